Background: an optimization exercise with open tools, aiming at small area, a short achievable clock period and few clock cycles per item. Do not read the settings as production practice. Function was checked by simulation only, so behaviour that the tests miss may differ from the original. Runs are listed by start time; runs that overlapped did not see each other's results, and the first one shown may already differ from the original design. Some runs may be left out. An edit can pass the tests and still lose a function that they never use. Power figures rest on the tool's default switching activity, not on a simulated workload.

### flow/config.mk
export PLATFORM = sky130hd
export DESIGN_NAME = zx36_exec
export DESIGN_NICKNAME = zx36_exec
export VERILOG_FILES = /design/flow/design.v
export SDC_FILE = /design/flow/constraint.sdc
export NUM_CORES = 4
export LEC_CHECK = 0
export CAP_MARGIN = 35
export CORE_MARGIN = 2
export CORE_UTILIZATION = 35
export PLACE_DENSITY = 0.45
export SLEW_MARGIN = 20
### flow/constraint.sdc
create_clock -name core_clock -period 15.0 [get_ports {clk}]
set_input_delay 3.0000 -clock core_clock [delete_from_list [all_inputs] [get_ports {clk}]]
set_output_delay 3.0000 -clock core_clock [all_outputs]
set_load 0.01 [all_outputs]
### flow/design.v
module zx36_exec (
    input  wire        clk,
    input  wire        rst,
    input  wire        in_valid,
    output wire        in_ready,
    input  wire        in_dalu,
    input  wire [5:0]  in_fn,
    input  wire [71:0] in_a,
    input  wire [71:0] in_b,
    input  wire [3:0]  in_flags,
    input  wire        in_sat,
    output reg         out_valid,
    output reg  [71:0] out_result,
    output reg  [3:0]  out_flags,
    output reg         out_wr,
    output reg         out_ill
);
    localparam FZ = 0, FN = 1, FC = 2, FV = 3;
    localparam [35:0] MIN36 = 36'h800000000;
    localparam [35:0] MAX36 = 36'h7FFFFFFFF;
    reg        v1;           
    reg        busy;         
    reg [4:0]  cnt;          
    reg        dalu1;
    reg [5:0]  fn1;
    reg [71:0] a1;
    reg [71:0] b1;
    reg [3:0]  f1;
    reg        sat1;
    reg [37:0] ms;           
    reg [37:0] mc;           
    reg        mcy;          
    reg        yprev;        
    assign in_ready = !busy;
    wire in_mul = in_dalu ? (in_fn == 6'd4 || in_fn == 6'd5)
                          : (in_fn == 6'd14 || in_fn == 6'd15 || in_fn == 6'd16 || in_fn == 6'd26);
    wire in_div = !in_dalu && (in_fn == 6'd17 || in_fn == 6'd18 || in_fn == 6'd19);
    wire in_qmul = !in_dalu && (in_fn == 6'd26);
    wire alu = !dalu1;
    wire f_add   = alu & (fn1 == 6'd0);
    wire f_adc   = alu & (fn1 == 6'd1);
    wire f_sub   = alu & (fn1 == 6'd2);
    wire f_sbc   = alu & (fn1 == 6'd3);
    wire f_cmp   = alu & (fn1 == 6'd4);
    wire f_and   = alu & (fn1 == 6'd5);
    wire f_or    = alu & (fn1 == 6'd6);
    wire f_xor   = alu & (fn1 == 6'd7);
    wire f_andn  = alu & (fn1 == 6'd8);
    wire f_tst   = alu & (fn1 == 6'd9);
    wire f_shl   = alu & (fn1 == 6'd10);
    wire f_shr   = alu & (fn1 == 6'd11);
    wire f_sar   = alu & (fn1 == 6'd12);
    wire f_rol   = alu & (fn1 == 6'd13);
    wire f_mul   = alu & (fn1 == 6'd14);
    wire f_mulh  = alu & (fn1 == 6'd15);
    wire f_mulhu = alu & (fn1 == 6'd16);
    wire f_div   = alu & (fn1 == 6'd17);
    wire f_divu  = alu & (fn1 == 6'd18);
    wire f_rem   = alu & (fn1 == 6'd19);
    wire f_min   = alu & (fn1 == 6'd20);
    wire f_max   = alu & (fn1 == 6'd21);
    wire f_minu  = alu & (fn1 == 6'd22);
    wire f_maxu  = alu & (fn1 == 6'd23);
    wire f_qadd  = alu & (fn1 == 6'd24);
    wire f_qsub  = alu & (fn1 == 6'd25);
    wire f_qmul  = alu & (fn1 == 6'd26);
    wire f_neg   = alu & (fn1 == 6'd27);
    wire f_not   = alu & (fn1 == 6'd28);
    wire f_abs   = alu & (fn1 == 6'd29);
    wire f_mov   = alu & (fn1 == 6'd30);
    wire f_exth  = alu & (fn1 == 6'd31);
    wire f_exthu = alu & (fn1 == 6'd32);
    wire f_swaph = alu & (fn1 == 6'd33);
    wire f_dadd  = dalu1 & (fn1 == 6'd0);
    wire f_dsub  = dalu1 & (fn1 == 6'd1);
    wire f_dcmp  = dalu1 & (fn1 == 6'd2);
    wire f_dneg  = dalu1 & (fn1 == 6'd3);
    wire f_dmul  = dalu1 & (fn1 == 6'd4);
    wire f_dmulu = dalu1 & (fn1 == 6'd5);
    wire f_ill   = alu ? (fn1 > 6'd33) : (fn1 > 6'd5);
    wire is_mul  = f_mul | f_mulh | f_mulhu | f_qmul | f_dmul | f_dmulu;
    wire is_div  = f_div | f_divu | f_rem;
    wire mul_signed = f_mul | f_mulh | f_qmul | f_dmul;
    wire [35:0] a = a1[35:0];
    wire [35:0] b = b1[35:0];
    wire [36:0] mx = {mul_signed & a[35], a};
    wire        yext = mul_signed & b1[5];    
    wire [9:0]  yw = (cnt[1:0] == 2'd3) ? {{4{yext}}, b1[5:0]} : b1[9:0];
    wire [10:0] yb = {yw, yprev};
    reg [47:0] pp [0:5];
    reg [5:0]  pneg;
    integer j;
    always @* begin
        for (j = 0; j < 5; j = j + 1) begin : booth
            reg y0, y1, y2, s1x, s2x;
            reg [37:0] mag;
            reg [37:0] r;
            y0 = yb[2*j];
            y1 = yb[2*j+1];
            y2 = yb[2*j+2];
            s1x = y0 ^ y1;
            s2x = (y2 & ~y1 & ~y0) | (~y2 & y1 & y0);
            mag = ({38{s1x}} & {mx[36], mx}) | ({38{s2x}} & {mx, 1'b0});
            r = mag ^ {38{y2}};
            pneg[j] = y2;
            pp[j] = {9'd0, 1'b1, ~r[37], r[36:0]} << (2*j);
        end
        pp[5] = {38'd0, 1'b0, pneg[4], 1'b0, pneg[3], 1'b0, pneg[2], 1'b0, pneg[1], 1'b0, pneg[0]};
    end
    function [95:0] csa;
        input [47:0] x, y, z;
        reg [47:0] s, c;
        begin
            s = x ^ y ^ z;
            c = (x & y) | (x & z) | (y & z);
            csa = {c[46:0], 1'b0, s};
        end
    endfunction
    wire [95:0] l1a = csa({10'd0, ms}, {10'd0, mc}, pp[0]);
    wire [95:0] l1b = csa(pp[1], pp[2], pp[3]);
    wire [95:0] l2a = csa(l1a[47:0], l1a[95:48], l1b[47:0]);
    wire [95:0] l2b = csa(l1b[95:48], pp[4], pp[5]);
    wire [95:0] l3  = csa(l2a[47:0], l2a[95:48], l2b[47:0]);
    wire [95:0] l4  = csa(l3[47:0], l3[95:48], l2b[95:48]);
    wire [47:0] m_s = l4[47:0];
    wire [47:0] m_c = l4[95:48];
    wire [10:0] m_lo = {1'b0, m_s[9:0]} + {1'b0, m_c[9:0]} + {10'd0, mcy};
    wire [35:0] dd  = b1[71:36];
    wire [36:0] dt1 = {ms[35:0], a1[71]};
    wire [37:0] dr1 = {1'b0, dt1} - {2'b00, dd};
    wire        dq1 = !dr1[37];
    wire [35:0] dm1 = dq1 ? dr1[35:0] : dt1[35:0];
    wire [36:0] dt2 = {dm1, a1[70]};
    wire [37:0] dr2 = {1'b0, dt2} - {2'b00, dd};
    wire        dq2 = !dr2[37];
    wire [35:0] dm2 = dq2 ? dr2[35:0] : dt2[35:0];
    wire a_neg   = a[35] & ~f_divu;
    wire b_neg   = b[35] & ~f_divu;
    wire b_zero  = (b == 36'd0);
    wire q_neg   = a_neg ^ b_neg;
    wire [35:0] dquo = a1[71:36];
    wire [35:0] drem = ms[35:0];
    reg  [72:0] ax, ay;
    reg         acin;
    wire [72:0] asum = ax + ay + {72'd0, acin};
    wire        div_pre = busy & is_div;    
    wire        cin_f = f1[FC];
    reg         dfix_neg;
    reg  [35:0] dfix_v;
    always @* begin
        dfix_neg = f_rem ? a_neg : q_neg;
        dfix_v   = f_rem ? drem : dquo;
        ax = 73'd0; ay = 73'd0; acin = 1'b0;
        if (div_pre) begin
            ax = {1'b0, ~b, ~a};
            ay = {36'd0, 1'b1, 36'd0};
            acin = 1'b1;
        end else if (is_mul) begin
            ax = {1'b0, ms[31:0], b1[71:32]};
            ay = {1'b0, mc[31:0], {40{mcy}}};
            acin = mcy;
        end else if (is_div) begin
            if (b_zero)
                ax = {37'd0, f_rem ? a : 36'd0};
            else
                ax = {37'd0, dfix_neg ? ~dfix_v : dfix_v};
            acin = ~b_zero & dfix_neg;
        end else if (dalu1) begin
            ax = {1'b0, f_dneg ? ~a1 : a1};
            ay = {1'b0, (f_dneg) ? 72'd0 : (f_dadd ? b1 : ~b1)};
            acin = ~f_dadd;
        end else begin
            if (f_neg | (f_abs & a[35]))
                ax = {37'd0, ~a};
            else
                ax = {37'd0, a};
            if (f_add | f_adc | f_qadd)
                ay = {37'd0, b};
            else if (f_neg | f_abs)
                ay = 73'd0;
            else
                ay = {37'd0, ~b};
            acin = f_adc ? cin_f : f_sbc ? ~cin_f : (f_add | f_qadd) ? 1'b0 :
                   f_abs ? a[35] : 1'b1;
        end
    end
    wire v36 = (ax[35] == ay[35]) && (asum[35] != ax[35]);
    wire v72 = (ax[71] == ay[71]) && (asum[71] != ax[71]);
    wire [5:0] s = b[5:0];
    wire shr_any = f_shr | f_sar;
    wire [5:0] ramt = shr_any ? (6'd36 - s) : f_swaph ? 6'd18 : s;
    reg  [35:0] rot;
    integer k;
    always @* begin
        rot = a;
        if (ramt[0]) rot = {rot[34:0], rot[35]};
        if (ramt[1]) rot = {rot[33:0], rot[35:34]};
        if (ramt[2]) rot = {rot[31:0], rot[35:32]};
        if (ramt[3]) rot = {rot[27:0], rot[35:28]};
        if (ramt[4]) rot = {rot[19:0], rot[35:20]};
        if (ramt[5]) rot = {rot[3:0], rot[35:4]};
    end
    reg [35:0] therm;        
    always @* begin
        for (k = 0; k < 36; k = k + 1) therm[k] = (s > k);
    end
    wire s_zero = (s == 6'd0);
    wire s_big  = (s > 6'd36);
    reg [35:0] shres;
    reg        shc;
    always @* begin
        for (k = 0; k < 36; k = k + 1) begin
            if (f_shl)
                shres[k] = rot[k] & ~therm[k];
            else
                shres[k] = therm[35-k] ? (f_sar & a[35]) : rot[k];
        end
        if (s_big)
            shc = f_sar & a[35];
        else if (f_shl)
            shc = rot[0];
        else
            shc = rot[35];
    end
    reg [71:0] res;
    reg [3:0]  rflags;
    reg        rwr, rill, wide, set_c, set_v, new_c, new_v;
    wire       lt_s = asum[35] ^ v36;
    wire       lt_u = ~asum[36];
    wire       qm_v = asum[71] ^ asum[70];
    wire [35:0] qm_r = {asum[70:36], asum[35] & ~(b1[66:32] == 35'd0)};
    always @* begin
        res = 72'd0; rwr = 1'b1; rill = 1'b0; wide = 1'b0;
        set_c = 1'b0; set_v = 1'b0; new_c = 1'b0; new_v = 1'b0;
        if (f_ill) begin
            rill = 1'b1; rwr = 1'b0;
        end else if (dalu1) begin
            wide = 1'b1;
            if (f_dmul | f_dmulu) begin
                res = asum[71:0]; set_v = 1'b1;
            end else begin
                res = asum[71:0];
                set_c = 1'b1; new_c = f_dadd ? asum[72] : ~asum[72];
                set_v = 1'b1; new_v = v72;
                rwr = ~f_dcmp;
            end
        end else if (f_add | f_adc | f_sub | f_sbc | f_cmp | f_neg) begin
            res[35:0] = asum[35:0];
            set_c = 1'b1; new_c = (f_add | f_adc) ? asum[36] : ~asum[36];
            set_v = 1'b1; new_v = v36;
            rwr = ~f_cmp;
        end else if (f_abs) begin
            res[35:0] = asum[35:0];
            set_v = 1'b1; new_v = v36;
        end else if (f_qadd | f_qsub) begin
            set_v = 1'b1; new_v = v36;
            res[35:0] = (v36 & sat1) ? (ax[35] ? MIN36 : MAX36) : asum[35:0];
        end else if (f_min | f_max | f_minu | f_maxu) begin
            res[35:0] = ((f_min & lt_s) | (f_max & ~lt_s) | (f_minu & lt_u) | (f_maxu & ~lt_u)) ? a : b;
        end else if (f_and | f_tst) begin
            res[35:0] = a & b; rwr = f_and;
        end else if (f_or)   res[35:0] = a | b;
        else if (f_xor)  res[35:0] = a ^ b;
        else if (f_andn) res[35:0] = a & ~b;
        else if (f_not)  res[35:0] = ~a;
        else if (f_mov)  res[35:0] = a;
        else if (f_exth) res[35:0] = {{18{a[17]}}, a[17:0]};
        else if (f_exthu) res[35:0] = {18'd0, a[17:0]};
        else if (f_swaph | f_rol) res[35:0] = rot;
        else if (f_shl | f_shr | f_sar) begin
            res[35:0] = shres;
            set_c = ~s_zero; new_c = shc;
        end else if (f_mul) begin
            res[35:0] = asum[35:0];
            set_v = 1'b1; new_v = !((&asum[71:35]) || !(|asum[71:35]));
        end else if (f_mulh | f_mulhu) begin
            res[35:0] = asum[71:36];
        end else if (f_qmul) begin
            set_v = 1'b1; new_v = qm_v;
            res[35:0] = (qm_v & sat1) ? (asum[71] ? MIN36 : MAX36) : qm_r;
        end else begin
            res[35:0] = asum[35:0];
            set_v = 1'b1;
            new_v = b_zero | (f_div & ~q_neg & dquo[35]);
        end
        rflags = f1;
        if (!rill) begin
            rflags[FZ] = (res == 72'd0);
            rflags[FN] = wide ? res[71] : res[35];
            if (set_c) rflags[FC] = new_c;
            if (set_v) rflags[FV] = new_v;
        end
    end
    wire last_it = is_mul ? (cnt[1:0] == 2'd3) : (cnt == 5'd18);
    always @(posedge clk) begin
        if (rst) begin
            v1 <= 1'b0;
            busy <= 1'b0;
            out_valid <= 1'b0;
        end else begin
            if (!busy) begin
                v1 <= in_valid;
                busy <= in_valid & (in_mul | in_div);
            end else if (last_it) begin
                busy <= 1'b0;
            end
            out_valid <= v1 & ~busy;
        end
        out_result <= res;
        out_flags  <= rflags;
        out_wr     <= rwr;
        out_ill    <= rill;
        if (!busy) begin
            cnt   <= 5'd0;
            dalu1 <= in_dalu;
            fn1   <= in_fn;
            a1    <= in_a;
            b1    <= in_b;
            f1    <= in_flags;
            sat1  <= in_sat;
            ms    <= {1'b1, 2'b00, in_qmul, 34'd0};
            mc    <= 38'd0;
            mcy   <= 1'b0;
            yprev <= 1'b0;
        end else begin
            cnt <= cnt + 5'd1;
            if (is_mul) begin
                ms    <= m_s[47:10];
                mc    <= m_c[47:10];
                mcy   <= m_lo[10];
                yprev <= b1[9];
                b1    <= {m_lo[9:0], b1[71:10]};
            end else if (cnt == 5'd0) begin
                a1[71:36] <= a_neg ? asum[35:0] : a;
                b1[71:36] <= b_neg ? asum[71:36] : b;
                ms <= 38'd0;
            end else begin
                ms[35:0]  <= dm2;
                a1[71:36] <= {a1[69:36], dq1, dq2};
            end
        end
    end
endmodule
### flow/run.sh
#!/bin/bash
# synth_recipe.tcl (not shown) runs the flow's synth.tcl, then flattens the netlist and writes it again
# the make line also repeats each setting of config.mk as NAME=value (left out here)
make -C /OpenROAD-flow-scripts/flow DESIGN_CONFIG=/design/flow/config.mk WORK_HOME=/design/flow/orfs CLKGATE_MAP_FILE= SYNTH_SCRIPT=/design/flow/synth_recipe.tcl finish
==> reports/results.txt, run 1 <==
status: finished clean
Slowest cell on crit path: nor2_4
Std-Cell Rows: 133
Max H-tree Level: 2
Min-Delay Endpoint: cnt[0]$_SDFF_PN0_
maximum vdd ir drop: 0.000191 V
hold slack: 454 ps
Crit path depth: 36
Hold Path Depth: 1
Post-synth EDFFs: 156
worst path arrival time: 11090 ps
Post-Syn Nets: 6720
fmax: 0.0953 GHz
initial antenna violation count: 20
post-synthesis cell count: 6047
number of global-route vias before repair: 50200
critical path required time: 15600 ps
Max-Cap Viols: 0
synthesized cell area: 0.0465 mm2
first-pass GRT wire length: 435000 um
Worst-Margin Slew: 1110 ps
post-route setup TNS: 0 ps
class of the worst hold path: flop to flop
WS Path Type: flop to flop
crit-path max FO: 37
Final Hold Fails: 0
post-layout min period: 10490 ps
Die Footprint: 0.136 mm2
Reg2Reg Setup Slack: 4510 ps
initial core utilization: 35.3%
cell family with most CP delay: compound AO/OA/AOI/OAI gates
Rel. slew slack: 25.7%
WL per Instance: 40.7 um
port bufs: 238
syn_area_per_cell: 7.69 um2
CTS Buf Count: 45
RD Place Congestion: 1.06
Clock Sinks: 319
Worst-path clk slew: 70 ps
share of cells above drive strength 1: 9.31%
Final nets: 6802
setup bufs post-CTS: 0
min-delay src: cnt[0]$_SDFF_PN0_
crit share post-route: 70.0%
Max Slew Vio Count: 0
Longest Clk Path Bufs: 3
Crit. End Element: flop
total wire length: 323000 um
origin of the critical flop-to-flop path: b1[37]$_DFFE_PP_
pin count of the biggest net entering global routing: 146
register bit count reported by yosys: 319
Routed Antenna Nets: 0
Total GRT Usage: 46.1%
FFs w/ async S/R, synth: 0%
drt pass-1 iters: 7
# setup viols final: 0
worst-skew pair later-pin latency: 670 ps
RSZ-0062 raised after global routing: false
Buf/Inv on CP: 4
post-DP HPWL: 247000 um
P_leak: 0.0223 uW
cts hold-fix bufs: 0
die width: 368 um
P per Cell Area: 139 mW/mm2
DRC Markers: 0
Crit Reg-Reg Endpoint: ms[14]$_SDFF_PN0_
core area: 0.132 mm2
grt ovf: 0
drt initial violations: 8036
Die Y: 368 um
post_cts resized: 0
number of unique standard cell types used by synthesis: 97
commonest cells after routing, fill and taps aside: nand2_1 (552), a21oi_1 (487), nor2_1 (430), inv_1 (397), o21ai_0 (395)
YS warnings: 2
routed via count: 53500
CP most frequent cell: o21ai_0
Main synth FF type: dfxtp_1
most common cell after layout, fill and taps aside: nand2_1
Root Buffer: clkbuf_16
Register-to-Register Path Depth: 36
P&R area growth vs syn: 14.8%
CP max stage delay: 740 ps
Worst Clk Skew: 50.9 ps
sequential area share after synthesis: 17.1%
CTS tree: built
CP Launch Type: flop
Vias/cell: 6.74
IO Count: 239
==> layout make-up <==
class                           count  area [um2]
Tap cell                         1755        2200
Sequential cell                   319        7950
Antenna cell                       12        30.0
Clock buffer                       64        1350
Multi-Input combinational cell   4814       35400
Clock inverter                     20         190
Fill cell                       13800       78300
Timing Repair Buffer              543        4740
Inverter                          406        1530
==> layer usage <==
metal | global-route usage (%) | wire length, um | part of all wire (%)
met2 | 67.7 | 135000 | 42
met5 | 0 | 111 | 0.034
met4 | 34.4 | 29400 | 9.1
met1 | 58.5 | 124000 | 38
met3 | 10.8 | 34700 | 11
==> how the worst max path moves through the flow <==
stage	from	to	slack, ps
floorplan	b1[37]$_DFFE_PP_	ms[14]$_SDFF_PN0_	6740
global placement	b1[37]$_DFFE_PP_	ms[14]$_SDFF_PN0_	4760
detailed placement	b1[37]$_DFFE_PP_	ms[14]$_SDFF_PN0_	4660
CTS	b1[37]$_DFFE_PP_	ms[14]$_SDFF_PN0_	4600
global route	b1[37]$_DFFE_PP_	ms[14]$_SDFF_PN0_	3880
finish	b1[37]$_DFFE_PP_	ms[14]$_SDFF_PN0_	4510
==> state kept, by name, indices dropped and copies added (netlist names), 4 cells and up <==
| register | flops |
|---|---|
| a1 | 72 |
| b1 | 72 |
| out_result | 72 |
| ms | 38 |
| mc | 37 |
| fn1 | 6 |
| cnt | 5 |
| f1 | 4 |
| out_flags | 4 |
==> metrics by stage <==
stage                     power [uW]  instances  utilization (%)  worst slack (ps)  area [um2]
after detailed placement        6010       7822             39.2              4660       51600
final                           7390       7933             40.5              4510       53400
after global routing            7650       7921             40.5              3880       53300
after CTS                       7220       7906             40.4              4600       53200
after floorplan                 3710       6047                -              6740       46500
after global placement          6020       7800             39.1              4760       51400
==> cells in the mapped netlist, drive strengths merged, types with 19 or more instances <==
cell type  instances  area [um2]
a2111oi           19         174
a211oi            81         626
a21o             107         803
a21oi            492        2460
a221oi            69         611
a22o              45         394
a22oi            170        1280
a31oi             49         307
and2              24         150
and3              45         282
buf               95         415
clkbuf           413        1550
dfxtp            163        3260
edfxtp           156        4680
fa               185        3700
ha               329        4120
inv              403        1510
mux2              93        1050
mux2i            167        1680
nand2            554        2080
nand2b            39         244
nand3            100         500
nand4             36         225
nor2             439        1650
nor2b             38         238
nor3             129         651
nor4              39         244
o2111ai           23         201
o211ai           163        1220
o21a              24         180
o21ai            415        2080
o221ai            46         403
o22ai            122         763
or3               28         175
xnor2            354        3110
xor2             121        1060
==> logic make-up after synthesis <==
logic type / after synthesis / share of synthesized area, %
buffers and inverters: 914 / 7.51
and+or+nand+nor: 1539 / 15.0
xor gates and xnor gates: 475 / 8.97
AOI/OAI and AO/OA: 2023 / 28.6
muxes: 263 / 6.01
adders and majority gates: 514 / 16.8
DFF: 319 / 17.1
==> report_power, final <==
part	internal [uW]	leakage (uW)	switching [uW]
Combinational	1780	0.0185	3360
Sequential	1000	0.00297	83.1
Clock	667	0.000761	503
Total	3440	0.0223	3950
Testbench counts, summed over its fixed seeds: cycles 51,155, items 16,000.
==> run 2: changes to the inputs <==
==> flow/design.v (replaced) <==
module zx36_exec (
    input  wire        clk,
    input  wire        rst,
    input  wire        in_valid,
    output wire        in_ready,
    input  wire        in_dalu,
    input  wire [5:0]  in_fn,
    input  wire [71:0] in_a,
    input  wire [71:0] in_b,
    input  wire [3:0]  in_flags,
    input  wire        in_sat,
    output reg         out_valid,
    output reg  [71:0] out_result,
    output wire [3:0]  out_flags,
    output reg         out_wr,
    output reg         out_ill
);
    localparam FZ = 0, FN = 1, FC = 2, FV = 3;
    localparam [35:0] MIN36 = 36'h800000000;
    localparam [35:0] MAX36 = 36'h7FFFFFFFF;
    wire       ia = !in_dalu;
    wire [5:0] fn = in_fn;
    wire i_add   = ia & (fn == 6'd0);
    wire i_adc   = ia & (fn == 6'd1);
    wire i_sub   = ia & (fn == 6'd2);
    wire i_sbc   = ia & (fn == 6'd3);
    wire i_cmp   = ia & (fn == 6'd4);
    wire i_and   = ia & (fn == 6'd5);
    wire i_or    = ia & (fn == 6'd6);
    wire i_xor   = ia & (fn == 6'd7);
    wire i_andn  = ia & (fn == 6'd8);
    wire i_tst   = ia & (fn == 6'd9);
    wire i_shl   = ia & (fn == 6'd10);
    wire i_shr   = ia & (fn == 6'd11);
    wire i_sar   = ia & (fn == 6'd12);
    wire i_rol   = ia & (fn == 6'd13);
    wire i_mul   = ia & (fn == 6'd14);
    wire i_mulh  = ia & (fn == 6'd15);
    wire i_mulhu = ia & (fn == 6'd16);
    wire i_div   = ia & (fn == 6'd17);
    wire i_divu  = ia & (fn == 6'd18);
    wire i_rem   = ia & (fn == 6'd19);
    wire i_min   = ia & (fn == 6'd20);
    wire i_max   = ia & (fn == 6'd21);
    wire i_minu  = ia & (fn == 6'd22);
    wire i_maxu  = ia & (fn == 6'd23);
    wire i_qadd  = ia & (fn == 6'd24);
    wire i_qsub  = ia & (fn == 6'd25);
    wire i_qmul  = ia & (fn == 6'd26);
    wire i_neg   = ia & (fn == 6'd27);
    wire i_not   = ia & (fn == 6'd28);
    wire i_abs   = ia & (fn == 6'd29);
    wire i_mov   = ia & (fn == 6'd30);
    wire i_exth  = ia & (fn == 6'd31);
    wire i_exthu = ia & (fn == 6'd32);
    wire i_swaph = ia & (fn == 6'd33);
    wire i_dadd  = in_dalu & (fn == 6'd0);
    wire i_dsub  = in_dalu & (fn == 6'd1);
    wire i_dcmp  = in_dalu & (fn == 6'd2);
    wire i_dneg  = in_dalu & (fn == 6'd3);
    wire i_dmul  = in_dalu & (fn == 6'd4);
    wire i_dmulu = in_dalu & (fn == 6'd5);
    wire i_ill   = ia ? (fn > 6'd33) : (fn > 6'd5);
    wire i_isdiv  = i_div | i_divu | i_rem;
    wire i_ismul  = i_mul | i_mulh | i_mulhu | i_qmul | i_dmul | i_dmulu;
    wire i_msgn   = i_mul | i_mulh | i_qmul | i_dmul;
    wire i_dsgn   = i_div | i_rem;
    wire [5:0] i_s = in_b[5:0];
    wire i_sbig  = (i_s > 6'd36);
    wire i_szero = (i_s == 6'd0);
    reg        v1;           
    reg        busy;         
    reg [71:0] a1;
    reg [71:0] b1;
    reg [3:0]  f1;
    reg        sat1;
    reg k_ill, k_wr, k_wide;
    reg k_arith;             
    reg k_qas;               
    reg k_mm;                
    reg mm_s, mm_max;
    reg k_lg;                
    reg [3:0] lg_t;          
    reg lg_ext, lg_exts;     
    reg k_rot;               
    reg k_sh;                
    reg sh_l, sh_sar, sh_big, sh_zero;
    reg [5:0] ramt;          
    reg k_mul, k_mulh, k_qmul, k_mlo, m_sgn;
    reg k_div, d_rem, d_sdiv, d_aneg, d_bneg, d_b0;
    reg xinv_lo, xinv_hi, xen_hi, yen_lo, yen_hi, yinv_lo, yinv_hi, y36, acin;
    reg fc_keep, fc_add, fc_sub, fc_dadd, fc_dsub, fc_sh;
    reg fv_keep, fv_36, fv_72, fv_mul, fv_qm, fv_div;
    reg [5:0]  cnt;
    reg        dph0, dph1;   
    reg [37:0] ms, mc;       
    reg [9:0]  lo_s, lo_c;   
    reg        mcy;          
    reg        yprev;        
    reg        qzero_r;      
    assign in_ready = !busy;
    wire [36:0] mx = {m_sgn & a1[35], a1[35:0]};
    wire        mlast = (cnt[1:0] == 2'd3);
    wire [9:0]  yw = mlast ? {{4{m_sgn & b1[5]}}, b1[5:0]} : b1[9:0];
    wire [10:0] yb = {yw, yprev};
    reg [47:0] pp0, pp1, pp2, pp3, pp4, pp5;
    reg [4:0]  pneg;
    reg [47:0] ppr [0:4];
    integer j;
    always @* begin
        for (j = 0; j < 5; j = j + 1) begin : booth
            reg y0, y1, y2, s1x, s2x;
            reg [37:0] mag, r;
            y0 = yb[2*j];
            y1 = yb[2*j+1];
            y2 = yb[2*j+2];
            s1x = y0 ^ y1;
            s2x = (y2 & ~y1 & ~y0) | (~y2 & y1 & y0);
            mag = ({38{s1x}} & {mx[36], mx}) | ({38{s2x}} & {mx, 1'b0});
            r = mag ^ {38{y2}};
            pneg[j] = y2;
            ppr[j] = {9'd0, 1'b1, ~r[37], r[36:0]} << (2*j);
        end
        pp0 = ppr[0];
        pp1 = ppr[1] | {47'd0, pneg[0]};
        pp2 = ppr[2] | {45'd0, pneg[1], 2'd0};
        pp3 = ppr[3] | {43'd0, pneg[2], 4'd0};
        pp4 = ppr[4] | {41'd0, pneg[3], 6'd0};
        pp5 = {39'd0, pneg[4], 8'd0};
    end
    function [95:0] csa;
        input [47:0] x, y, z;
        reg [47:0] s, c;
        begin
            s = x ^ y ^ z;
            c = (x & y) | (x & z) | (y & z);
            csa = {c[46:0], 1'b0, s};
        end
    endfunction
    wire [95:0] l1a = csa({10'd0, ms}, {10'd0, mc}, pp0);
    wire [95:0] l1b = csa(pp1, pp2, pp3);
    wire [95:0] l2a = csa(l1a[47:0], l1a[95:48], l1b[47:0]);
    wire [95:0] l2b = csa(l1b[95:48], pp4, pp5);
    wire [95:0] l3  = csa(l2a[47:0], l2a[95:48], l2b[47:0]);
    wire [95:0] l4  = csa(l3[47:0], l3[95:48], l2b[95:48]);
    wire [47:0] m_s = l4[47:0];
    wire [47:0] m_c = l4[95:48];
    wire [10:0] m_g = {1'b0, lo_s} + {1'b0, lo_c} + {10'd0, mcy};
    wire [35:0] dm    = b1[35:0];
    wire [36:0] dt    = {a1[35:0], a1[71]};
    wire [37:0] dtr   = {1'b0, dt} + {2'b11, dm} + {37'd0, ~d_bneg};
    wire        dq    = !dtr[37];
    wire [35:0] dnr   = dq ? dtr[35:0] : dt[35:0];
    function [5:0] lzc36;
        input [35:0] v;
        integer i;
        begin
            lzc36 = 6'd36;
            for (i = 0; i < 36; i = i + 1)
                if (v[i]) lzc36 = 6'd35 - i;
        end
    endfunction
    wire [5:0] lza_r = lzc36(a1[35:0] ^ {36{d_aneg}});
    wire [5:0] lza   = (d_aneg && lza_r != 6'd0) ? lza_r - 6'd1 : lza_r;
    wire [5:0] lzb_r = lzc36(~b1[35:0]);
    wire [5:0] lzb   = (d_bneg && lzb_r == 6'd36) ? 6'd35 : lzb_r;
    wire       b0    = (lzb_r == 6'd36) & ~d_bneg;
    wire       qzero = b0 | (lzb < lza);
    wire [5:0] dn    = lzb - lza + 6'd1;      
    wire [5:0] s0    = 6'd36 - dn;
    wire        d_qneg = d_aneg ^ d_bneg;
    wire [72:0] ax = {1'b0, (a1[71:36] & {36{xen_hi}}) ^ {36{xinv_hi}}, a1[35:0] ^ {36{xinv_lo}}};
    wire [72:0] ay = {1'b0, ((b1[71:36] & {36{yen_hi}}) ^ {36{yinv_hi}}) | {35'd0, y36},
                            (b1[35:0] & {36{yen_lo}}) ^ {36{yinv_lo}}};
    wire [73:0] asum_c = {ax, 1'b1} + {ay, acin};
    wire [72:0] asum = asum_c[73:1];
    wire v36 = (ax[35] == ay[35]) && (asum[35] != ax[35]);
    wire v72 = (ax[71] == ay[71]) && (asum[71] != ax[71]);
    reg [35:0] rot;
    always @* begin
        rot = a1[35:0];
        if (ramt[0]) rot = {rot[34:0], rot[35]};
        if (ramt[1]) rot = {rot[33:0], rot[35:34]};
        if (ramt[2]) rot = {rot[31:0], rot[35:32]};
        if (ramt[3]) rot = {rot[27:0], rot[35:28]};
        if (ramt[4]) rot = {rot[19:0], rot[35:20]};
        if (ramt[5]) rot = {rot[3:0], rot[35:4]};
    end
    reg [35:0] therm;        
    integer k;
    always @* begin
        for (k = 0; k < 36; k = k + 1) therm[k] = (ramt > k);
    end
    wire        a35 = a1[35];
    wire [35:0] shres = sh_l ? (rot & ~therm)
                             : ((rot & therm) | ({36{sh_sar & a35}} & ~therm));
    wire        shc = sh_big ? (sh_sar & a35) : sh_l ? rot[0] : rot[35];
    wire lt_s = asum[35] ^ v36;
    wire lt_u = ~asum[36];
    wire mm_lt = mm_s ? lt_s : lt_u;
    wire mm_a  = mm_max ^ mm_lt;
    wire qm_tie = (asum[34:30] == 5'd0) && (a1[29:0] == 30'd0);
    wire qm_v   = asum[71] ^ asum[70];
    reg  [35:0] lg;
    always @* begin
        for (k = 0; k < 36; k = k + 1) lg[k] = lg_t[{a1[k], b1[k]}];
        if (lg_ext) lg[35:18] = {18{lg_exts & a1[17]}};
    end
    reg [71:0] res;
    reg        n_f, c_f, v_f;
    always @* begin
        res = 72'd0;
        if (k_arith) begin
            res[35:0] = asum[35:0];
            if (k_wide) res[71:36] = asum[71:36];
        end
        if (k_qas)
            res[35:0] = (v36 & sat1) ? (ax[35] ? MIN36 : MAX36) : asum[35:0];
        if (k_mm)
            res[35:0] = mm_a ? a1[35:0] : b1[35:0];
        if (k_lg)
            res[35:0] = lg;
        if (k_rot)
            res[35:0] = rot;
        if (k_sh)
            res[35:0] = shres;
        if (k_mulh)
            res[35:0] = asum[71:36];
        if (k_qmul)
            res[35:0] = (qm_v & sat1) ? (asum[71] ? MIN36 : MAX36)
                                      : {asum[70:36], asum[35] & ~qm_tie};
        n_f = k_wide ? res[71] : res[35];
        c_f = (fc_keep & f1[FC]) | (fc_add & asum[36]) | (fc_sub & ~asum[36]) |
              (fc_dadd & asum[72]) | (fc_dsub & ~asum[72]) | (fc_sh & shc);
        v_f = (fv_keep & f1[FV]) | (fv_36 & v36) | (fv_72 & v72) |
              (fv_mul & !((&asum[71:35]) || !(|asum[71:35]))) | (fv_qm & qm_v) |
              (fv_div & (d_b0 | (d_sdiv & ~d_qneg & a1[71])));
    end
    reg  [3:1] out_fl;
    reg        out_zc;       
    reg        out_z0;       
    assign out_flags = {out_fl[3:1], out_zc ? (out_result == 72'd0) : out_z0};
    always @(posedge clk) begin
        if (rst) begin
            v1 <= 1'b0;
            busy <= 1'b0;
            out_valid <= 1'b0;
        end else begin
            if (!busy) begin
                v1 <= in_valid;
                busy <= in_valid & (i_ismul | i_isdiv);
            end else if (k_mul ? mlast : (dph1 ? (qzero_r) : (!dph0 && cnt == 6'd1))) begin
                busy <= 1'b0;
            end
            out_valid <= v1 & ~busy;
        end
        out_result <= res;
        out_fl     <= k_ill ? f1[3:1] : {v_f, c_f, n_f};
        out_zc     <= ~k_ill;
        out_z0     <= f1[FZ];
        out_wr     <= k_wr;
        out_ill    <= k_ill;
        if (!busy) begin
            a1   <= in_a;
            b1   <= {in_b[71:36], in_b[35:0] ^ {36{i_isdiv & ~(i_dsgn & in_b[35])}}};
            f1   <= in_flags;
            sat1 <= in_sat;
            k_ill   <= i_ill;
            k_wr    <= ~(i_ill | i_cmp | i_tst | i_dcmp);
            k_wide  <= in_dalu;
            k_arith <= i_add | i_adc | i_sub | i_sbc | i_cmp | i_neg | i_abs |
                       i_dadd | i_dsub | i_dcmp | i_dneg | i_mul | i_dmul | i_dmulu | i_rem;
            k_qas   <= i_qadd | i_qsub;
            k_mm    <= i_min | i_max | i_minu | i_maxu;
            mm_s    <= i_min | i_max;
            mm_max  <= i_max | i_maxu;
            k_lg    <= i_and | i_tst | i_or | i_xor | i_andn | i_not | i_mov | i_exth | i_exthu;
            lg_t    <= (i_and | i_tst) ? 4'b1000 : i_or ? 4'b1110 : i_xor ? 4'b0110 :
                       i_andn ? 4'b0100 : i_not ? 4'b0011 : 4'b1100;
            lg_ext  <= i_exth | i_exthu;
            lg_exts <= i_exth;
            k_rot   <= i_rol | i_swaph;
            k_sh    <= i_shl | i_shr | i_sar;
            sh_l    <= i_shl;
            sh_sar  <= i_sar;
            sh_big  <= i_sbig;
            sh_zero <= i_szero;
            ramt    <= i_swaph ? 6'd18 :
                       (i_shr | i_sar) ? (i_sbig ? 6'd0 : 6'd36 - i_s) : i_s;
            k_mul   <= i_ismul;
            k_mulh  <= i_mulh | i_mulhu | i_div | i_divu;
            k_qmul  <= i_qmul;
            k_mlo   <= i_mul;
            m_sgn   <= i_msgn;
            k_div   <= i_isdiv;
            d_rem   <= i_rem;
            d_sdiv  <= i_div;
            d_aneg  <= i_dsgn & in_a[35];
            d_bneg  <= i_dsgn & in_b[35];
            xinv_lo <= i_neg | i_dneg | (i_abs & in_a[35]) | (i_dsgn & in_a[35]);
            xinv_hi <= i_dneg;
            xen_hi  <= in_dalu;
            yen_lo  <= ~(i_neg | i_abs | i_dneg | i_isdiv);
            yen_hi  <= in_dalu & ~i_dneg;
            yinv_lo <= i_sub | i_sbc | i_cmp | i_min | i_max | i_minu | i_maxu | i_qsub |
                       i_dsub | i_dcmp;
            yinv_hi <= i_dsub | i_dcmp;
            y36     <= 1'b0;
            acin    <= i_adc ? in_flags[FC] : i_sbc ? ~in_flags[FC] :
                       (i_abs | i_dsgn) ? in_a[35] :
                       (i_sub | i_cmp | i_min | i_max | i_minu | i_maxu | i_qsub |
                        i_neg | i_dsub | i_dcmp | i_dneg);
            fc_add  <= i_add | i_adc;
            fc_sub  <= i_sub | i_sbc | i_cmp | i_neg;
            fc_dadd <= i_dadd;
            fc_dsub <= i_dsub | i_dcmp | i_dneg;
            fc_sh   <= (i_shl | i_shr | i_sar) & ~i_szero;
            fc_keep <= ~(i_add | i_adc | i_sub | i_sbc | i_cmp | i_neg | i_dadd | i_dsub |
                         i_dcmp | i_dneg | ((i_shl | i_shr | i_sar) & ~i_szero));
            fv_36   <= i_add | i_adc | i_sub | i_sbc | i_cmp | i_neg | i_abs | i_qadd | i_qsub;
            fv_72   <= i_dadd | i_dsub | i_dcmp | i_dneg;
            fv_mul  <= i_mul;
            fv_qm   <= i_qmul;
            fv_div  <= i_isdiv;
            fv_keep <= ~(i_add | i_adc | i_sub | i_sbc | i_cmp | i_neg | i_abs | i_qadd |
                         i_qsub | i_dadd | i_dsub | i_dcmp | i_dneg | i_mul | i_qmul |
                         i_isdiv | i_dmul | i_dmulu);
            cnt   <= 6'd0;
            dph0  <= 1'b1;
            dph1  <= 1'b0;
            ms    <= {1'b1, 2'b00, i_qmul, 34'd0};
            mc    <= 38'd0;
            lo_s  <= 10'd0;
            lo_c  <= 10'd0;
            mcy   <= 1'b0;
            yprev <= 1'b0;
        end else if (k_mul) begin
            cnt   <= cnt + 6'd1;
            ms    <= m_s[47:10];
            mc    <= m_c[47:10];
            lo_s  <= m_s[9:0];
            lo_c  <= m_c[9:0];
            mcy   <= m_g[10];
            yprev <= b1[9];
            if (mlast) begin
                xinv_lo <= 1'b0; xinv_hi <= 1'b0; xen_hi <= 1'b1;
                yen_lo <= 1'b1; yen_hi <= 1'b1; yinv_lo <= 1'b0; yinv_hi <= 1'b0;
                acin <= m_g[10];
                a1 <= {m_s[41:0], m_g[9:0], b1[71:52]};
                b1 <= {m_c[41:0], {30{m_g[10]}}};
            end else begin
                b1 <= {m_g[9:0], b1[71:10]};
            end
        end else begin
            dph0 <= 1'b0;
            dph1 <= dph0;
            if (dph0) begin
                a1[35:0] <= asum[35:0];
                d_b0     <= b0;
                qzero_r  <= qzero;
                cnt      <= dn;
                ramt     <= qzero ? 6'd36 : s0;
                xinv_lo <= d_rem & d_aneg; acin <= d_rem & d_aneg;
                xinv_hi <= ~d_rem & d_qneg; y36 <= ~d_rem & d_qneg; xen_hi <= 1'b1;
            end else if (dph1) begin
                a1 <= {rot & ~therm, rot & therm};
            end else begin
                cnt <= cnt - 6'd1;
                a1  <= {a1[70:36], dq, dnr};
            end
        end
    end
endmodule
==> run 2 against run 1 <==
Effect of this change:
- critical path type unchanged
- still clean on timing, DRC and antenna
- global-route usage fell by 9.4 points
- worst hold slack got worse by 110 ps
- cell count decreased by 5.0%
- non-clock buffer count fell by 113
==> reports/results.txt, run 2 <==
status: finished clean
Slowest cell on crit path: xor2_1
Hold Path Depth: 0 (-1)
biggest regs: a1 (72), b1 (72), out_result (72)
Total GRT Usage: 36.7% (-9.4 points)
min-delay src: f1[0]$_DFFE_PN_
CP max stage delay: 700 ps (-40 ps)
Final nets: 6264 (-7.9%)
worst path arrival time: 7620 ps (-3470 ps)
# setup viols final: 0 (unchanged)
post-route setup TNS: 0 ps (unchanged)
Buf/Inv on CP: 1 (-3)
P_leak: 0.0200 uW (-10%)
number of global-route vias before repair: 43900 (-13%)
Crit. End Element: flop
synthesized cell area: 0.0461 mm2 (-0.88%)
post_cts resized: 0 (unchanged)
post-layout min period: 7050 ps (-3440 ps)
slack of the critical path: 7950 ps (+3440 ps)
Rel. slew slack: 29.5% (+3.8 points)
Placed Cells: 7418 (-5.2%)
grt ovf: 0 (unchanged)
Routed Antenna Nets: 0 (unchanged)
Final Hold Fails: 0 (unchanged)
WS Path Type: flop to flop
post-synthesis cell count: 5773 (-4.5%)
register bit count reported by yosys: 389 (+22%)
RSZ-0062 raised after global routing: false
initial antenna violation count: 28 (+40%)
commonest cells after routing, fill and taps aside: nand2_1 (717), a21oi_1 (514), nor2_1 (424), o21ai_0 (399), inv_1 (289)
P&R area growth vs syn: 13.0%
Finished Layout Cells: 7534 (-5.0%)
Synth top cells by count: nand2_1 (720), a21oi_1 (514), nor2_1 (432)
worst-skew pair later-pin latency: 710 ps (+40 ps)
origin of the critical flop-to-flop path: xinv_lo$_DFFE_PP_
final core utilization: 39.7% (-0.83 points)
CTS tree: built
Die Y: 367 um (-0.43%)
Max H-tree Level: 2 (unchanged)
Std-Cell Rows: 133 (unchanged)
total wire length: 255000 um (-21%)
class of the worst hold path: flop to flop
drt pass-1 iters: 6 (-1)
CP most frequent cell: a21oi_1
post-DP HPWL: 194000 um (-21%)
die width: 367 um (-0.43%)
crit share post-route: 47.0% (-23 points)
most numerous cell in the Yosys netlist: nand2_1
drt initial violations: 6147 (-24%)
Worst Clk Skew: 52.2 ps (+1.24 ps)
maximum vdd ir drop: 0.000103 V (-46%)
share of cells above drive strength 1: 9.43% (+0.12 points)
most common cell after layout, fill and taps aside: nand2_1
number of unique standard cell types used by synthesis: 103 (+6.2%)
RD Place Congestion: 1.02 (-4.3%)
Longest Clk Path Bufs: 3 (unchanged)
critical path required time: 15560 ps (-40 ps)
WL per Instance: 33.9 um (-17%)
cts hold-fix bufs: 0 (unchanged)
FFs w/ async S/R, synth: 0% (unchanged)
Main synth FF type: edfxtp_1
CTS Buf Count: 54 (+20%)
Root Buffer: clkbuf_16
IO Count: 239 (unchanged)
P per Cell Area: 138 mW/mm2 (-0.13%)
dpl ws: 8220 ps (+3570 ps)
Post-Syn Nets: 6311 (-6.1%)
fmax: 0.142 GHz (+49%)
Power Total: 7200 uW (-2.5%)
DRC Markers: 0 (unchanged)
syn_area_per_cell: 7.98 um2 (+3.8%)
pin count of the biggest net entering global routing: 184 (+26%)
Vias/cell: 6.21 (-7.9%)
Min-Delay Endpoint: out_z0$_DFF_P_
setup bufs post-CTS: 0 (unchanged)
Max Slew Vio Count: 0 (unchanged)
YS warnings: 2 (unchanged)
Reg2Reg Setup Slack: 7950 ps (+3440 ps)
Max-Cap Viols: 0 (unchanged)
core area: 0.131 mm2 (-0.38%)
synth top area cells: edfxtp_1 (13%), fa_1 (8.1%), dfxtp_1 (8.0%)
cell family with most CP delay: compound AO/OA/AOI/OAI gates
Register-to-Register Path Depth: 19 (-47%)
Worst-Margin Slew: 1040 ps (-64.7 ps)
port bufs: 238 (unchanged)
first-pass GRT wire length: 353000 um (-19%)
sequential area share after synthesis: 21.4% (+4.3 points)
CP Launch Type: flop
largest area contributor in the netlist: edfxtp_1
initial core utilization: 35.1% (-0.18 points)
crit-path max FO: 36 (-2.7%)
Yosys top cell area share: 13.4% (+3.3 points)
Crit path depth: 19 (-47%)
crit-path cells: buf_4, xor2_1, ha_1, a21oi_1, o21ai_0, a2111oi_2, a21oi_1, o211ai_1, o211ai_1, a21oi_1, o21ai_1, xor2_1, nand4_1, or4_1, nor3_1, nand4_1, or4_1, nor4_1, o32ai_1
Crit Reg-Reg Endpoint: out_fl[3]$_DFF_P_
Post-synth EDFFs: 205 (+31%)
Clock Sinks: 389 (+22%)
Die Footprint: 0.135 mm2 (-0.86%)
routed via count: 46800 (-13%)
Worst-path clk slew: 60 ps (about the same)
==> run 2: changes by cell type in the layout (fill, tap and decap cells not counted), sizes merged, moves of 47 or more <==
cell	change
xnor2	-88
mux4	+81
inv	-101
buf	-107
maj3	+57
a31oi	+47
o211ai	-99
ha	-136
a22oi	-58
edfxtp	+49
nor3	-58
nand2	+168
nor2b	+53
o22ai	-55
==> run 2: cell families after synthesis <==
| logic type | after synthesis | synth area share (%) |
|---|---|---|
| buffers and inverters | 831 | 6.89 |
| AND/OR/NAND/NOR | 1651 | 16.0 |
| XOR/XNOR | 395 | 7.66 |
| AO/OA/AOI/OAI | 1749 | 24.1 |
| flip-flops | 389 | 21.4 |
| multiplexers | 322 | 9.47 |
| adder cells (fa/ha/maj) | 436 | 14.6 |
==> run 2: cell type report <==
cell class	count	area [um2]
inverter	298	1130
clock inverter	30	274
tap	1755	2200
multi-input combinational	4553	33200
clock buffer	71	1560
antenna	8	20.0
sequential	389	9850
timing repair buffer	430	3870
fill	13700	79100
==> run 2: worst max-delay path by stage <==
stage | start | endpoint | slack (ps)
2_1_floorplan | a1[1]$_DFFE_PP_ | ramt[5]$_DFFE_PP_ | 9430
3_3_place_gp | in_dalu | fc_keep$_DFFE_PN_ | 8130
3_5_place_dp | in_fn[2] | b1[1]$_DFFE_PP_ | 8220
4_1_cts | yinv_hi$_SDFFCE_PP0P_ | out_fl[3]$_DFF_P_ | 8250
5_1_grt | a1[4]$_DFFE_PP_ | ramt[5]$_DFFE_PP_ | 7760
6_report | xinv_lo$_DFFE_PP_ | out_fl[3]$_DFF_P_ | 7950
==> run 2: per-layer routing <==
metal / GRT usage [%] / vias up / part of all wire [%]
met5: 0 / - / 0.018
met4: 18.5 / 8 / 6.0
met3: 7.75 / 486 / 8.6
met2: 56.1 / 2413 / 43
met1: 48.9 / 23300 / 42
li1: - / 20500 / -
==> run 2: through the flow <==
| stage | hold WS (ps) | instance area (um2) |
|---|---|---|
| 6_report | 344 | 52100 |
| 5_1_grt | 348 | 52000 |
| 4_1_cts | 345 | 52000 |
| 3_5_place_dp | 331 | 50100 |
| 3_3_place_gp | 326 | 50000 |
| 2_1_floorplan | 323 | 46100 |
==> run 2: power breakdown <==
group | switching [uW] | internal, uW | total (uW)
clock | 607 | 778 | 1390
sequential | 128 | 1220 | 1350
combinational | 2910 | 1560 | 4470
total | 3650 | 3550 | 7200
Testbench counts for the RTL of run 2, summed over its fixed seeds: cycles 38,327, items 16,000.
==> run 3: changes to the inputs <==
--- a/flow/design.v
+++ b/flow/design.v
@@ -86,14 +86,14 @@
     reg k_sh;                
     reg sh_l, sh_sar, sh_big, sh_zero;
     reg [5:0] ramt;          
-    reg k_mul, k_mulh, k_qmul, k_mlo, m_sgn;
+    reg k_mul, k_mulh, k_qmul, k_mlo, m_sgn, qm_ovf;
     reg k_div, d_rem, d_sdiv, d_aneg, d_bneg, d_b0;
     reg xinv_lo, xinv_hi, xen_hi, yen_lo, yen_hi, yinv_lo, yinv_hi, y36, acin;
     reg fc_keep, fc_add, fc_sub, fc_dadd, fc_dsub, fc_sh;
     reg fv_keep, fv_36, fv_72, fv_mul, fv_qm, fv_div;
     reg [5:0]  cnt;
     reg        dph0, dph1;   
-    reg [37:0] ms, mc;       
+    reg [1:0]  ms_x, mc_x;   
     reg [9:0]  lo_s, lo_c;   
     reg        mcy;          
     reg        yprev;        
@@ -137,7 +137,7 @@
             csa = {c[46:0], 1'b0, s};
         end
     endfunction
-    wire [95:0] l1a = csa({10'd0, ms}, {10'd0, mc}, pp0);
+    wire [95:0] l1a = csa({10'd0, ms_x, a1[71:36]}, {10'd0, mc_x, b1[71:36]}, pp0);
     wire [95:0] l1b = csa(pp1, pp2, pp3);
     wire [95:0] l2a = csa(l1a[47:0], l1a[95:48], l1b[47:0]);
     wire [95:0] l2b = csa(l1b[95:48], pp4, pp5);
@@ -153,11 +153,22 @@
     wire [35:0] dnr   = dq ? dtr[35:0] : dt[35:0];
     function [5:0] lzc36;
         input [35:0] v;
+        reg [8:0]  nz;
+        reg [17:0] lz2;
+        reg [3:0]  g;
+        reg [3:0]  hi;
+        reg [1:0]  lo;
         integer i;
         begin
-            lzc36 = 6'd36;
-            for (i = 0; i < 36; i = i + 1)
-                if (v[i]) lzc36 = 6'd35 - i;
+            for (i = 0; i < 9; i = i + 1) begin
+                g = v[35-4*i -: 4];
+                nz[i] = |g;
+                lz2[2*i +: 2] = g[3] ? 2'd0 : g[2] ? 2'd1 : g[1] ? 2'd2 : 2'd3;
+            end
+            hi = nz[0] ? 4'd0 : nz[1] ? 4'd1 : nz[2] ? 4'd2 : nz[3] ? 4'd3 :
+                 nz[4] ? 4'd4 : nz[5] ? 4'd5 : nz[6] ? 4'd6 : nz[7] ? 4'd7 : 4'd8;
+            lo = lz2[2*hi +: 2];
+            lzc36 = (nz == 9'd0) ? 6'd36 : {hi, 2'b00} + {4'd0, lo};
         end
     endfunction
     wire [5:0] lza_r = lzc36(a1[35:0] ^ {36{d_aneg}});
@@ -174,6 +185,15 @@
                             (b1[35:0] & {36{yen_lo}}) ^ {36{yinv_lo}}};
     wire [73:0] asum_c = {ax, 1'b1} + {ay, acin};
     wire [72:0] asum = asum_c[73:1];
+    wire [36:0] mv_x = a1[71:35];
+    wire [36:0] mv_y = b1[71:35];
+    wire [36:0] mv_p = mv_x ^ mv_y;
+    wire [36:0] mv_g = mv_x & mv_y;
+    wire [36:0] mv_o = mv_x | mv_y;
+    wire mv_z = &(mv_p[36:1] ~^ (mv_g[35:0] | (mv_o[35:0] & mv_p[35:0])));
+    wire mv_1 = &(~mv_p[36:1] ~^ (mv_g[35:0] | (mv_o[35:0] & ~mv_p[35:0])));
+    wire mv_c35 = asum[35] ^ ax[35] ^ ay[35];
+    wire mul_v = ~((mv_z & (mv_p[0] == mv_c35)) | (mv_1 & (mv_p[0] != mv_c35)));
     wire v36 = (ax[35] == ay[35]) && (asum[35] != ax[35]);
     wire v72 = (ax[71] == ay[71]) && (asum[71] != ax[71]);
     reg [35:0] rot;
@@ -200,7 +220,7 @@
     wire mm_lt = mm_s ? lt_s : lt_u;
     wire mm_a  = mm_max ^ mm_lt;
     wire qm_tie = (asum[34:30] == 5'd0) && (a1[29:0] == 30'd0);
-    wire qm_v   = asum[71] ^ asum[70];
+    wire qm_v   = qm_ovf;      
     reg  [35:0] lg;
     always @* begin
         for (k = 0; k < 36; k = k + 1) lg[k] = lg_t[{a1[k], b1[k]}];
@@ -227,13 +247,13 @@
         if (k_mulh)
             res[35:0] = asum[71:36];
         if (k_qmul)
-            res[35:0] = (qm_v & sat1) ? (asum[71] ? MIN36 : MAX36)
+            res[35:0] = (qm_v & sat1) ? MAX36
                                       : {asum[70:36], asum[35] & ~qm_tie};
         n_f = k_wide ? res[71] : res[35];
         c_f = (fc_keep & f1[FC]) | (fc_add & asum[36]) | (fc_sub & ~asum[36]) |
               (fc_dadd & asum[72]) | (fc_dsub & ~asum[72]) | (fc_sh & shc);
         v_f = (fv_keep & f1[FV]) | (fv_36 & v36) | (fv_72 & v72) |
-              (fv_mul & !((&asum[71:35]) || !(|asum[71:35]))) | (fv_qm & qm_v) |
+              (fv_mul & mul_v) | (fv_qm & qm_ovf) |
               (fv_div & (d_b0 | (d_sdiv & ~d_qneg & a1[71])));
     end
     reg  [3:1] out_fl;
@@ -261,8 +281,8 @@
         out_wr     <= k_wr;
         out_ill    <= k_ill;
         if (!busy) begin
-            a1   <= in_a;
-            b1   <= {in_b[71:36], in_b[35:0] ^ {36{i_isdiv & ~(i_dsgn & in_b[35])}}};
+            a1   <= {in_a[71:36] & {36{~i_ismul}} | {1'b0, i_qmul, 34'd0}, in_a[35:0]};
+            b1   <= {in_b[71:36] & {36{~i_ismul}}, in_b[35:0] ^ {36{i_isdiv & ~(i_dsgn & in_b[35])}}};
             f1   <= in_flags;
             sat1 <= in_sat;
             k_ill   <= i_ill;
@@ -290,6 +310,7 @@
             k_mul   <= i_ismul;
             k_mulh  <= i_mulh | i_mulhu | i_div | i_divu;
             k_qmul  <= i_qmul;
+            qm_ovf  <= (in_a[35:0] == MIN36) && (in_b[35:0] == MIN36);
             k_mlo   <= i_mul;
             m_sgn   <= i_msgn;
             k_div   <= i_isdiv;
@@ -328,16 +349,16 @@
             cnt   <= 6'd0;
             dph0  <= 1'b1;
             dph1  <= 1'b0;
-            ms    <= {1'b1, 2'b00, i_qmul, 34'd0};
-            mc    <= 38'd0;
+            ms_x  <= 2'b10;
+            mc_x  <= 2'b00;
             lo_s  <= 10'd0;
             lo_c  <= 10'd0;
             mcy   <= 1'b0;
             yprev <= 1'b0;
         end else if (k_mul) begin
             cnt   <= cnt + 6'd1;
-            ms    <= m_s[47:10];
-            mc    <= m_c[47:10];
+            ms_x  <= m_s[47:46];
+            mc_x  <= m_c[47:46];
             lo_s  <= m_s[9:0];
             lo_c  <= m_c[9:0];
             mcy   <= m_g[10];
@@ -346,10 +367,11 @@
                 xinv_lo <= 1'b0; xinv_hi <= 1'b0; xen_hi <= 1'b1;
                 yen_lo <= 1'b1; yen_hi <= 1'b1; yinv_lo <= 1'b0; yinv_hi <= 1'b0;
                 acin <= m_g[10];
-                a1 <= {m_s[41:0], m_g[9:0], b1[71:52]};
+                a1 <= {m_s[41:0], m_g[9:0], b1[35:16]};
                 b1 <= {m_c[41:0], {30{m_g[10]}}};
             end else begin
-                b1 <= {m_g[9:0], b1[71:10]};
+                a1[71:36] <= m_s[45:10];
+                b1 <= {m_c[45:10], m_g[9:0], b1[35:10]};
             end
         end else begin
             dph0 <= 1'b0;
==> run 3 against run 2 <==
Effect of this change:
- count of clock-buffer cells in the layout decreased by 15
- largest power group unchanged
- sequential share of layout area decreased by 2.5 points
- still clean on timing, DRC and antenna
- clock power decreased by about 20%
- critical path type unchanged
- fmax increased by 0.64%
- global-route usage about the same
- largest cell class unchanged
- power increased by 23%
- utilization about the same
- worst setup slack improved by 45 ps
- combinational power increased by 46%
==> reports/results.txt, run 3 <==
status: finished clean
number of global-route vias before repair: 42900 (-2.3%)
Slowest cell on crit path: edfxtp_1
Crit. End Element: flop
Yosys top cell area share: 13.5% (+0.13 points)
met1 usage: 50.0% (+1.1 points)
commonest cells after routing, fill and taps aside: nand2_1 (609), a21oi_1 (429), nor2_1 (368), inv_1 (360), o21ai_0 (319)
WL per Instance: 33.9 um (about the same)
critical path required time: 15550 ps (about the same)
Die Y: 365 um (-0.49%)
Worst-path clk slew: 70 ps (about the same)
Total GRT Usage: 36.7% (about the same)
Routed Antenna Nets: 0 (unchanged)
YS warnings: 2 (unchanged)
Rel. slew slack: 29.1% (-0.41 points)
Max-Cap Viols: 0 (unchanged)
RD Place Congestion: 1.02 (+0.60%)
Longest Clk Path Bufs: 3 (unchanged)
most common cell after layout, fill and taps aside: nand2_1
total wire length: 251000 um (-1.6%)
Final nets: 6240 (-0.38%)
min-delay src: k_wr$_DFFE_PN_
Synth top cells by count: nand2_1 (611), a21oi_1 (429), clkbuf_1 (388)
Die Footprint: 0.133 mm2 (-0.97%)
syn_area_per_cell: 8.07 um2 (+1.2%)
largest area contributor in the netlist: edfxtp_1
sequential area share after synthesis: 18.5% (-2.9 points)
dpl ws: 8260 ps (+33.4 ps)
biggest regs: a1 (72), b1 (72), out_result (72)
Finished Layout Cells: 7411 (-1.6%)
Worst-Margin Slew: 1060 ps (+15.1 ps)
Post-Syn Nets: 6264 (-0.74%)
Worst Clk Skew: 32.2 ps (-20.0 ps)
post-DP HPWL: 191000 um (-1.6%)
Max Slew Vio Count: 0 (unchanged)
die width: 365 um (-0.49%)
class of the worst hold path: flop to flop
crit-path cells: nand2_1, xnor2_1, ha_1, a211oi_1, o21ai_1, o2111a_1, o21ai_0, o21ai_0, a21oi_1, o21ai_0, a21o_1, fa_1, xnor2_1, xnor2_1, nand4_1, o211ai_1, nand4_1, a31oi_1, a21oi_1
first-pass GRT wire length: 346000 um (-2.2%)
crit share post-route: 46.7% (-0.30 points)
slack of the critical path: 7990 ps (+45.1 ps)
CTS Buf Count: 45 (-17%)
Post-synth EDFFs: 205 (unchanged)
# setup viols final: 0 (unchanged)
synthesized cell area: 0.0456 mm2 (-0.98%)
Reg area: 0.00843 mm2 (-14%)
worst-skew pair later-pin latency: 680 ps (-30 ps)
CP max stage delay: 940 ps (+240 ps)
post-route setup TNS: 0 ps (unchanged)
grt ovf: 0 (unchanged)
setup bufs post-CTS: 0 (unchanged)
P_leak: 0.0204 uW (+2.1%)
FFs w/ async S/R, synth: 0% (unchanged)
maximum vdd ir drop: 0.000173 V (+68%)
IO Count: 239 (unchanged)
Std-Cell Rows: 132 (-0.75%)
origin of the critical flop-to-flop path: b1[1]$_DFFE_PP_
Clock Sinks: 318 (-18%)
CP Launch Type: flop
Placed Cells: 7314 (-1.4%)
number of unique standard cell types used by synthesis: 100 (-2.9%)
CTS tree: built
multi-input combinational cell area: 0.0339 mm2 (+2.3%)
initial core utilization: 35.2% (+0.098 points)
P&R area growth vs syn: 12.6%
routed via count: 46600 (-0.35%)
Final Hold Fails: 0 (unchanged)
gr busiest metal: met2
fmax: 0.143 GHz (+0.64%)
Vias/cell: 6.29 (+1.3%)
register bit count reported by yosys: 318 (-18%)
M2 GR Usage: 52.0% (-4.1 points)
Critical Path Start: b1[1]$_DFFE_PP_
port bufs: 238 (unchanged)
WS Path Type: flop to flop
core area: 0.129 mm2 (-1.3%)
initial antenna violation count: 29 (+3.6%)
Max H-tree Level: 2 (unchanged)
Root Buffer: clkbuf_16
Main synth FF type: edfxtp_1
crit-path max FO: 7 (-81%)
RSZ-0062 raised after global routing: false
share of cells above drive strength 1: 9.84% (+0.41 points)
drt pass-1 iters: 6 (unchanged)
P per Cell Area: 172 mW/mm2 (+25%)
worst path arrival time: 7560 ps (-60 ps)
synth top area cells: edfxtp_1 (13%), fa_1 (8.2%), ha_1 (7.3%)
drt initial violations: 6437 (+4.7%)
post_cts resized: 0 (unchanged)
Fillers: 13500 (-1.9%)
most numerous cell in the Yosys netlist: nand2_1
post-layout min period: 7010 ps (-45.1 ps)
cts hold-fix bufs: 0 (unchanged)
post-synthesis cell count: 5651 (-2.1%)
DRC Markers: 0 (unchanged)
pin count of the biggest net entering global routing: 74 (-60%)
GRT met3 Usage: 12.1% (+4.3 points)
-- run 3: cell types whose count changed after synthesis, sizes merged, moves of 70 or more --
| cell | before | now |
|---|---|---|
| o21ai | 416 | 332 |
| inv | 293 | 365 |
| xor2 | 129 | 199 |
| dfxtp | 184 | 113 |
| nand2 | 722 | 612 |
| a21oi | 519 | 429 |
| ha | 193 | 267 |
-- run 3: final timing paths --
kind	end	slack (ps)	depth (start not counted)
setup / recovery	out_fl[3]$_DFF_P_	7990	19
hold / removal	out_wr$_DFF_P_	340	0
setup reg to reg	out_fl[3]$_DFF_P_	7990	19
hold reg to reg	out_wr$_DFF_P_	340	0
-- run 3: worst max-delay path, delay by kind of cell (launching register included) --
family                     cells  cell delay [ps]
adders and majority gates      2             1200
and+or+nand+nor                3              760
DFF                            1              940
AOI/OAI and AO/OA             11             2920
xor gates and xnor gates       3             1050
-- run 3: layer usage --
| layer | vias to the layer above | share of wire [%] |
|---|---|---|
| li1 | 20200 | - |
| met5 | - | 0.027 |
| met4 | 10 | 5.6 |
| met3 | 542 | 13 |
| met1 | 22900 | 41 |
| met2 | 2909 | 41 |
-- run 3: where the power goes --
part / switching [uW] / internal (uW) / total (uW) / leakage, uW
clock network: 519 / 595 / 1110 / 0.000709
registers: 194 / 1040 / 1240 / 0.00315
logic: 4240 / 2270 / 6510 / 0.0166
total: 4950 / 3910 / 8860 / 0.0204
-- run 3: cell families after synthesis --
kind of cell,count (synthesis),synth area share [%]
AO/OA/AOI/OAI,1577,22.5
XOR/XNOR,464,8.95
adder cells (fa/ha/maj),488,16.3
buffers and inverters,882,7.46
flip-flops,318,18.5
multiplexers,372,10.9
AND/OR/NAND/NOR,1550,15.4
-- run 3: layout make-up --
cell class                 instances  share of cell area, %
inverter                         371                   2.72
sequential                       318                   16.4
antenna                            6                 0.0292
clock buffer                      56                   2.34
tap                             1742                   4.24
clock inverter                    27                  0.463
timing repair buffer             440                   7.79
multi-input combinational       4451                   66.0
-- run 3: stage by stage --
step / power (uW) / hold WS, ps / utilization (%) / area (um2)
finish: 8860 / 341 / 39.7 / 51400
global route: 9230 / 345 / 39.7 / 51400
CTS: 8590 / 343 / 39.6 / 51300
detailed placement: 7450 / 329 / 38.5 / 49800
global placement: 7440 / 326 / 38.3 / 49600
floorplan: 4660 / 323 / - / 45600
Testbench counts for the RTL of run 3, summed over its fixed seeds: cycles 38,327, items 16,000.
==> run 4: changes to the inputs <==
==> flow/flow/run.sh (new file) <==
#!/bin/bash
set -euo pipefail
bash standard.sh SETUP_SLACK_MARGIN=9 finish > flow_make.log 2>&1
==> flow/standard.sh (new file) <==
#!/bin/bash
# synth_recipe.tcl (not shown) runs the flow's synth.tcl, then flattens the netlist and writes it again
# the make line also repeats each setting of config.mk as NAME=value (left out here)
make -C /OpenROAD-flow-scripts/flow DESIGN_CONFIG=/design/flow/config.mk WORK_HOME=/design/flow/orfs CLKGATE_MAP_FILE= SYNTH_SCRIPT=/design/flow/synth_recipe.tcl "${@:-finish}"
removed: flow/run.sh
==> run 4 against run 3 <==
Effect of this change:
- still clean
- sequential share of layout area down 0.12 points
- via count up 0.53%
- utilization up 0.30 points
- clock power about the same
- cell count up 0.16%
==> reports/results.txt, run 4 <==
WL per Instance: 34.0 um (+0.18%)
final non-filler cell area: 0.0518 mm2 (+0.76%)
Final Hold Fails: 0 (unchanged)
drt pass-1 iters: 6 (unchanged)
port bufs: 238 (unchanged)
Max H-tree Level: 2 (unchanged)
Final nets: 6252 (+0.19%)
Post-Syn Nets: 6264 (unchanged)
Total GRT Usage: 36.8% (+0.11 points)
biggest regs: a1 (72), b1 (72), out_result (72)
Reg area: 0.00843 mm2 (unchanged)
number of unique standard cell types used by synthesis: 100 (unchanged)
Die Y: 365 um (unchanged)
first-pass GRT wire length: 346000 um (+0.22%)
worst-skew pair later-pin latency: 680 ps (about the same)
post-DP HPWL: 191000 um (unchanged)
crit share post-route: 39.0% (-7.7 points)
Clock Sinks: 318 (unchanged)
crit path capture: b1[26]$_DFFE_PP_
post-route setup TNS: 0 ps (unchanged)
Placed Cells: 7314 (unchanged)
Crit. End Element: flop
Slowest cell on crit path: clkdlybuf4s50_1
routed via count: 46800 (+0.53%)
register bit count reported by yosys: 318 (unchanged)
Max Slew Vio Count: 0 (unchanged)
Longest Clk Path Bufs: 3 (unchanged)
share of cells above drive strength 1: 10.5% (+0.65 points)
worst path arrival time: 6240 ps (-1320 ps)
most numerous cell in the Yosys netlist: nand2_1
CP Launch Type: input port
class of the worst hold path: flop to flop
Max-Cap Viols: 0 (unchanged)
crit-path max FO: 35 (+28)
critical path required time: 15390 ps (-160 ps)
RSZ-0062 raised after global routing: false
largest area contributor in the netlist: edfxtp_1
min-delay src: k_wr$_DFFE_PN_
DRC Markers: 0 (unchanged)
CP most frequent cell: nor2_1
Die Footprint: 0.133 mm2 (unchanged)
total wire length: 252000 um (+0.34%)
status: finished clean
final core utilization: 40.0% (+0.30 points)
post-synthesis cell count: 5651 (unchanged)
crit-path cells: clkdlybuf4s50_1, nor2_1, nand2_1, nor2_1, nor2_1, nor2b_1, nor3_2, buf_4, xnor2_1, o21ai_0
sequential area share after synthesis: 18.5% (unchanged)
multi-input combinational cell area: 0.0341 mm2 (+0.59%)
RD Place Congestion: 1.02 (unchanged)
number of global-route vias before repair: 42900 (+0.17%)
Crit Reg-Reg Endpoint: out_fl[3]$_DFF_P_
die width: 365 um (unchanged)
synth top area cells: edfxtp_1 (13%), fa_1 (8.2%), ha_1 (7.3%)
Main synth FF type: edfxtp_1
IO Count: 239 (unchanged)
grt ovf: 0 (unchanged)
Routed Antenna Nets: 0 (unchanged)
Critical Path Start: in_fn[3]
Reg2Reg Setup Slack: 9240 ps (+1250 ps)
initial core utilization: 35.2% (unchanged)
Std-Cell Rows: 132 (unchanged)
Root Buffer: clkbuf_16
fmax: 0.171 GHz (+20%)
maximum vdd ir drop: 0.000173 V (+0.16%)
CP max stage delay: 920 ps (-20 ps)
most common cell after layout, fill and taps aside: nand2_1
origin of the critical flop-to-flop path: a1[0]$_DFFE_PP_
DP Area: 0.0498 mm2 (unchanged)
Vias/cell: 6.31 (+0.37%)
Register-to-Register Path Depth: 19 (unchanged)
Worst-Margin Slew: 1120 ps (+61.7 ps)
FFs w/ async S/R, synth: 0% (unchanged)
Hold Path Depth: 0 (unchanged)
# setup viols final: 0 (unchanged)
initial antenna violation count: 29 (unchanged)
Rel. slew slack: 24.7% (-4.4 points)
P&R area growth vs syn: 13.5%
pin count of the biggest net entering global routing: 74 (unchanged)
Finished Layout Cells: 7423 (+0.16%)
Synth top cells by count: nand2_1 (611), a21oi_1 (429), clkbuf_1 (388)
Post-synth EDFFs: 205 (unchanged)
commonest cells after routing, fill and taps aside: nand2_1 (608), a21oi_1 (428), nor2_1 (367), inv_1 (360), o21ai_0 (317)
synthesized cell area: 0.0456 mm2 (unchanged)
Yosys top cell area share: 13.5% (unchanged)
Worst Clk Skew: 30.3 ps (-1.86 ps)
Worst-path clk slew: 60 ps (about the same)
syn_area_per_cell: 8.07 um2 (unchanged)
post-layout min period: 5850 ps (-1160 ps)
Fillers: 13400 (-0.21%)
Power Total: 8920 uW (+0.60%)
P per Cell Area: 172 mW/mm2 (-0.17%)
CTS tree: built
YS warnings: 2 (unchanged)
CTS Buf Count: 45 (unchanged)
drt initial violations: 6518 (+1.3%)
WS Path Type: input port to flop
P_leak: 0.0206 uW (+0.66%)
core area: 0.129 mm2 (unchanged)
## run 4: worst min-delay path by stage
| stage | to | slack (ps) |
|---|---|---|
| after CTS | out_z0$_DFF_P_ | 340 |
| after detailed placement | out_wr$_DFF_P_ | 330 |
| after floorplan | out_wr$_DFF_P_ | 320 |
| after global placement | out_z0$_DFF_P_ | 330 |
| after global routing | out_z0$_DFF_P_ | 340 |
| final | out_wr$_DFF_P_ | 340 |
## run 4: stage by stage
step,hold WS [ps],setup slack (ps)
floorplan,323,9070
global placement,326,8070
detailed placement,329,8260
CTS,343,9010
global route,345,8980
finish,341,9150
## run 4: power breakdown
group / internal, uW / switching, uW
sequential: 1040 / 191
clock: 595 / 516
combinational: 2300 / 4270
## run 4: repair_timing
action                     CTS  global route
setup endpoints to repair  109           149
hold buffers                 0             0
pin swaps                    1             3
setup buffers                8             5
gates cloned                 0             0
gates resized for setup     20            47
## run 4: cells by family after synthesis
| group | synth area share (%) |
|---|---|
| muxes | 10.9 |
| DFF | 18.5 |
| and+or+nand+nor | 15.4 |
| buffers and inverters | 7.46 |
| xor gates and xnor gates | 8.95 |
| AOI/OAI and AO/OA | 22.5 |
| adders and majority gates | 16.3 |
## run 4: area by class of cell
cell class | count | area share (%)
Antenna cell | 6 | 0.0290
Clock buffer | 56 | 2.32
Clock inverter | 27 | 0.459
Inverter | 371 | 2.71
Multi-Input combinational cell | 4451 | 65.9
Sequential cell | 318 | 16.3
Tap cell | 1742 | 4.21
Timing Repair Buffer | 452 | 8.10
## run 4: worst max-delay path, delay by kind of cell
family | cells | cell delay, ps
xor+xnor | 1 | 200
simple gates | 6 | 1390
compound gates | 1 | 100
buf+inv | 2 | 1480
## run 4: layer usage
layer / wire length [um] / track usage, % / vias up
li1: - / - / 20300
met1: 104000 / 50.1 / 23100
met2: 103000 / 52.4 / 2883
met3: 31000 / 12.3 / 520
met4: 14000 / 16.8 / 12
met5: 81 / 0 / -
==> run 5: changes to the inputs <==
==> flow/design.v (replaced) <==
module zx36_exec (
    input  wire        clk,
    input  wire        rst,
    input  wire        in_valid,
    output wire        in_ready,
    input  wire        in_dalu,
    input  wire [5:0]  in_fn,
    input  wire [71:0] in_a,
    input  wire [71:0] in_b,
    input  wire [3:0]  in_flags,
    input  wire        in_sat,
    output reg         out_valid,
    output wire [71:0] out_result,
    output wire [3:0]  out_flags,
    output reg         out_wr,
    output reg         out_ill
);
    localparam FZ = 0, FN = 1, FC = 2, FV = 3;
    localparam [35:0] MIN36 = 36'h800000000;
    localparam [35:0] MAX36 = 36'h7FFFFFFFF;
    wire       ia = !in_dalu;
    wire [5:0] fn = in_fn;
    wire i_add   = ia & (fn == 6'd0);
    wire i_adc   = ia & (fn == 6'd1);
    wire i_sub   = ia & (fn == 6'd2);
    wire i_sbc   = ia & (fn == 6'd3);
    wire i_cmp   = ia & (fn == 6'd4);
    wire i_and   = ia & (fn == 6'd5);
    wire i_or    = ia & (fn == 6'd6);
    wire i_xor   = ia & (fn == 6'd7);
    wire i_andn  = ia & (fn == 6'd8);
    wire i_tst   = ia & (fn == 6'd9);
    wire i_shl   = ia & (fn == 6'd10);
    wire i_shr   = ia & (fn == 6'd11);
    wire i_sar   = ia & (fn == 6'd12);
    wire i_rol   = ia & (fn == 6'd13);
    wire i_mul   = ia & (fn == 6'd14);
    wire i_mulh  = ia & (fn == 6'd15);
    wire i_mulhu = ia & (fn == 6'd16);
    wire i_div   = ia & (fn == 6'd17);
    wire i_divu  = ia & (fn == 6'd18);
    wire i_rem   = ia & (fn == 6'd19);
    wire i_min   = ia & (fn == 6'd20);
    wire i_max   = ia & (fn == 6'd21);
    wire i_minu  = ia & (fn == 6'd22);
    wire i_maxu  = ia & (fn == 6'd23);
    wire i_qadd  = ia & (fn == 6'd24);
    wire i_qsub  = ia & (fn == 6'd25);
    wire i_qmul  = ia & (fn == 6'd26);
    wire i_neg   = ia & (fn == 6'd27);
    wire i_not   = ia & (fn == 6'd28);
    wire i_abs   = ia & (fn == 6'd29);
    wire i_mov   = ia & (fn == 6'd30);
    wire i_exth  = ia & (fn == 6'd31);
    wire i_exthu = ia & (fn == 6'd32);
    wire i_swaph = ia & (fn == 6'd33);
    wire i_dadd  = in_dalu & (fn == 6'd0);
    wire i_dsub  = in_dalu & (fn == 6'd1);
    wire i_dcmp  = in_dalu & (fn == 6'd2);
    wire i_dneg  = in_dalu & (fn == 6'd3);
    wire i_dmul  = in_dalu & (fn == 6'd4);
    wire i_dmulu = in_dalu & (fn == 6'd5);
    wire i_ill   = ia ? (fn > 6'd33) : (fn > 6'd5);
    wire i_isdiv = i_div | i_divu | i_rem;
    wire i_ismul = i_mul | i_mulh | i_mulhu | i_qmul | i_dmul | i_dmulu;
    wire i_msgn  = i_mul | i_mulh | i_qmul | i_dmul;
    wire i_dsgn  = i_div | i_rem;
    wire i_sh    = i_shl | i_shr | i_sar;
    wire i_mm    = i_min | i_max | i_minu | i_maxu;
    wire [5:0] i_s = in_b[5:0];
    wire i_sbig  = (i_s > 6'd36);
    wire i_szero = (i_s == 6'd0);
    wire i_w0    = i_add | i_adc | i_sub | i_sbc | i_cmp | i_neg | i_abs | i_mul | i_rem |
                   i_qadd | i_qsub;
    wire i_w72   = i_dadd | i_dsub | i_dcmp | i_dneg | i_dmul | i_dmulu;
    wire i_whi   = i_mulh | i_mulhu | i_div | i_divu;
    function [14:0] booth5;      
        input [10:0] w;          
        integer d;
        reg y0, y1, y2;
        begin
            for (d = 0; d < 5; d = d + 1) begin
                y0 = w[2*d]; y1 = w[2*d+1]; y2 = w[2*d+2];
                booth5[d]      = y0 ^ y1;
                booth5[5 + d]  = (y2 & ~y1 & ~y0) | (~y2 & y1 & y0);
                booth5[10 + d] = y2;
            end
        end
    endfunction
    reg        v1;           
    reg        busy;         
    reg [71:0] a1;
    reg [71:0] b1;
    reg [3:0]  f1;
    reg        sat1;
    reg k_ill, k_wr, k_wide;
    reg s_w0, s_w72, s_whi, s_qm;  
    reg k_qas;               
    reg k_mm, mm_s, mm_max;  
    reg k_lg;                
    reg [3:0] lg_t;          
    reg lg_ext, lg_exts;     
    reg k_rot;               
    reg k_sh, sh_l, sh_sar, sh_big;
    reg [5:0] ramt;          
    reg k_mul, m_sgn, k_qmul;
    reg k_div, d_rem, d_sdiv, d_aneg, d_bneg, d_b0;
    reg xinv_lo, xinv_hi, xen_hi, yen_lo, yen_hi, yinv_lo, yinv_hi, y36, acin;
    reg fc_keep, fc_add, fc_sub, fc_dadd, fc_dsub, fc_sh;
    reg fv_keep, fv_36, fv_72, fv_mul, fv_div;
    reg [5:0]  cnt;
    reg        dph0, dph1;   
    reg [1:0]  ms_x, mc_x;   
    reg        mfirst;       
    reg [9:0]  lo_s, lo_c;   
    reg        mcy;          
    reg [14:0] bsel;         
    assign in_ready = !busy;
    wire [36:0] mx = {m_sgn & a1[35], a1[35:0]};
    wire        mlast = (cnt[1:0] == 2'd3);
    reg [47:0] pp0, pp1, pp2, pp3, pp4, pp5;
    reg [47:0] ppr [0:4];
    integer j;
    always @* begin
        for (j = 0; j < 5; j = j + 1) begin : booth
            reg [37:0] mag, r;
            mag = ({38{bsel[j]}} & {mx[36], mx}) | ({38{bsel[5+j]}} & {mx, 1'b0});
            r = mag ^ {38{bsel[10+j]}};
            ppr[j] = {9'd0, 1'b1, ~r[37], r[36:0]} << (2*j);
        end
        pp0 = ppr[0];
        pp1 = ppr[1] | {47'd0, bsel[10]};
        pp2 = ppr[2] | {45'd0, bsel[11], 2'd0};
        pp3 = ppr[3] | {43'd0, bsel[12], 4'd0};
        pp4 = ppr[4] | {41'd0, bsel[13], 6'd0};
        pp5 = {39'd0, bsel[14], 8'd0};
    end
    function [95:0] csa;
        input [47:0] x, y, z;
        reg [47:0] s, c;
        begin
            s = x ^ y ^ z;
            c = (x & y) | (x & z) | (y & z);
            csa = {c[46:0], 1'b0, s};
        end
    endfunction
    wire [37:0] acc_s = mfirst ? {1'b1, 2'b00, k_qmul, 34'd0} : {ms_x, a1[71:36]};
    wire [37:0] acc_c = {mc_x, b1[71:36]} & {38{~mfirst}};
    wire [95:0] l1a = csa({10'd0, acc_s}, {10'd0, acc_c}, pp0);
    wire [95:0] l1b = csa(pp1, pp2, pp3);
    wire [95:0] l2a = csa(l1a[47:0], l1a[95:48], l1b[47:0]);
    wire [95:0] l2b = csa(l1b[95:48], pp4, pp5);
    wire [95:0] l3  = csa(l2a[47:0], l2a[95:48], l2b[47:0]);
    wire [95:0] l4  = csa(l3[47:0], l3[95:48], l2b[95:48]);
    wire [47:0] m_s = l4[47:0];
    wire [47:0] m_c = l4[95:48];
    wire [10:0] m_g = {1'b0, lo_s} + {1'b0, lo_c} + {10'd0, mcy};
    wire [9:0]  m_nw = (cnt[1:0] == 2'd2) ? {{4{m_sgn & b1[15]}}, b1[15:10]} : b1[19:10];
    wire [36:0] dt    = {a1[35:0], a1[71]};
    wire [37:0] dtr   = {1'b0, dt} + {2'b11, b1[35:0]} + {37'd0, ~d_bneg};
    wire        dq    = !dtr[37];
    wire [35:0] dnr   = dq ? dtr[35:0] : dt[35:0];
    function [5:0] lzc36;
        input [35:0] v;
        reg [8:0]  nz;
        reg [17:0] lz2;
        reg [3:0]  g;
        reg [3:0]  hi;
        reg [1:0]  lo;
        integer i;
        begin
            for (i = 0; i < 9; i = i + 1) begin
                g = v[35-4*i -: 4];
                nz[i] = |g;
                lz2[2*i +: 2] = g[3] ? 2'd0 : g[2] ? 2'd1 : g[1] ? 2'd2 : 2'd3;
            end
            hi = nz[0] ? 4'd0 : nz[1] ? 4'd1 : nz[2] ? 4'd2 : nz[3] ? 4'd3 :
                 nz[4] ? 4'd4 : nz[5] ? 4'd5 : nz[6] ? 4'd6 : nz[7] ? 4'd7 : 4'd8;
            lo = lz2[2*hi +: 2];
            lzc36 = (nz == 9'd0) ? 6'd36 : {hi, lo};
        end
    endfunction
    wire [5:0] lza_r = lzc36(a1[35:0] ^ {36{d_aneg}});
    wire [5:0] lza_e = (d_aneg && lza_r != 6'd0) ? lza_r - 6'd1 : lza_r;
    wire [5:0] lzb_r = lzc36(b1[35:0] ^ {36{d_bneg}});
    wire [5:0] lzb_e = (d_bneg && lzb_r == 6'd36) ? 6'd35 : lzb_r;
    wire       qzero = d_b0 | (cnt < ramt);
    wire [5:0] dn    = cnt - ramt + 6'd1;      
    wire [5:0] s0    = 6'd35 + ramt - cnt;
    wire        d_qneg = d_aneg ^ d_bneg;
    wire [72:0] ax = {1'b0, (a1[71:36] & {36{xen_hi}}) ^ {36{xinv_hi}}, a1[35:0] ^ {36{xinv_lo}}};
    wire [72:0] ay = {1'b0, ((b1[71:36] & {36{yen_hi}}) ^ {36{yinv_hi}}) | {35'd0, y36},
                            (b1[35:0] & {36{yen_lo}}) ^ {36{yinv_lo}}};
    wire [73:0] asum_c = {ax, 1'b1} + {ay, acin};
    wire [72:0] asum = asum_c[73:1];
    wire c35 = asum[35] ^ ax[35] ^ ay[35];
    wire c36 = asum[36] ^ ax[36] ^ ay[36];
    wire v36 = (ax[35] == ay[35]) && (asum[35] != ax[35]);
    wire v72 = (ax[71] == ay[71]) && (asum[71] != ax[71]);
    wire [71:0] zp = ax[71:0] ^ ay[71:0];
    wire [71:0] zo = ax[71:0] | ay[71:0];
    wire [71:0] zk = zp ~^ {zo[70:0], acin};      
    wire z_lo  = &zk[35:0];                       
    wire z_h37 = &zk[71:37];                      
    wire z_all = z_lo & zk[36] & z_h37;           
    wire z_hi  = z_h37 & (zp[36] == c36);         
    wire [36:0] mv_p = zp[71:35];
    wire [36:0] mv_g = ax[71:35] & ay[71:35];
    wire [36:0] mv_o = zo[71:35];
    wire mv_z = &zk[71:36];
    wire mv_1 = &(~mv_p[36:1] ~^ (mv_g[35:0] | (mv_o[35:0] & ~mv_p[35:0])));
    wire mul_v = ~((mv_z & (mv_p[0] == c35)) | (mv_1 & (mv_p[0] != c35)));
    reg  qm_ovf_r;
    wire qm_ovf = mfirst ? ((a1[35:0] == MIN36) && (b1[35:0] == MIN36)) : qm_ovf_r;
    wire qm_tie = (asum[34:30] == 5'd0) && (a1[29:0] == 30'd0);
    wire z_qm   = &zk[70:37] & (zp[36] == c36) & (~(zp[35] ^ c35) | qm_tie);
    wire [5:0] amt = dph1 ? (qzero ? 6'd36 : s0) : ramt;
    reg [35:0] rot;
    always @* begin
        rot = a1[35:0];
        if (amt[0]) rot = {rot[34:0], rot[35]};
        if (amt[1]) rot = {rot[33:0], rot[35:34]};
        if (amt[2]) rot = {rot[31:0], rot[35:32]};
        if (amt[3]) rot = {rot[27:0], rot[35:28]};
        if (amt[4]) rot = {rot[19:0], rot[35:20]};
        if (amt[5]) rot = {rot[3:0], rot[35:4]};
    end
    reg [35:0] therm;        
    integer k;
    always @* begin
        for (k = 0; k < 36; k = k + 1) therm[k] = (amt > k);
    end
    wire        a35 = a1[35];
    wire [35:0] shres = sh_l ? (rot & ~therm)
                             : ((rot & therm) | ({36{sh_sar & a35}} & ~therm));
    wire        shc = sh_big ? (sh_sar & a35) : sh_l ? rot[0] : rot[35];
    wire lt_s = $signed(a1[35:0]) < $signed(b1[35:0]);
    wire lt_u = a1[35:0] < b1[35:0];
    wire mm_a = mm_max ^ (mm_s ? lt_s : lt_u);
    reg  [35:0] lg;
    always @* begin
        for (k = 0; k < 36; k = k + 1) lg[k] = lg_t[{a1[k], b1[k]}];
        if (lg_ext) lg[35:18] = {18{lg_exts & a1[17]}};
    end
    wire [35:0] er = ({36{k_lg}} & lg) | ({36{k_rot}} & rot) | ({36{k_sh}} & shres) |
                     ({36{k_mm & mm_a}} & a1[35:0]) | ({36{k_mm & ~mm_a}} & b1[35:0]) |
                     ({36{k_qmul & qm_ovf & sat1}} & MAX36);
    wire        s_qmr = s_qm & ~(qm_ovf & sat1);
    wire [71:0] res;
    assign res[35:0]  = er | ({36{s_w0 | s_w72}} & asum[35:0]) | ({36{s_whi}} & asum[71:36]) |
                        ({36{s_qmr}} & {asum[70:36], asum[35] & ~qm_tie});
    assign res[71:36] = {36{s_w72}} & asum[71:36];
    wire z_er  = (er == 36'd0);
    wire q_sat = k_qas & sat1 & v36;        
    wire z_f = (z_er & ~(s_w0 | s_w72 | s_whi | s_qmr)) | (s_w0 & z_lo & ~q_sat) |
               (s_w72 & z_all) | (s_whi & z_hi) | (s_qmr & z_qm);
    wire n_f = k_wide ? asum[71] : q_sat ? a35 : res[35];
    wire c_f = (fc_keep & f1[FC]) | (fc_add & asum[36]) | (fc_sub & ~asum[36]) |
               (fc_dadd & asum[72]) | (fc_dsub & ~asum[72]) | (fc_sh & shc);
    wire v_f = (fv_keep & f1[FV]) | (fv_36 & v36) | (fv_72 & v72) | (fv_mul & mul_v) |
               (k_qmul & qm_ovf) | (fv_div & (d_b0 | (d_sdiv & ~d_qneg & a1[71])));
    reg  [71:0] out_r;
    reg  [3:0]  out_fl;
    reg         out_max, out_min;    
    assign out_result = {out_r[71:36], (out_r[35] | out_min) & ~out_max,
                         (out_r[34:0] | {35{out_max}}) & ~{35{out_min}}};
    assign out_flags  = out_fl;
    always @(posedge clk) begin
        if (rst) begin
            v1 <= 1'b0;
            busy <= 1'b0;
            out_valid <= 1'b0;
        end else begin
            if (!busy) begin
                v1 <= in_valid;
                busy <= in_valid & (i_ismul | i_isdiv);
            end else if (k_mul ? mlast : (dph1 ? qzero : (!dph0 && cnt == 6'd1))) begin
                busy <= 1'b0;
            end
            out_valid <= v1 & ~busy;
        end
        out_r    <= res;
        out_fl   <= k_ill ? f1 : {v_f, c_f, n_f, z_f};
        out_max  <= q_sat & ~a35;
        out_min  <= q_sat & a35;
        out_wr   <= k_wr;
        out_ill  <= k_ill;
        if (!busy) begin
            a1   <= in_a;
            b1   <= in_b;
            f1   <= in_flags;
            sat1 <= in_sat;
            k_ill   <= i_ill;
            k_wr    <= ~(i_ill | i_cmp | i_tst | i_dcmp);
            k_wide  <= in_dalu & ~i_ill;
            s_w0    <= i_w0;
            s_w72   <= i_w72;
            s_whi   <= i_whi;
            s_qm    <= i_qmul;
            k_qas   <= i_qadd | i_qsub;
            k_mm    <= i_mm;
            mm_s    <= i_min | i_max;
            mm_max  <= i_max | i_maxu;
            k_lg    <= i_and | i_tst | i_or | i_xor | i_andn | i_not | i_mov | i_exth | i_exthu;
            lg_t    <= (i_and | i_tst) ? 4'b1000 : i_or ? 4'b1110 : i_xor ? 4'b0110 :
                       i_andn ? 4'b0100 : i_not ? 4'b0011 : 4'b1100;
            lg_ext  <= i_exth | i_exthu;
            lg_exts <= i_exth;
            k_rot   <= i_rol | i_swaph;
            k_sh    <= i_sh;
            sh_l    <= i_shl;
            sh_sar  <= i_sar;
            sh_big  <= i_sbig;
            ramt    <= i_swaph ? 6'd18 :
                       (i_shr | i_sar) ? (i_sbig ? 6'd0 : 6'd36 - i_s) : i_s;
            k_mul   <= i_ismul;
            m_sgn   <= i_msgn;
            k_qmul  <= i_qmul;
            k_div   <= i_isdiv;
            d_rem   <= i_rem;
            d_sdiv  <= i_div;
            d_aneg  <= i_dsgn & in_a[35];
            d_bneg  <= i_dsgn & in_b[35];
            xinv_lo <= i_neg | i_dneg | (i_abs & in_a[35]) | (i_dsgn & in_a[35]);
            xinv_hi <= i_dneg;
            xen_hi  <= in_dalu;
            yen_lo  <= ~(i_neg | i_abs | i_dneg | i_isdiv);
            yen_hi  <= in_dalu & ~i_dneg;
            yinv_lo <= i_sub | i_sbc | i_cmp | i_mm | i_qsub | i_dsub | i_dcmp;
            yinv_hi <= i_dsub | i_dcmp;
            y36     <= 1'b0;
            acin    <= i_adc ? in_flags[FC] : i_sbc ? ~in_flags[FC] :
                       (i_abs | i_dsgn) ? in_a[35] :
                       (i_sub | i_cmp | i_mm | i_qsub | i_neg | i_dsub | i_dcmp | i_dneg);
            fc_add  <= i_add | i_adc;
            fc_sub  <= i_sub | i_sbc | i_cmp | i_neg;
            fc_dadd <= i_dadd;
            fc_dsub <= i_dsub | i_dcmp | i_dneg;
            fc_sh   <= i_sh & ~i_szero;
            fc_keep <= ~(i_add | i_adc | i_sub | i_sbc | i_cmp | i_neg | i_dadd | i_dsub |
                         i_dcmp | i_dneg | (i_sh & ~i_szero));
            fv_36   <= i_add | i_adc | i_sub | i_sbc | i_cmp | i_neg | i_abs | i_qadd | i_qsub;
            fv_72   <= i_dadd | i_dsub | i_dcmp | i_dneg;
            fv_mul  <= i_mul;
            fv_div  <= i_isdiv;
            fv_keep <= ~(i_add | i_adc | i_sub | i_sbc | i_cmp | i_neg | i_abs | i_qadd |
                         i_qsub | i_dadd | i_dsub | i_dcmp | i_dneg | i_mul | i_qmul |
                         i_isdiv | i_dmul | i_dmulu);
            cnt    <= 6'd0;
            dph0   <= 1'b1;
            dph1   <= 1'b0;
            mfirst <= 1'b1;
            lo_s   <= 10'd0;
            lo_c   <= 10'd0;
            mcy    <= 1'b0;
            bsel   <= booth5({in_b[9:0], 1'b0});
        end else if (k_mul) begin
            cnt    <= cnt + 6'd1;
            ms_x   <= m_s[47:46];
            mc_x   <= m_c[47:46];
            mfirst <= 1'b0;
            if (mfirst) qm_ovf_r <= qm_ovf;
            lo_s   <= m_s[9:0];
            lo_c   <= m_c[9:0];
            mcy    <= m_g[10];
            bsel   <= booth5({m_nw, b1[9]});
            if (mlast) begin
                xinv_lo <= 1'b0; xinv_hi <= 1'b0; xen_hi <= 1'b1;
                yen_lo <= 1'b1; yen_hi <= 1'b1; yinv_lo <= 1'b0; yinv_hi <= 1'b0;
                acin <= m_g[10];
                a1 <= {m_s[41:0], m_g[9:0], b1[35:16]};
                b1 <= {m_c[41:0], {30{m_g[10]}}};
            end else begin
                a1[71:36] <= m_s[45:10];
                b1 <= {m_c[45:10], m_g[9:0], b1[35:10]};
            end
        end else begin
            dph0 <= 1'b0;
            dph1 <= dph0;
            if (dph0) begin
                a1[35:0] <= asum[35:0];
                b1[35:0] <= b1[35:0] ^ {36{~d_bneg}};
                d_b0     <= (lzb_r == 6'd36) & ~d_bneg;
                ramt     <= lza_e;
                cnt      <= lzb_e;
            end else if (dph1) begin
                a1  <= {rot & ~therm, rot & therm};
                cnt <= dn;
                xinv_lo <= d_rem & d_aneg; acin <= d_rem & d_aneg;
                xinv_hi <= ~d_rem & d_qneg; y36 <= ~d_rem & d_qneg; xen_hi <= 1'b1;
            end else begin
                cnt <= cnt - 6'd1;
                a1  <= {a1[70:36], dq, dnr};
            end
        end
    end
endmodule
==> flow/flow/run.sh (replaced) <==
#!/bin/bash
# Layout flow: the standard flow (standard.sh: standard synthesis,
# floorplan, placement, CTS, routing, finish) with three settings changed:
#  - ABC_AREA=1: ABC's area script for technology mapping;
#  - port buffers are buf_2 cells (every input and output still gets one);
set -euo pipefail
bash standard.sh ABC_AREA=1 SETUP_SLACK_MARGIN=10 \
  "BUFFER_PORTS_ARGS=-buffer_cell sky130_fd_sc_hd__buf_2" finish > flow_make.log 2>&1
==> run 5 against run 4 <==
Effect of this change:
- worst setup slack gained 660 ps
- first-iteration DRC count is 8.9% higher
- critical path type is now flop to flop
- die area up 5.5%
- largest cell class unchanged
- synthesized area is 5.5% higher
- worst hold slack gained 1.8 ps
- non-clock buffer count up 8
- routed wire length increased by 15%
- highest routed layer unchanged
- flip-flop and latch count increased by 14
- sequential share of layout area up 0.27 points
==> reports/results.txt, run 5 <==
Routed Antenna Nets: 0 (unchanged)
number of global-route vias before repair: 50000 (+17%)
largest area contributor in the netlist: edfxtp_1
first-pass GRT wire length: 398000 um (+15%)
Vias/cell: 5.92 (-6.2%)
IO Count: 239 (unchanged)
P&R area growth vs syn: 11.3%
total wire length: 290000 um (+15%)
Synth top cells by count: nand2_1 (1174), inv_1 (978), nor2_1 (694)
Rel. slew slack: 28.4% (+3.7 points)
Post-synth EDFFs: 221 (+7.8%)
Worst-path clk slew: 60 ps (about the same)
CP Launch Type: flop
initial antenna violation count: 19 (-34%)
Crit Reg-Reg Endpoint: out_r[26]$_DFF_P_
Crit. End Element: flop
fmax: 0.193 GHz (+13%)
commonest cells after routing, fill and taps aside: nand2_1 (1172), inv_1 (963), nor2_1 (688), nand3_1 (663), xor2_1 (421)
pin count of the biggest net entering global routing: 78 (+5.4%)
cts hold-fix bufs: 0 (unchanged)
sequential area share after synthesis: 18.4% (-0.053 points)
origin of the critical flop-to-flop path: b1[19]$_DFFE_PP_
WL per Instance: 32.4 um (-4.6%)
DRC Markers: 0 (unchanged)
Min-Delay Endpoint: out_wr$_DFF_P_
Worst-Margin Slew: 1070 ps (-43.7 ps)
class of the worst hold path: flop to flop
Fillers: 14800 (+10%)
Hold Path Depth: 0 (unchanged)
biggest regs: a1 (72), b1 (72), out_r (72)
min-delay src: k_wr$_DFFE_PN_
Register-to-Register Path Depth: 21 (+2)
die width: 375 um (+2.7%)
Die Footprint: 0.141 mm2 (+5.5%)
Worst Clk Skew: 46.0 ps (+15.6 ps)
RD Place Congestion: 1.08 (+5.6%)
Placed Cells: 8823 (+21%)
dpl ws: 9000 ps (+739 ps)
routed via count: 53100 (+13%)
Max Slew Vio Count: 0 (unchanged)
Std-Cell Rows: 136 (+3.0%)
Die Y: 375 um (+2.7%)
Max-Cap Viols: 0 (unchanged)
number of unique standard cell types used by synthesis: 78 (-22%)
Total GRT Usage: 40.1% (+3.3 points)
critical path required time: 15500 ps (+110 ps)
crit share post-route: 34.6% (-4.4 points)
worst-skew pair later-pin latency: 690 ps (about the same)
Final nets: 7812 (+25%)
hold slack: 343 ps (+1.79 ps)
grt ovf: 0 (unchanged)
status: finished clean
core area: 0.137 mm2 (+5.8%)
Root Buffer: clkbuf_16
Reg2Reg Setup Slack: 9810 ps (+570 ps)
post-synthesis cell count: 7115 (+26%)
slack of the critical path: 9810 ps (+658 ps)
most common cell after layout, fill and taps aside: nand2_1
initial core utilization: 35.1% (-0.085 points)
port bufs: 238 (unchanged)
Final Hold Fails: 0 (unchanged)
syn_area_per_cell: 6.77 um2 (-16%)
post-layout min period: 5190 ps (-658 ps)
RSZ-0062 raised after global routing: true
Finished Layout Cells: 8961 (+21%)
Main synth FF type: edfxtp_1
drt initial violations: 7099 (+8.9%)
CTS Buf Count: 48 (+6.7%)
CTS tree: built
Post-Syn Nets: 7805 (+25%)
post-route setup TNS: 0 ps (unchanged)
# setup viols final: 0 (unchanged)
Clock Sinks: 332 (+4.4%)
WS Path Type: flop to flop
FFs w/ async S/R, synth: 0% (unchanged)
post-DP HPWL: 229000 um (+20%)
most numerous cell in the Yosys netlist: nand2_1
crit-path max FO: 30 (-14%)
Longest Clk Path Bufs: 3 (unchanged)
share of cells above drive strength 1: 9.61% (-0.88 points)
drt pass-1 iters: 8 (+2)
Max H-tree Level: 2 (unchanged)
synth top area cells: edfxtp_1 (14%), nand2_1 (9.2%), ha_1 (8.9%)
register bit count reported by yosys: 332 (+4.4%)
YS warnings: 2 (unchanged)
Yosys top cell area share: 13.8% (+0.29 points)
worst path arrival time: 5690 ps (-550 ps)
synthesized cell area: 0.0481 mm2 (+5.5%)
==> run 5: kinds of logic (layout without fill, tap and decap cells) <==
family / Yosys count / count (layout) / share of synthesized area, %
compound gates: 1431 / 1431 / 17.9
xor+xnor: 566 / 566 / 10.3
fa+ha+maj: 531 / 531 / 16.7
buf+inv: 1515 / 1561 / 12.4
flops: 332 / 332 / 18.4
other cells: 0 / 6 / 0
simple gates: 2740 / 2740 / 24.3
==> run 5: worst max-delay path by stage <==
stage | end | from | depth (start not counted)
floorplan | in_ready | busy$_SDFF_PP0_ | 5
global placement | out_fl[0]$_DFF_P_ | yinv_lo$_SDFFCE_PP0P_ | 22
detailed placement | fc_keep$_DFFE_PN_ | in_fn[5] | 9
CTS | out_r[31]$_DFF_P_ | yen_lo$_SDFFCE_PP1P_ | 19
global route | out_fl[0]$_DFF_P_ | b1[19]$_DFFE_PP_ | 24
finish | out_r[26]$_DFF_P_ | b1[19]$_DFFE_PP_ | 21
==> run 5: what timing repair did <==
action                                  4_1_cts  5_1_grt
resized for setup                            39       81
gates cloned                                  0        0
endpoints found under the setup margin       50       58
pin swaps                                     0        6
setup buffers                                 7       30
endpoints found under the hold margin         0        0
==> run 5: area by class of cell <==
type / count / area, um2 / share of cell area, %
diodes: 6 / 15.0 / 0.0280
clock buffers: 52 / 1240 / 2.31
clock inverters: 37 / 469 / 0.876
inverters: 1012 / 3850 / 7.19
multi-input cells: 5268 / 33800 / 63.0
flip-flops and latches: 332 / 8870 / 16.5
well taps: 1794 / 2240 / 4.19
repair buffers: 460 / 3130 / 5.85
==> run 5: critical path, stage by stage (launching register included) <==
cell      delay, ps
edfxtp_1        320
buf_4           330
inv_1           360
ha_1            410
nand2_1          50
inv_1            60
nand3_1         100
nor2_1          390
nand2_1         100
nand2_1         230
nand2_1         140
nand3_1          90
nand2_1          90
nand3_2         250
inv_1            60
buf_4           290
a21oi_1         500
o211ai_1        170
inv_1            80
nand2_1         190
a21oi_1         520
o221ai_1        250
==> run 5: metal layers <==
metal / vias to the layer above / routed length (um) / global-route usage [%]
met3: 617 / 32000 / 10.4
li1: 23500 / - / -
met1: 25700 / 120000 / 54.1
met2: 3168 / 118000 / 57.5
met5: - / 116 / 0
met4: 16 / 20500 / 23.4
==> run 5: metrics by stage <==
step,util [%],instance area (um2)
2_1_floorplan,-,48100
3_3_place_gp,37.0,50700
3_5_place_dp,37.2,50900
4_1_cts,38.6,52900
5_1_grt,39.1,53600
6_report,39.1,53600
Testbench counts for the RTL of run 5, summed over its fixed seeds: cycles 38,327, items 16,000.
Power of run 5 is not shown: default switching activity piles up to over one toggle a cycle in this logic, so the estimate is an artifact.
==> run 6: changes to the inputs <==
--- a/flow/design.v
+++ b/flow/design.v
@@ -74,16 +74,16 @@
                    i_qadd | i_qsub;
     wire i_w72   = i_dadd | i_dsub | i_dcmp | i_dneg | i_dmul | i_dmulu;
     wire i_whi   = i_mulh | i_mulhu | i_div | i_divu;
-    function [14:0] booth5;      
-        input [10:0] w;          
+    function [17:0] booth6;      
+        input [12:0] w;          
         integer d;
         reg y0, y1, y2;
         begin
-            for (d = 0; d < 5; d = d + 1) begin
+            for (d = 0; d < 6; d = d + 1) begin
                 y0 = w[2*d]; y1 = w[2*d+1]; y2 = w[2*d+2];
-                booth5[d]      = y0 ^ y1;
-                booth5[5 + d]  = (y2 & ~y1 & ~y0) | (~y2 & y1 & y0);
-                booth5[10 + d] = y2;
+                booth6[d]      = y0 ^ y1;
+                booth6[6 + d]  = (y2 & ~y1 & ~y0) | (~y2 & y1 & y0);
+                booth6[12 + d] = y2;
             end
         end
     endfunction
@@ -112,50 +112,52 @@
     reg        dph0, dph1;   
     reg [1:0]  ms_x, mc_x;   
     reg        mfirst;       
-    reg [9:0]  lo_s, lo_c;   
+    reg [11:0] lo_s, lo_c;   
     reg        mcy;          
-    reg [14:0] bsel;         
+    reg [17:0] bsel;         
     assign in_ready = !busy;
     wire [36:0] mx = {m_sgn & a1[35], a1[35:0]};
-    wire        mlast = (cnt[1:0] == 2'd3);
-    reg [47:0] pp0, pp1, pp2, pp3, pp4, pp5;
-    reg [47:0] ppr [0:4];
+    wire        mlast = (cnt[1:0] == 2'd2);
+    wire        m_xr = mlast & ~m_sgn & b1[11];
+    reg [49:0] ppr [0:5];
+    reg [49:0] pp0, pp1, pp2, pp3, pp4, pp5, pp6;
     integer j;
     always @* begin
-        for (j = 0; j < 5; j = j + 1) begin : booth
+        for (j = 0; j < 6; j = j + 1) begin : booth
             reg [37:0] mag, r;
-            mag = ({38{bsel[j]}} & {mx[36], mx}) | ({38{bsel[5+j]}} & {mx, 1'b0});
-            r = mag ^ {38{bsel[10+j]}};
-            ppr[j] = {9'd0, 1'b1, ~r[37], r[36:0]} << (2*j);
+            mag = ({38{bsel[j]}} & {mx[36], mx}) | ({38{bsel[6+j]}} & {mx, 1'b0});
+            r = mag ^ {38{bsel[12+j]}};
+            ppr[j] = {11'd0, 1'b1, ~r[37], r[36:0]} << (2*j);
         end
         pp0 = ppr[0];
-        pp1 = ppr[1] | {47'd0, bsel[10]};
-        pp2 = ppr[2] | {45'd0, bsel[11], 2'd0};
-        pp3 = ppr[3] | {43'd0, bsel[12], 4'd0};
-        pp4 = ppr[4] | {41'd0, bsel[13], 6'd0};
-        pp5 = {39'd0, bsel[14], 8'd0};
+        pp1 = ppr[1] | {49'd0, bsel[12]};
+        pp2 = ppr[2] | {47'd0, bsel[13], 2'd0};
+        pp3 = ppr[3] | {45'd0, bsel[14], 4'd0};
+        pp4 = ppr[4] | {43'd0, bsel[15], 6'd0};
+        pp5 = ppr[5] | {41'd0, bsel[16], 8'd0};
+        pp6 = {1'b0, {37{m_xr}} & mx, 1'b0, bsel[17], 10'd0};
     end
-    function [95:0] csa;
-        input [47:0] x, y, z;
-        reg [47:0] s, c;
+    function [99:0] csa;
+        input [49:0] x, y, z;
+        reg [49:0] s, c;
         begin
             s = x ^ y ^ z;
             c = (x & y) | (x & z) | (y & z);
-            csa = {c[46:0], 1'b0, s};
+            csa = {c[48:0], 1'b0, s};
         end
     endfunction
     wire [37:0] acc_s = mfirst ? {1'b1, 2'b00, k_qmul, 34'd0} : {ms_x, a1[71:36]};
     wire [37:0] acc_c = {mc_x, b1[71:36]} & {38{~mfirst}};
-    wire [95:0] l1a = csa({10'd0, acc_s}, {10'd0, acc_c}, pp0);
-    wire [95:0] l1b = csa(pp1, pp2, pp3);
-    wire [95:0] l2a = csa(l1a[47:0], l1a[95:48], l1b[47:0]);
-    wire [95:0] l2b = csa(l1b[95:48], pp4, pp5);
-    wire [95:0] l3  = csa(l2a[47:0], l2a[95:48], l2b[47:0]);
-    wire [95:0] l4  = csa(l3[47:0], l3[95:48], l2b[95:48]);
-    wire [47:0] m_s = l4[47:0];
-    wire [47:0] m_c = l4[95:48];
-    wire [10:0] m_g = {1'b0, lo_s} + {1'b0, lo_c} + {10'd0, mcy};
-    wire [9:0]  m_nw = (cnt[1:0] == 2'd2) ? {{4{m_sgn & b1[15]}}, b1[15:10]} : b1[19:10];
+    wire [99:0] l1a = csa({12'd0, acc_s}, {12'd0, acc_c}, pp0);
+    wire [99:0] l1b = csa(pp1, pp2, pp3);
+    wire [99:0] l1c = csa(pp4, pp5, pp6);
+    wire [99:0] l2a = csa(l1a[49:0], l1a[99:50], l1b[49:0]);
+    wire [99:0] l2b = csa(l1b[99:50], l1c[49:0], l1c[99:50]);
+    wire [99:0] l3  = csa(l2a[49:0], l2a[99:50], l2b[49:0]);
+    wire [99:0] l4  = csa(l3[49:0], l3[99:50], l2b[99:50]);
+    wire [49:0] m_s = l4[49:0];
+    wire [49:0] m_c = l4[99:50];
+    wire [12:0] m_g = {1'b0, lo_s} + {1'b0, lo_c} + {12'd0, mcy};
     wire [36:0] dt    = {a1[35:0], a1[71]};
     wire [37:0] dtr   = {1'b0, dt} + {2'b11, b1[35:0]} + {37'd0, ~d_bneg};
     wire        dq    = !dtr[37];
@@ -212,7 +214,7 @@
     wire mul_v = ~((mv_z & (mv_p[0] == c35)) | (mv_1 & (mv_p[0] != c35)));
     reg  qm_ovf_r;
     wire qm_ovf = mfirst ? ((a1[35:0] == MIN36) && (b1[35:0] == MIN36)) : qm_ovf_r;
-    wire qm_tie = (asum[34:30] == 5'd0) && (a1[29:0] == 30'd0);
+    wire qm_tie = (asum[34:24] == 11'd0) && (a1[23:0] == 24'd0);
     wire z_qm   = &zk[70:37] & (zp[36] == c36) & (~(zp[35] ^ c35) | qm_tie);
     wire [5:0] amt = dph1 ? (qzero ? 6'd36 : s0) : ramt;
     reg [35:0] rot;
@@ -242,28 +244,27 @@
         for (k = 0; k < 36; k = k + 1) lg[k] = lg_t[{a1[k], b1[k]}];
         if (lg_ext) lg[35:18] = {18{lg_exts & a1[17]}};
     end
-    wire [35:0] er = ({36{k_lg}} & lg) | ({36{k_rot}} & rot) | ({36{k_sh}} & shres) |
+    wire [35:0] q_c = {1'b0, ax[34:0]} + {1'b0, ay[34:0]} + {35'd0, acin};
+    wire q_sat = k_qas & sat1 & (ax[35] == ay[35]) & (q_c[35] != ax[35]);
+    wire [35:0] er = ({36{q_sat}} & {a35, {35{~a35}}}) | ({36{k_lg}} & lg) | ({36{k_rot}} & rot) | ({36{k_sh}} & shres) |
                      ({36{k_mm & mm_a}} & a1[35:0]) | ({36{k_mm & ~mm_a}} & b1[35:0]) |
                      ({36{k_qmul & qm_ovf & sat1}} & MAX36);
     wire        s_qmr = s_qm & ~(qm_ovf & sat1);
     wire [71:0] res;
-    assign res[35:0]  = er | ({36{s_w0 | s_w72}} & asum[35:0]) | ({36{s_whi}} & asum[71:36]) |
+    assign res[35:0]  = er | ({36{(s_w0 & ~q_sat) | s_w72}} & asum[35:0]) | ({36{s_whi}} & asum[71:36]) |
                         ({36{s_qmr}} & {asum[70:36], asum[35] & ~qm_tie});
     assign res[71:36] = {36{s_w72}} & asum[71:36];
     wire z_er  = (er == 36'd0);
-    wire q_sat = k_qas & sat1 & v36;        
-    wire z_f = (z_er & ~(s_w0 | s_w72 | s_whi | s_qmr)) | (s_w0 & z_lo & ~q_sat) |
+    wire z_f = (z_er & ~((s_w0 & ~q_sat) | s_w72 | s_whi | s_qmr)) | (s_w0 & z_lo & ~q_sat) |
                (s_w72 & z_all) | (s_whi & z_hi) | (s_qmr & z_qm);
-    wire n_f = k_wide ? asum[71] : q_sat ? a35 : res[35];
+    wire n_f = k_wide ? asum[71] : res[35];
     wire c_f = (fc_keep & f1[FC]) | (fc_add & asum[36]) | (fc_sub & ~asum[36]) |
                (fc_dadd & asum[72]) | (fc_dsub & ~asum[72]) | (fc_sh & shc);
     wire v_f = (fv_keep & f1[FV]) | (fv_36 & v36) | (fv_72 & v72) | (fv_mul & mul_v) |
                (k_qmul & qm_ovf) | (fv_div & (d_b0 | (d_sdiv & ~d_qneg & a1[71])));
     reg  [71:0] out_r;
     reg  [3:0]  out_fl;
-    reg         out_max, out_min;    
-    assign out_result = {out_r[71:36], (out_r[35] | out_min) & ~out_max,
-                         (out_r[34:0] | {35{out_max}}) & ~{35{out_min}}};
+    assign out_result = out_r;
     assign out_flags  = out_fl;
     always @(posedge clk) begin
         if (rst) begin
@@ -281,8 +282,6 @@
         end
         out_r    <= res;
         out_fl   <= k_ill ? f1 : {v_f, c_f, n_f, z_f};
-        out_max  <= q_sat & ~a35;
-        out_min  <= q_sat & a35;
         out_wr   <= k_wr;
         out_ill  <= k_ill;
         if (!busy) begin
@@ -350,29 +349,29 @@
             dph0   <= 1'b1;
             dph1   <= 1'b0;
             mfirst <= 1'b1;
-            lo_s   <= 10'd0;
-            lo_c   <= 10'd0;
+            lo_s   <= 12'd0;
+            lo_c   <= 12'd0;
             mcy    <= 1'b0;
-            bsel   <= booth5({in_b[9:0], 1'b0});
+            bsel   <= booth6({in_b[11:0], 1'b0});
         end else if (k_mul) begin
             cnt    <= cnt + 6'd1;
-            ms_x   <= m_s[47:46];
-            mc_x   <= m_c[47:46];
+            ms_x   <= m_s[49:48];
+            mc_x   <= m_c[49:48];
             mfirst <= 1'b0;
             if (mfirst) qm_ovf_r <= qm_ovf;
-            lo_s   <= m_s[9:0];
-            lo_c   <= m_c[9:0];
-            mcy    <= m_g[10];
-            bsel   <= booth5({m_nw, b1[9]});
+            lo_s   <= m_s[11:0];
+            lo_c   <= m_c[11:0];
+            mcy    <= m_g[12];
+            bsel   <= booth6({b1[23:12], b1[11]});
             if (mlast) begin
                 xinv_lo <= 1'b0; xinv_hi <= 1'b0; xen_hi <= 1'b1;
                 yen_lo <= 1'b1; yen_hi <= 1'b1; yinv_lo <= 1'b0; yinv_hi <= 1'b0;
-                acin <= m_g[10];
-                a1 <= {m_s[41:0], m_g[9:0], b1[35:16]};
-                b1 <= {m_c[41:0], {30{m_g[10]}}};
+                acin <= m_g[12];
+                a1 <= {m_s[47:0], m_g[11:0], b1[35:24]};
+                b1 <= {m_c[47:0], {24{m_g[12]}}};
             end else begin
-                a1[71:36] <= m_s[45:10];
-                b1 <= {m_c[45:10], m_g[9:0], b1[35:10]};
+                a1[71:36] <= m_s[47:12];
+                b1 <= {m_c[47:12], m_g[11:0], b1[35:12]};
             end
         end else begin
             dph0 <= 1'b0;
--- a/flow/flow/run.sh
+++ b/flow/flow/run.sh
@@ -4,5 +4,5 @@
 #  - ABC_AREA=1: ABC's area script for technology mapping;
 #  - port buffers are buf_2 cells (every input and output still gets one);
 set -euo pipefail
-bash standard.sh ABC_AREA=1 SETUP_SLACK_MARGIN=10 \
+bash standard.sh ABC_AREA=1 SETUP_SLACK_MARGIN=10.5 \
   "BUFFER_PORTS_ARGS=-buffer_cell sky130_fd_sc_hd__buf_2" finish > flow_make.log 2>&1
==> run 6 against run 5 <==
Effect of this change:
- synthesized area is 2.4% higher
- highest routed layer unchanged
- die area grew 2.4%
- design area rose by 6.7%
- sequential share of layout area down 0.66 points
- register-to-register slack improved by 500 ps
==> reports/results.txt, run 6 <==
status: finished clean
number of unique standard cell types used by synthesis: 74 (-5.1%)
Hold Path Depth: 0 (unchanged)
dpl ws: 9060 ps (+62.0 ps)
Post-Syn Nets: 7846 (+0.53%)
most common cell after layout, fill and taps aside: nand2_1
die width: 379 um (+1.2%)
Finished Layout Cells: 9196 (+2.6%)
syn_area_per_cell: 6.94 um2 (+2.5%)
Max-Cap Viols: 0 (unchanged)
GRT met3 Usage: 12.7% (+2.3 points)
pin count of the biggest net entering global routing: 73 (-6.4%)
fmax: 0.213 GHz (+11%)
RD Place Congestion: 1.09 (+1.1%)
worst path arrival time: 5210 ps (-480 ps)
largest area contributor in the netlist: edfxtp_1
IO Count: 239 (unchanged)
# setup viols final: 0 (unchanged)
DRC Markers: 0 (unchanged)
Yosys top cell area share: 13.8% (+0.045 points)
Clock Sinks: 340 (+2.4%)
sequential area share after synthesis: 18.4% (+0.018 points)
Register-to-Register Path Depth: 23 (+9.5%)
Post-synth EDFFs: 227 (+2.7%)
post-layout min period: 4700 ps (-495 ps)
Synth top cells by count: nand2_1 (1297), inv_1 (978), nand3_1 (585)
core area: 0.140 mm2 (+2.0%)
Vias/cell: 5.86 (-0.96%)
first-pass GRT wire length: 396000 um (-0.58%)
Worst Clk Skew: 64.5 ps (+18.5 ps)
Max H-tree Level: 2 (unchanged)
slack of the critical path: 10300 ps (+495 ps)
gr busiest metal: met2
min-delay src: k_wr$_DFFE_PN_
final non-filler cell area: 0.0572 mm2 (+6.7%)
CP Launch Type: flop
drt pass-1 iters: 7 (-1)
synthesized cell area: 0.0493 mm2 (+2.4%)
biggest regs: a1 (72), b1 (72), out_r (72)
Rel. slew slack: 28.1% (-0.28 points)
YS warnings: 2 (unchanged)
DP Area: 0.0523 mm2 (+2.8%)
P&R area growth vs syn: 16.0%
Final Hold Fails: 0 (unchanged)
Crit. End Element: flop
M2 GR Usage: 56.6% (-0.87 points)
initial core utilization: 35.3% (+0.14 points)
WS Path Type: flop to flop
CTS Buf Count: 47 (-2.1%)
Placed Cells: 8930 (+1.2%)
FFs w/ async S/R, synth: 0% (unchanged)
drt initial violations: 7314 (+3.0%)
Reg2Reg Setup Slack: 10300 ps (+500 ps)
Longest Clk Path Bufs: 3 (unchanged)
initial antenna violation count: 27 (+8)
number of global-route vias before repair: 50300 (+0.51%)
share of cells above drive strength 1: 13.2% (+3.6 points)
grt ovf: 0 (unchanged)
crit share post-route: 31.3% (-3.3 points)
routed via count: 53900 (+1.6%)
Max Slew Vio Count: 0 (unchanged)
Main synth FF type: edfxtp_1
Final nets: 8013 (+2.6%)
post-route setup TNS: 0 ps (unchanged)
CTS tree: built
Std-Cell Rows: 137 (+0.74%)
synth top area cells: edfxtp_1 (14%), fa_1 (11%), nand2_1 (9.9%)
Die Footprint: 0.144 mm2 (+2.4%)
Min-Delay Endpoint: out_wr$_DFF_P_
origin of the critical flop-to-flop path: b1[12]$_DFFE_PP_
post-DP HPWL: 226000 um (-1.2%)
post-synthesis cell count: 7105 (-0.14%)
worst-skew pair later-pin latency: 680 ps (about the same)
Worst-path clk slew: 70 ps (about the same)
critical path required time: 15520 ps (+20 ps)
Routed Antenna Nets: 0 (unchanged)
commonest cells after routing, fill and taps aside: nand2_1 (1275), inv_1 (953), nand3_1 (555), nor2_1 (554), xor2_1 (447)
met1 usage: 51.3% (-2.8 points)
Crit Reg-Reg Endpoint: out_fl[0]$_DFF_P_
most numerous cell in the Yosys netlist: nand2_1
register bit count reported by yosys: 340 (+2.4%)
RSZ-0062 raised after global routing: true
Die Y: 379 um (+1.2%)
crit-path max FO: 11 (-63%)
Total GRT Usage: 39.2% (-0.91 points)
WL per Instance: 31.7 um (-2.2%)
Worst-Margin Slew: 1080 ps (+0.585 ps)
total wire length: 291000 um (+0.34%)
port bufs: 238 (unchanged)
class of the worst hold path: flop to flop
cts hold-fix bufs: 0 (unchanged)
Root Buffer: clkbuf_16
run 6: cells by family (layout without fill, tap and decap cells):
| family | after synthesis | count (layout) | share of synthesized area (%) |
|---|---|---|---|
| buffers and inverters | 1490 | 1695 | 11.7 |
| and+or+nand+nor | 2688 | 2689 | 23.3 |
| adders and majority gates | 582 | 582 | 18.7 |
| other | 1 | 10 | 0.00761 |
| AOI/OAI and AO/OA | 1407 | 1407 | 17.3 |
| xor gates and xnor gates | 597 | 597 | 10.6 |
| DFF | 340 | 340 | 18.4 |
run 6: what timing repair did:
item	in CTS	in global routing
gates resized for setup	183	210
cloned	2	5
pin swaps	6	18
hold endpoints to repair	0	0
endpoints found under the setup margin	178	116
setup buffers	115	45
run 6: area by class of cell:
| cell class | count | area, um2 |
|---|---|---|
| timing repair inverter | 2 | 17.5 |
| antenna | 9 | 22.5 |
| inverter | 1045 | 4120 |
| sequential | 340 | 9080 |
| tap | 1876 | 2350 |
| clock buffer | 62 | 1320 |
| clock inverter | 26 | 255 |
| timing repair buffer | 560 | 4520 |
| multi-input combinational | 5276 | 35500 |
| fill | 15100 | 82500 |
run 6: per-layer routing:
| layer | vias to the layer above | wire (um) |
|---|---|---|
| li1 | 23800 | - |
| met1 | 26200 | 118000 |
| met2 | 3201 | 119000 |
| met3 | 708 | 34400 |
| met4 | 18 | 19700 |
| met5 | - | 356 |
run 6: worst max path at each step:
stage	start	to	slack [ps]
6_report	b1[12]$_DFFE_PP_	out_fl[0]$_DFF_P_	10300
4_1_cts	ramt[1]$_DFFE_PP_	out_fl[0]$_DFF_P_	10410
3_3_place_gp	in_fn[4]	ramt[4]$_DFFE_PP_	8990
2_1_floorplan	in_fn[1]	fv_keep$_DFFE_PN_	10520
5_1_grt	ramt[1]$_DFFE_PP_	out_fl[0]$_DFF_P_	10320
3_5_place_dp	in_fn[4]	ramt[4]$_DFFE_PP_	9060
run 6: worst max-delay path, stage by stage (launching register included):
cell      delay (ps)
edfxtp_1         560
buf_4            290
inv_1            400
nand2_1          170
nor4_1           340
nand4_1          200
nor2_1           120
nand4_1           90
nand2_1          540
nand3_2          450
nand2_8          300
clkinv_8         150
nand2_1          100
nor2_2            50
nand3_1           80
inv_1             60
nand2_1          160
clkinv_1          90
nand2_1           70
nor2_1            40
nand2_1           50
nor2_1            60
nand2_1           90
a21oi_2           50
run 6: metrics by stage:
stage | hold WS (ps) | utilization [%]
after CTS | 345 | 39.9
final | 343 | 40.9
after global placement | 327 | 37.3
after detailed placement | 335 | 37.5
after floorplan | 323 | -
after global routing | 365 | 40.9
Testbench counts for the RTL of run 6, summed over its fixed seeds: cycles 35,435, items 16,000.
Power of run 6 is left out for the same reason.
==> run 7: changes to the inputs <==
--- a/flow/design.v
+++ b/flow/design.v
@@ -74,16 +74,16 @@
                    i_qadd | i_qsub;
     wire i_w72   = i_dadd | i_dsub | i_dcmp | i_dneg | i_dmul | i_dmulu;
     wire i_whi   = i_mulh | i_mulhu | i_div | i_divu;
-    function [17:0] booth6;      
-        input [12:0] w;          
+    function [26:0] booth9;      
+        input [18:0] w;          
         integer d;
         reg y0, y1, y2;
         begin
-            for (d = 0; d < 6; d = d + 1) begin
+            for (d = 0; d < 9; d = d + 1) begin
                 y0 = w[2*d]; y1 = w[2*d+1]; y2 = w[2*d+2];
-                booth6[d]      = y0 ^ y1;
-                booth6[6 + d]  = (y2 & ~y1 & ~y0) | (~y2 & y1 & y0);
-                booth6[12 + d] = y2;
+                booth9[d]      = y0 ^ y1;
+                booth9[9 + d]  = (y2 & ~y1 & ~y0) | (~y2 & y1 & y0);
+                booth9[18 + d] = y2;
             end
         end
     endfunction
@@ -112,52 +112,53 @@
     reg        dph0, dph1;   
     reg [1:0]  ms_x, mc_x;   
     reg        mfirst;       
-    reg [11:0] lo_s, lo_c;   
+    reg [17:0] lo_s, lo_c;   
     reg        mcy;          
-    reg [17:0] bsel;         
-    assign in_ready = !busy;
+    reg [26:0] bsel;         
+    reg rdy;
+    assign in_ready = rdy;
     wire [36:0] mx = {m_sgn & a1[35], a1[35:0]};
-    wire        mlast = (cnt[1:0] == 2'd2);
-    wire        m_xr = mlast & ~m_sgn & b1[11];
-    reg [49:0] ppr [0:5];
-    reg [49:0] pp0, pp1, pp2, pp3, pp4, pp5, pp6;
+    wire        mlast = (cnt[1:0] == 2'd1);
+    wire        m_xr = mlast & ~m_sgn & b1[17];
+    reg [55:0] ppr [0:8];
+    reg [55:0] pp [0:9];
     integer j;
     always @* begin
-        for (j = 0; j < 6; j = j + 1) begin : booth
+        for (j = 0; j < 9; j = j + 1) begin : booth
             reg [37:0] mag, r;
-            mag = ({38{bsel[j]}} & {mx[36], mx}) | ({38{bsel[6+j]}} & {mx, 1'b0});
-            r = mag ^ {38{bsel[12+j]}};
-            ppr[j] = {11'd0, 1'b1, ~r[37], r[36:0]} << (2*j);
+            mag = ({38{bsel[j]}} & {mx[36], mx}) | ({38{bsel[9+j]}} & {mx, 1'b0});
+            r = mag ^ {38{bsel[18+j]}};
+            ppr[j] = {17'd0, 1'b1, ~r[37], r[36:0]} << (2*j);
         end
-        pp0 = ppr[0];
-        pp1 = ppr[1] | {49'd0, bsel[12]};
-        pp2 = ppr[2] | {47'd0, bsel[13], 2'd0};
-        pp3 = ppr[3] | {45'd0, bsel[14], 4'd0};
-        pp4 = ppr[4] | {43'd0, bsel[15], 6'd0};
-        pp5 = ppr[5] | {41'd0, bsel[16], 8'd0};
-        pp6 = {1'b0, {37{m_xr}} & mx, 1'b0, bsel[17], 10'd0};
+        pp[0] = ppr[0];
+        for (j = 1; j < 9; j = j + 1)
+            pp[j] = ppr[j] | ({55'd0, bsel[18+j-1]} << (2*j-2));
+        pp[9] = {1'b0, {37{m_xr}} & mx, 1'b0, bsel[26], 16'd0};
     end
-    function [99:0] csa;
-        input [49:0] x, y, z;
-        reg [49:0] s, c;
+    function [111:0] csa;
+        input [55:0] x, y, z;
+        reg [55:0] s, c;
         begin
             s = x ^ y ^ z;
             c = (x & y) | (x & z) | (y & z);
-            csa = {c[48:0], 1'b0, s};
+            csa = {c[54:0], 1'b0, s};
         end
     endfunction
     wire [37:0] acc_s = mfirst ? {1'b1, 2'b00, k_qmul, 34'd0} : {ms_x, a1[71:36]};
     wire [37:0] acc_c = {mc_x, b1[71:36]} & {38{~mfirst}};
-    wire [99:0] l1a = csa({12'd0, acc_s}, {12'd0, acc_c}, pp0);
-    wire [99:0] l1b = csa(pp1, pp2, pp3);
-    wire [99:0] l1c = csa(pp4, pp5, pp6);
-    wire [99:0] l2a = csa(l1a[49:0], l1a[99:50], l1b[49:0]);
-    wire [99:0] l2b = csa(l1b[99:50], l1c[49:0], l1c[99:50]);
-    wire [99:0] l3  = csa(l2a[49:0], l2a[99:50], l2b[49:0]);
-    wire [99:0] l4  = csa(l3[49:0], l3[99:50], l2b[99:50]);
-    wire [49:0] m_s = l4[49:0];
-    wire [49:0] m_c = l4[99:50];
-    wire [12:0] m_g = {1'b0, lo_s} + {1'b0, lo_c} + {12'd0, mcy};
+    wire [111:0] l1a = csa({18'd0, acc_s}, {18'd0, acc_c}, pp[0]);
+    wire [111:0] l1b = csa(pp[1], pp[2], pp[3]);
+    wire [111:0] l1c = csa(pp[4], pp[5], pp[6]);
+    wire [111:0] l1d = csa(pp[7], pp[8], pp[9]);
+    wire [111:0] l2a = csa(l1a[55:0], l1a[111:56], l1b[55:0]);
+    wire [111:0] l2b = csa(l1b[111:56], l1c[55:0], l1c[111:56]);
+    wire [111:0] l3a = csa(l2a[55:0], l2a[111:56], l2b[55:0]);
+    wire [111:0] l3b = csa(l2b[111:56], l1d[55:0], l1d[111:56]);
+    wire [111:0] l4  = csa(l3a[55:0], l3a[111:56], l3b[55:0]);
+    wire [111:0] l5  = csa(l4[55:0], l4[111:56], l3b[111:56]);
+    wire [55:0] m_s = l5[55:0];
+    wire [55:0] m_c = l5[111:56];
+    wire [18:0] m_g = {1'b0, lo_s} + {1'b0, lo_c} + {18'd0, mcy};
     wire [36:0] dt    = {a1[35:0], a1[71]};
     wire [37:0] dtr   = {1'b0, dt} + {2'b11, b1[35:0]} + {37'd0, ~d_bneg};
     wire        dq    = !dtr[37];
@@ -214,7 +215,7 @@
     wire mul_v = ~((mv_z & (mv_p[0] == c35)) | (mv_1 & (mv_p[0] != c35)));
     reg  qm_ovf_r;
     wire qm_ovf = mfirst ? ((a1[35:0] == MIN36) && (b1[35:0] == MIN36)) : qm_ovf_r;
-    wire qm_tie = (asum[34:24] == 11'd0) && (a1[23:0] == 24'd0);
+    wire qm_tie = (asum[34:18] == 17'd0) && (a1[17:0] == 18'd0);
     wire z_qm   = &zk[70:37] & (zp[36] == c36) & (~(zp[35] ^ c35) | qm_tie);
     wire [5:0] amt = dph1 ? (qzero ? 6'd36 : s0) : ramt;
     reg [35:0] rot;
@@ -236,8 +237,8 @@
     wire [35:0] shres = sh_l ? (rot & ~therm)
                              : ((rot & therm) | ({36{sh_sar & a35}} & ~therm));
     wire        shc = sh_big ? (sh_sar & a35) : sh_l ? rot[0] : rot[35];
-    wire lt_s = $signed(a1[35:0]) < $signed(b1[35:0]);
     wire lt_u = a1[35:0] < b1[35:0];
+    wire lt_s = lt_u ^ a1[35] ^ b1[35];
     wire mm_a = mm_max ^ (mm_s ? lt_s : lt_u);
     reg  [35:0] lg;
     always @* begin
@@ -270,13 +271,16 @@
         if (rst) begin
             v1 <= 1'b0;
             busy <= 1'b0;
+            rdy <= 1'b1;
             out_valid <= 1'b0;
         end else begin
             if (!busy) begin
                 v1 <= in_valid;
                 busy <= in_valid & (i_ismul | i_isdiv);
+                rdy <= ~(in_valid & (i_ismul | i_isdiv));
             end else if (k_mul ? mlast : (dph1 ? qzero : (!dph0 && cnt == 6'd1))) begin
                 busy <= 1'b0;
+                rdy <= 1'b1;
             end
             out_valid <= v1 & ~busy;
         end
@@ -349,29 +353,29 @@
             dph0   <= 1'b1;
             dph1   <= 1'b0;
             mfirst <= 1'b1;
-            lo_s   <= 12'd0;
-            lo_c   <= 12'd0;
+            lo_s   <= 18'd0;
+            lo_c   <= 18'd0;
             mcy    <= 1'b0;
-            bsel   <= booth6({in_b[11:0], 1'b0});
+            bsel   <= booth9({in_b[17:0], 1'b0});
         end else if (k_mul) begin
             cnt    <= cnt + 6'd1;
-            ms_x   <= m_s[49:48];
-            mc_x   <= m_c[49:48];
+            ms_x   <= m_s[55:54];
+            mc_x   <= m_c[55:54];
             mfirst <= 1'b0;
             if (mfirst) qm_ovf_r <= qm_ovf;
-            lo_s   <= m_s[11:0];
-            lo_c   <= m_c[11:0];
-            mcy    <= m_g[12];
-            bsel   <= booth6({b1[23:12], b1[11]});
+            lo_s   <= m_s[17:0];
+            lo_c   <= m_c[17:0];
+            mcy    <= m_g[18];
+            bsel   <= booth9({b1[35:18], b1[17]});
             if (mlast) begin
                 xinv_lo <= 1'b0; xinv_hi <= 1'b0; xen_hi <= 1'b1;
                 yen_lo <= 1'b1; yen_hi <= 1'b1; yinv_lo <= 1'b0; yinv_hi <= 1'b0;
-                acin <= m_g[12];
-                a1 <= {m_s[47:0], m_g[11:0], b1[35:24]};
-                b1 <= {m_c[47:0], {24{m_g[12]}}};
+                acin <= m_g[18];
+                a1 <= {m_s[53:0], m_g[17:0]};
+                b1 <= {m_c[53:0], {18{m_g[18]}}};
             end else begin
-                a1[71:36] <= m_s[47:12];
-                b1 <= {m_c[47:12], m_g[11:0], b1[35:12]};
+                a1[71:36] <= m_s[53:18];
+                b1 <= {m_c[53:18], m_g[17:0], b1[35:18]};
             end
         end else begin
             dph0 <= 1'b0;
==> run 7 against run 6 <==
Effect of this change:
- worst setup slack got worse by 97 ps
- via count up 13%
- non-clock buffer count rose by 188
- cell count grew 10%
- utilization grew 2.3 points
- highest routed layer unchanged
==> reports/results.txt, run 7 <==
status: finished clean
simple-gate area share of the yosys netlist: 20.5% (-2.8 points)
Worst Clk Skew: 40.5 ps (-24.0 ps)
RSZ-0062 raised after global routing: true
min-delay src: k_wr$_DFFE_PN_
slack of the critical path: 10210 ps (-97.1 ps)
pin count of the biggest net entering global routing: 104 (+42%)
CTS Buf Count: 49 (+4.3%)
CP most frequent cell: nand2_1
YS warnings: 3 (+1)
Slowest cell on crit path: inv_1
die width: 401 um (+5.8%)
cell-internal power: 5750 uW
DRC Markers: 0 (unchanged)
worst-skew pair later-pin latency: 680 ps (about the same)
Gate power share: 80.9%
Final nets: 8918 (+11%)
Rel. slew slack: 29.4% (+1.3 points)
Reg2Reg Setup Slack: 10210 ps (-100 ps)
Post-synth EDFFs: 236 (+4.0%)
critical path required time: 15540 ps (+20 ps)
dpl ws: 9200 ps (+147 ps)
Total GRT Usage: 42.3% (+3.1 points)
Reg power frac: 9.6%
switching pwr: 7580 uW
grt ovf: 0 (unchanged)
Vias/cell: 6.00 (+2.4%)
number of unique standard cell types used by synthesis: 78 (+5.4%)
Crit Reg-Reg Endpoint: out_fl[0]$_DFF_P_
CP Launch Type: flop
Register-to-Register Path Depth: 21 (-8.7%)
RD Place Congestion: 1.08 (-1.1%)
Max-Cap Viols: 0 (unchanged)
commonest cells after routing, fill and taps aside: nand2_1 (1167), inv_1 (1042), nor2_1 (557), nand3_1 (543), xor2_1 (528)
biggest regs: a1 (72), b1 (72), out_r (72)
cts hold-fix bufs: 0 (unchanged)
hold slack: 343 ps (-0.876 ps)
initial antenna violation count: 38 (+41%)
port bufs: 238 (unchanged)
Longest Clk Path Bufs: 3 (unchanged)
cell family with most CP delay: simple AND/OR/NAND/NOR gates
Std-Cell Rows: 145 (+5.8%)
XOR/XNOR Fraction of Synth Area: 11.3% (+0.69 points)
Switching Share: 56.9%
Buf/Inv on CP: 4 (-1)
worst path arrival time: 5340 ps (+130 ps)
final non-filler cell area: 0.0676 mm2 (+18%)
Hold Path Depth: 0 (unchanged)
Synth top cells by count: nand2_1 (1201), inv_1 (1142), nand3_1 (605)
Die Footprint: 0.161 mm2 (+12%)
origin of the critical flop-to-flop path: b1[34]$_DFFE_PP_
final core utilization: 43.2% (+2.3 points)
most numerous cell in the Yosys netlist: nand2_1
Max H-tree Level: 2 (unchanged)
drt initial violations: 7965 (+8.9%)
crit-path max FO: 27 (+16)
FFs w/ async S/R, synth: 0% (unchanged)
IO Count: 239 (unchanged)
Max Slew Vio Count: 0 (unchanged)
P&R area growth vs syn: 22.4%
# setup viols final: 0 (unchanged)
class of the worst hold path: flop to flop
Die Y: 401 um (+5.8%)
power share of the clock group: 9.5%
fmax: 0.209 GHz (-2.0%)
most common cell after layout, fill and taps aside: nand2_1
crit-path cells: buf_12, buf_4, inv_1, nand2_1, nor4_1, nand4_1, nor2_1, nand3_1, nand2_1, nand3_2, nand2_8, nor2_1, nand4_1, inv_1, nand2_1, nor2_1, and2_0, nand2_1, nor2_1, nand2_1, a21oi_1
CTS tree: built
CP max stage delay: 460 ps (-100 ps)
DP Area: 0.0588 mm2 (+12%)
first-pass GRT wire length: 475000 um (+20%)
Yosys top cell area share: 13.3% (-0.57 points)
Final Hold Fails: 0 (unchanged)
Compound-Gate Fraction of Synth Area: 17.5% (+0.26 points)
number of global-route vias before repair: 57400 (+14%)
Root Buffer: clkbuf_16
syn_area_per_cell: 7.11 um2 (+2.6%)
Worst-Margin Slew: 1050 ps (-21.5 ps)
post-DP HPWL: 268000 um (+19%)
WL per Instance: 35.2 um (+11%)
P_leak: 0.0312 uW
P per Cell Area: 197 mW/mm2
drt pass-1 iters: 7 (unchanged)
sequential area share after synthesis: 17.4% (-1.1 points)
crit share post-route: 32.0% (+0.65 points)
core area: 0.157 mm2 (+12%)
multiplexer share of the synthesized area: 0% (unchanged)
post-layout min period: 4790 ps (+97.1 ps)
largest area contributor in the netlist: fa_1
routed via count: 60900 (+13%)
maximum vdd ir drop: 0.000365 V
largest family of logic cells by synthesized area: adder cells
synth top area cells: fa_1 (13%), edfxtp_1 (13%), xor2_1 (9.2%)
Min-Delay Endpoint: out_wr$_DFF_P_
Clock Sinks: 361 (+6.2%)
WS Path Type: flop to flop
Worst-path clk slew: 60 ps (about the same)
Routed Antenna Nets: 0 (unchanged)
post-synthesis cell count: 7767 (+9.3%)
area share of fa/ha/maj cells after synthesis: 21.3% (+2.6 points)
register bit count reported by yosys: 361 (+6.2%)
Crit. End Element: flop
total wire length: 357000 um (+23%)
Main synth FF type: edfxtp_1
Post-Syn Nets: 8646 (+10%)
post-route setup TNS: 0 ps (unchanged)
share of cells above drive strength 1: 18.4% (+5.2 points)
initial core utilization: 35.3% (about the same)
synthesized cell area: 0.0553 mm2 (+12%)
run 7: timing repair:
item	CTS	global route
setup buffers	189	79
cloned	21	13
pin swaps	117	182
gates resized for setup	540	438
setup endpoints to repair	217	137
run 7: kinds of logic (layout without fill, tap and decap cells):
logic type	Yosys count	after routing
adders and majority gates	720	720
other	1	15
and+or+nand+nor	2639	2640
DFF	361	361
AOI/OAI and AO/OA	1601	1601
xor gates and xnor gates	712	712
buffers and inverters	1733	2044
run 7: per-stage QoR:
step / cells / power, uW
5_1_grt: 10100 / 13900
4_1_cts: 10000 / 12500
3_5_place_dp: 9738 / 10500
6_report: 10200 / 13300
2_1_floorplan: 7767 / 6080
3_3_place_gp: 9713 / 10500
run 7: area by class of cell:
| type | instances | area [um2] |
|---|---|---|
| diodes | 14 | 35.0 |
| clock buffers | 62 | 1380 |
| clock inverters | 29 | 262 |
| fillers | 16300 | 88900 |
| inverters | 1200 | 4810 |
| multi-input cells | 5674 | 41800 |
| flip-flops and latches | 361 | 9600 |
| well taps | 2058 | 2570 |
| repair buffers | 748 | 7100 |
| repair inverters | 5 | 38.8 |
run 7: worst register-to-register path: stages (launching register included):
cell and delay (ps):
edfxtp_1 410, buf_12 180, buf_4 160, inv_1 460
nand2_1 180, nor4_1 290, nand4_1 320, nor2_1 410
nand3_1 240, nand2_1 250, nand3_2 350, nand2_8 380
nor2_1 70, nand4_1 110, inv_1 50, nand2_1 250
nor2_1 90, and2_0 170, nand2_1 90, nor2_1 60
nand2_1 70, a21oi_1 70
run 7: how the worst max path moves through the flow:
stage | from | endpoint | slack, ps | cells past startpoint
6_report | b1[34]$_DFFE_PP_ | out_fl[0]$_DFF_P_ | 10210 | 21
5_1_grt | bsel[1]$_DFFE_PP_ | a1[31]$_DFFE_PN_ | 10220 | 16
4_1_cts | a1[11]$_DFFE_PN_ | a1[31]$_DFFE_PN_ | 10310 | 18
3_5_place_dp | in_fn[5] | fc_keep$_DFFE_PN_ | 9200 | 9
3_3_place_gp | bsel[1]$_DFFE_PP_ | a1[31]$_DFFE_PN_ | 9070 | 16
2_1_floorplan | a1[30]$_DFFE_PN_ | a1[57]$_DFFE_PN_ | 10500 | 15
run 7: power by group through the flow:
stage / sequential, uW / clock, uW / combinational [uW]
2_1_floorplan: 1270 / 0 / 4820
3_3_place_gp: 1310 / 0 / 9150
3_5_place_dp: 1310 / 0 / 9170
4_1_cts: 1280 / 1280 / 9920
5_1_grt: 1290 / 1310 / 11300
6_report: 1280 / 1270 / 10800
run 7: per-layer routing:
layer | track usage [%] | routed length (um)
met1 | 54.0 | 139000
met2 | 60.8 | 145000
met3 | 13.7 | 42600
met4 | 27.9 | 30400
met5 | 0 | 237
Testbench counts for the RTL of run 7, summed over its fixed seeds: cycles 32,543, items 16,000.
==> run 8: changes to the inputs <==
--- a/flow/design.v
+++ b/flow/design.v
@@ -74,16 +74,16 @@
                    i_qadd | i_qsub;
     wire i_w72   = i_dadd | i_dsub | i_dcmp | i_dneg | i_dmul | i_dmulu;
     wire i_whi   = i_mulh | i_mulhu | i_div | i_divu;
-    function [26:0] booth9;      
-        input [18:0] w;          
+    function [17:0] booth6;      
+        input [12:0] w;          
         integer d;
         reg y0, y1, y2;
         begin
-            for (d = 0; d < 9; d = d + 1) begin
+            for (d = 0; d < 6; d = d + 1) begin
                 y0 = w[2*d]; y1 = w[2*d+1]; y2 = w[2*d+2];
-                booth9[d]      = y0 ^ y1;
-                booth9[9 + d]  = (y2 & ~y1 & ~y0) | (~y2 & y1 & y0);
-                booth9[18 + d] = y2;
+                booth6[d]      = y0 ^ y1;
+                booth6[6 + d]  = (y2 & ~y1 & ~y0) | (~y2 & y1 & y0);
+                booth6[12 + d] = y2;
             end
         end
     endfunction
@@ -112,53 +112,53 @@
     reg        dph0, dph1;   
     reg [1:0]  ms_x, mc_x;   
     reg        mfirst;       
-    reg [17:0] lo_s, lo_c;   
+    reg [11:0] lo_s, lo_c;   
     reg        mcy;          
-    reg [26:0] bsel;         
+    reg [17:0] bsel;         
     reg rdy;
     assign in_ready = rdy;
     wire [36:0] mx = {m_sgn & a1[35], a1[35:0]};
-    wire        mlast = (cnt[1:0] == 2'd1);
-    wire        m_xr = mlast & ~m_sgn & b1[17];
-    reg [55:0] ppr [0:8];
-    reg [55:0] pp [0:9];
+    wire        mlast = (cnt[1:0] == 2'd2);
+    wire        m_xr = mlast & ~m_sgn & b1[11];
+    reg [49:0] ppr [0:5];
+    reg [49:0] pp0, pp1, pp2, pp3, pp4, pp5, pp6;
     integer j;
     always @* begin
-        for (j = 0; j < 9; j = j + 1) begin : booth
+        for (j = 0; j < 6; j = j + 1) begin : booth
             reg [37:0] mag, r;
-            mag = ({38{bsel[j]}} & {mx[36], mx}) | ({38{bsel[9+j]}} & {mx, 1'b0});
-            r = mag ^ {38{bsel[18+j]}};
-            ppr[j] = {17'd0, 1'b1, ~r[37], r[36:0]} << (2*j);
+            mag = ({38{bsel[j]}} & {mx[36], mx}) | ({38{bsel[6+j]}} & {mx, 1'b0});
+            r = mag ^ {38{bsel[12+j]}};
+            ppr[j] = {11'd0, 1'b1, ~r[37], r[36:0]} << (2*j);
         end
-        pp[0] = ppr[0];
-        for (j = 1; j < 9; j = j + 1)
-            pp[j] = ppr[j] | ({55'd0, bsel[18+j-1]} << (2*j-2));
-        pp[9] = {1'b0, {37{m_xr}} & mx, 1'b0, bsel[26], 16'd0};
+        pp0 = ppr[0];
+        pp1 = ppr[1] | {49'd0, bsel[12]};
+        pp2 = ppr[2] | {47'd0, bsel[13], 2'd0};
+        pp3 = ppr[3] | {45'd0, bsel[14], 4'd0};
+        pp4 = ppr[4] | {43'd0, bsel[15], 6'd0};
+        pp5 = ppr[5] | {41'd0, bsel[16], 8'd0};
+        pp6 = {1'b0, {37{m_xr}} & mx, 1'b0, bsel[17], 10'd0};
     end
-    function [111:0] csa;
-        input [55:0] x, y, z;
-        reg [55:0] s, c;
+    function [99:0] csa;
+        input [49:0] x, y, z;
+        reg [49:0] s, c;
         begin
             s = x ^ y ^ z;
             c = (x & y) | (x & z) | (y & z);
-            csa = {c[54:0], 1'b0, s};
+            csa = {c[48:0], 1'b0, s};
         end
     endfunction
     wire [37:0] acc_s = mfirst ? {1'b1, 2'b00, k_qmul, 34'd0} : {ms_x, a1[71:36]};
     wire [37:0] acc_c = {mc_x, b1[71:36]} & {38{~mfirst}};
-    wire [111:0] l1a = csa({18'd0, acc_s}, {18'd0, acc_c}, pp[0]);
-    wire [111:0] l1b = csa(pp[1], pp[2], pp[3]);
-    wire [111:0] l1c = csa(pp[4], pp[5], pp[6]);
-    wire [111:0] l1d = csa(pp[7], pp[8], pp[9]);
-    wire [111:0] l2a = csa(l1a[55:0], l1a[111:56], l1b[55:0]);
-    wire [111:0] l2b = csa(l1b[111:56], l1c[55:0], l1c[111:56]);
-    wire [111:0] l3a = csa(l2a[55:0], l2a[111:56], l2b[55:0]);
-    wire [111:0] l3b = csa(l2b[111:56], l1d[55:0], l1d[111:56]);
-    wire [111:0] l4  = csa(l3a[55:0], l3a[111:56], l3b[55:0]);
-    wire [111:0] l5  = csa(l4[55:0], l4[111:56], l3b[111:56]);
-    wire [55:0] m_s = l5[55:0];
-    wire [55:0] m_c = l5[111:56];
-    wire [18:0] m_g = {1'b0, lo_s} + {1'b0, lo_c} + {18'd0, mcy};
+    wire [99:0] l1a = csa({12'd0, acc_s}, {12'd0, acc_c}, pp0);
+    wire [99:0] l1b = csa(pp1, pp2, pp3);
+    wire [99:0] l1c = csa(pp4, pp5, pp6);
+    wire [99:0] l2a = csa(l1a[49:0], l1a[99:50], l1b[49:0]);
+    wire [99:0] l2b = csa(l1b[99:50], l1c[49:0], l1c[99:50]);
+    wire [99:0] l3  = csa(l2a[49:0], l2a[99:50], l2b[49:0]);
+    wire [99:0] l4  = csa(l3[49:0], l3[99:50], l2b[99:50]);
+    wire [49:0] m_s = l4[49:0];
+    wire [49:0] m_c = l4[99:50];
+    wire [12:0] m_g = {1'b0, lo_s} + {1'b0, lo_c} + {12'd0, mcy};
     wire [36:0] dt    = {a1[35:0], a1[71]};
     wire [37:0] dtr   = {1'b0, dt} + {2'b11, b1[35:0]} + {37'd0, ~d_bneg};
     wire        dq    = !dtr[37];
@@ -215,7 +215,7 @@
     wire mul_v = ~((mv_z & (mv_p[0] == c35)) | (mv_1 & (mv_p[0] != c35)));
     reg  qm_ovf_r;
     wire qm_ovf = mfirst ? ((a1[35:0] == MIN36) && (b1[35:0] == MIN36)) : qm_ovf_r;
-    wire qm_tie = (asum[34:18] == 17'd0) && (a1[17:0] == 18'd0);
+    wire qm_tie = (asum[34:24] == 11'd0) && (a1[23:0] == 24'd0);
     wire z_qm   = &zk[70:37] & (zp[36] == c36) & (~(zp[35] ^ c35) | qm_tie);
     wire [5:0] amt = dph1 ? (qzero ? 6'd36 : s0) : ramt;
     reg [35:0] rot;
@@ -353,29 +353,29 @@
             dph0   <= 1'b1;
             dph1   <= 1'b0;
             mfirst <= 1'b1;
-            lo_s   <= 18'd0;
-            lo_c   <= 18'd0;
+            lo_s   <= 12'd0;
+            lo_c   <= 12'd0;
             mcy    <= 1'b0;
-            bsel   <= booth9({in_b[17:0], 1'b0});
+            bsel   <= booth6({in_b[11:0], 1'b0});
         end else if (k_mul) begin
             cnt    <= cnt + 6'd1;
-            ms_x   <= m_s[55:54];
-            mc_x   <= m_c[55:54];
+            ms_x   <= m_s[49:48];
+            mc_x   <= m_c[49:48];
             mfirst <= 1'b0;
             if (mfirst) qm_ovf_r <= qm_ovf;
-            lo_s   <= m_s[17:0];
-            lo_c   <= m_c[17:0];
-            mcy    <= m_g[18];
-            bsel   <= booth9({b1[35:18], b1[17]});
+            lo_s   <= m_s[11:0];
+            lo_c   <= m_c[11:0];
+            mcy    <= m_g[12];
+            bsel   <= booth6({b1[23:12], b1[11]});
             if (mlast) begin
                 xinv_lo <= 1'b0; xinv_hi <= 1'b0; xen_hi <= 1'b1;
                 yen_lo <= 1'b1; yen_hi <= 1'b1; yinv_lo <= 1'b0; yinv_hi <= 1'b0;
-                acin <= m_g[18];
-                a1 <= {m_s[53:0], m_g[17:0]};
-                b1 <= {m_c[53:0], {18{m_g[18]}}};
+                acin <= m_g[12];
+                a1 <= {m_s[47:0], m_g[11:0], b1[35:24]};
+                b1 <= {m_c[47:0], {24{m_g[12]}}};
             end else begin
-                a1[71:36] <= m_s[53:18];
-                b1 <= {m_c[53:18], m_g[17:0], b1[35:18]};
+                a1[71:36] <= m_s[47:12];
+                b1 <= {m_c[47:12], m_g[11:0], b1[35:12]};
             end
         end else begin
             dph0 <= 1'b0;
==> run 8 against run 7 <==
Effect of this change:
- still clean
- via count down 12%
- global-route usage down 1.3 points
- cell count down 11%
- critical endpoint unchanged
==> reports/results.txt, run 8 <==
P_leak: 0.0266 uW (-15%)
crit-path max FO: 24 (-11%)
Hold Path Depth: 0 (unchanged)
port bufs: 238 (unchanged)
Final Hold Fails: 0 (unchanged)
Post-Syn Nets: 7716 (-11%)
RD Place Congestion: 1.03 (-4.8%)
critical path required time: 15580 ps (+40 ps)
Std-Cell Rows: 136 (-6.2%)
Main synth FF type: edfxtp_1
Min-Delay Endpoint: out_wr$_DFF_P_
CP most frequent cell: nand2_1
pin count of the biggest net entering global routing: 77 (-26%)
post-DP HPWL: 235000 um (-12%)
post-synthesis cell count: 6975 (-10%)
Worst Clk Skew: 58.6 ps (+18.1 ps)
Synth top cells by count: nand2_1 (1171), inv_1 (982), nand3_1 (595)
grt ovf: 0 (unchanged)
Max H-tree Level: 2 (unchanged)
Post-synth EDFFs: 227 (-3.8%)
RSZ-0062 raised after global routing: true
WS Path Type: flop to flop
number of global-route vias before repair: 50100 (-13%)
syn_area_per_cell: 6.99 um2 (-1.7%)
cell family with most CP delay: simple AND/OR/NAND/NOR gates
commonest cells after routing, fill and taps aside: nand2_1 (1146), inv_1 (939), nand3_1 (565), nor2_1 (556), a21oi_1 (411)
share of cells above drive strength 1: 14.2% (-4.2 points)
CTS Buf Count: 51 (+4.1%)
Root Buffer: clkbuf_16
Max-Cap Viols: 0 (unchanged)
Worst-path clk slew: 60 ps (about the same)
sequential area share after synthesis: 18.7% (+1.3 points)
die width: 377 um (-6.0%)
Die Footprint: 0.142 mm2 (-12%)
Placed Cells: 8735 (-10%)
IO Count: 239 (unchanged)
most numerous cell in the Yosys netlist: nand2_1
crit share post-route: 30.6% (-1.4 points)
routed via count: 53600 (-12%)
Crit. End Element: flop
DP Area: 0.0518 mm2 (-12%)
initial antenna violation count: 27 (-29%)
Reg area: 0.00911 mm2 (-5.1%)
Buf/Inv on CP: 6 (+2)
drt pass-1 iters: 8 (+1)
# setup viols final: 0 (unchanged)
Crit Reg-Reg Endpoint: out_fl[0]$_DFF_P_
class of the worst hold path: flop to flop
WL per Instance: 33.6 um (-4.5%)
Vias/cell: 5.96 (-0.73%)
DRC Markers: 0 (unchanged)
worst-skew pair later-pin latency: 700 ps (+20 ps)
total wire length: 302000 um (-15%)
Fillers: 14600 (-10%)
drt initial violations: 7230 (-9.2%)
number of unique standard cell types used by synthesis: 72 (-7.7%)
worst path arrival time: 5160 ps (-180 ps)
Worst-Margin Slew: 1090 ps (+33.0 ps)
Max Slew Vio Count: 0 (unchanged)
P per Cell Area: 146 mW/mm2 (-26%)
Clock Sinks: 341 (-5.5%)
biggest regs: a1 (72), b1 (72), out_r (72)
most common cell after layout, fill and taps aside: nand2_1
synth top area cells: edfxtp_1 (14%), fa_1 (11%), nand2_1 (9.0%)
CP Launch Type: flop
Reg2Reg Setup Slack: 10410 ps (+200 ps)
Total GRT Usage: 41.1% (-1.3 points)
Register-to-Register Path Depth: 26 (+24%)
YS warnings: 2 (-1)
Final nets: 7900 (-11%)
multi-input combinational cell area: 0.0355 mm2 (-15%)
CTS tree: built
status: finished clean
Rel. slew slack: 26.8% (-2.6 points)
Finished Layout Cells: 8999 (-11%)
initial core utilization: 35.4% (+0.091 points)
final non-filler cell area: 0.0572 mm2 (-15%)
post-route setup TNS: 0 ps (unchanged)
origin of the critical flop-to-flop path: b1[31]$_DFFE_PP_
CP max stage delay: 370 ps (-90 ps)
Die Y: 377 um (-6.0%)
Longest Clk Path Bufs: 3 (unchanged)
Critical Path Start: b1[31]$_DFFE_PP_
Routed Antenna Nets: 0 (unchanged)
min-delay src: k_wr$_DFFE_PN_
P&R area growth vs syn: 17.3%
final core utilization: 41.5% (-1.7 points)
fmax: 0.218 GHz (+4.4%)
Yosys top cell area share: 14.0% (+0.72 points)
first-pass GRT wire length: 407000 um (-14%)
maximum vdd ir drop: 0.000196 V (-46%)
FFs w/ async S/R, synth: 0% (unchanged)
largest area contributor in the netlist: edfxtp_1
core area: 0.138 mm2 (-12%)
register bit count reported by yosys: 341 (-5.5%)
Slowest cell on crit path: edfxtp_1
synthesized cell area: 0.0488 mm2 (-12%)
post-layout min period: 4590 ps (-203 ps)
-- run 8: cell count changes after synthesis, sizes merged, moves of 30 or more --
cell | previous run | this run
clkbuf | 357 | 312
inv | 1160 | 996
fa | 366 | 259
ha | 354 | 323
o22ai | 340 | 228
o21ai | 421 | 379
buf | 176 | 129
nand2 | 1209 | 1179
xor2 | 578 | 443
-- run 8: where the power goes --
group / total, uW / switching [uW] / internal, uW
sequential: 1210 / 95.5 / 1110
clock: 1310 / 570 / 742
combinational: 5840 / 3920 / 1920
total: 8360 / 4590 / 3780
-- run 8: final cells by class --
class                           count  area share [%]
Sequential cell                   341            15.9
Inverter                         1020            7.07
Clock buffer                       66            2.55
Tap cell                         1794            3.92
Antenna cell                        5          0.0219
Clock inverter                     28           0.499
Multi-Input combinational cell   5173            62.0
Timing Repair Buffer              570            7.99
Timing Repair inverter              2          0.0241
-- run 8: worst max path at each step --
stage / to / slack (ps) / cells after the start
floorplan: ramt[4]$_DFFE_PP_ / 10540 / 10
global placement: yinv_lo$_SDFFCE_PP0P_ / 9370 / 8
detailed placement: a1[62]$_DFFE_PN_ / 9450 / 14
CTS: out_fl[0]$_DFF_P_ / 10410 / 25
global route: out_fl[0]$_DFF_P_ / 10290 / 24
finish: out_fl[0]$_DFF_P_ / 10410 / 26
-- run 8: logic make-up after synthesis --
family	share of synthesized area [%]
AO/OA/AOI/OAI	17.9
XOR/XNOR	10.5
adder cells (fa/ha/maj)	18.9
buffers and inverters	11.6
flip-flops	18.7
other	0.00769
AND/OR/NAND/NOR	22.5
-- run 8: metrics by stage --
stage	power [uW]	hold WS, ps	worst slack [ps]
floorplan	4150	323	10540
global placement	6560	332	9370
detailed placement	6580	327	9450
CTS	8010	371	10410
global route	8780	391	10290
finish	8360	374	10410
-- run 8: per-layer routing --
metal / track usage [%] / up-vias / share of wire [%]
met5: 0 / - / 0.052
met4: 23.6 / 18 / 6.9
met3: 11.4 / 689 / 11
met2: 59.7 / 3128 / 41
met1: 54.2 / 26300 / 41
li1: - / 23500 / -
-- run 8: timing repair --
| item | CTS | global route |
|---|---|---|
| setup buffers | 78 | 78 |
| cloned | 2 | 5 |
| endpoints found under the setup margin | 174 | 107 |
| hold buffers | 0 | 0 |
| pin swaps | 8 | 21 |
| resized for setup | 183 | 315 |
Testbench counts for the RTL of run 8, summed over its fixed seeds: cycles 35,435, items 16,000.
==> run 9: changes to the inputs <==
==> flow/design.v: back to that of run 7 <==
--- a/flow/flow/run.sh
+++ b/flow/flow/run.sh
@@ -4,5 +4,5 @@
 #  - ABC_AREA=1: ABC's area script for technology mapping;
 #  - port buffers are buf_2 cells (every input and output still gets one);
 set -euo pipefail
-bash standard.sh ABC_AREA=1 SETUP_SLACK_MARGIN=10.5 \
+bash standard.sh ABC_AREA=1 SETUP_SLACK_MARGIN=10 \
   "BUFFER_PORTS_ARGS=-buffer_cell sky130_fd_sc_hd__buf_2" finish > flow_make.log 2>&1
==> run 9 against run 8 <==
Effect of this change:
- highest routed layer unchanged
- synthesized area up 13%
- critical endpoint unchanged
- worst hold slack got worse by 19 ps
- via count increased by 10%
- clock skew rose by 3.3 ps
- global-route usage up 0.12 points
- synthesized cell count rose by 11%
- combinational power is 67% higher
- still clean
==> reports/results.txt, run 9 <==
status: finished clean
initial antenna violation count: 44 (+63%)
area share of fa/ha/maj cells after synthesis: 21.3% (+2.4 points)
largest family of logic cells by synthesized area: adder cells
worst-skew pair later-pin latency: 690 ps (about the same)
commonest cells after routing, fill and taps aside: nand2_1 (1195), inv_1 (1133), nand3_1 (583), nor2_1 (578), xor2_1 (573)
most numerous cell in the Yosys netlist: nand2_1
worst path arrival time: 5720 ps (+560 ps)
simple-gate area share of the yosys netlist: 20.5% (-2.0 points)
Register-to-Register Path Depth: 23 (-12%)
maximum vdd ir drop: 0.000426 V (+120%)
sequential area share after synthesis: 17.4% (-1.3 points)
Vias/cell: 5.96 (about the same)
# setup viols final: 0 (unchanged)
post-layout min period: 5180 ps (+593 ps)
Worst Clk Skew: 61.9 ps (+3.31 ps)
number of global-route vias before repair: 56100 (+12%)
Placed Cells: 9743 (+12%)
Hold Path Depth: 0 (unchanged)
RD Place Congestion: 1.08 (+5.3%)
YS warnings: 3 (+1)
drt pass-1 iters: 7 (-1)
register bit count reported by yosys: 361 (+5.9%)
biggest regs: a1 (72), b1 (72), out_r (72)
P per Cell Area: 197 mW/mm2 (+35%)
port bufs: 238 (unchanged)
most common cell after layout, fill and taps aside: nand2_1
fmax: 0.193 GHz (-11%)
Min-Delay Endpoint: out_wr$_DFF_P_
synth top area cells: fa_1 (13%), edfxtp_1 (13%), xor2_1 (9.2%)
Routed Antenna Nets: 0 (unchanged)
cts hold-fix bufs: 0 (unchanged)
post-synthesis cell count: 7767 (+11%)
largest area contributor in the netlist: fa_1
Die Y: 401 um (+6.4%)
Std-Cell Rows: 145 (+6.6%)
crit share post-route: 34.5% (+4.0 points)
WL per Instance: 34.6 um (+2.9%)
Max H-tree Level: 2 (unchanged)
Post-synth EDFFs: 236 (+4.0%)
class of the worst hold path: flop to flop
RSZ-0062 raised after global routing: true
share of cells above drive strength 1: 10.3% (-3.9 points)
Buf/Inv on CP: 5 (-1)
IO Count: 239 (unchanged)
total wire length: 344000 um (+14%)
Fillers: 16800 (+15%)
Crit. End Element: flop
WS Path Type: flop to flop
DRC Markers: 0 (unchanged)
post-DP HPWL: 272000 um (+16%)
core area: 0.157 mm2 (+14%)
Worst-Margin Slew: 1120 ps (+34.0 ps)
CTS tree: built
P&R area growth vs syn: 12.8%
origin of the critical flop-to-flop path: b1[15]$_DFFE_PP_
first-pass GRT wire length: 464000 um (+14%)
pin count of the biggest net entering global routing: 130 (+69%)
multiplexer share of the synthesized area: 0% (unchanged)
Synth top cells by count: nand2_1 (1201), inv_1 (1142), nand3_1 (605)
Main synth FF type: edfxtp_1
FFs w/ async S/R, synth: 0% (unchanged)
Final Hold Fails: 0 (unchanged)
Root Buffer: clkbuf_16
Worst-path clk slew: 60 ps (about the same)
die width: 401 um (+6.4%)
Die Footprint: 0.161 mm2 (+13%)
Slowest cell on crit path: o21ai_0
Rel. slew slack: 24.5% (-2.3 points)
Max Slew Vio Count: 0 (unchanged)
CP Launch Type: flop
synthesized cell area: 0.0553 mm2 (+13%)
drt initial violations: 8264 (+14%)
CP max stage delay: 860 ps (+490 ps)
P_leak: 0.0294 uW (+11%)
initial core utilization: 35.3% (-0.091 points)
crit-path max FO: 14 (-42%)
grt ovf: 0 (unchanged)
Clock Sinks: 361 (+5.9%)
XOR/XNOR Fraction of Synth Area: 11.3% (+0.81 points)
Longest Clk Path Bufs: 3 (unchanged)
critical path required time: 15540 ps (-40 ps)
Final nets: 8709 (+10%)
Max-Cap Viols: 0 (unchanged)
cell family with most CP delay: simple AND/OR/NAND/NOR gates
Post-Syn Nets: 8646 (+12%)
CTS Buf Count: 50 (-2.0%)
Yosys top cell area share: 13.3% (-0.72 points)
Total GRT Usage: 41.2% (+0.12 points)
post-route setup TNS: 0 ps (unchanged)
routed via count: 59200 (+10%)
number of unique standard cell types used by synthesis: 78 (+8.3%)
CP most frequent cell: nand2_1
Finished Layout Cells: 9943 (+10%)
Compound-Gate Fraction of Synth Area: 17.5% (-0.40 points)
syn_area_per_cell: 7.11 um2 (+1.7%)
min-delay src: k_wr$_DFFE_PN_
Crit Reg-Reg Endpoint: out_fl[0]$_DFF_P_
crit-path cells: buf_4, inv_1, ha_1, nand2_1, o21ai_0, a21oi_1, nand2_1, nand2_1, nand4_1, nand3_2, inv_1, buf_4, nand2_1, nand3_1, inv_1, nand2_1, nor2_1, nand2_1, nor2_1, nand2_1, nor2_1, nand2_1, a21oi_1
Reg2Reg Setup Slack: 9820 ps (-590 ps)
[run 9: cell types whose count changed after synthesis, sizes merged, moves of 31 or more]
cell,change
ha,+31
xor2,+135
fa,+107
clkbuf,+45
buf,+47
o22ai,+112
o21ai,+42
inv,+164
[run 9: cell type report]
type                    instances  area [um2]  area share, %
repair inverters                1        7.51         0.0120
repair buffers                541        4290           6.89
clock inverters                27         221          0.355
inverters                    1200        4590           7.36
multi-input cells            5675       39600           63.5
well taps                    2058        2570           4.13
flip-flops and latches        361        9600           15.4
diodes                         14        35.0         0.0562
clock buffers                  66        1430           2.29
[run 9: routing by layer]
| metal | track usage (%) | wire (um) |
|---|---|---|
| met1 | 54.8 | 140000 |
| met2 | 60.1 | 142000 |
| met3 | 11.2 | 38300 |
| met4 | 22.7 | 23600 |
| met5 | 0 | 98 |
[run 9: power by group]
| part | leakage, uW | internal (uW) | total [uW] | switching (uW) |
|---|---|---|---|---|
| Clock | 0.000817 | 706 | 1250 | 544 |
| Combinational | 0.0250 | 3220 | 9730 | 6500 |
| Sequential | 0.00357 | 1180 | 1290 | 110 |
| Total | 0.0294 | 5110 | 12300 | 7160 |
[run 9: timing repair]
item / 4_1_cts / 5_1_grt
setup buffers: 39 / 45
setup endpoints to repair: 168 / 100
cloned: 1 / 6
pin swaps: 2 / 11
gates resized for setup: 99 / 154
[run 9: stage by stage]
| stage | power [uW] | util (%) | area [um2] | hold slack (ps) | worst slack (ps) |
|---|---|---|---|---|---|
| detailed placement | 10400 | 37.5 | 58700 | 334 | 8970 |
| floorplan | 6070 | - | 55300 | 323 | 10150 |
| global route | 13000 | 39.8 | 62300 | 370 | 9860 |
| finish | 12300 | 39.8 | 62300 | 354 | 9820 |
| CTS | 11800 | 39.0 | 61100 | 355 | 9810 |
| global placement | 10400 | 37.3 | 58400 | 332 | 8670 |
[run 9: how the worst max path moves through the flow]
stage                    startpoint  cells past startpoint           endpoint  slack [ps]
3_5_place_dp   yen_lo$_SDFFCE_PP1P_                     27  out_fl[0]$_DFF_P_        8970
2_1_floorplan              in_fn[5]                     10  ramt[2]$_DFFE_PP_       10150
5_1_grt           xinv_lo$_DFFE_PP_                     22  out_r[14]$_DFF_P_        9860
3_3_place_gp               in_fn[5]                      9  fc_keep$_DFFE_PN_        8670
6_report           b1[15]$_DFFE_PP_                     23  out_fl[0]$_DFF_P_        9820
4_1_cts           ramt[1]$_DFFE_PP_                     24  out_fl[0]$_DFF_P_        9810
[run 9: worst reg2reg max path: cells and delay by family (launching register included)]
kind | cells | cell delay [ps]
DFF | 1 | 330
and+or+nand+nor | 14 | 1730
adders and majority gates | 1 | 330
AOI/OAI and AO/OA | 3 | 1080
buffers and inverters | 5 | 1560
[run 9: logic make-up after synthesis]
kind of cell / after synthesis
AND/OR/NAND/NOR: 2639
XOR/XNOR: 712
AO/OA/AOI/OAI: 1601
flip-flops: 361
other: 1
buffers and inverters: 1733
adder cells (fa/ha/maj): 720
Testbench counts for the RTL of run 9, summed over its fixed seeds: cycles 32,543, items 16,000.
==> run 10: changes to the inputs <==
==> flow/design.v: back to that of run 8 <==
--- a/flow/flow/run.sh
+++ b/flow/flow/run.sh
@@ -4,5 +4,5 @@
 #  - ABC_AREA=1: ABC's area script for technology mapping;
 #  - port buffers are buf_2 cells (every input and output still gets one);
 set -euo pipefail
-bash standard.sh ABC_AREA=1 SETUP_SLACK_MARGIN=10 \
+bash standard.sh ABC_AREA=1 SETUP_SLACK_MARGIN=10.7 \
   "BUFFER_PORTS_ARGS=-buffer_cell sky130_fd_sc_hd__buf_2" finish > flow_make.log 2>&1
==> run 10 against run 9 <==
Effect of this change:
- clock power rose by 9%
- die area down 12%
- utilization rose by 2.8 points
- count of clock-buffer cells in the layout shrank 11
- global-route usage decreased by 0.23 points
- synthesized area is 12% lower
- via count shrank 8.7%
- critical path depth decreased by 9
- critical path type unchanged
- critical endpoint is now a1[33]$_DFFE_PN_
- largest power group unchanged
==> reports/results.txt, run 10 <==
status: finished clean
post-DP HPWL: 231000 um (-15%)
GRT met3 Usage: 11.9% (+0.72 points)
total wire length: 303000 um (-12%)
maximum vdd ir drop: 0.000190 V (-55%)
initial antenna violation count: 19 (-57%)
WS Path Type: flop to flop
Post-synth EDFFs: 227 (-3.8%)
most common cell after layout, fill and taps aside: nand2_1
Reg power frac: 14.1% (+3.6 points)
P per Cell Area: 146 mW/mm2 (-26%)
Max H-tree Level: 2 (unchanged)
crit share post-route: 30.8% (-3.8 points)
routed via count: 54100 (-8.7%)
core area: 0.138 mm2 (-12%)
Rel. slew slack: 28.5% (+4.0 points)
Gate power share: 70.0% (-9.3 points)
Main synth FF type: edfxtp_1
gr busiest metal: met2
drt initial violations: 6868 (-17%)
RD Place Congestion: 1.09 (+1.2%)
Final nets: 7950 (-8.7%)
post-synthesis cell count: 6975 (-10%)
drt pass-1 iters: 6 (-1)
Die Y: 377 um (-6.0%)
CP most frequent cell: fa_1
cell family with most CP delay: adder cells
Max-Cap Viols: 0 (unchanged)
Clock Sinks: 341 (-5.5%)
P_leak: 0.0270 uW (-8.1%)
class of the worst hold path: flop to flop
Vias/cell: 5.98 (+0.37%)
Worst-Margin Slew: 1070 ps (-52.7 ps)
first-pass GRT wire length: 407000 um (-12%)
critical path required time: 15410 ps (-130 ps)
worst path arrival time: 5020 ps (-700 ps)
number of global-route vias before repair: 50900 (-9.3%)
biggest regs: a1 (72), b1 (72), out_r (72)
Longest Clk Path Bufs: 3 (unchanged)
power share of the clock group: 15.9% (+5.7 points)
sequential area share after synthesis: 18.7% (+1.3 points)
number of unique standard cell types used by synthesis: 72 (-7.7%)
Total GRT Usage: 40.9% (-0.23 points)
post-layout min period: 4610 ps (-568 ps)
share of cells above drive strength 1: 16.9% (+6.6 points)
Worst Clk Skew: 32.1 ps (-29.8 ps)
# setup viols final: 0 (unchanged)
synth top area cells: edfxtp_1 (14%), fa_1 (11%), nand2_1 (9.0%)
WL per Instance: 33.5 um (-3.0%)
crit-path max FO: 11 (-3)
YS warnings: 2 (-1)
Yosys top cell area share: 14.0% (+0.72 points)
RSZ-0062 raised after global routing: true
CP Launch Type: flop
register bit count reported by yosys: 341 (-5.5%)
Synth top cells by count: nand2_1 (1171), inv_1 (982), nand3_1 (595)
cell-internal power: 3920 uW (-23%)
grt ovf: 0 (unchanged)
switching pwr: 4660 uW (-35%)
Compound-Gate Fraction of Synth Area: 17.9% (+0.40 points)
Buf/Inv on CP: 5 (unchanged)
synthesized cell area: 0.0488 mm2 (-12%)
Switching Share: 54.3% (-4.0 points)
Slowest cell on crit path: fa_1
largest area contributor in the netlist: edfxtp_1
FFs w/ async S/R, synth: 0% (unchanged)
DRC Markers: 0 (unchanged)
pin count of the biggest net entering global routing: 77 (-41%)
port bufs: 238 (unchanged)
area share of fa/ha/maj cells after synthesis: 18.9% (-2.4 points)
post-route setup TNS: 0 ps (unchanged)
CP max stage delay: 580 ps (-280 ps)
most numerous cell in the Yosys netlist: nand2_1
IO Count: 239 (unchanged)
CTS tree: built
CTS Buf Count: 49 (-2.0%)
met1 usage: 53.6% (-1.3 points)
XOR/XNOR Fraction of Synth Area: 10.5% (-0.81 points)
Critical Path Start: a1[2]$_DFFE_PN_
Die Footprint: 0.142 mm2 (-12%)
fmax: 0.217 GHz (+12%)
final core utilization: 42.6% (+2.8 points)
Final Hold Fails: 0 (unchanged)
initial core utilization: 35.4% (+0.091 points)
syn_area_per_cell: 6.99 um2 (-1.7%)
Fillers: 14600 (-13%)
die width: 377 um (-6.0%)
simple-gate area share of the yosys netlist: 22.5% (+2.0 points)
worst-skew pair later-pin latency: 680 ps (about the same)
origin of the critical flop-to-flop path: a1[2]$_DFFE_PN_
commonest cells after routing, fill and taps aside: nand2_1 (1133), inv_1 (926), nor2_1 (543), nand3_1 (536), xor2_1 (406)
crit-path cells: buf_12, clkinvlp_4, buf_4, o22ai_2, xor2_1, fa_1, inv_1, fa_1, fa_1, fa_2, nand2_4, o211ai_1, inv_1, a21oi_1
M2 GR Usage: 58.9% (-1.2 points)
Post-Syn Nets: 7716 (-11%)
cts hold-fix bufs: 0 (unchanged)
Crit. End Element: flop
Max Slew Vio Count: 0 (unchanged)
Root Buffer: clkbuf_16
P&R area growth vs syn: 20.3%
largest family of logic cells by synthesized area: simple AND/OR/NAND/NOR gates
multiplexer share of the synthesized area: 0% (unchanged)
Std-Cell Rows: 136 (-6.2%)
Worst-path clk slew: 70 ps (about the same)
Routed Antenna Nets: 0 (unchanged)
min-delay src: k_wr$_DFFE_PN_
-- run 10: cells by family (layout without fill, tap and decap cells) --
logic type	Yosys count	after routing
XOR/XNOR	583	583
buffers and inverters	1461	1735
flip-flops	341	341
adder cells (fa/ha/maj)	582	582
AO/OA/AOI/OAI	1440	1440
other	1	6
AND/OR/NAND/NOR	2567	2568
-- run 10: worst register-to-register path, delay by kind of cell, from the launching register on --
| kind | cells | cell delay [ps] |
|---|---|---|
| AO/OA/AOI/OAI | 3 | 640 |
| XOR/XNOR | 1 | 110 |
| flip-flops | 1 | 410 |
| buffers and inverters | 5 | 1060 |
| adder cells (fa/ha/maj) | 4 | 1940 |
| AND/OR/NAND/NOR | 1 | 200 |
-- run 10: worst paths after layout --
path,endpoint,slack (ps),cells past startpoint
max,a1[33]$_DFFE_PN_,10390,14
min,out_wr$_DFF_P_,370,0
max reg2reg,a1[33]$_DFFE_PN_,10390,14
min reg2reg,out_wr$_DFF_P_,370,0
-- run 10: stage by stage --
stage / cell area, um2 / worst slack, ps / instances / total power, uW / hold slack, ps
2_1_floorplan: 48800 / 10690 / 6975 / 4150 / 323
3_3_place_gp: 51600 / 9400 / 8716 / 6560 / 328
3_5_place_dp: 51800 / 9560 / 8729 / 6560 / 338
4_1_cts: 56300 / 10580 / 8957 / 8160 / 374
5_1_grt: 58600 / 10410 / 9044 / 8980 / 377
6_report: 58700 / 10390 / 9049 / 8580 / 372
-- run 10: layout make-up --
cell class                      count  area [um2]  share of cell area (%)
Timing Repair Buffer              620        5110                    8.71
Tap cell                         1794        2240                    3.83
Antenna cell                        5        12.5                  0.0213
Clock inverter                     37         497                   0.847
Sequential cell                   341        9120                    15.5
Timing Repair inverter              3        23.8                  0.0405
Inverter                         1020        4100                    6.99
Clock buffer                       55        1290                    2.20
Multi-Input combinational cell   5174       36300                    61.8
-- run 10: what timing repair did --
action	4_1_cts	5_1_grt
endpoints found under the setup margin	195	118
pin swaps	22	59
gates cloned	5	8
setup buffers	131	74
gates resized for setup	340	350
-- run 10: power groups by stage --
stage	clock (uW)	sequential, uW	combinational (uW)
after floorplan	0	1200	2960
after global placement	0	1240	5320
after detailed placement	0	1240	5320
after CTS	1370	1210	5570
after global routing	1390	1220	6370
final	1360	1210	6000
-- run 10: per-layer routing --
| metal | wire (um) | part of all wire (%) | vias up |
|---|---|---|---|
| met5 | 141 | 0.046 | - |
| met4 | 23100 | 7.6 | 20 |
| met3 | 34300 | 11 | 741 |
| met2 | 123000 | 41 | 3326 |
| met1 | 123000 | 40 | 26400 |
| li1 | - | - | 23700 |
Testbench counts for the RTL of run 10, summed over its fixed seeds: cycles 35,435, items 16,000.
==> run 11: changes to the inputs <==
--- a/flow/flow/run.sh
+++ b/flow/flow/run.sh
@@ -4,5 +4,5 @@
 #  - ABC_AREA=1: ABC's area script for technology mapping;
 #  - port buffers are buf_2 cells (every input and output still gets one);
 set -euo pipefail
-bash standard.sh ABC_AREA=1 SETUP_SLACK_MARGIN=10.7 \
+bash standard.sh ABC_AREA=1 SETUP_SLACK_MARGIN=10.35 \
   "BUFFER_PORTS_ARGS=-buffer_cell sky130_fd_sc_hd__buf_2" finish > flow_make.log 2>&1
==> run 11 against run 10 <==
Effect of this change:
- still clean on timing, DRC and antenna
- design area shrank 4.0%
- flip-flop and latch count is the same
- sequential share of layout area grew 0.63 points
- worst hold slack lost 20 ps
- first-iteration DRC count grew 4.1%
- clock skew grew 20 ps
- critical endpoint is now out_fl[0]$_DFF_P_
- largest cell class unchanged
==> reports/results.txt, run 11 <==
status: finished clean
Switching Share: 54.9% (+0.56 points)
IO Count: 239 (unchanged)
most common cell after layout, fill and taps aside: nand2_1
initial core utilization: 35.4% (unchanged)
Reg area: 0.00911 mm2 (about the same)
cell-internal power: 3740 uW (-4.6%)
post-synthesis cell count: 6975 (unchanged)
worst-skew pair later-pin latency: 720 ps (+40 ps)
post-route setup TNS: 0 ps (unchanged)
initial antenna violation count: 33 (+14)
Final nets: 7866 (-1.1%)
power share of the clock group: 16.4% (+0.5 points)
syn_area_per_cell: 6.99 um2 (unchanged)
area share of fa/ha/maj cells after synthesis: 18.9% (unchanged)
routed via count: 53600 (-0.86%)
drt initial violations: 7153 (+4.1%)
sequential area share after synthesis: 18.7% (unchanged)
most numerous cell in the Yosys netlist: nand2_1
multi-input combinational cell area: 0.0350 mm2 (-3.5%)
Worst Clk Skew: 52.1 ps (+20.0 ps)
Die Footprint: 0.142 mm2 (unchanged)
cts hold-fix bufs: 0 (unchanged)
die width: 377 um (unchanged)
Max-Cap Viols: 0 (unchanged)
DRC Markers: 0 (unchanged)
fmax: 0.204 GHz (-5.9%)
Vias/cell: 5.98 (about the same)
Die Y: 377 um (unchanged)
FFs w/ async S/R, synth: 0% (unchanged)
core area: 0.138 mm2 (unchanged)
Crit. End Element: flop
crit share post-route: 32.7% (+1.9 points)
met3 WL: 34300 um (+0.15%)
final non-filler cell area: 0.0563 mm2 (-4.0%)
crit-path max FO: 9 (-2)
Rel. slew slack: 32.4% (+3.9 points)
P_leak: 0.0263 uW (-2.5%)
Post-Syn Nets: 7716 (unchanged)
critical path required time: 15560 ps (+150 ps)
Total GRT Usage: 40.9% (about the same)
Gate power share: 68.9% (-1.1 points)
register bit count reported by yosys: 341 (unchanged)
Root Buffer: clkbuf_16
share of cells above drive strength 1: 12.7% (-4.3 points)
Max Slew Vio Count: 0 (unchanged)
Synth top cells by count: nand2_1 (1171), inv_1 (982), nand3_1 (595)
biggest regs: a1 (72), b1 (72), out_r (72)
number of unique standard cell types used by synthesis: 72 (unchanged)
RD Place Congestion: 1.10 (about the same)
class of the worst hold path: flop to flop
number of global-route vias before repair: 50500 (-0.72%)
DP Area: 0.0518 mm2 (about the same)
Worst-path clk slew: 60 ps (about the same)
CP Launch Type: flop
worst path arrival time: 5470 ps (+450 ps)
Reg power frac: 14.7% (+0.6 points)
largest family of logic cells by synthesized area: simple AND/OR/NAND/NOR gates
switching pwr: 4550 uW (-2.4%)
maximum vdd ir drop: 0.000206 V (+8.6%)
total wire length: 301000 um (-0.68%)
post-DP HPWL: 235000 um (+1.6%)
Clock Sinks: 341 (unchanged)
CTS tree: built
drt pass-1 iters: 6 (unchanged)
Main synth FF type: edfxtp_1
multiplexer share of the synthesized area: 0% (unchanged)
commonest cells after routing, fill and taps aside: nand2_1 (1153), inv_1 (945), nand3_1 (574), nor2_1 (562), a21oi_1 (424)
grt ovf: 0 (unchanged)
XOR/XNOR Fraction of Synth Area: 10.5% (unchanged)
synthesized cell area: 0.0488 mm2 (unchanged)
synth top area cells: edfxtp_1 (14%), fa_1 (11%), nand2_1 (9.0%)
WS Path Type: flop to flop
first-pass GRT wire length: 406000 um (-0.24%)
Max H-tree Level: 2 (unchanged)
met1 wire length: 122000 um (-0.33%)
pin count of the biggest net entering global routing: 69 (-10%)
simple-gate area share of the yosys netlist: 22.5% (unchanged)
Final Hold Fails: 0 (unchanged)
RSZ-0062 raised after global routing: true
Compound-Gate Fraction of Synth Area: 17.9% (unchanged)
CTS Buf Count: 49 (unchanged)
Top Metal Used: met5
P&R area growth vs syn: 15.5%
# setup viols final: 0 (unchanged)
Fillers: 14800 (+1.3%)
Yosys top cell area share: 14.0% (unchanged)
port bufs: 238 (unchanged)
YS warnings: 2 (unchanged)
Worst-Margin Slew: 1000 ps (-65.0 ps)
P per Cell Area: 147 mW/mm2 (+0.62%)
Longest Clk Path Bufs: 3 (unchanged)
largest area contributor in the netlist: edfxtp_1
WL per Instance: 33.6 um (+0.20%)
Post-synth EDFFs: 227 (unchanged)
Std-Cell Rows: 136 (unchanged)
Routed Antenna Nets: 0 (unchanged)
post-layout min period: 4900 ps (+291 ps)
Routed met2 length: 123000 um (+0.20%)
run 11: changes by cell type in the layout (fill, tap and decap cells not counted), sizes merged, moves of 4 or more:
cell and delta:
clkbuf +6, diode +4, bufinv -4, clkinvlp -16, inv +11, buf -78
run 11: final cells by class:
type                    count  area share [%]
diodes                      9          0.0400
multi-input cells        5173            62.1
flip-flops and latches    341            16.2
inverters                1020            7.12
clock inverters            29           0.651
repair buffers            539            7.32
well taps                1794            3.98
clock buffers              63            2.55
repair inverters            1          0.0155
run 11: worst max-delay path, cell delays in order (launching register included):
cell,delay [ps]
edfxtp_1,540
buf_4,240
buf_4,200
nor2_1,230
nand4_1,180
nor4_1,600
nand4_1,430
nand2_1,410
nand3_1,470
nand2_4,360
inv_12,60
buf_4,150
o2111ai_1,100
inv_1,160
nand2_1,260
nor2_1,90
nand3_1,90
nor2_1,40
nand2_1,60
a21oi_1,50
run 11: power groups by stage:
| stage | clock network [uW] | registers (uW) | logic (uW) |
|---|---|---|---|
| finish | 1360 | 1220 | 5710 |
| global route | 1390 | 1220 | 6090 |
| CTS | 1360 | 1220 | 5390 |
| detailed placement | 0 | 1250 | 5290 |
| global placement | 0 | 1250 | 5300 |
| floorplan | 0 | 1200 | 2960 |
run 11: metrics by stage:
stage / instances / setup WS, ps / hold slack [ps] / power, uW / util [%]
finish: 8969 / 10100 / 353 / 8290 / 40.9
global route: 8960 / 10230 / 356 / 8700 / 40.9
CTS: 8896 / 10220 / 355 / 7970 / 39.7
detailed placement: 8733 / 9300 / 343 / 6540 / 37.6
global placement: 8718 / 9260 / 328 / 6550 / 37.4
floorplan: 6975 / 10360 / 323 / 4150 / -
run 11: per-layer routing:
metal  vias to the layer above  track usage [%]
met5                         -                0
met4                        20             23.8
met3                       642             11.5
met2                      3255             59.4
met1                     26200             53.9
li1                      23500                -
run 11: logic make-up after synthesis:
family,Yosys count
adder cells (fa/ha/maj),582
XOR/XNOR,583
AO/OA/AOI/OAI,1440
flip-flops,341
buffers and inverters,1461
other,1
AND/OR/NAND/NOR,2567
run 11: timing repair:
action / CTS / global route
resized for setup: 133 / 212
pin swaps: 4 / 17
hold endpoints to repair: 0 / 0
setup buffers: 70 / 55
endpoints found under the setup margin: 159 / 89
gates cloned: 1 / 6
run 11: path summary, 6_finish.rpt:
path,from,to,slack [ps],depth (start not counted)
worst max-delay path,b1[22]$_DFFE_PP_,out_fl[0]$_DFF_P_,10100,19
worst max register to register,b1[22]$_DFFE_PP_,out_fl[0]$_DFF_P_,10100,19
worst min-delay path,k_wr$_DFFE_PN_,out_wr$_DFF_P_,350,0
worst min register to register,k_wr$_DFFE_PN_,out_wr$_DFF_P_,350,0
==> run 12: changes to the inputs <==
--- a/flow/flow/run.sh
+++ b/flow/flow/run.sh
@@ -4,5 +4,5 @@
 #  - ABC_AREA=1: ABC's area script for technology mapping;
 #  - port buffers are buf_2 cells (every input and output still gets one);
 set -euo pipefail
-bash standard.sh ABC_AREA=1 SETUP_SLACK_MARGIN=10.35 \
+bash standard.sh ABC_AREA=1 SETUP_SLACK_MARGIN=10.5 CORE_UTILIZATION=45 \
   "BUFFER_PORTS_ARGS=-buffer_cell sky130_fd_sc_hd__buf_2" finish > flow_make.log 2>&1
==> run 12 against run 11 <==
Effect of this change:
- register-to-register slack better by 310 ps
- non-clock buffer count up 28
- critical path depth down 6
- cell count down 4.1%
- fmax up 6.7%
- utilization up 12 points
- worst hold slack better by 95 ps
- synthesized cell count unchanged
- combinational power down 2%
- flip-flop and latch count unchanged
- count of clock-buffer cells in the layout down 1
- first-iteration DRC count up 23%
- largest cell class unchanged
- highest routed layer unchanged
==> reports/results.txt, run 12 <==
initial core utilization: 45.4% (+10 points)
syn_area_per_cell: 6.99 um2 (unchanged)
WS Path Type: flop to flop
CTS Buf Count: 45 (-8.2%)
post-route setup TNS: 0 ps (unchanged)
Longest Clk Path Bufs: 3 (unchanged)
Main synth FF type: edfxtp_1
cell-internal power: 3650 uW (-2.4%)
Gate power share: 69.5% (+0.6 points)
CTS tree: built
RD Place Congestion: 1.11 (+1.4%)
Root Buffer: clkbuf_16
DRC Markers: 0 (unchanged)
Top Metal Used: met5
crit-path cells: clkbuf_8, nand2_1, xor2_2, inv_1, fa_1, a21oi_1, inv_1, a21oi_1, nand2_1, a221oi_1, nand2_1, xnor2_1, o221ai_1
Register-to-Register Path Depth: 13 (-6)
number of unique standard cell types used by synthesis: 72 (unchanged)
Routed Antenna Nets: 0 (unchanged)
class of the worst hold path: flop to flop
most common cell after layout, fill and taps aside: nand2_1
Yosys top cell area share: 14.0% (unchanged)
Hold Path Depth: 2 (+2)
drt pass-1 iters: 12 (+6)
Worst-path clk slew: 70 ps (about the same)
initial antenna violation count: 12 (-64%)
CP max stage delay: 730 ps (+130 ps)
Reg2Reg Setup Slack: 10400 ps (+310 ps)
met1 wire length: 104000 um (-15%)
WL per Instance: 32.6 um (-2.8%)
worst path arrival time: 5090 ps (-380 ps)
origin of the critical flop-to-flop path: xen_hi$_SDFFCE_PP1P_
commonest cells after routing, fill and taps aside: nand2_1 (1148), inv_1 (931), nor2_1 (558), nand3_1 (552), a21oi_1 (423)
Switching Share: 54.5% (-0.41 points)
P&R area growth vs syn: 15.4%
Std-Cell Rows: 120 (-12%)
post-DP HPWL: 217000 um (-7.5%)
min-delay src: f1[1]$_DFFE_PN_
core area: 0.107 mm2 (-22%)
post-layout min period: 4600 ps (-307 ps)
crit-path max FO: 36 (+27)
fmax: 0.217 GHz (+6.7%)
Routed met2 length: 111000 um (-9.7%)
Worst Clk Skew: 43.6 ps (-8.53 ps)
FFs w/ async S/R, synth: 0% (unchanged)
switching pwr: 4370 uW (-4.0%)
YS warnings: 2 (unchanged)
sequential area share after synthesis: 18.7% (unchanged)
synthesized cell area: 0.0488 mm2 (unchanged)
worst-skew pair later-pin latency: 690 ps (-30 ps)
maximum vdd ir drop: 0.000250 V (+22%)
Crit. End Element: flop
cts hold-fix bufs: 0 (unchanged)
P_leak: 0.0264 uW (+0.27%)
Max-Cap Viols: 0 (unchanged)
Reg power frac: 15.2% (+0.5 points)
Clock Sinks: 341 (unchanged)
Die Footprint: 0.111 mm2 (-22%)
grt ovf: 0 (unchanged)
Worst-Margin Slew: 1070 ps (+63.2 ps)
Post-synth EDFFs: 227 (unchanged)
# setup viols final: 0 (unchanged)
Die Y: 333 um (-12%)
post-synthesis cell count: 6975 (unchanged)
Final nets: 7892 (+0.33%)
Vias/cell: 6.39 (+6.9%)
critical path required time: 15490 ps (-70 ps)
Min-Delay Endpoint: out_fl[1]$_DFF_P_
CP Launch Type: flop
synth top area cells: edfxtp_1 (14%), fa_1 (11%), nand2_1 (9.0%)
status: finished clean
largest area contributor in the netlist: edfxtp_1
number of global-route vias before repair: 50700 (+0.31%)
Slowest cell on crit path: xnor2_1
drt initial violations: 8806 (+23%)
RSZ-0062 raised after global routing: true
Rel. slew slack: 28.4% (-4.0 points)
total wire length: 281000 um (-6.8%)
hold slack: 447 ps (+94.8 ps)
register bit count reported by yosys: 341 (unchanged)
CP most frequent cell: nand2_1
Post-Syn Nets: 7716 (unchanged)
Synth top cells by count: nand2_1 (1171), inv_1 (982), nand3_1 (595)
power share of the clock group: 15.4% (-1.0 points)
biggest regs: a1 (72), b1 (72), out_r (72)
Total GRT Usage: 48.3% (+7.4 points)
share of cells above drive strength 1: 13.7% (+1.0 points)
Crit Reg-Reg Endpoint: out_r[22]$_DFF_P_
IO Count: 239 (unchanged)
Max H-tree Level: 2 (unchanged)
Power Total: 8020 uW (-3.3%)
most numerous cell in the Yosys netlist: nand2_1
port bufs: 238 (unchanged)
crit share post-route: 30.7% (-2.0 points)
die width: 333 um (-12%)
P per Cell Area: 142 mW/mm2 (-3.2%)
met3 WL: 40800 um (+19%)
pin count of the biggest net entering global routing: 83 (+20%)
Max Slew Vio Count: 0 (unchanged)
first-pass GRT wire length: 381000 um (-6.1%)
Final Hold Fails: 0 (unchanged)
routed via count: 55000 (+2.5%)
## run 12: final cells by class
class / instances / area (um2)
Antenna cell: 9 / 22.5
Clock buffer: 62 / 1360
Clock inverter: 22 / 270
Fill cell: 10800 / 51100
Inverter: 1020 / 4080
Multi-Input combinational cell: 5174 / 35200
Sequential cell: 341 / 9110
Tap cell: 1403 / 1760
Timing Repair Buffer: 567 / 4400
Timing Repair inverter: 2 / 21.3
## run 12: cells by family after synthesis
kind of cell             count (synthesis)  share of synthesized area (%)
AO/OA/AOI/OAI                         1440                           17.9
XOR/XNOR                               583                           10.5
adder cells (fa/ha/maj)                582                           18.9
buffers and inverters                 1461                           11.6
flip-flops                             341                           18.7
other                                    1                        0.00769
AND/OR/NAND/NOR                       2567                           22.5
## run 12: worst max path at each step
stage                               startpoint                 to  depth (start not counted)
after global routing      xen_hi$_SDFFCE_PP1P_  out_r[31]$_DFF_P_                         16
final                     xen_hi$_SDFFCE_PP1P_  out_r[22]$_DFF_P_                         13
after floorplan                       in_fn[5]  ramt[4]$_DFFE_PP_                         10
after detailed placement               in_dalu  xinv_lo$_DFFE_PP_                         10
after global placement                 in_dalu  xinv_lo$_DFFE_PP_                         10
after CTS                    ramt[1]$_DFFE_PP_  out_fl[0]$_DFF_P_                         22
## run 12: repair_timing
item	4_1_cts	5_1_grt
cloned	1	8
setup buffers	67	102
resized for setup	129	296
pin swaps	3	24
setup endpoints to repair	177	108
## run 12: critical path, delay by kind of cell, from the launching register on
family | cells | cell delay [ps]
adders and majority gates | 1 | 570
buffers and inverters | 3 | 560
AOI/OAI and AO/OA | 4 | 1240
xor gates and xnor gates | 2 | 1070
DFF | 1 | 350
and+or+nand+nor | 3 | 600
## run 12: stage by stage
stage	cells	area [um2]	utilization (%)	setup WS, ps
after CTS	8480	54000	50.3	10450
after global routing	8591	56200	52.4	10410
final	8600	56300	52.4	10400
after floorplan	6975	48800	-	10540
after detailed placement	8328	51200	47.7	9510
after global placement	8313	51000	47.5	9410
## run 12: metal layers
layer	vias to the layer above	track usage (%)
li1	23500	-
met5	-	0.217
met1	26300	60.8
met2	4266	68.3
met3	912	18.2
met4	10	32.4
## run 12: power groups by stage
stage / sequential (uW) / combinational, uW / clock [uW]
after CTS: 1210 / 5140 / 1240
after global placement: 1240 / 4980 / 0
final: 1210 / 5570 / 1230
after detailed placement: 1240 / 5040 / 0
after floorplan: 1200 / 2960 / 0
after global routing: 1220 / 5880 / 1260
==> run 13: changes to the inputs <==
--- a/flow/flow/run.sh
+++ b/flow/flow/run.sh
@@ -4,5 +4,5 @@
 #  - ABC_AREA=1: ABC's area script for technology mapping;
 #  - port buffers are buf_2 cells (every input and output still gets one);
 set -euo pipefail
-bash standard.sh ABC_AREA=1 SETUP_SLACK_MARGIN=10.5 CORE_UTILIZATION=45 \
+bash standard.sh ABC_AREA=1 SETUP_SLACK_MARGIN=10.5 CORE_UTILIZATION=50 \
   "BUFFER_PORTS_ARGS=-buffer_cell sky130_fd_sc_hd__buf_2" finish > flow_make.log 2>&1
==> run 13 against run 12 <==
Effect of this change:
- flip-flop and latch count stayed put
- fmax is 2.2% lower
- synthesized area stayed put
- routed wire length is 1.0% higher
- power is 1.4% higher
- worst setup slack worse by 100 ps
- critical endpoint is now a1[33]$_DFFE_PN_
- largest power group unchanged
- cell count is 0.87% lower
- critical path depth stayed put
==> reports/results.txt, run 13 <==
Clock Sinks: 341 (unchanged)
total wire length: 284000 um (+1.0%)
crit-path max FO: 12 (-67%)
final non-filler cell area: 0.0567 mm2 (+0.74%)
Synth top cells by count: nand2_1 (1171), inv_1 (982), nand3_1 (595)
pin count of the biggest net entering global routing: 81 (-2.4%)
Max Slew Vio Count: 0 (unchanged)
Std-Cell Rows: 114 (-5.0%)
maximum vdd ir drop: 0.000217 V (-13%)
post-synthesis cell count: 6975 (unchanged)
Final Hold Fails: 0 (unchanged)
hold slack: 347 ps (-100 ps)
Hold Path Depth: 0 (-2)
CTS tree: built
most common cell after layout, fill and taps aside: nand2_1
Fillers: 8887 (-18%)
Max H-tree Level: 2 (unchanged)
Register-to-Register Path Depth: 13 (unchanged)
origin of the critical flop-to-flop path: a1[2]$_DFFE_PN_
Longest Clk Path Bufs: 3 (unchanged)
CP Launch Type: flop
WL per Instance: 33.3 um (+1.9%)
Vias/cell: 6.71 (+4.9%)
initial antenna violation count: 31 (+19)
register bit count reported by yosys: 341 (unchanged)
Worst Clk Skew: 25.4 ps (-18.2 ps)
sequential area share after synthesis: 18.7% (unchanged)
Max-Cap Viols: 0 (unchanged)
commonest cells after routing, fill and taps aside: nand2_1 (1142), inv_1 (941), nand3_1 (565), nor2_1 (557), a21oi_1 (417)
switching pwr: 4470 uW (+2.3%)
Total GRT Usage: 53.9% (+5.6 points)
RSZ-0062 raised after global routing: true
DRC Markers: 0 (unchanged)
slack of the critical path: 10300 ps (-103 ps)
share of cells above drive strength 1: 14.2% (+0.46 points)
RD Place Congestion: 1.12 (+1.1%)
power share of the clock group: 14.5% (-0.9 points)
Min-Delay Endpoint: out_wr$_DFF_P_
first-pass GRT wire length: 381000 um (-0.19%)
drt pass-1 iters: 10 (-2)
post-layout min period: 4700 ps (+103 ps)
number of global-route vias before repair: 52000 (+2.6%)
Power Total: 8130 uW (+1.4%)
core area: 0.0967 mm2 (-9.9%)
worst path arrival time: 5210 ps (+120 ps)
Final nets: 7934 (+0.53%)
Die Y: 316 um (-5.1%)
FFs w/ async S/R, synth: 0% (unchanged)
Switching Share: 55.0% (+0.50 points)
class of the worst hold path: flop to flop
Crit. End Element: flop
Reg area: 0.00911 mm2 (about the same)
worst-skew pair later-pin latency: 680 ps (about the same)
# setup viols final: 0 (unchanged)
number of unique standard cell types used by synthesis: 72 (unchanged)
WS Path Type: flop to flop
post-DP HPWL: 212000 um (-2.6%)
syn_area_per_cell: 6.99 um2 (unchanged)
P per Cell Area: 143 mW/mm2 (+0.64%)
Routed Antenna Nets: 0 (unchanged)
synth top area cells: edfxtp_1 (14%), fa_1 (11%), nand2_1 (9.0%)
dpl ws: 9530 ps (+17.6 ps)
CTS Buf Count: 45 (unchanged)
cell-internal power: 3660 uW (+0.28%)
Rel. slew slack: 25.7% (-2.7 points)
Reg power frac: 15.1% (about the same)
initial core utilization: 50.4% (+5.0 points)
Root Buffer: clkbuf_16
DP Area: 0.0510 mm2 (-0.42%)
biggest regs: a1 (72), b1 (72), out_r (72)
status: finished clean
crit-path cells: buf_12, clkinvlp_4, o22ai_1, xor2_1, fa_1, fa_1, inv_1, fa_1, fa_2, nand2_4, o211ai_1, inv_1, a21oi_2
Post-synth EDFFs: 227 (unchanged)
P&R area growth vs syn: 16.2%
YS warnings: 2 (unchanged)
CP most frequent cell: fa_1
Slowest cell on crit path: fa_2
Post-Syn Nets: 7716 (unchanged)
Main synth FF type: edfxtp_1
grt ovf: 0 (unchanged)
min-delay src: k_wr$_DFFE_PN_
IO Count: 239 (unchanged)
die width: 316 um (-5.1%)
Die Footprint: 0.100 mm2 (-9.9%)
Gate power share: 70.4% (+0.9 points)
Reg2Reg Setup Slack: 10300 ps (-100 ps)
synthesized cell area: 0.0488 mm2 (unchanged)
crit share post-route: 31.3% (+0.68 points)
largest area contributor in the netlist: edfxtp_1
critical path required time: 15500 ps (about the same)
CP max stage delay: 650 ps (-80 ps)
drt initial violations: 10500 (+20%)
routed via count: 57200 (+4.0%)
Crit Reg-Reg Endpoint: a1[33]$_DFFE_PN_
Buf/Inv on CP: 4 (+1)
Yosys top cell area share: 14.0% (unchanged)
cell family with most CP delay: adder cells
fmax: 0.213 GHz (-2.2%)
most numerous cell in the Yosys netlist: nand2_1
multi-input combinational cell area: 0.0354 mm2 (+0.45%)
port bufs: 238 (unchanged)
post-route setup TNS: 0 ps (unchanged)
Worst-Margin Slew: 1110 ps (+44.0 ps)
P_leak: 0.0268 uW (+1.4%)
Worst-path clk slew: 70 ps (about the same)
run 13: logic make-up (layout without fill, tap and decap cells):
group	count (synthesis)	after routing	synth area share (%)
simple gates	2567	2568	22.5
fa+ha+maj	582	582	18.9
flops	341	341	18.7
xor+xnor	583	583	10.5
other cells	1	22	0.00769
buf+inv	1461	1713	11.6
compound gates	1440	1440	17.9
run 13: worst max-delay path by stage:
stage | slack (ps) | cells after the start | from | to
finish | 10300 | 13 | a1[2]$_DFFE_PN_ | a1[33]$_DFFE_PN_
global route | 10360 | 13 | a1[2]$_DFFE_PN_ | a1[33]$_DFFE_PN_
CTS | 10500 | 10 | a1[25]$_DFFE_PN_ | a1[52]$_DFFE_PN_
detailed placement | 9530 | 10 | in_dalu | xinv_lo$_DFFE_PP_
global placement | 9490 | 10 | in_dalu | xinv_lo$_DFFE_PP_
floorplan | 10540 | 10 | in_fn[5] | ramt[4]$_DFFE_PP_
run 13: metrics by stage:
| stage | util [%] | std cells |
|---|---|---|
| 2_1_floorplan | - | 6975 |
| 3_3_place_gp | 52.5 | 8173 |
| 3_5_place_dp | 52.7 | 8188 |
| 4_1_cts | 55.7 | 8354 |
| 5_1_grt | 58.6 | 8508 |
| 6_report | 58.6 | 8525 |
run 13: area by class of cell:
type                       count  area share [%]
antenna                       21          0.0927
clock buffer                  53            2.09
clock inverter                29           0.592
inverter                    1020            7.18
multi-input combinational   5174            62.5
sequential                   341            16.1
tap                         1276            2.82
timing repair buffer         608            8.65
timing repair inverter         3          0.0397
run 13: worst register-to-register path, cell delays in order (launching register included):
cell and delay (ps):
edfxtp_1 390, buf_12 210, clkinvlp_4 330, o22ai_1 300, xor2_1 250, fa_1 470, fa_1 570, inv_1 60
fa_1 410, fa_2 650, nand2_4 140, o211ai_1 400, inv_1 150, a21oi_2 190
run 13: repair_timing:
item,4_1_cts,5_1_grt
hold buffers,0,0
setup endpoints to repair,174,101
gates resized for setup,145,304
setup buffers,81,135
cloned,3,13
pin swaps,4,41
run 13: power by group through the flow:
| stage | Clock (uW) | Combinational [uW] | Sequential [uW] |
|---|---|---|---|
| floorplan | 0 | 2960 | 1200 |
| global placement | 0 | 4880 | 1250 |
| detailed placement | 0 | 4970 | 1250 |
| CTS | 1170 | 5110 | 1210 |
| global route | 1200 | 5940 | 1230 |
| finish | 1180 | 5720 | 1230 |
run 13: per-layer routing:
| metal | up-vias | part of all wire [%] | GRT usage (%) |
|---|---|---|---|
| met3 | 1620 | 17 | 27.1 |
| met4 | 38 | 11 | 42.9 |
| met5 | - | 0.30 | 2.98 |
| met1 | 26600 | 34 | 63.5 |
| met2 | 5283 | 38 | 73.2 |
| li1 | 23600 | - | - |

[static timing again, ports no longer ideal]
The results above use ideal ports. As a check the final layouts listed here were re-extracted and re-timed, cells and wires unchanged.
Step 1 sets driving cells, clkbuf_16 on the clock port and buf_2 on the other inputs (assumed; they add their load-dependent delay and slew).
Step 2, shift: input delay + t, output delay - t, t = (earliest + latest rising clock arrival at the registers) / 2. This alone moves slack from input paths to output paths.
a / b / c = ideal ports / drivers / drivers and shift; a / b = the first two.
run	shift t [ns]	slack for setup (ns)	worst setup path after step 2	clock arrival spread, ns
run 1	0.736	4.506 / 4.506 / 4.506	register to register	0.051 / 0.051
run 2	0.761	7.946 / 7.946 / 7.946	register to register	0.052 / 0.052
run 3	0.746	7.991 / 7.991 / 7.991	register to register	0.032 / 0.032
run 4	0.746	9.151 / 9.089 / 8.468	input to register	0.031 / 0.030
run 5	0.756	9.809 / 9.809 / 9.538	input to register	0.046 / 0.046
run 6	0.731	10.305 / 10.305 / 9.736	input to register	0.065 / 0.064
run 7	0.752	10.207 / 10.207 / 9.842	input to register	0.041 / 0.041
run 8	0.748	10.410 / 10.410 / 9.973	input to register	0.059 / 0.058
run 9	0.748	9.818 / 9.818 / 9.269	input to register	0.062 / 0.061
run 10	0.748	10.386 / 10.386 / 10.025	input to register	0.032 / 0.033
run 11	0.774	10.095 / 10.095 / 9.783	input to register	0.055 / 0.055
run 12	0.748	10.402 / 10.402 / 9.863	input to register	0.043 / 0.044
run 13	0.747	10.300 / 10.300 / 9.877	input to register	0.026 / 0.026
After both steps setup and hold are still met in every run listed. The setup slack of run 4, which loses most, moves by -0.062 ns with the drivers and by -0.683 ns with both steps.
